This design comes from an exercise in tuning for small area and a short achievable clock period on the open sky130 flow, not from production work. In this exercise RTL edits were held to simulation tests only and were not proved equivalent to the original. The runs stand in the order in which they began. Some may have run side by side, so a run need not build on the results above it, and the first need not be the original design. The series may have gaps, and a smaller design here may also do less where the tests do not look.

==> design/flow/design.v <==
module lmk_crc (
    input  wire        clk,
    input  wire        rst,         
    input  wire        wr_valid,
    input  wire [2:0]  wr_sel,      
    input  wire [2:0]  wr_size,     
    input  wire [63:0] wr_data,
    output wire [31:0] ctl_rd,      
    output wire [31:0] run_lo,      
    output wire [31:0] run_hi       
);
    localparam [2:0] SEL_CTL  = 3'd0;
    localparam [2:0] SEL_LO   = 3'd1;
    localparam [2:0] SEL_HI   = 3'd2;
    localparam [2:0] SEL_FOLD = 3'd3;
    localparam [2:0] SEL_DATA = 3'd4;
    localparam [2:0] SEL_PORT = 3'd5;
    localparam [31:0] POLY32C  = 32'h82F6_3B78;             
    localparam [63:0] POLY64   = 64'h42F0_E1EB_A9EA_3693;   
    localparam [63:0] POLY64R  = 64'hC96C_5795_D787_0F42;   
    reg  [1:0]  alg;
    reg  [3:0]  data_bytes;
    reg  [3:0]  fold_bytes;
    reg  [63:0] running;
    reg  [31:0] hi_held;
    reg         hi_pending;
    assign ctl_rd = {20'd0, fold_bytes, data_bytes, 2'b00, alg};
    assign run_lo = running[31:0];
    assign run_hi = (alg == 2'd0) ? 32'd0 : running[63:32];
    function [63:0] crc_byte(input [1:0] a, input [63:0] c, input [7:0] b);
        reg [63:0] x;
        integer k;
        begin
            case (a)
                2'd0: begin
                    x = {32'd0, c[31:0] ^ {24'd0, b}};
                    for (k = 0; k < 8; k = k + 1)
                        x = x[0] ? ({32'd0, x[31:1]} ^ {32'd0, POLY32C}) : {32'd0, x[31:1]};
                end
                2'd1: begin
                    x = c ^ {b, 56'd0};
                    for (k = 0; k < 8; k = k + 1)
                        x = x[63] ? ({x[62:0], 1'b0} ^ POLY64) : {x[62:0], 1'b0};
                end
                default: begin
                    x = c ^ {56'd0, b};
                    for (k = 0; k < 8; k = k + 1)
                        x = x[0] ? ({1'b0, x[63:1]} ^ POLY64R) : {1'b0, x[63:1]};
                end
            endcase
            crc_byte = x;
        end
    endfunction
    function [63:0] init_value(input [1:0] a);
        case (a)
            2'd0:    init_value = 64'h0000_0000_FFFF_FFFF;
            2'd1:    init_value = 64'd0;
            default: init_value = 64'hFFFF_FFFF_FFFF_FFFF;
        endcase
    endfunction
    function [3:0] byte_count(input [3:0] f);
        byte_count = (f == 4'd0 || f > 4'd8) ? 4'd8 : f;
    endfunction
    wire       size8  = (wr_size == 3'd7);
    wire [3:0] nb_acc = size8 ? 4'd8 : 4'd4;
    wire [3:0] nb_db  = byte_count(data_bytes);
    wire [3:0] nb_fb  = byte_count(fold_bytes);
    reg  [3:0] nbytes;
    always @(*) begin
        nbytes = 4'd0;
        if (wr_valid) begin
            case (wr_sel)
                SEL_FOLD: nbytes = size8 ? nb_fb : 4'd0;
                SEL_DATA: nbytes = (nb_db < nb_acc) ? nb_db : nb_acc;
                SEL_PORT: nbytes = {1'b0, wr_size} + 4'd1;
                default:  nbytes = 4'd0;
            endcase
        end
    end
    reg  [63:0] crc_next;
    integer     i;
    always @(*) begin
        crc_next = running;
        for (i = 0; i < 8; i = i + 1)
            if (i < nbytes)
                crc_next = crc_byte(alg, crc_next, wr_data[8*i +: 8]);
    end
    wire [1:0] new_alg = (wr_data[1:0] == 2'd3) ? alg : wr_data[1:0];
    always @(posedge clk) begin
        if (rst) begin
            alg        <= 2'd0;
            data_bytes <= 4'd4;
            fold_bytes <= 4'd8;
            running    <= 64'h0000_0000_FFFF_FFFF;
            hi_held    <= 32'd0;
            hi_pending <= 1'b0;
        end else if (wr_valid) begin
            case (wr_sel)
                SEL_CTL: begin
                    alg        <= new_alg;
                    data_bytes <= wr_data[7:4];
                    fold_bytes <= wr_data[11:8];
                    if (wr_data[12])
                        running <= init_value(new_alg);
                end
                SEL_LO: begin
                    if (alg == 2'd0)
                        running <= {32'd0, wr_data[31:0]};
                    else if (size8)
                        running <= wr_data;
                    else
                        running <= {hi_pending ? hi_held : running[63:32], wr_data[31:0]};
                    hi_pending <= 1'b0;
                end
                SEL_HI: begin
                    if (alg != 2'd0) begin
                        hi_held    <= wr_data[31:0];
                        hi_pending <= 1'b1;
                    end
                end
                SEL_FOLD, SEL_DATA, SEL_PORT: begin
                    running <= crc_next;
                end
                default: ;
            endcase
        end
    end
endmodule
==> design/flow/run.sh <==
#!/bin/bash
# synth_recipe.tcl (not shown) runs the flow's synth.tcl, then flattens the netlist and writes it again
# the make line also repeats each setting of config.mk as NAME=value (left out here)
make -C /OpenROAD-flow-scripts/flow DESIGN_CONFIG=/design/flow/config.mk WORK_HOME=/design/flow/orfs CLKGATE_MAP_FILE= SYNTH_SCRIPT=/design/flow/synth_recipe.tcl finish
==> design/flow/config.mk <==
export PLATFORM = sky130hd
export DESIGN_NAME = lmk_crc
export DESIGN_NICKNAME = lmk_crc
export VERILOG_FILES = /design/flow/design.v
export SDC_FILE = /design/flow/constraint.sdc
export NUM_CORES = 4
export LEC_CHECK = 0
export CAP_MARGIN = 20
export CORE_MARGIN = 10
export CORE_UTILIZATION = 40
export SLEW_MARGIN = 20
==> design/flow/constraint.sdc <==
create_clock -name core_clock -period 30.0 [get_ports {clk}]
set_input_delay 6.0000 -clock core_clock [delete_from_list [all_inputs] [get_ports {clk}]]
set_output_delay 6.0000 -clock core_clock [all_outputs]
set_load 0.01 [all_outputs]
==> out/results.txt, run 1 <==
Adder-cell share of the synthesized area: 0.0975%
Number of global-route vias before repair: 45.1k
# nets final: 5824
Critical Path AT: 28.01 ns
Post-synth EDFFs: 0
Multi-input gate area: 0.0464 mm²
Synth warn: 1
Clk pin slew, worst setup/hold paths: 0.10 ns
Sequential share of the synthesized area: 4.17%
Starting DRT DRC Count: 8335
Die footprint: 0.143 mm²
Mux share of post-synthesis cell area: 2.16%
Synth area leader: xnor2_1
Post-synthesis simple-gate area fraction: 8.69%
Reg area: 0.00215 mm²
Share of layout cells above drive strength 1: 11.5%
Global-route wire length before repair: 377000 µm
DR WL/cell: 37.4 µm
Hpwl dp: 213000 µm
DIE HEIGHT: 378 µm
CTS sink count: 107
Drt drc: 0
Clock latency on the worst-skew pair: 0.41 ns
Layout area overhead: 6.14%
Most frequent cells in the layout: 1612 x xnor2_1, 591 x xor2_1, 407 x nor2_1
Post-synth top area share: 27.6%
Grt ovf: 0
Max stage delay on crit path: 0.93 ns
Synth async-reset ratio: 0%
Largest net degree at the start of global routing: 109
Most common cell after layout, fill and taps aside: xnor2_1
CP max stage cell: xnor2_1
Mean Syn Cell Area: 8.79 µm²
Antenna Nets Post-Route: 0
Xor and xnor area share after synthesis: 60.0%
Final hold vios: 0
Synth cell types: 136
Setup Skew: 0.0215 ns
PortBufs: 146
Delay-heaviest family, CP: XOR/XNOR gates
Routability Congestion: 1.08
Area post-placement: 0.0541 mm²
Worst-Margin Slew: 1.31 ns
Max transition margin: 12.8%
Total negative setup slack: 0 ns
Most used cell, CP: xnor3_1
Critical path class: primary input to register
Syn Inst Count: 5841
Flops & latches, synth: 107
RSZ-0062 raised after global routing: false
Final setup fails: 0
Via count: 48.4k
Period minus WS final: 27.71 ns
CP Data Required Time: 30.30 ns
Clock Tree Buf Depth: 2
Antenna violations before repair: 11
Main flop type after synthesis: dfxtp_1
CTS tree: done
Clock root buffer: clkbuf_16
CP Launch Type: primary input
Max_cap viols: 0
Synthesized area: 0.0513 mm²
Final instance area: 0.0545 mm²
Status: complete, no violations
Via density: 6.53
H-tree depth: 3
Fillers: 12.7k
Buffer and inverter count on the worst path: 5
Worst setup EP type: register
Worst min path class: register to register
Core ar.: 0.128 mm²
Total Routed Length: 277000 µm
Crit path max fanout: 74
Post-CTS Setup Bufs: 0
CTS Buf Count: 9
FP Rows: 131
Router iterations before antenna repair: 8
Die W: 378 µm
Top Ports: 169
Post-CTS sizing: 0
Dominant cells by area after synthesis: xnor2_1 28%, xnor3_1 11%, xor2_1 10%
Tcrit/Tclk final: 92.4%
Initial core utilization: 40.2%
CTS hold repair buffers: 0
FMAX: 0.0361 GHz
Largest family of logic cells by synthesized area: XOR/XNOR gates
Compound-Gate Fraction of Synth Area: 18.8%
GRT Total Usage: 36.9%
Slew Viols, Final: 0
[stage by stage]
stage	utilization, %	setup slack [ns]	instances	hold WS, ns
global placement	42.4	2.52	7395	0.441
floorplan	-	9.46	5862	0.436
CTS	42.7	2.92	7412	0.460
detailed placement	42.4	2.54	7396	0.449
global route	42.7	2.16	7414	0.480
finish	42.7	2.29	7418	0.458
[per-layer routing]
layer / global-route usage [%] / vias up / routed length (µm)
li1: - / 19948 / -
met1: 49.0 / 23535 / 107000
met2: 52.9 / 4061 / 111000
met3: 11.0 / 859 / 38800
met4: 20.6 / 2 / 19700
met5: 0 / - / 16
[area by class of cell]
class	count	area share [%]
multi-input cells	5202	85.2
repair buffers	403	6.30
flip-flops and latches	107	3.95
well taps	1662	3.82
clock buffers	9	0.413
clock inverters	7	0.179
inverters	24	0.177
diodes	4	0.0184
[worst paths after layout]
| path | from | to | slack [ns] | cells after the start |
|---|---|---|---|---|
| max | wr_size[0] | running[23] | 2.29 | 50 |
| min | hi_held[15] | hi_held[15] | 0.46 | 2 |
| max reg2reg | data_bytes[0] | running[23] | 8.58 | 47 |
| min reg2reg | hi_held[15] | hi_held[15] | 0.46 | 2 |
[Yosys cell counts (62+ instances only)]
cell type  instances
a211oi_1          76
a21oi_1          332
a221oi_1         152
buf_2             69
buf_4            110
buf_6             70
clkbuf_1         214
dfxtp_1          107
mux2i_1           96
nand2_1          331
nor2_1           411
o21ai_0          199
o221ai_1          62
xnor2_1         1620
xnor2_2          105
xnor3_1          256
xor2_1           597
[flip-flops by register name (all words and copies together), names as in the netlist]
name,count
alg,2
data_bytes,4
fold_bytes,4
hi_held,32
hi_pending,1
running,64
[kinds of logic (layout without fill, tap and decap cells)]
group           after synthesis  count (layout)
compound gates             1322            1322
xor+xnor                   2736            2736
fa+ha+maj                     4               4
buf+inv                     553             443
flops                       107             107
mux                         107             107
other cells                   1              26
simple gates               1011            1011
[worst register-to-register path, delay by kind of cell (launching register included)]
kind / cells / cell delay, ns
and+or+nand+nor: 4 / 1.31
DFF: 1 / 0.62
muxes: 1 / 0.64
buffers and inverters: 2 / 0.95
xor gates and xnor gates: 23 / 12.46
adders and majority gates: 1 / 0.23
AOI/OAI and AO/OA: 16 / 5.11
Power of run 1 is not shown: the default activity estimate is doubtful for this run.
==> inputs of run 2 (changes only) <==
==> design/flow/design.v (replaced) <==
module lmk_crc (
    input  wire        clk,
    input  wire        rst,
    input  wire        wr_valid,
    input  wire [2:0]  wr_sel,
    input  wire [2:0]  wr_size,
    input  wire [63:0] wr_data,
    output wire [31:0] ctl_rd,
    output wire [31:0] run_lo,
    output wire [31:0] run_hi
);
    reg  [1:0]  alg;
    reg  [3:0]  data_bytes;
    reg  [3:0]  fold_bytes;
    reg  [63:0] s;
    reg  [31:0] hi_held;
    reg         hi_pending;
    wire a0 = (alg == 2'd0);
    wire a1 = (alg == 2'd1);
    function [31:0] rev32(input [31:0] v);
        integer k;
        for (k = 0; k < 32; k = k + 1) rev32[k] = v[31-k];
    endfunction
    assign ctl_rd = {20'd0, fold_bytes, data_bytes, 2'b00, alg};
    assign run_lo = a1 ? rev32(s[63:32]) : s[31:0];
    assign run_hi = a1 ? rev32(s[31:0]) : (a0 ? 32'd0 : s[63:32]);
    function [63:0] st8(input [63:0] y, input a0);
        begin
            st8[0] = y[8] ^ (a0 ? (y[0] ^ y[1] ^ y[2] ^ y[3] ^ y[4]) : (y[0] ^ y[1] ^ y[2] ^ y[4] ^ y[6]));
            st8[1] = y[9] ^ (a0 ? (y[0] ^ y[1] ^ y[2] ^ y[3] ^ y[4] ^ y[5]) : (y[0] ^ y[1] ^ y[2] ^ y[3] ^ y[5] ^ y[7]));
            st8[2] = y[10] ^ (a0 ? (y[1] ^ y[2] ^ y[3] ^ y[4] ^ y[5] ^ y[6]) : (y[0] ^ y[3]));
            st8[3] = y[11] ^ (a0 ? (y[2] ^ y[3] ^ y[4] ^ y[5] ^ y[6] ^ y[7]) : (y[0] ^ y[1] ^ y[4]));
            st8[4] = y[12] ^ (a0 ? (y[1] ^ y[2] ^ y[5] ^ y[6] ^ y[7]) : (y[1] ^ y[2] ^ y[5]));
            st8[5] = y[13] ^ (a0 ? (y[1] ^ y[4] ^ y[6] ^ y[7]) : (y[0] ^ y[2] ^ y[3] ^ y[6]));
            st8[6] = y[14] ^ (a0 ? (y[1] ^ y[3] ^ y[4] ^ y[5] ^ y[7]) : (y[0] ^ y[1] ^ y[3] ^ y[4] ^ y[7]));
            st8[7] = y[15] ^ (a0 ? (y[1] ^ y[3] ^ y[5] ^ y[6]) : (y[5] ^ y[6]));
            st8[8] = y[16] ^ (a0 ? (y[0] ^ y[2] ^ y[4] ^ y[6] ^ y[7]) : (y[0] ^ y[6] ^ y[7]));
            st8[9] = y[17] ^ (a0 ? (y[0] ^ y[2] ^ y[4] ^ y[5] ^ y[7]) : (y[0] ^ y[2] ^ y[4] ^ y[6] ^ y[7]));
            st8[10] = y[18] ^ (a0 ? (y[2] ^ y[4] ^ y[5] ^ y[6]) : (y[0] ^ y[2] ^ y[3] ^ y[4] ^ y[5] ^ y[6] ^ y[7]));
            st8[11] = y[19] ^ (a0 ? (y[3] ^ y[5] ^ y[6] ^ y[7]) : (y[0] ^ y[2] ^ y[3] ^ y[5] ^ y[7]));
            st8[12] = y[20] ^ (a0 ? (y[1] ^ y[2] ^ y[3] ^ y[6] ^ y[7]) : (y[0] ^ y[2] ^ y[3]));
            st8[13] = y[21] ^ (a0 ? (y[1] ^ y[7]) : (y[1] ^ y[3] ^ y[4]));
            st8[14] = y[22] ^ (a0 ? (y[1] ^ y[3] ^ y[4]) : (y[0] ^ y[2] ^ y[4] ^ y[5]));
            st8[15] = y[23] ^ (a0 ? (y[0] ^ y[2] ^ y[4] ^ y[5]) : (y[1] ^ y[3] ^ y[5] ^ y[6]));
            st8[16] = y[24] ^ (a0 ? (y[0] ^ y[1] ^ y[3] ^ y[5] ^ y[6]) : (y[0] ^ y[2] ^ y[4] ^ y[6] ^ y[7]));
            st8[17] = y[25] ^ (a0 ? (y[0] ^ y[1] ^ y[2] ^ y[4] ^ y[6] ^ y[7]) : (y[0] ^ y[2] ^ y[3] ^ y[4] ^ y[5] ^ y[6] ^ y[7]));
            st8[18] = y[26] ^ (a0 ? (y[4] ^ y[5] ^ y[7]) : (y[0] ^ y[2] ^ y[3] ^ y[5] ^ y[7]));
            st8[19] = y[27] ^ (a0 ? (y[0] ^ y[1] ^ y[2] ^ y[3] ^ y[4] ^ y[5] ^ y[6]) : (y[2] ^ y[3]));
            st8[20] = y[28] ^ (a0 ? (y[1] ^ y[2] ^ y[3] ^ y[4] ^ y[5] ^ y[6] ^ y[7]) : (y[3] ^ y[4]));
            st8[21] = y[29] ^ (a0 ? (y[0] ^ y[1] ^ y[5] ^ y[6] ^ y[7]) : (y[0] ^ y[4] ^ y[5]));
            st8[22] = y[30] ^ (a0 ? (y[0] ^ y[3] ^ y[4] ^ y[6] ^ y[7]) : (y[1] ^ y[5] ^ y[6]));
            st8[23] = y[31] ^ (a0 ? (y[2] ^ y[3] ^ y[5] ^ y[7]) : (y[0] ^ y[2] ^ y[6] ^ y[7]));
            st8[24] = y[32] ^ (a0 ? (y[1] ^ y[2] ^ y[6]) : (y[0] ^ y[2] ^ y[3] ^ y[4] ^ y[6] ^ y[7]));
            st8[25] = y[33] ^ (a0 ? (y[0] ^ y[2] ^ y[3] ^ y[7]) : (y[0] ^ y[2] ^ y[3] ^ y[5] ^ y[6] ^ y[7]));
            st8[26] = y[34] ^ (a0 ? (y[2]) : (y[2] ^ y[3] ^ y[7]));
            st8[27] = y[35] ^ (a0 ? (y[3]) : (y[1] ^ y[2] ^ y[3] ^ y[6]));
            st8[28] = y[36] ^ (a0 ? (y[0] ^ y[4]) : (y[2] ^ y[3] ^ y[4] ^ y[7]));
            st8[29] = y[37] ^ (a0 ? (y[0] ^ y[1] ^ y[5]) : (y[1] ^ y[2] ^ y[3] ^ y[5] ^ y[6]));
            st8[30] = y[38] ^ (a0 ? (y[0] ^ y[1] ^ y[2] ^ y[6]) : (y[2] ^ y[3] ^ y[4] ^ y[6] ^ y[7]));
            st8[31] = y[39] ^ (a0 ? (y[0] ^ y[1] ^ y[2] ^ y[3] ^ y[7]) : (y[1] ^ y[2] ^ y[3] ^ y[5] ^ y[6] ^ y[7]));
            st8[32] = y[40] ^ (a0 ? (1'b0) : (y[1] ^ y[3] ^ y[7]));
            st8[33] = y[41] ^ (a0 ? (1'b0) : (y[0] ^ y[1] ^ y[6]));
            st8[34] = y[42] ^ (a0 ? (1'b0) : (y[0] ^ y[1] ^ y[2] ^ y[7]));
            st8[35] = y[43] ^ (a0 ? (1'b0) : (y[0] ^ y[3] ^ y[4] ^ y[6]));
            st8[36] = y[44] ^ (a0 ? (1'b0) : (y[0] ^ y[1] ^ y[4] ^ y[5] ^ y[7]));
            st8[37] = y[45] ^ (a0 ? (1'b0) : (y[0] ^ y[4] ^ y[5]));
            st8[38] = y[46] ^ (a0 ? (1'b0) : (y[1] ^ y[5] ^ y[6]));
            st8[39] = y[47] ^ (a0 ? (1'b0) : (y[0] ^ y[2] ^ y[6] ^ y[7]));
            st8[40] = y[48] ^ (a0 ? (1'b0) : (y[2] ^ y[3] ^ y[4] ^ y[6] ^ y[7]));
            st8[41] = y[49] ^ (a0 ? (1'b0) : (y[1] ^ y[2] ^ y[3] ^ y[5] ^ y[6] ^ y[7]));
            st8[42] = y[50] ^ (a0 ? (1'b0) : (y[0] ^ y[1] ^ y[3] ^ y[7]));
            st8[43] = y[51] ^ (a0 ? (1'b0) : (y[0] ^ y[6]));
            st8[44] = y[52] ^ (a0 ? (1'b0) : (y[1] ^ y[7]));
            st8[45] = y[53] ^ (a0 ? (1'b0) : (y[1] ^ y[4] ^ y[6]));
            st8[46] = y[54] ^ (a0 ? (1'b0) : (y[0] ^ y[2] ^ y[5] ^ y[7]));
            st8[47] = y[55] ^ (a0 ? (1'b0) : (y[2] ^ y[3] ^ y[4]));
            st8[48] = y[56] ^ (a0 ? (1'b0) : (y[3] ^ y[4] ^ y[5]));
            st8[49] = y[57] ^ (a0 ? (1'b0) : (y[0] ^ y[4] ^ y[5] ^ y[6]));
            st8[50] = y[58] ^ (a0 ? (1'b0) : (y[0] ^ y[1] ^ y[5] ^ y[6] ^ y[7]));
            st8[51] = y[59] ^ (a0 ? (1'b0) : (y[0] ^ y[4] ^ y[7]));
            st8[52] = y[60] ^ (a0 ? (1'b0) : (y[2] ^ y[4] ^ y[5] ^ y[6]));
            st8[53] = y[61] ^ (a0 ? (1'b0) : (y[0] ^ y[3] ^ y[5] ^ y[6] ^ y[7]));
            st8[54] = y[62] ^ (a0 ? (1'b0) : (y[2] ^ y[7]));
            st8[55] = y[63] ^ (a0 ? (1'b0) : (y[1] ^ y[2] ^ y[3] ^ y[4] ^ y[6]));
            st8[56] = (a0 ? (1'b0) : (y[0] ^ y[2] ^ y[3] ^ y[4] ^ y[5] ^ y[7]));
            st8[57] = (a0 ? (1'b0) : (y[0] ^ y[2] ^ y[3] ^ y[5]));
            st8[58] = (a0 ? (1'b0) : (y[1] ^ y[3] ^ y[4] ^ y[6]));
            st8[59] = (a0 ? (1'b0) : (y[2] ^ y[4] ^ y[5] ^ y[7]));
            st8[60] = (a0 ? (1'b0) : (y[0] ^ y[1] ^ y[2] ^ y[3] ^ y[4] ^ y[5]));
            st8[61] = (a0 ? (1'b0) : (y[0] ^ y[1] ^ y[2] ^ y[3] ^ y[4] ^ y[5] ^ y[6]));
            st8[62] = (a0 ? (1'b0) : (y[1] ^ y[2] ^ y[3] ^ y[4] ^ y[5] ^ y[6] ^ y[7]));
            st8[63] = (a0 ? (1'b0) : (y[0] ^ y[1] ^ y[3] ^ y[5] ^ y[7]));
        end
    endfunction
    function [63:0] st16(input [63:0] y, input a0);
        begin
            st16[0] = y[16] ^ (a0 ? (y[0] ^ y[4] ^ y[7] ^ y[8] ^ y[9] ^ y[10] ^ y[11] ^ y[12]) : (y[0] ^ y[2] ^ y[3] ^ y[7] ^ y[8] ^ y[9] ^ y[10] ^ y[12] ^ y[14]));
            st16[1] = y[17] ^ (a0 ? (y[0] ^ y[1] ^ y[5] ^ y[8] ^ y[9] ^ y[10] ^ y[11] ^ y[12] ^ y[13]) : (y[1] ^ y[3] ^ y[4] ^ y[8] ^ y[9] ^ y[10] ^ y[11] ^ y[13] ^ y[15]));
            st16[2] = y[18] ^ (a0 ? (y[0] ^ y[1] ^ y[2] ^ y[6] ^ y[9] ^ y[10] ^ y[11] ^ y[12] ^ y[13] ^ y[14]) : (y[0] ^ y[3] ^ y[4] ^ y[5] ^ y[7] ^ y[8] ^ y[11]));
            st16[3] = y[19] ^ (a0 ? (y[1] ^ y[2] ^ y[3] ^ y[7] ^ y[10] ^ y[11] ^ y[12] ^ y[13] ^ y[14] ^ y[15]) : (y[0] ^ y[1] ^ y[4] ^ y[5] ^ y[6] ^ y[8] ^ y[9] ^ y[12]));
            st16[4] = y[20] ^ (a0 ? (y[0] ^ y[2] ^ y[3] ^ y[7] ^ y[9] ^ y[10] ^ y[13] ^ y[14] ^ y[15]) : (y[1] ^ y[2] ^ y[5] ^ y[6] ^ y[7] ^ y[9] ^ y[10] ^ y[13]));
            st16[5] = y[21] ^ (a0 ? (y[0] ^ y[1] ^ y[3] ^ y[7] ^ y[9] ^ y[12] ^ y[14] ^ y[15]) : (y[2] ^ y[3] ^ y[6] ^ y[7] ^ y[8] ^ y[10] ^ y[11] ^ y[14]));
            st16[6] = y[22] ^ (a0 ? (y[0] ^ y[1] ^ y[2] ^ y[7] ^ y[9] ^ y[11] ^ y[12] ^ y[13] ^ y[15]) : (y[3] ^ y[4] ^ y[7] ^ y[8] ^ y[9] ^ y[11] ^ y[12] ^ y[15]));
            st16[7] = y[23] ^ (a0 ? (y[1] ^ y[2] ^ y[3] ^ y[4] ^ y[7] ^ y[9] ^ y[11] ^ y[13] ^ y[14]) : (y[2] ^ y[3] ^ y[4] ^ y[5] ^ y[7] ^ y[13] ^ y[14]));
            st16[8] = y[24] ^ (a0 ? (y[2] ^ y[3] ^ y[4] ^ y[5] ^ y[8] ^ y[10] ^ y[12] ^ y[14] ^ y[15]) : (y[0] ^ y[3] ^ y[4] ^ y[5] ^ y[6] ^ y[8] ^ y[14] ^ y[15]));
            st16[9] = y[25] ^ (a0 ? (y[3] ^ y[5] ^ y[6] ^ y[7] ^ y[8] ^ y[10] ^ y[12] ^ y[13] ^ y[15]) : (y[1] ^ y[2] ^ y[3] ^ y[4] ^ y[5] ^ y[6] ^ y[8] ^ y[10] ^ y[12] ^ y[14] ^ y[15]));
            st16[10] = y[26] ^ (a0 ? (y[6] ^ y[10] ^ y[12] ^ y[13] ^ y[14]) : (y[4] ^ y[5] ^ y[6] ^ y[8] ^ y[10] ^ y[11] ^ y[12] ^ y[13] ^ y[14] ^ y[15]));
            st16[11] = y[27] ^ (a0 ? (y[0] ^ y[7] ^ y[11] ^ y[13] ^ y[14] ^ y[15]) : (y[2] ^ y[3] ^ y[5] ^ y[6] ^ y[8] ^ y[10] ^ y[11] ^ y[13] ^ y[15]));
            st16[12] = y[28] ^ (a0 ? (y[0] ^ y[1] ^ y[4] ^ y[7] ^ y[9] ^ y[10] ^ y[11] ^ y[14] ^ y[15]) : (y[0] ^ y[2] ^ y[4] ^ y[6] ^ y[8] ^ y[10] ^ y[11]));
            st16[13] = y[29] ^ (a0 ? (y[1] ^ y[2] ^ y[4] ^ y[5] ^ y[7] ^ y[9] ^ y[15]) : (y[0] ^ y[1] ^ y[3] ^ y[5] ^ y[7] ^ y[9] ^ y[11] ^ y[12]));
            st16[14] = y[30] ^ (a0 ? (y[2] ^ y[3] ^ y[4] ^ y[5] ^ y[6] ^ y[7] ^ y[9] ^ y[11] ^ y[12]) : (y[0] ^ y[1] ^ y[2] ^ y[4] ^ y[6] ^ y[8] ^ y[10] ^ y[12] ^ y[13]));
            st16[15] = y[31] ^ (a0 ? (y[0] ^ y[3] ^ y[4] ^ y[5] ^ y[6] ^ y[7] ^ y[8] ^ y[10] ^ y[12] ^ y[13]) : (y[0] ^ y[1] ^ y[2] ^ y[3] ^ y[5] ^ y[7] ^ y[9] ^ y[11] ^ y[13] ^ y[14]));
            st16[16] = y[32] ^ (a0 ? (y[1] ^ y[4] ^ y[5] ^ y[6] ^ y[7] ^ y[8] ^ y[9] ^ y[11] ^ y[13] ^ y[14]) : (y[1] ^ y[2] ^ y[3] ^ y[4] ^ y[6] ^ y[8] ^ y[10] ^ y[12] ^ y[14] ^ y[15]));
            st16[17] = y[33] ^ (a0 ? (y[0] ^ y[2] ^ y[5] ^ y[6] ^ y[7] ^ y[8] ^ y[9] ^ y[10] ^ y[12] ^ y[14] ^ y[15]) : (y[4] ^ y[5] ^ y[8] ^ y[10] ^ y[11] ^ y[12] ^ y[13] ^ y[14] ^ y[15]));
            st16[18] = y[34] ^ (a0 ? (y[1] ^ y[3] ^ y[4] ^ y[6] ^ y[12] ^ y[13] ^ y[15]) : (y[2] ^ y[3] ^ y[5] ^ y[6] ^ y[7] ^ y[8] ^ y[10] ^ y[11] ^ y[13] ^ y[15]));
            st16[19] = y[35] ^ (a0 ? (y[2] ^ y[5] ^ y[8] ^ y[9] ^ y[10] ^ y[11] ^ y[12] ^ y[13] ^ y[14]) : (y[2] ^ y[4] ^ y[6] ^ y[10] ^ y[11]));
            st16[20] = y[36] ^ (a0 ? (y[3] ^ y[6] ^ y[9] ^ y[10] ^ y[11] ^ y[12] ^ y[13] ^ y[14] ^ y[15]) : (y[0] ^ y[3] ^ y[5] ^ y[7] ^ y[11] ^ y[12]));
            st16[21] = y[37] ^ (a0 ? (y[0] ^ y[8] ^ y[9] ^ y[13] ^ y[14] ^ y[15]) : (y[1] ^ y[4] ^ y[6] ^ y[8] ^ y[12] ^ y[13]));
            st16[22] = y[38] ^ (a0 ? (y[1] ^ y[4] ^ y[7] ^ y[8] ^ y[11] ^ y[12] ^ y[14] ^ y[15]) : (y[0] ^ y[2] ^ y[5] ^ y[7] ^ y[9] ^ y[13] ^ y[14]));
            st16[23] = y[39] ^ (a0 ? (y[0] ^ y[2] ^ y[4] ^ y[5] ^ y[7] ^ y[10] ^ y[11] ^ y[13] ^ y[15]) : (y[0] ^ y[1] ^ y[3] ^ y[6] ^ y[8] ^ y[10] ^ y[14] ^ y[15]));
            st16[24] = y[40] ^ (a0 ? (y[0] ^ y[1] ^ y[3] ^ y[4] ^ y[5] ^ y[6] ^ y[7] ^ y[9] ^ y[10] ^ y[14]) : (y[1] ^ y[3] ^ y[4] ^ y[8] ^ y[10] ^ y[11] ^ y[12] ^ y[14] ^ y[15]));
            st16[25] = y[41] ^ (a0 ? (y[0] ^ y[1] ^ y[2] ^ y[4] ^ y[5] ^ y[6] ^ y[7] ^ y[8] ^ y[10] ^ y[11] ^ y[15]) : (y[3] ^ y[4] ^ y[5] ^ y[7] ^ y[8] ^ y[10] ^ y[11] ^ y[13] ^ y[14] ^ y[15]));
            st16[26] = y[42] ^ (a0 ? (y[1] ^ y[2] ^ y[3] ^ y[4] ^ y[5] ^ y[6] ^ y[10]) : (y[0] ^ y[2] ^ y[3] ^ y[4] ^ y[5] ^ y[6] ^ y[7] ^ y[10] ^ y[11] ^ y[15]));
            st16[27] = y[43] ^ (a0 ? (y[2] ^ y[3] ^ y[4] ^ y[5] ^ y[6] ^ y[7] ^ y[11]) : (y[0] ^ y[1] ^ y[2] ^ y[4] ^ y[5] ^ y[6] ^ y[9] ^ y[10] ^ y[11] ^ y[14]));
            st16[28] = y[44] ^ (a0 ? (y[0] ^ y[3] ^ y[4] ^ y[5] ^ y[6] ^ y[7] ^ y[8] ^ y[12]) : (y[0] ^ y[1] ^ y[2] ^ y[3] ^ y[5] ^ y[6] ^ y[7] ^ y[10] ^ y[11] ^ y[12] ^ y[15]));
            st16[29] = y[45] ^ (a0 ? (y[1] ^ y[4] ^ y[5] ^ y[6] ^ y[7] ^ y[8] ^ y[9] ^ y[13]) : (y[1] ^ y[4] ^ y[6] ^ y[9] ^ y[10] ^ y[11] ^ y[13] ^ y[14]));
            st16[30] = y[46] ^ (a0 ? (y[2] ^ y[5] ^ y[6] ^ y[7] ^ y[8] ^ y[9] ^ y[10] ^ y[14]) : (y[0] ^ y[2] ^ y[5] ^ y[7] ^ y[10] ^ y[11] ^ y[12] ^ y[14] ^ y[15]));
            st16[31] = y[47] ^ (a0 ? (y[3] ^ y[6] ^ y[7] ^ y[8] ^ y[9] ^ y[10] ^ y[11] ^ y[15]) : (y[1] ^ y[2] ^ y[6] ^ y[7] ^ y[9] ^ y[10] ^ y[11] ^ y[13] ^ y[14] ^ y[15]));
            st16[32] = y[48] ^ (a0 ? (1'b0) : (y[9] ^ y[11] ^ y[15]));
            st16[33] = y[49] ^ (a0 ? (1'b0) : (y[0] ^ y[2] ^ y[3] ^ y[7] ^ y[8] ^ y[9] ^ y[14]));
            st16[34] = y[50] ^ (a0 ? (1'b0) : (y[1] ^ y[3] ^ y[4] ^ y[8] ^ y[9] ^ y[10] ^ y[15]));
            st16[35] = y[51] ^ (a0 ? (1'b0) : (y[3] ^ y[4] ^ y[5] ^ y[7] ^ y[8] ^ y[11] ^ y[12] ^ y[14]));
            st16[36] = y[52] ^ (a0 ? (1'b0) : (y[0] ^ y[4] ^ y[5] ^ y[6] ^ y[8] ^ y[9] ^ y[12] ^ y[13] ^ y[15]));
            st16[37] = y[53] ^ (a0 ? (1'b0) : (y[1] ^ y[2] ^ y[3] ^ y[5] ^ y[6] ^ y[8] ^ y[12] ^ y[13]));
            st16[38] = y[54] ^ (a0 ? (1'b0) : (y[2] ^ y[3] ^ y[4] ^ y[6] ^ y[7] ^ y[9] ^ y[13] ^ y[14]));
            st16[39] = y[55] ^ (a0 ? (1'b0) : (y[0] ^ y[3] ^ y[4] ^ y[5] ^ y[7] ^ y[8] ^ y[10] ^ y[14] ^ y[15]));
            st16[40] = y[56] ^ (a0 ? (1'b0) : (y[0] ^ y[1] ^ y[2] ^ y[3] ^ y[4] ^ y[5] ^ y[6] ^ y[7] ^ y[10] ^ y[11] ^ y[12] ^ y[14] ^ y[15]));
            st16[41] = y[57] ^ (a0 ? (1'b0) : (y[1] ^ y[4] ^ y[5] ^ y[6] ^ y[9] ^ y[10] ^ y[11] ^ y[13] ^ y[14] ^ y[15]));
            st16[42] = y[58] ^ (a0 ? (1'b0) : (y[3] ^ y[5] ^ y[6] ^ y[8] ^ y[9] ^ y[11] ^ y[15]));
            st16[43] = y[59] ^ (a0 ? (1'b0) : (y[0] ^ y[2] ^ y[3] ^ y[4] ^ y[6] ^ y[8] ^ y[14]));
            st16[44] = y[60] ^ (a0 ? (1'b0) : (y[0] ^ y[1] ^ y[3] ^ y[4] ^ y[5] ^ y[7] ^ y[9] ^ y[15]));
            st16[45] = y[61] ^ (a0 ? (1'b0) : (y[0] ^ y[1] ^ y[3] ^ y[4] ^ y[5] ^ y[6] ^ y[7] ^ y[9] ^ y[12] ^ y[14]));
            st16[46] = y[62] ^ (a0 ? (1'b0) : (y[0] ^ y[1] ^ y[2] ^ y[4] ^ y[5] ^ y[6] ^ y[7] ^ y[8] ^ y[10] ^ y[13] ^ y[15]));
            st16[47] = y[63] ^ (a0 ? (1'b0) : (y[1] ^ y[5] ^ y[6] ^ y[10] ^ y[11] ^ y[12]));
            st16[48] = (a0 ? (1'b0) : (y[0] ^ y[2] ^ y[6] ^ y[7] ^ y[11] ^ y[12] ^ y[13]));
            st16[49] = (a0 ? (1'b0) : (y[1] ^ y[3] ^ y[7] ^ y[8] ^ y[12] ^ y[13] ^ y[14]));
            st16[50] = (a0 ? (1'b0) : (y[2] ^ y[4] ^ y[8] ^ y[9] ^ y[13] ^ y[14] ^ y[15]));
            st16[51] = (a0 ? (1'b0) : (y[0] ^ y[2] ^ y[5] ^ y[7] ^ y[8] ^ y[12] ^ y[15]));
            st16[52] = (a0 ? (1'b0) : (y[1] ^ y[2] ^ y[6] ^ y[7] ^ y[10] ^ y[12] ^ y[13] ^ y[14]));
            st16[53] = (a0 ? (1'b0) : (y[0] ^ y[2] ^ y[3] ^ y[7] ^ y[8] ^ y[11] ^ y[13] ^ y[14] ^ y[15]));
            st16[54] = (a0 ? (1'b0) : (y[0] ^ y[1] ^ y[2] ^ y[4] ^ y[7] ^ y[10] ^ y[15]));
            st16[55] = (a0 ? (1'b0) : (y[0] ^ y[1] ^ y[5] ^ y[7] ^ y[9] ^ y[10] ^ y[11] ^ y[12] ^ y[14]));
            st16[56] = (a0 ? (1'b0) : (y[1] ^ y[2] ^ y[6] ^ y[8] ^ y[10] ^ y[11] ^ y[12] ^ y[13] ^ y[15]));
            st16[57] = (a0 ? (1'b0) : (y[8] ^ y[10] ^ y[11] ^ y[13]));
            st16[58] = (a0 ? (1'b0) : (y[0] ^ y[9] ^ y[11] ^ y[12] ^ y[14]));
            st16[59] = (a0 ? (1'b0) : (y[1] ^ y[10] ^ y[12] ^ y[13] ^ y[15]));
            st16[60] = (a0 ? (1'b0) : (y[0] ^ y[3] ^ y[7] ^ y[8] ^ y[9] ^ y[10] ^ y[11] ^ y[12] ^ y[13]));
            st16[61] = (a0 ? (1'b0) : (y[1] ^ y[4] ^ y[8] ^ y[9] ^ y[10] ^ y[11] ^ y[12] ^ y[13] ^ y[14]));
            st16[62] = (a0 ? (1'b0) : (y[0] ^ y[2] ^ y[5] ^ y[9] ^ y[10] ^ y[11] ^ y[12] ^ y[13] ^ y[14] ^ y[15]));
            st16[63] = (a0 ? (1'b0) : (y[1] ^ y[2] ^ y[6] ^ y[7] ^ y[8] ^ y[9] ^ y[11] ^ y[13] ^ y[15]));
        end
    endfunction
    function [63:0] st32(input [63:0] y, input a0);
        begin
            st32[0] = y[32] ^ (a0 ? (y[1] ^ y[2] ^ y[4] ^ y[5] ^ y[6] ^ y[7] ^ y[9] ^ y[11] ^ y[14] ^ y[15] ^ y[16] ^ y[20] ^ y[23] ^ y[24] ^ y[25] ^ y[26] ^ y[27] ^ y[28]) : (y[4] ^ y[6] ^ y[7] ^ y[8] ^ y[11] ^ y[13] ^ y[16] ^ y[18] ^ y[19] ^ y[23] ^ y[24] ^ y[25] ^ y[26] ^ y[28] ^ y[30]));
            st32[1] = y[33] ^ (a0 ? (y[2] ^ y[3] ^ y[5] ^ y[6] ^ y[7] ^ y[8] ^ y[10] ^ y[12] ^ y[15] ^ y[16] ^ y[17] ^ y[21] ^ y[24] ^ y[25] ^ y[26] ^ y[27] ^ y[28] ^ y[29]) : (y[5] ^ y[7] ^ y[8] ^ y[9] ^ y[12] ^ y[14] ^ y[17] ^ y[19] ^ y[20] ^ y[24] ^ y[25] ^ y[26] ^ y[27] ^ y[29] ^ y[31]));
            st32[2] = y[34] ^ (a0 ? (y[3] ^ y[4] ^ y[6] ^ y[7] ^ y[8] ^ y[9] ^ y[11] ^ y[13] ^ y[16] ^ y[17] ^ y[18] ^ y[22] ^ y[25] ^ y[26] ^ y[27] ^ y[28] ^ y[29] ^ y[30]) : (y[0] ^ y[4] ^ y[7] ^ y[9] ^ y[10] ^ y[11] ^ y[15] ^ y[16] ^ y[19] ^ y[20] ^ y[21] ^ y[23] ^ y[24] ^ y[27]));
            st32[3] = y[35] ^ (a0 ? (y[0] ^ y[4] ^ y[5] ^ y[7] ^ y[8] ^ y[9] ^ y[10] ^ y[12] ^ y[14] ^ y[17] ^ y[18] ^ y[19] ^ y[23] ^ y[26] ^ y[27] ^ y[28] ^ y[29] ^ y[30] ^ y[31]) : (y[0] ^ y[1] ^ y[5] ^ y[8] ^ y[10] ^ y[11] ^ y[12] ^ y[16] ^ y[17] ^ y[20] ^ y[21] ^ y[22] ^ y[24] ^ y[25] ^ y[28]));
            st32[4] = y[36] ^ (a0 ? (y[0] ^ y[2] ^ y[4] ^ y[7] ^ y[8] ^ y[10] ^ y[13] ^ y[14] ^ y[16] ^ y[18] ^ y[19] ^ y[23] ^ y[25] ^ y[26] ^ y[29] ^ y[30] ^ y[31]) : (y[0] ^ y[1] ^ y[2] ^ y[6] ^ y[9] ^ y[11] ^ y[12] ^ y[13] ^ y[17] ^ y[18] ^ y[21] ^ y[22] ^ y[23] ^ y[25] ^ y[26] ^ y[29]));
            st32[5] = y[37] ^ (a0 ? (y[0] ^ y[2] ^ y[3] ^ y[4] ^ y[6] ^ y[7] ^ y[8] ^ y[16] ^ y[17] ^ y[19] ^ y[23] ^ y[25] ^ y[28] ^ y[30] ^ y[31]) : (y[1] ^ y[2] ^ y[3] ^ y[7] ^ y[10] ^ y[12] ^ y[13] ^ y[14] ^ y[18] ^ y[19] ^ y[22] ^ y[23] ^ y[24] ^ y[26] ^ y[27] ^ y[30]));
            st32[6] = y[38] ^ (a0 ? (y[2] ^ y[3] ^ y[6] ^ y[8] ^ y[11] ^ y[14] ^ y[15] ^ y[16] ^ y[17] ^ y[18] ^ y[23] ^ y[25] ^ y[27] ^ y[28] ^ y[29] ^ y[31]) : (y[0] ^ y[2] ^ y[3] ^ y[4] ^ y[8] ^ y[11] ^ y[13] ^ y[14] ^ y[15] ^ y[19] ^ y[20] ^ y[23] ^ y[24] ^ y[25] ^ y[27] ^ y[28] ^ y[31]));
            st32[7] = y[39] ^ (a0 ? (y[0] ^ y[1] ^ y[2] ^ y[3] ^ y[5] ^ y[6] ^ y[11] ^ y[12] ^ y[14] ^ y[17] ^ y[18] ^ y[19] ^ y[20] ^ y[23] ^ y[25] ^ y[27] ^ y[29] ^ y[30]) : (y[0] ^ y[1] ^ y[3] ^ y[5] ^ y[6] ^ y[7] ^ y[8] ^ y[9] ^ y[11] ^ y[12] ^ y[13] ^ y[14] ^ y[15] ^ y[18] ^ y[19] ^ y[20] ^ y[21] ^ y[23] ^ y[29] ^ y[30]));
            st32[8] = y[40] ^ (a0 ? (y[1] ^ y[2] ^ y[3] ^ y[4] ^ y[6] ^ y[7] ^ y[12] ^ y[13] ^ y[15] ^ y[18] ^ y[19] ^ y[20] ^ y[21] ^ y[24] ^ y[26] ^ y[28] ^ y[30] ^ y[31]) : (y[0] ^ y[1] ^ y[2] ^ y[4] ^ y[6] ^ y[7] ^ y[8] ^ y[9] ^ y[10] ^ y[12] ^ y[13] ^ y[14] ^ y[15] ^ y[16] ^ y[19] ^ y[20] ^ y[21] ^ y[22] ^ y[24] ^ y[30] ^ y[31]));
            st32[9] = y[41] ^ (a0 ? (y[0] ^ y[1] ^ y[3] ^ y[6] ^ y[8] ^ y[9] ^ y[11] ^ y[13] ^ y[15] ^ y[19] ^ y[21] ^ y[22] ^ y[23] ^ y[24] ^ y[26] ^ y[28] ^ y[29] ^ y[31]) : (y[1] ^ y[2] ^ y[3] ^ y[4] ^ y[5] ^ y[6] ^ y[9] ^ y[10] ^ y[14] ^ y[15] ^ y[17] ^ y[18] ^ y[19] ^ y[20] ^ y[21] ^ y[22] ^ y[24] ^ y[26] ^ y[28] ^ y[30] ^ y[31]));
            st32[10] = y[42] ^ (a0 ? (y[5] ^ y[6] ^ y[10] ^ y[11] ^ y[12] ^ y[15] ^ y[22] ^ y[26] ^ y[28] ^ y[29] ^ y[30]) : (y[2] ^ y[3] ^ y[5] ^ y[8] ^ y[10] ^ y[13] ^ y[15] ^ y[20] ^ y[21] ^ y[22] ^ y[24] ^ y[26] ^ y[27] ^ y[28] ^ y[29] ^ y[30] ^ y[31]));
            st32[11] = y[43] ^ (a0 ? (y[0] ^ y[6] ^ y[7] ^ y[11] ^ y[12] ^ y[13] ^ y[16] ^ y[23] ^ y[27] ^ y[29] ^ y[30] ^ y[31]) : (y[3] ^ y[7] ^ y[8] ^ y[9] ^ y[13] ^ y[14] ^ y[18] ^ y[19] ^ y[21] ^ y[22] ^ y[24] ^ y[26] ^ y[27] ^ y[29] ^ y[31]));
            st32[12] = y[44] ^ (a0 ? (y[2] ^ y[4] ^ y[5] ^ y[6] ^ y[8] ^ y[9] ^ y[11] ^ y[12] ^ y[13] ^ y[15] ^ y[16] ^ y[17] ^ y[20] ^ y[23] ^ y[25] ^ y[26] ^ y[27] ^ y[30] ^ y[31]) : (y[6] ^ y[7] ^ y[9] ^ y[10] ^ y[11] ^ y[13] ^ y[14] ^ y[15] ^ y[16] ^ y[18] ^ y[20] ^ y[22] ^ y[24] ^ y[26] ^ y[27]));
            st32[13] = y[45] ^ (a0 ? (y[0] ^ y[1] ^ y[2] ^ y[3] ^ y[4] ^ y[10] ^ y[11] ^ y[12] ^ y[13] ^ y[15] ^ y[17] ^ y[18] ^ y[20] ^ y[21] ^ y[23] ^ y[25] ^ y[31]) : (y[0] ^ y[7] ^ y[8] ^ y[10] ^ y[11] ^ y[12] ^ y[14] ^ y[15] ^ y[16] ^ y[17] ^ y[19] ^ y[21] ^ y[23] ^ y[25] ^ y[27] ^ y[28]));
            st32[14] = y[46] ^ (a0 ? (y[3] ^ y[6] ^ y[7] ^ y[9] ^ y[12] ^ y[13] ^ y[15] ^ y[18] ^ y[19] ^ y[20] ^ y[21] ^ y[22] ^ y[23] ^ y[25] ^ y[27] ^ y[28]) : (y[1] ^ y[8] ^ y[9] ^ y[11] ^ y[12] ^ y[13] ^ y[15] ^ y[16] ^ y[17] ^ y[18] ^ y[20] ^ y[22] ^ y[24] ^ y[26] ^ y[28] ^ y[29]));
            st32[15] = y[47] ^ (a0 ? (y[0] ^ y[4] ^ y[7] ^ y[8] ^ y[10] ^ y[13] ^ y[14] ^ y[16] ^ y[19] ^ y[20] ^ y[21] ^ y[22] ^ y[23] ^ y[24] ^ y[26] ^ y[28] ^ y[29]) : (y[0] ^ y[2] ^ y[9] ^ y[10] ^ y[12] ^ y[13] ^ y[14] ^ y[16] ^ y[17] ^ y[18] ^ y[19] ^ y[21] ^ y[23] ^ y[25] ^ y[27] ^ y[29] ^ y[30]));
            st32[16] = y[48] ^ (a0 ? (y[0] ^ y[1] ^ y[5] ^ y[8] ^ y[9] ^ y[11] ^ y[14] ^ y[15] ^ y[17] ^ y[20] ^ y[21] ^ y[22] ^ y[23] ^ y[24] ^ y[25] ^ y[27] ^ y[29] ^ y[30]) : (y[1] ^ y[3] ^ y[10] ^ y[11] ^ y[13] ^ y[14] ^ y[15] ^ y[17] ^ y[18] ^ y[19] ^ y[20] ^ y[22] ^ y[24] ^ y[26] ^ y[28] ^ y[30] ^ y[31]));
            st32[17] = y[49] ^ (a0 ? (y[1] ^ y[2] ^ y[6] ^ y[9] ^ y[10] ^ y[12] ^ y[15] ^ y[16] ^ y[18] ^ y[21] ^ y[22] ^ y[23] ^ y[24] ^ y[25] ^ y[26] ^ y[28] ^ y[30] ^ y[31]) : (y[2] ^ y[6] ^ y[7] ^ y[8] ^ y[12] ^ y[13] ^ y[14] ^ y[15] ^ y[20] ^ y[21] ^ y[24] ^ y[26] ^ y[27] ^ y[28] ^ y[29] ^ y[30] ^ y[31]));
            st32[18] = y[50] ^ (a0 ? (y[0] ^ y[1] ^ y[3] ^ y[4] ^ y[5] ^ y[6] ^ y[9] ^ y[10] ^ y[13] ^ y[14] ^ y[15] ^ y[17] ^ y[19] ^ y[20] ^ y[22] ^ y[28] ^ y[29] ^ y[31]) : (y[0] ^ y[3] ^ y[4] ^ y[6] ^ y[9] ^ y[11] ^ y[14] ^ y[15] ^ y[18] ^ y[19] ^ y[21] ^ y[22] ^ y[23] ^ y[24] ^ y[26] ^ y[27] ^ y[29] ^ y[31]));
            st32[19] = y[51] ^ (a0 ? (y[9] ^ y[10] ^ y[18] ^ y[21] ^ y[24] ^ y[25] ^ y[26] ^ y[27] ^ y[28] ^ y[29] ^ y[30]) : (y[0] ^ y[1] ^ y[5] ^ y[6] ^ y[8] ^ y[10] ^ y[11] ^ y[12] ^ y[13] ^ y[15] ^ y[18] ^ y[20] ^ y[22] ^ y[26] ^ y[27]));
            st32[20] = y[52] ^ (a0 ? (y[10] ^ y[11] ^ y[19] ^ y[22] ^ y[25] ^ y[26] ^ y[27] ^ y[28] ^ y[29] ^ y[30] ^ y[31]) : (y[1] ^ y[2] ^ y[6] ^ y[7] ^ y[9] ^ y[11] ^ y[12] ^ y[13] ^ y[14] ^ y[16] ^ y[19] ^ y[21] ^ y[23] ^ y[27] ^ y[28]));
            st32[21] = y[53] ^ (a0 ? (y[1] ^ y[2] ^ y[4] ^ y[5] ^ y[6] ^ y[7] ^ y[9] ^ y[12] ^ y[14] ^ y[15] ^ y[16] ^ y[24] ^ y[25] ^ y[29] ^ y[30] ^ y[31]) : (y[0] ^ y[2] ^ y[3] ^ y[7] ^ y[8] ^ y[10] ^ y[12] ^ y[13] ^ y[14] ^ y[15] ^ y[17] ^ y[20] ^ y[22] ^ y[24] ^ y[28] ^ y[29]));
            st32[22] = y[54] ^ (a0 ? (y[0] ^ y[1] ^ y[3] ^ y[4] ^ y[8] ^ y[9] ^ y[10] ^ y[11] ^ y[13] ^ y[14] ^ y[17] ^ y[20] ^ y[23] ^ y[24] ^ y[27] ^ y[28] ^ y[30] ^ y[31]) : (y[1] ^ y[3] ^ y[4] ^ y[8] ^ y[9] ^ y[11] ^ y[13] ^ y[14] ^ y[15] ^ y[16] ^ y[18] ^ y[21] ^ y[23] ^ y[25] ^ y[29] ^ y[30]));
            st32[23] = y[55] ^ (a0 ? (y[6] ^ y[7] ^ y[10] ^ y[12] ^ y[16] ^ y[18] ^ y[20] ^ y[21] ^ y[23] ^ y[26] ^ y[27] ^ y[29] ^ y[31]) : (y[2] ^ y[4] ^ y[5] ^ y[9] ^ y[10] ^ y[12] ^ y[14] ^ y[15] ^ y[16] ^ y[17] ^ y[19] ^ y[22] ^ y[24] ^ y[26] ^ y[30] ^ y[31]));
            st32[24] = y[56] ^ (a0 ? (y[0] ^ y[1] ^ y[2] ^ y[4] ^ y[5] ^ y[6] ^ y[8] ^ y[9] ^ y[13] ^ y[14] ^ y[15] ^ y[16] ^ y[17] ^ y[19] ^ y[20] ^ y[21] ^ y[22] ^ y[23] ^ y[25] ^ y[26] ^ y[30]) : (y[3] ^ y[4] ^ y[5] ^ y[7] ^ y[8] ^ y[10] ^ y[15] ^ y[17] ^ y[19] ^ y[20] ^ y[24] ^ y[26] ^ y[27] ^ y[28] ^ y[30] ^ y[31]));
            st32[25] = y[57] ^ (a0 ? (y[1] ^ y[2] ^ y[3] ^ y[5] ^ y[6] ^ y[7] ^ y[9] ^ y[10] ^ y[14] ^ y[15] ^ y[16] ^ y[17] ^ y[18] ^ y[20] ^ y[21] ^ y[22] ^ y[23] ^ y[24] ^ y[26] ^ y[27] ^ y[31]) : (y[0] ^ y[5] ^ y[7] ^ y[9] ^ y[13] ^ y[19] ^ y[20] ^ y[21] ^ y[23] ^ y[24] ^ y[26] ^ y[27] ^ y[29] ^ y[30] ^ y[31]));
            st32[26] = y[58] ^ (a0 ? (y[0] ^ y[1] ^ y[3] ^ y[5] ^ y[8] ^ y[9] ^ y[10] ^ y[14] ^ y[17] ^ y[18] ^ y[19] ^ y[20] ^ y[21] ^ y[22] ^ y[26]) : (y[1] ^ y[4] ^ y[7] ^ y[10] ^ y[11] ^ y[13] ^ y[14] ^ y[16] ^ y[18] ^ y[19] ^ y[20] ^ y[21] ^ y[22] ^ y[23] ^ y[26] ^ y[27] ^ y[31]));
            st32[27] = y[59] ^ (a0 ? (y[0] ^ y[1] ^ y[2] ^ y[4] ^ y[6] ^ y[9] ^ y[10] ^ y[11] ^ y[15] ^ y[18] ^ y[19] ^ y[20] ^ y[21] ^ y[22] ^ y[23] ^ y[27]) : (y[2] ^ y[4] ^ y[5] ^ y[6] ^ y[7] ^ y[12] ^ y[13] ^ y[14] ^ y[15] ^ y[16] ^ y[17] ^ y[18] ^ y[20] ^ y[21] ^ y[22] ^ y[25] ^ y[26] ^ y[27] ^ y[30]));
            st32[28] = y[60] ^ (a0 ? (y[0] ^ y[1] ^ y[2] ^ y[3] ^ y[5] ^ y[7] ^ y[10] ^ y[11] ^ y[12] ^ y[16] ^ y[19] ^ y[20] ^ y[21] ^ y[22] ^ y[23] ^ y[24] ^ y[28]) : (y[3] ^ y[5] ^ y[6] ^ y[7] ^ y[8] ^ y[13] ^ y[14] ^ y[15] ^ y[16] ^ y[17] ^ y[18] ^ y[19] ^ y[21] ^ y[22] ^ y[23] ^ y[26] ^ y[27] ^ y[28] ^ y[31]));
            st32[29] = y[61] ^ (a0 ? (y[1] ^ y[2] ^ y[3] ^ y[4] ^ y[6] ^ y[8] ^ y[11] ^ y[12] ^ y[13] ^ y[17] ^ y[20] ^ y[21] ^ y[22] ^ y[23] ^ y[24] ^ y[25] ^ y[29]) : (y[0] ^ y[9] ^ y[11] ^ y[13] ^ y[14] ^ y[15] ^ y[17] ^ y[20] ^ y[22] ^ y[25] ^ y[26] ^ y[27] ^ y[29] ^ y[30]));
            st32[30] = y[62] ^ (a0 ? (y[0] ^ y[2] ^ y[3] ^ y[4] ^ y[5] ^ y[7] ^ y[9] ^ y[12] ^ y[13] ^ y[14] ^ y[18] ^ y[21] ^ y[22] ^ y[23] ^ y[24] ^ y[25] ^ y[26] ^ y[30]) : (y[1] ^ y[10] ^ y[12] ^ y[14] ^ y[15] ^ y[16] ^ y[18] ^ y[21] ^ y[23] ^ y[26] ^ y[27] ^ y[28] ^ y[30] ^ y[31]));
            st32[31] = y[63] ^ (a0 ? (y[0] ^ y[1] ^ y[3] ^ y[4] ^ y[5] ^ y[6] ^ y[8] ^ y[10] ^ y[13] ^ y[14] ^ y[15] ^ y[19] ^ y[22] ^ y[23] ^ y[24] ^ y[25] ^ y[26] ^ y[27] ^ y[31]) : (y[2] ^ y[4] ^ y[6] ^ y[7] ^ y[8] ^ y[15] ^ y[17] ^ y[18] ^ y[22] ^ y[23] ^ y[25] ^ y[26] ^ y[27] ^ y[29] ^ y[30] ^ y[31]));
            st32[32] = (a0 ? (1'b0) : (y[3] ^ y[4] ^ y[5] ^ y[6] ^ y[9] ^ y[11] ^ y[13] ^ y[25] ^ y[27] ^ y[31]));
            st32[33] = (a0 ? (1'b0) : (y[0] ^ y[5] ^ y[8] ^ y[10] ^ y[11] ^ y[12] ^ y[13] ^ y[14] ^ y[16] ^ y[18] ^ y[19] ^ y[23] ^ y[24] ^ y[25] ^ y[30]));
            st32[34] = (a0 ? (1'b0) : (y[0] ^ y[1] ^ y[6] ^ y[9] ^ y[11] ^ y[12] ^ y[13] ^ y[14] ^ y[15] ^ y[17] ^ y[19] ^ y[20] ^ y[24] ^ y[25] ^ y[26] ^ y[31]));
            st32[35] = (a0 ? (1'b0) : (y[0] ^ y[1] ^ y[2] ^ y[4] ^ y[6] ^ y[8] ^ y[10] ^ y[11] ^ y[12] ^ y[14] ^ y[15] ^ y[19] ^ y[20] ^ y[21] ^ y[23] ^ y[24] ^ y[27] ^ y[28] ^ y[30]));
            st32[36] = (a0 ? (1'b0) : (y[0] ^ y[1] ^ y[2] ^ y[3] ^ y[5] ^ y[7] ^ y[9] ^ y[11] ^ y[12] ^ y[13] ^ y[15] ^ y[16] ^ y[20] ^ y[21] ^ y[22] ^ y[24] ^ y[25] ^ y[28] ^ y[29] ^ y[31]));
            st32[37] = (a0 ? (1'b0) : (y[1] ^ y[2] ^ y[3] ^ y[7] ^ y[10] ^ y[11] ^ y[12] ^ y[14] ^ y[17] ^ y[18] ^ y[19] ^ y[21] ^ y[22] ^ y[24] ^ y[28] ^ y[29]));
            st32[38] = (a0 ? (1'b0) : (y[0] ^ y[2] ^ y[3] ^ y[4] ^ y[8] ^ y[11] ^ y[12] ^ y[13] ^ y[15] ^ y[18] ^ y[19] ^ y[20] ^ y[22] ^ y[23] ^ y[25] ^ y[29] ^ y[30]));
            st32[39] = (a0 ? (1'b0) : (y[1] ^ y[3] ^ y[4] ^ y[5] ^ y[9] ^ y[12] ^ y[13] ^ y[14] ^ y[16] ^ y[19] ^ y[20] ^ y[21] ^ y[23] ^ y[24] ^ y[26] ^ y[30] ^ y[31]));
            st32[40] = (a0 ? (1'b0) : (y[2] ^ y[5] ^ y[7] ^ y[8] ^ y[10] ^ y[11] ^ y[14] ^ y[15] ^ y[16] ^ y[17] ^ y[18] ^ y[19] ^ y[20] ^ y[21] ^ y[22] ^ y[23] ^ y[26] ^ y[27] ^ y[28] ^ y[30] ^ y[31]));
            st32[41] = (a0 ? (1'b0) : (y[0] ^ y[3] ^ y[4] ^ y[7] ^ y[9] ^ y[12] ^ y[13] ^ y[15] ^ y[17] ^ y[20] ^ y[21] ^ y[22] ^ y[25] ^ y[26] ^ y[27] ^ y[29] ^ y[30] ^ y[31]));
            st32[42] = (a0 ? (1'b0) : (y[1] ^ y[5] ^ y[6] ^ y[7] ^ y[10] ^ y[11] ^ y[14] ^ y[19] ^ y[21] ^ y[22] ^ y[24] ^ y[25] ^ y[27] ^ y[31]));
            st32[43] = (a0 ? (1'b0) : (y[0] ^ y[2] ^ y[4] ^ y[12] ^ y[13] ^ y[15] ^ y[16] ^ y[18] ^ y[19] ^ y[20] ^ y[22] ^ y[24] ^ y[30]));
            st32[44] = (a0 ? (1'b0) : (y[1] ^ y[3] ^ y[5] ^ y[13] ^ y[14] ^ y[16] ^ y[17] ^ y[19] ^ y[20] ^ y[21] ^ y[23] ^ y[25] ^ y[31]));
            st32[45] = (a0 ? (1'b0) : (y[2] ^ y[7] ^ y[8] ^ y[11] ^ y[13] ^ y[14] ^ y[15] ^ y[16] ^ y[17] ^ y[19] ^ y[20] ^ y[21] ^ y[22] ^ y[23] ^ y[25] ^ y[28] ^ y[30]));
            st32[46] = (a0 ? (1'b0) : (y[3] ^ y[8] ^ y[9] ^ y[12] ^ y[14] ^ y[15] ^ y[16] ^ y[17] ^ y[18] ^ y[20] ^ y[21] ^ y[22] ^ y[23] ^ y[24] ^ y[26] ^ y[29] ^ y[31]));
            st32[47] = (a0 ? (1'b0) : (y[0] ^ y[6] ^ y[7] ^ y[8] ^ y[9] ^ y[10] ^ y[11] ^ y[15] ^ y[17] ^ y[21] ^ y[22] ^ y[26] ^ y[27] ^ y[28]));
            st32[48] = (a0 ? (1'b0) : (y[1] ^ y[7] ^ y[8] ^ y[9] ^ y[10] ^ y[11] ^ y[12] ^ y[16] ^ y[18] ^ y[22] ^ y[23] ^ y[27] ^ y[28] ^ y[29]));
            st32[49] = (a0 ? (1'b0) : (y[0] ^ y[2] ^ y[8] ^ y[9] ^ y[10] ^ y[11] ^ y[12] ^ y[13] ^ y[17] ^ y[19] ^ y[23] ^ y[24] ^ y[28] ^ y[29] ^ y[30]));
            st32[50] = (a0 ? (1'b0) : (y[0] ^ y[1] ^ y[3] ^ y[9] ^ y[10] ^ y[11] ^ y[12] ^ y[13] ^ y[14] ^ y[18] ^ y[20] ^ y[24] ^ y[25] ^ y[29] ^ y[30] ^ y[31]));
            st32[51] = (a0 ? (1'b0) : (y[0] ^ y[1] ^ y[2] ^ y[6] ^ y[7] ^ y[8] ^ y[10] ^ y[12] ^ y[14] ^ y[15] ^ y[16] ^ y[18] ^ y[21] ^ y[23] ^ y[24] ^ y[28] ^ y[31]));
            st32[52] = (a0 ? (1'b0) : (y[1] ^ y[2] ^ y[3] ^ y[4] ^ y[6] ^ y[9] ^ y[15] ^ y[17] ^ y[18] ^ y[22] ^ y[23] ^ y[26] ^ y[28] ^ y[29] ^ y[30]));
            st32[53] = (a0 ? (1'b0) : (y[0] ^ y[2] ^ y[3] ^ y[4] ^ y[5] ^ y[7] ^ y[10] ^ y[16] ^ y[18] ^ y[19] ^ y[23] ^ y[24] ^ y[27] ^ y[29] ^ y[30] ^ y[31]));
            st32[54] = (a0 ? (1'b0) : (y[0] ^ y[1] ^ y[3] ^ y[5] ^ y[7] ^ y[13] ^ y[16] ^ y[17] ^ y[18] ^ y[20] ^ y[23] ^ y[26] ^ y[31]));
            st32[55] = (a0 ? (1'b0) : (y[0] ^ y[1] ^ y[2] ^ y[7] ^ y[11] ^ y[13] ^ y[14] ^ y[16] ^ y[17] ^ y[21] ^ y[23] ^ y[25] ^ y[26] ^ y[27] ^ y[28] ^ y[30]));
            st32[56] = (a0 ? (1'b0) : (y[0] ^ y[1] ^ y[2] ^ y[3] ^ y[8] ^ y[12] ^ y[14] ^ y[15] ^ y[17] ^ y[18] ^ y[22] ^ y[24] ^ y[26] ^ y[27] ^ y[28] ^ y[29] ^ y[31]));
            st32[57] = (a0 ? (1'b0) : (y[1] ^ y[2] ^ y[3] ^ y[6] ^ y[7] ^ y[8] ^ y[9] ^ y[11] ^ y[15] ^ y[24] ^ y[26] ^ y[27] ^ y[29]));
            st32[58] = (a0 ? (1'b0) : (y[0] ^ y[2] ^ y[3] ^ y[4] ^ y[7] ^ y[8] ^ y[9] ^ y[10] ^ y[12] ^ y[16] ^ y[25] ^ y[27] ^ y[28] ^ y[30]));
            st32[59] = (a0 ? (1'b0) : (y[0] ^ y[1] ^ y[3] ^ y[4] ^ y[5] ^ y[8] ^ y[9] ^ y[10] ^ y[11] ^ y[13] ^ y[17] ^ y[26] ^ y[28] ^ y[29] ^ y[31]));
            st32[60] = (a0 ? (1'b0) : (y[0] ^ y[1] ^ y[2] ^ y[5] ^ y[7] ^ y[8] ^ y[9] ^ y[10] ^ y[12] ^ y[13] ^ y[14] ^ y[16] ^ y[19] ^ y[23] ^ y[24] ^ y[25] ^ y[26] ^ y[27] ^ y[28] ^ y[29]));
            st32[61] = (a0 ? (1'b0) : (y[1] ^ y[2] ^ y[3] ^ y[6] ^ y[8] ^ y[9] ^ y[10] ^ y[11] ^ y[13] ^ y[14] ^ y[15] ^ y[17] ^ y[20] ^ y[24] ^ y[25] ^ y[26] ^ y[27] ^ y[28] ^ y[29] ^ y[30]));
            st32[62] = (a0 ? (1'b0) : (y[2] ^ y[3] ^ y[4] ^ y[7] ^ y[9] ^ y[10] ^ y[11] ^ y[12] ^ y[14] ^ y[15] ^ y[16] ^ y[18] ^ y[21] ^ y[25] ^ y[26] ^ y[27] ^ y[28] ^ y[29] ^ y[30] ^ y[31]));
            st32[63] = (a0 ? (1'b0) : (y[3] ^ y[5] ^ y[6] ^ y[7] ^ y[10] ^ y[12] ^ y[15] ^ y[17] ^ y[18] ^ y[22] ^ y[23] ^ y[24] ^ y[25] ^ y[27] ^ y[29] ^ y[31]));
        end
    endfunction
    function [2:0] cnt_m1(input [3:0] f);    
        cnt_m1 = (f == 4'd0 || f > 4'd8) ? 3'd7 : f[2:0] - 3'd1;
    endfunction
    wire       size8 = (wr_size == 3'd7);
    wire [2:0] m_db  = cnt_m1(data_bytes);
    wire [2:0] m_fb  = cnt_m1(fold_bytes);
    wire [2:0] m_db4 = (!size8 && m_db > 3'd3) ? 3'd3 : m_db;
    reg  [2:0] m;       
    reg        proc;
    always @(*) begin
        m = 3'd0; proc = 1'b0;
        case (wr_sel)
            3'd3: begin m = m_fb;    proc = size8; end
            3'd4: begin m = m_db4;   proc = 1'b1;  end
            3'd5: begin m = wr_size; proc = 1'b1;  end
            default: ;
        endcase
    end
    reg [63:0] dx;
    integer b, t;
    always @(*) begin
        for (b = 0; b < 8; b = b + 1)
            for (t = 0; t < 8; t = t + 1)
                dx[8*b+t] = (b <= m) & (a1 ? wr_data[8*b+7-t] : wr_data[8*b+t]);
    end
    wire [63:0] y0 = {a0 ? 32'd0 : s[63:32], s[31:0]} ^ dx;
    wire [63:0] y1 = m[0] ? st8(y0, a0)  : y0;
    wire [63:0] y2 = m[1] ? st16(y1, a0) : y1;
    wire [63:0] y3 = m[2] ? st32(y2, a0) : y2;
    wire [63:0] crc = st8(y3, a0);
    wire [1:0] new_alg = (wr_data[1:0] == 2'd3) ? alg : wr_data[1:0];
    wire       flip    = a1 ^ (new_alg == 2'd1);
    always @(posedge clk) begin
        if (rst) begin
            alg        <= 2'd0;
            data_bytes <= 4'd4;
            fold_bytes <= 4'd8;
            s          <= 64'h0000_0000_FFFF_FFFF;
            hi_held    <= 32'd0;
            hi_pending <= 1'b0;
        end else if (wr_valid) begin
            case (wr_sel)
                3'd0: begin
                    alg        <= new_alg;
                    data_bytes <= wr_data[7:4];
                    fold_bytes <= wr_data[11:8];
                    if (wr_data[12])
                        s <= (new_alg == 2'd0) ? 64'h0000_0000_FFFF_FFFF :
                             (new_alg == 2'd1) ? 64'd0 : 64'hFFFF_FFFF_FFFF_FFFF;
                    else if (flip)
                        s <= {rev32(s[31:0]), rev32(s[63:32])};
                end
                3'd1: begin
                    if (a0)
                        s <= {32'd0, wr_data[31:0]};
                    else if (a1)
                        s <= size8 ? {rev32(wr_data[31:0]), rev32(wr_data[63:32])}
                                   : {rev32(wr_data[31:0]), hi_pending ? rev32(hi_held) : s[31:0]};
                    else
                        s <= size8 ? wr_data : {hi_pending ? hi_held : s[63:32], wr_data[31:0]};
                    hi_pending <= 1'b0;
                end
                3'd2: begin
                    if (!a0) begin
                        hi_held    <= wr_data[31:0];
                        hi_pending <= 1'b1;
                    end
                end
                3'd3, 3'd4, 3'd5: begin
                    if (proc) s <= crc;
                end
                default: ;
            endcase
        end
    end
endmodule
==> out/results.txt, run 2 <==
Antenna violations before repair: 5
Via count: 31.9k
Synth top cells by count: 918 x xnor2_1, 481 x nand2_1, 327 x nor2_1
CTS Buf Count: 9
Delay-heaviest family, CP: compound AO/OA/AOI/OAI gates
CTS hold repair buffers: 0
Placed Cells incl. Taps: 5026
FMAX: 0.0608 GHz
Routability Congestion: 1.06
Top Ports: 169
Synthesized area: 0.0313 mm²
Max FFs per register: 64
Crit path max fanout: 80
Clk pin slew, worst setup/hold paths: 0.09 ns
Initial core utilization: 40.4%
Worst Reg-to-Reg Cells: 28
Total Routed Length: 170000 µm
Most used cell, CP: xnor3_1
Syn Inst Count: 4001
Flops & latches, synth: 107
CTS sink count: 107
Max_cap viols: 0
Die W: 300 µm
Post-synth EDFFs: 0
Via density: 6.32
Top-count cell post-synth: xnor2_1
Hold wc startpoint: hi_held[31]
Critical Path AT: 16.73 ns
GRT Total Usage: 35.9%
Die footprint: 0.0898 mm²
Buffer and inverter count on the worst path: 2
Dominant cells by area after synthesis: xnor2_1 26%, xor2_1 8.5%, xnor3_1 8.2%
Largest net degree at the start of global routing: 136
Reg2Reg Launch Point: alg[0]
Worst setup EP type: register
Share of layout cells above drive strength 1: 9.27%
Tcrit/Tclk final: 54.8%
Layout area overhead: 9.62%
Largest Register: s
Mean Syn Cell Area: 7.82 µm²
Number of global-route vias before repair: 28.8k
Worst hold path depth: 2
Hpwl dp: 133000 µm
DR WL/cell: 33.7 µm
Place WS: 13.52 ns
Reg2reg end: s[19]
Fillers: 8012
Status: complete, no violations
Max transition margin: 18.8%
Final hold vios: 0
Antenna Nets Post-Route: 0
Starting DRT DRC Count: 5355
PortBufs: 146
Critical path class: primary input to register
Clock Tree Buf Depth: 2
Clock root buffer: clkbuf_16
Post-CTS Setup Bufs: 0
Worst R2R Setup Slack: 18.97 ns
CP Data Required Time: 30.29 ns
DIE HEIGHT: 300 µm
Synth warn: 1
CP max stage cell: xor2_1
Synth async-reset ratio: 0%
Synth cell types: 109
Biggest regs: s x64, hi_held x32
Slew Viols, Final: 0
Global-route wire length before repair: 232000 µm
Synth area leader: xnor2_1
Post-synth top area share: 25.7%
Period minus WS final: 16.44 ns
H-tree depth: 3
Worst-Margin Slew: 1.20 ns
CTS tree: done
Most frequent cells in the layout: 918 x xnor2_1, 478 x nand2_1, 325 x nor2_1
Worst min path class: register to register
Max stage delay on crit path: 0.82 ns
Setup Skew: 0.0199 ns
Non-Filler Instances: 5044
Total negative setup slack: 0 ns
Grt ovf: 0
CP Launch Type: primary input
RSZ-0062 raised after global routing: false
Final setup fails: 0
Hold endpoint: hi_held[31]
Final WS setup: 13.56 ns
Most common cell after layout, fill and taps aside: xnor2_1
FP Rows: 102
Drt drc: 0
Sequential share of the synthesized area: 6.85%
Main flop type after synthesis: dfxtp_1
Router iterations before antenna repair: 8
# nets final: 4072
Core ar.: 0.0775 mm²
Clock latency on the worst-skew pair: 0.39 ns
Post-CTS sizing: 0
==> run 2: cell types whose count changed in the layout (fill, tap and decap cells not counted), sizes merged, moves of 112 or more <==
cell,before,now
a221oi,162,16
buf,258,146
nand2,331,481
xnor2,1774,968
xnor3,272,117
xor2,642,328
==> run 2: metal layers <==
metal | track usage [%] | part of all wire [%]
met1 | 48.0 | 39
met2 | 52.6 | 41
met3 | 10.4 | 14
met4 | 16.8 | 6.0
met5 | 0 | 0.021
==> run 2: logic make-up after synthesis <==
family                   share of synthesized area (%)
AO/OA/AOI/OAI                                     19.3
XOR/XNOR                                          48.9
adder cells (fa/ha/maj)                         0.0800
buffers and inverters                             5.10
flip-flops                                        6.85
multiplexers                                      5.17
other                                           0.0120
AND/OR/NAND/NOR                                   14.6
==> run 2: worst reg2reg max path, delay by kind of cell, from the launching register on <==
family                 cells  cell delay [ns]
AO/OA/AOI/OAI              7             3.24
XOR/XNOR                  14             4.47
buffers and inverters      3             1.19
flip-flops                 1             0.32
multiplexers               1             0.54
AND/OR/NAND/NOR            3             1.18
==> run 2: layout make-up <==
class                   count  area [µm²]  area share, %
clock buffers               9         225          0.657
diodes                      2        5.00         0.0146
repair buffers            291        2570           7.49
multi-input cells        3571       27900           81.3
clock inverters             7         101          0.295
inverters                  17        63.8          0.186
well taps                1040        1300           3.79
flip-flops and latches    107        2150           6.26
==> run 2: how the worst max path moves through the flow <==
| stage | from | to | slack [ns] | cells after the start |
|---|---|---|---|---|
| floorplan | wr_sel[2] | s[1] | 16.53 | 28 |
| global placement | wr_size[1] | s[1] | 13.70 | 26 |
| detailed placement | wr_sel[1] | s[1] | 13.52 | 25 |
| CTS | wr_sel[1] | s[10] | 13.96 | 25 |
| global route | wr_sel[1] | s[1] | 13.21 | 25 |
| finish | wr_sel[1] | s[10] | 13.56 | 25 |
==> run 2: per-stage QoR <==
stage / hold slack [ns] / utilization, % / area, µm²
after floorplan: 0.436 / - / 31400
after global placement: 0.442 / 43.8 / 33900
after detailed placement: 0.446 / 43.8 / 34000
after CTS: 0.459 / 44.3 / 34300
after global routing: 0.471 / 44.3 / 34300
final: 0.461 / 44.3 / 34300
Power of run 2 is not shown: default switching activity piles up to over one toggle a cycle in this logic, so the estimate is an artifact.
==> inputs of run 3 (changes only) <==
==> design/flow/design.v (replaced) <==
module lmk_crc (
    input  wire        clk,
    input  wire        rst,         
    input  wire        wr_valid,
    input  wire [2:0]  wr_sel,      
    input  wire [2:0]  wr_size,     
    input  wire [63:0] wr_data,
    output wire [31:0] ctl_rd,
    output wire [31:0] run_lo,
    output wire [31:0] run_hi
);
    reg  [1:0]  alg;
    reg  [3:0]  data_bytes;
    reg  [3:0]  fold_bytes;
    reg  [63:0] y;             
    reg         p8, p16;       
    reg  [31:0] hi_held;
    reg         hi_pending;
    wire a0 = (alg == 2'd0);
    wire a1 = (alg == 2'd1);
    function [31:0] rev32(input [31:0] v);
        integer k;
        for (k = 0; k < 32; k = k + 1) rev32[k] = v[31-k];
    endfunction
    function [63:0] st8(input [63:0] y, input a0);
        reg [7:0] u, v;
        reg [38:0] t;
        begin
            u = y[7:0] & {8{a0}};
            v = y[7:0] & {8{~a0}};
            t[0] = v[2] ^ v[3];
            t[1] = v[0] ^ v[7];
            t[2] = v[1] ^ v[6];
            t[3] = v[4] ^ v[5];
            t[4] = y[6] ^ u[1];
            t[5] = y[0] ^ y[2];
            t[6] = y[3] ^ u[6];
            t[7] = v[0] ^ t[0];
            t[8] = v[3] ^ t[1];
            t[9] = u[1] ^ t[6];
            t[10] = u[5] ^ v[0];
            t[11] = y[7] ^ v[6];
            t[12] = v[3] ^ v[4];
            t[13] = v[7] ^ t[0];
            t[14] = y[4] ^ u[3];
            t[15] = y[1] ^ y[3];
            t[16] = y[5] ^ u[4];
            t[17] = u[6] ^ u[7];
            t[18] = v[2] ^ v[7];
            t[19] = y[2] ^ u[0];
            t[20] = v[2] ^ t[1];
            t[21] = v[0] ^ v[6];
            t[22] = v[5] ^ t[2];
            t[23] = y[1] ^ v[6];
            t[24] = u[2] ^ u[4];
            t[25] = y[2] ^ y[5];
            t[26] = u[4] ^ u[7];
            t[27] = y[4] ^ y[7];
            t[28] = u[3] ^ t[4];
            t[29] = y[4] ^ u[5];
            t[30] = t[5] ^ t[11];
            t[31] = v[0] ^ v[2];
            t[32] = u[7] ^ t[9];
            t[33] = y[0] ^ v[4];
            t[34] = v[1] ^ v[5];
            t[35] = v[3] ^ v[7];
            t[36] = v[1] ^ t[3];
            t[37] = v[4] ^ t[2];
            t[38] = t[2] ^ t[3];
            st8[0] = t[5] ^ t[14] ^ t[23] ^ y[8];
            st8[1] = v[7] ^ t[5] ^ t[15] ^ t[16] ^ y[9];
            st8[2] = t[9] ^ t[10] ^ t[24] ^ y[10];
            st8[3] = u[2] ^ v[1] ^ t[10] ^ t[14] ^ t[17] ^ y[11];
            st8[4] = y[1] ^ t[17] ^ t[25] ^ y[12];
            st8[5] = t[4] ^ t[7] ^ t[26] ^ y[13];
            st8[6] = t[10] ^ t[15] ^ t[27] ^ y[14];
            st8[7] = y[5] ^ t[28] ^ y[15];
            st8[8] = y[0] ^ y[6] ^ y[7] ^ t[24] ^ y[16];
            st8[9] = t[29] ^ t[30] ^ y[17];
            st8[10] = y[4] ^ y[6] ^ t[8] ^ t[25] ^ y[18];
            st8[11] = y[5] ^ y[7] ^ t[6] ^ t[31] ^ y[19];
            st8[12] = y[2] ^ v[0] ^ t[32] ^ y[20];
            st8[13] = y[1] ^ u[7] ^ t[12] ^ y[21];
            st8[14] = u[1] ^ v[5] ^ t[14] ^ t[31] ^ y[22];
            st8[15] = u[0] ^ u[2] ^ v[3] ^ t[2] ^ t[16] ^ y[23];
            st8[16] = u[5] ^ t[18] ^ t[28] ^ t[33] ^ y[24];
            st8[17] = v[3] ^ v[5] ^ t[4] ^ t[5] ^ t[27] ^ y[25];
            st8[18] = y[7] ^ t[7] ^ t[16] ^ y[26];
            st8[19] = u[4] ^ u[5] ^ t[9] ^ t[19] ^ y[27];
            st8[20] = u[2] ^ t[29] ^ t[32] ^ y[28];
            st8[21] = y[5] ^ u[1] ^ t[17] ^ t[33] ^ y[29];
            st8[22] = y[6] ^ u[0] ^ u[3] ^ t[26] ^ t[34] ^ y[30];
            st8[23] = y[2] ^ u[3] ^ t[10] ^ t[11] ^ y[31];
            st8[24] = y[2] ^ v[4] ^ t[4] ^ t[8] ^ y[32];
            st8[25] = y[3] ^ v[5] ^ t[30] ^ y[33];
            st8[26] = y[2] ^ t[35] ^ y[34];
            st8[27] = y[3] ^ v[2] ^ t[2] ^ y[35];
            st8[28] = y[4] ^ u[0] ^ t[13] ^ y[36];
            st8[29] = y[5] ^ u[0] ^ t[0] ^ t[23] ^ y[37];
            st8[30] = v[7] ^ t[4] ^ t[12] ^ t[19] ^ y[38];
            st8[31] = v[5] ^ t[11] ^ t[15] ^ t[19] ^ y[39];
            st8[32] = v[1] ^ t[35] ^ y[40];
            st8[33] = v[0] ^ t[2] ^ y[41];
            st8[34] = v[1] ^ t[20] ^ y[42];
            st8[35] = t[12] ^ t[21] ^ y[43];
            st8[36] = t[1] ^ t[36] ^ y[44];
            st8[37] = v[0] ^ t[3] ^ y[45];
            st8[38] = t[22] ^ y[46];
            st8[39] = v[6] ^ t[20] ^ y[47];
            st8[40] = v[4] ^ v[6] ^ t[13] ^ y[48];
            st8[41] = t[13] ^ t[22] ^ y[49];
            st8[42] = v[1] ^ t[8] ^ y[50];
            st8[43] = t[21] ^ y[51];
            st8[44] = v[1] ^ v[7] ^ y[52];
            st8[45] = t[37] ^ y[53];
            st8[46] = v[5] ^ t[20] ^ y[54];
            st8[47] = v[4] ^ t[0] ^ y[55];
            st8[48] = v[3] ^ t[3] ^ y[56];
            st8[49] = t[3] ^ t[21] ^ y[57];
            st8[50] = t[1] ^ t[22] ^ y[58];
            st8[51] = v[4] ^ t[1] ^ y[59];
            st8[52] = v[2] ^ v[6] ^ t[3] ^ y[60];
            st8[53] = v[5] ^ v[6] ^ t[8] ^ y[61];
            st8[54] = t[18] ^ y[62];
            st8[55] = t[0] ^ t[37] ^ y[63];
            st8[56] = t[0] ^ t[1] ^ t[3];
            st8[57] = v[5] ^ t[7];
            st8[58] = t[2] ^ t[12];
            st8[59] = t[3] ^ t[18];
            st8[60] = t[7] ^ t[36];
            st8[61] = t[7] ^ t[38];
            st8[62] = t[13] ^ t[38];
            st8[63] = t[8] ^ t[34];
        end
    endfunction
    function [63:0] st16(input [63:0] y, input a0);
        reg [15:0] u, v;
        reg [92:0] t;
        begin
            u = y[15:0] & {16{a0}};
            v = y[15:0] & {16{~a0}};
            t[0] = v[3] ^ v[8];
            t[1] = v[1] ^ v[10];
            t[2] = v[0] ^ v[7];
            t[3] = v[11] ^ v[15];
            t[4] = v[2] ^ v[14];
            t[5] = v[4] ^ v[5];
            t[6] = v[12] ^ v[13];
            t[7] = v[2] ^ v[6];
            t[8] = v[0] ^ v[9];
            t[9] = y[14] ^ u[9];
            t[10] = y[4] ^ u[7];
            t[11] = y[7] ^ y[9];
            t[12] = y[8] ^ y[10];
            t[13] = y[11] ^ u[14];
            t[14] = v[6] ^ t[5];
            t[15] = v[8] ^ t[7];
            t[16] = v[10] ^ v[11];
            t[17] = y[15] ^ u[2];
            t[18] = y[3] ^ y[5];
            t[19] = v[11] ^ v[12];
            t[20] = v[9] ^ t[2];
            t[21] = y[0] ^ u[4];
            t[22] = y[1] ^ u[5];
            t[23] = y[13] ^ u[0];
            t[24] = v[4] ^ v[15];
            t[25] = u[1] ^ u[12];
            t[26] = u[9] ^ t[13];
            t[27] = y[12] ^ u[13];
            t[28] = y[2] ^ y[10];
            t[29] = y[6] ^ t[10];
            t[30] = y[7] ^ u[8];
            t[31] = v[4] ^ v[6];
            t[32] = v[14] ^ t[0];
            t[33] = v[14] ^ t[1];
            t[34] = v[13] ^ t[4];
            t[35] = v[9] ^ t[3];
            t[36] = v[3] ^ t[12];
            t[37] = u[6] ^ u[10];
            t[38] = u[14] ^ u[15];
            t[39] = v[5] ^ v[6];
            t[40] = y[3] ^ t[9];
            t[41] = u[0] ^ t[17];
            t[42] = y[4] ^ u[1];
            t[43] = y[6] ^ y[15];
            t[44] = y[6] ^ t[3];
            t[45] = v[3] ^ v[12];
            t[46] = y[5] ^ u[6];
            t[47] = v[2] ^ v[5];
            t[48] = v[15] ^ t[2];
            t[49] = t[1] ^ t[6];
            t[50] = y[12] ^ u[11];
            t[51] = t[4] ^ t[21];
            t[52] = y[9] ^ t[22];
            t[53] = y[11] ^ t[36];
            t[54] = y[0] ^ t[26];
            t[55] = v[7] ^ t[5];
            t[56] = y[1] ^ u[2];
            t[57] = u[3] ^ v[8];
            t[58] = u[7] ^ u[11];
            t[59] = t[8] ^ t[14];
            t[60] = u[3] ^ v[1];
            t[61] = t[11] ^ t[60];
            t[62] = t[23] ^ t[38];
            t[63] = y[7] ^ t[40];
            t[64] = u[15] ^ t[15];
            t[65] = t[16] ^ t[25];
            t[66] = v[4] ^ t[27];
            t[67] = u[12] ^ t[18];
            t[68] = v[6] ^ t[17];
            t[69] = u[7] ^ t[12];
            t[70] = y[10] ^ v[8];
            t[71] = y[12] ^ t[44];
            t[72] = v[5] ^ v[10];
            t[73] = t[0] ^ t[7];
            t[74] = u[4] ^ u[15];
            t[75] = y[2] ^ t[29];
            t[76] = v[13] ^ t[1];
            t[77] = v[9] ^ v[11];
            t[78] = v[13] ^ t[41];
            t[79] = t[9] ^ t[46];
            t[80] = v[8] ^ t[47];
            t[81] = u[5] ^ u[13];
            t[82] = v[1] ^ t[32];
            t[83] = v[12] ^ t[3];
            t[84] = v[2] ^ t[1];
            t[85] = t[0] ^ t[4];
            t[86] = v[9] ^ t[24];
            t[87] = v[8] ^ t[6];
            t[88] = t[5] ^ t[48];
            t[89] = t[2] ^ t[3];
            t[90] = t[14] ^ t[45];
            t[91] = v[13] ^ t[35];
            t[92] = v[1] ^ t[20];
            st16[0] = t[11] ^ t[36] ^ t[50] ^ t[51] ^ y[16];
            st16[1] = u[12] ^ t[23] ^ t[24] ^ t[52] ^ t[53] ^ y[17];
            st16[2] = u[2] ^ u[13] ^ t[0] ^ t[25] ^ t[37] ^ t[54] ^ t[55] ^ y[18];
            st16[3] = u[10] ^ t[27] ^ t[38] ^ t[56] ^ t[57] ^ t[58] ^ t[59] ^ y[19];
            st16[4] = t[28] ^ t[39] ^ t[61] ^ t[62] ^ y[20];
            st16[5] = u[0] ^ t[63] ^ t[64] ^ t[65] ^ y[21];
            st16[6] = y[11] ^ u[1] ^ t[0] ^ t[11] ^ t[41] ^ t[66] ^ y[22];
            st16[7] = y[2] ^ y[13] ^ u[11] ^ v[5] ^ t[42] ^ t[63] ^ y[23];
            st16[8] = y[4] ^ y[8] ^ y[14] ^ u[10] ^ v[0] ^ t[67] ^ t[68] ^ y[24];
            st16[9] = v[1] ^ t[4] ^ t[18] ^ t[43] ^ t[66] ^ t[69] ^ y[25];
            st16[10] = y[13] ^ y[14] ^ t[5] ^ t[70] ^ t[71] ^ y[26];
            st16[11] = y[15] ^ u[7] ^ t[13] ^ t[23] ^ t[72] ^ t[73] ^ y[27];
            st16[12] = y[10] ^ u[1] ^ t[10] ^ t[54] ^ t[64] ^ y[28];
            st16[13] = y[5] ^ v[0] ^ v[3] ^ t[11] ^ t[19] ^ t[56] ^ t[74] ^ y[29];
            st16[14] = u[5] ^ u[9] ^ v[0] ^ t[50] ^ t[57] ^ t[75] ^ t[76] ^ y[30];
            st16[15] = y[13] ^ v[1] ^ t[30] ^ t[37] ^ t[51] ^ t[67] ^ t[77] ^ y[31];
            st16[16] = y[8] ^ u[11] ^ u[13] ^ v[2] ^ v[10] ^ v[15] ^ t[9] ^ t[22] ^ t[29] ^ t[45] ^ y[32];
            st16[17] = y[12] ^ v[4] ^ v[11] ^ t[69] ^ t[78] ^ t[79] ^ y[33];
            st16[18] = y[3] ^ y[13] ^ u[4] ^ v[7] ^ t[43] ^ t[65] ^ t[80] ^ y[34];
            st16[19] = u[8] ^ u[12] ^ t[26] ^ t[28] ^ t[31] ^ t[81] ^ y[35];
            st16[20] = y[3] ^ u[15] ^ v[5] ^ t[2] ^ t[26] ^ t[27] ^ t[37] ^ y[36];
            st16[21] = y[8] ^ u[9] ^ v[1] ^ v[12] ^ t[31] ^ t[62] ^ y[37];
            st16[22] = y[14] ^ u[11] ^ v[13] ^ t[8] ^ t[25] ^ t[30] ^ t[47] ^ t[74] ^ y[38];
            st16[23] = y[10] ^ t[21] ^ t[58] ^ t[68] ^ t[81] ^ t[82] ^ y[39];
            st16[24] = u[0] ^ u[6] ^ t[10] ^ t[22] ^ t[40] ^ t[70] ^ t[83] ^ y[40];
            st16[25] = y[7] ^ v[14] ^ t[42] ^ t[46] ^ t[53] ^ t[78] ^ y[41];
            st16[26] = t[2] ^ t[18] ^ t[28] ^ t[42] ^ t[44] ^ y[42];
            st16[27] = y[5] ^ y[11] ^ u[3] ^ t[8] ^ t[33] ^ t[75] ^ y[43];
            st16[28] = t[18] ^ t[21] ^ t[30] ^ t[71] ^ t[84] ^ y[44];
            st16[29] = y[13] ^ u[8] ^ v[14] ^ t[16] ^ t[29] ^ t[52] ^ y[45];
            st16[30] = v[0] ^ t[28] ^ t[30] ^ t[79] ^ t[83] ^ y[46];
            st16[31] = y[10] ^ y[11] ^ u[8] ^ t[34] ^ t[43] ^ t[61] ^ y[47];
            st16[32] = t[35] ^ y[48];
            st16[33] = t[20] ^ t[85] ^ y[49];
            st16[34] = t[0] ^ t[1] ^ t[86] ^ y[50];
            st16[35] = t[19] ^ t[32] ^ t[55] ^ y[51];
            st16[36] = v[15] ^ t[59] ^ t[87] ^ y[52];
            st16[37] = v[1] ^ v[5] ^ t[6] ^ t[73] ^ y[53];
            st16[38] = v[3] ^ v[7] ^ v[9] ^ t[31] ^ t[34] ^ y[54];
            st16[39] = v[10] ^ t[32] ^ t[88] ^ y[55];
            st16[40] = t[1] ^ t[4] ^ t[89] ^ t[90] ^ y[56];
            st16[41] = t[14] ^ t[33] ^ t[91] ^ y[57];
            st16[42] = t[0] ^ t[35] ^ t[39] ^ y[58];
            st16[43] = v[0] ^ t[31] ^ t[85] ^ y[59];
            st16[44] = v[3] ^ v[15] ^ t[5] ^ t[92] ^ y[60];
            st16[45] = v[14] ^ t[90] ^ t[92] ^ y[61];
            st16[46] = t[15] ^ t[76] ^ t[88] ^ y[62];
            st16[47] = t[1] ^ t[19] ^ t[39] ^ y[63];
            st16[48] = v[11] ^ t[2] ^ t[6] ^ t[7];
            st16[49] = v[7] ^ t[6] ^ t[82];
            st16[50] = v[8] ^ t[34] ^ t[86];
            st16[51] = v[12] ^ t[48] ^ t[80];
            st16[52] = v[6] ^ v[7] ^ t[4] ^ t[49];
            st16[53] = t[0] ^ t[34] ^ t[89];
            st16[54] = t[2] ^ t[24] ^ t[84];
            st16[55] = v[5] ^ t[19] ^ t[20] ^ t[33];
            st16[56] = t[3] ^ t[15] ^ t[49];
            st16[57] = v[8] ^ v[13] ^ t[16];
            st16[58] = v[14] ^ t[8] ^ t[19];
            st16[59] = v[15] ^ t[49];
            st16[60] = t[0] ^ t[6] ^ t[16] ^ t[20];
            st16[61] = v[4] ^ t[33] ^ t[77] ^ t[87];
            st16[62] = t[3] ^ t[4] ^ t[6] ^ t[8] ^ t[72];
            st16[63] = v[1] ^ v[7] ^ t[15] ^ t[91];
        end
    endfunction
    function [63:0] st32(input [63:0] y, input a0);
        reg [31:0] u, v;
        reg [207:0] t;
        begin
            u = y[31:0] & {32{a0}};
            v = y[31:0] & {32{~a0}};
            t[0] = v[14] ^ v[24];
            t[1] = v[0] ^ v[13];
            t[2] = v[2] ^ v[30];
            t[3] = v[3] ^ v[31];
            t[4] = v[7] ^ v[27];
            t[5] = v[10] ^ v[28];
            t[6] = v[1] ^ v[11];
            t[7] = v[9] ^ v[12];
            t[8] = v[17] ^ v[26];
            t[9] = v[16] ^ v[23];
            t[10] = v[8] ^ v[15];
            t[11] = v[18] ^ v[22];
            t[12] = v[19] ^ v[20];
            t[13] = v[21] ^ v[25];
            t[14] = v[4] ^ t[2];
            t[15] = v[29] ^ t[3];
            t[16] = u[6] ^ u[16];
            t[17] = v[6] ^ t[6];
            t[18] = y[6] ^ y[15];
            t[19] = t[4] ^ t[5];
            t[20] = v[5] ^ t[9];
            t[21] = y[23] ^ u[2];
            t[22] = y[26] ^ u[9];
            t[23] = v[8] ^ v[19];
            t[24] = u[4] ^ u[31];
            t[25] = y[30] ^ u[25];
            t[26] = v[12] ^ t[0];
            t[27] = v[21] ^ t[10];
            t[28] = y[21] ^ v[14];
            t[29] = y[22] ^ u[0];
            t[30] = y[20] ^ u[23];
            t[31] = u[1] ^ u[10];
            t[32] = v[20] ^ t[1];
            t[33] = y[7] ^ y[24];
            t[34] = y[28] ^ v[13];
            t[35] = u[20] ^ v[18];
            t[36] = y[12] ^ u[3];
            t[37] = y[9] ^ u[17];
            t[38] = y[27] ^ u[30];
            t[39] = v[22] ^ t[13];
            t[40] = y[3] ^ y[19];
            t[41] = y[31] ^ u[18];
            t[42] = v[25] ^ t[7];
            t[43] = y[14] ^ u[5];
            t[44] = v[15] ^ v[16];
            t[45] = v[3] ^ v[29];
            t[46] = y[11] ^ y[25];
            t[47] = y[17] ^ u[21];
            t[48] = y[29] ^ v[9];
            t[49] = v[14] ^ t[12];
            t[50] = y[4] ^ u[13];
            t[51] = u[8] ^ v[10];
            t[52] = u[25] ^ t[38];
            t[53] = v[23] ^ v[24];
            t[54] = y[26] ^ v[17];
            t[55] = y[15] ^ v[24];
            t[56] = t[1] ^ t[12];
            t[57] = t[18] ^ t[28];
            t[58] = u[24] ^ v[27];
            t[59] = v[13] ^ t[3];
            t[60] = v[1] ^ v[2];
            t[61] = t[7] ^ t[15];
            t[62] = t[8] ^ t[11];
            t[63] = y[16] ^ t[35];
            t[64] = u[1] ^ t[46];
            t[65] = u[15] ^ t[33];
            t[66] = y[5] ^ y[8];
            t[67] = y[27] ^ t[16];
            t[68] = u[2] ^ t[47];
            t[69] = y[11] ^ u[29];
            t[70] = u[6] ^ v[15];
            t[71] = u[22] ^ u[26];
            t[72] = u[28] ^ t[37];
            t[73] = y[0] ^ y[10];
            t[74] = y[12] ^ u[23];
            t[75] = y[28] ^ u[29];
            t[76] = u[7] ^ u[19];
            t[77] = u[30] ^ t[24];
            t[78] = y[2] ^ y[23];
            t[79] = y[13] ^ u[8];
            t[80] = y[29] ^ v[21];
            t[81] = u[0] ^ t[16];
            t[82] = u[17] ^ v[13];
            t[83] = v[27] ^ t[26];
            t[84] = y[1] ^ y[20];
            t[85] = y[5] ^ t[21];
            t[86] = y[2] ^ v[8];
            t[87] = v[9] ^ v[22];
            t[88] = v[16] ^ t[36];
            t[89] = u[11] ^ t[29];
            t[90] = v[18] ^ t[14];
            t[91] = v[26] ^ t[0];
            t[92] = v[8] ^ t[6];
            t[93] = u[4] ^ t[58];
            t[94] = v[17] ^ t[2];
            t[95] = t[5] ^ t[43];
            t[96] = u[22] ^ t[22];
            t[97] = v[29] ^ t[31];
            t[98] = t[25] ^ t[96];
            t[99] = v[5] ^ v[12];
            t[100] = t[10] ^ t[17];
            t[101] = v[7] ^ t[9];
            t[102] = v[11] ^ v[25];
            t[103] = t[1] ^ t[23];
            t[104] = v[0] ^ t[27];
            t[105] = v[23] ^ t[14];
            t[106] = v[1] ^ t[20];
            t[107] = v[11] ^ t[19];
            t[108] = v[10] ^ t[4];
            t[109] = v[9] ^ t[45];
            t[110] = y[4] ^ u[27];
            t[111] = u[5] ^ u[14];
            t[112] = v[30] ^ t[64];
            t[113] = t[21] ^ t[23];
            t[114] = t[34] ^ t[63];
            t[115] = y[25] ^ u[10];
            t[116] = y[26] ^ t[65];
            t[117] = v[31] ^ t[36];
            t[118] = t[48] ^ t[68];
            t[119] = t[67] ^ t[116];
            t[120] = y[7] ^ v[21];
            t[121] = y[16] ^ t[51];
            t[122] = u[3] ^ v[0];
            t[123] = t[50] ^ t[53];
            t[124] = t[52] ^ t[69];
            t[125] = t[70] ^ t[122];
            t[126] = t[71] ^ t[124];
            t[127] = t[72] ^ t[123];
            t[128] = y[17] ^ u[18];
            t[129] = u[9] ^ u[27];
            t[130] = u[14] ^ t[66];
            t[131] = v[20] ^ t[74];
            t[132] = v[24] ^ t[6];
            t[133] = t[39] ^ t[132];
            t[134] = t[73] ^ t[128];
            t[135] = t[76] ^ t[77];
            t[136] = y[0] ^ y[18];
            t[137] = y[7] ^ t[40];
            t[138] = v[26] ^ t[25];
            t[139] = t[11] ^ t[24];
            t[140] = y[3] ^ y[8];
            t[141] = y[14] ^ t[140];
            t[142] = y[11] ^ v[7];
            t[143] = t[82] ^ t[84];
            t[144] = y[4] ^ t[57];
            t[145] = y[13] ^ y[30];
            t[146] = y[19] ^ u[28];
            t[147] = t[33] ^ t[86];
            t[148] = t[41] ^ t[87];
            t[149] = y[1] ^ y[24];
            t[150] = y[31] ^ u[23];
            t[151] = v[5] ^ t[54];
            t[152] = y[22] ^ u[6];
            t[153] = y[26] ^ u[12];
            t[154] = v[20] ^ v[27];
            t[155] = t[3] ^ t[55];
            t[156] = y[13] ^ t[30];
            t[157] = v[28] ^ t[4];
            t[158] = y[18] ^ u[21];
            t[159] = v[29] ^ t[92];
            t[160] = y[21] ^ u[7];
            t[161] = t[79] ^ t[93];
            t[162] = y[15] ^ t[95];
            t[163] = u[8] ^ t[29];
            t[164] = t[41] ^ t[97];
            t[165] = y[22] ^ v[26];
            t[166] = y[31] ^ t[18];
            t[167] = v[11] ^ t[43];
            t[168] = y[10] ^ u[29];
            t[169] = v[22] ^ t[32];
            t[170] = u[10] ^ u[31];
            t[171] = v[6] ^ t[60];
            t[172] = v[21] ^ t[7];
            t[173] = t[101] ^ t[171];
            t[174] = y[23] ^ u[24];
            t[175] = u[0] ^ t[44];
            t[176] = v[19] ^ t[0];
            t[177] = y[21] ^ u[3];
            t[178] = v[4] ^ t[4];
            t[179] = y[27] ^ u[19];
            t[180] = v[7] ^ t[8];
            t[181] = v[13] ^ v[25];
            t[182] = t[31] ^ t[89];
            t[183] = v[6] ^ t[8];
            t[184] = v[4] ^ v[5];
            t[185] = v[9] ^ t[184];
            t[186] = v[10] ^ v[18];
            t[187] = v[30] ^ t[186];
            t[188] = t[20] ^ t[103];
            t[189] = v[15] ^ t[8];
            t[190] = v[31] ^ t[17];
            t[191] = t[0] ^ t[42];
            t[192] = t[5] ^ t[104];
            t[193] = v[2] ^ v[7];
            t[194] = t[32] ^ t[61];
            t[195] = v[17] ^ t[11];
            t[196] = v[12] ^ t[11];
            t[197] = t[56] ^ t[196];
            t[198] = t[59] ^ t[106];
            t[199] = t[27] ^ t[62];
            t[200] = v[11] ^ t[94];
            t[201] = v[28] ^ t[10];
            t[202] = v[6] ^ v[15];
            t[203] = v[0] ^ t[15];
            t[204] = v[14] ^ t[13];
            t[205] = t[1] ^ t[8];
            t[206] = t[100] ^ t[109];
            t[207] = t[19] ^ t[42];
            st32[0] = y[6] ^ t[22] ^ t[65] ^ t[110] ^ t[111] ^ t[112] ^ t[113] ^ t[114] ^ y[32];
            st32[1] = u[28] ^ t[49] ^ t[66] ^ t[115] ^ t[117] ^ t[118] ^ t[119] ^ y[33];
            st32[2] = u[18] ^ t[12] ^ t[120] ^ t[121] ^ t[125] ^ t[126] ^ t[127] ^ y[34];
            st32[3] = u[26] ^ v[16] ^ t[75] ^ t[129] ^ t[130] ^ t[131] ^ t[133] ^ t[134] ^ t[135] ^ y[35];
            st32[4] = u[14] ^ u[16] ^ v[22] ^ t[7] ^ t[17] ^ t[54] ^ t[78] ^ t[79] ^ t[80] ^ t[115] ^ t[135] ^ t[136] ^ y[36];
            st32[5] = u[28] ^ v[1] ^ t[51] ^ t[78] ^ t[81] ^ t[82] ^ t[83] ^ t[137] ^ t[138] ^ t[139] ^ y[37];
            st32[6] = u[17] ^ v[4] ^ t[41] ^ t[46] ^ t[55] ^ t[56] ^ t[67] ^ t[75] ^ t[78] ^ t[141] ^ y[38];
            st32[7] = y[6] ^ y[12] ^ y[14] ^ u[27] ^ t[25] ^ t[27] ^ t[40] ^ t[48] ^ t[85] ^ t[136] ^ t[142] ^ t[143] ^ y[39];
            st32[8] = u[26] ^ v[0] ^ v[10] ^ t[84] ^ t[88] ^ t[144] ^ t[145] ^ t[146] ^ t[147] ^ t[148] ^ y[40];
            st32[9] = y[9] ^ u[13] ^ v[20] ^ t[40] ^ t[51] ^ t[57] ^ t[75] ^ t[89] ^ t[90] ^ t[149] ^ t[150] ^ t[151] ^ y[41];
            st32[10] = y[5] ^ y[10] ^ y[30] ^ u[11] ^ v[2] ^ v[8] ^ t[34] ^ t[80] ^ t[152] ^ t[153] ^ t[154] ^ t[155] ^ y[42];
            st32[11] = y[13] ^ u[11] ^ u[12] ^ v[3] ^ t[11] ^ t[23] ^ t[38] ^ t[48] ^ t[81] ^ t[91] ^ t[120] ^ t[150] ^ y[43];
            st32[12] = u[2] ^ u[5] ^ t[0] ^ t[18] ^ t[37] ^ t[52] ^ t[121] ^ t[139] ^ t[142] ^ t[153] ^ t[156] ^ y[44];
            st32[13] = y[15] ^ u[13] ^ u[20] ^ t[24] ^ t[28] ^ t[64] ^ t[88] ^ t[113] ^ t[134] ^ t[157] ^ y[45];
            st32[14] = y[9] ^ y[28] ^ u[25] ^ u[27] ^ t[8] ^ t[55] ^ t[76] ^ t[88] ^ t[152] ^ t[156] ^ t[158] ^ t[159] ^ y[46];
            st32[15] = y[14] ^ y[23] ^ y[29] ^ t[42] ^ t[63] ^ t[71] ^ t[73] ^ t[94] ^ t[146] ^ t[160] ^ t[161] ^ y[47];
            st32[16] = v[18] ^ v[19] ^ t[30] ^ t[47] ^ t[59] ^ t[69] ^ t[129] ^ t[138] ^ t[149] ^ t[162] ^ t[163] ^ y[48];
            st32[17] = y[24] ^ u[16] ^ t[4] ^ t[34] ^ t[57] ^ t[86] ^ t[98] ^ t[131] ^ t[164] ^ y[49];
            st32[18] = y[0] ^ v[27] ^ t[31] ^ t[35] ^ t[40] ^ t[80] ^ t[127] ^ t[165] ^ t[166] ^ t[167] ^ y[50];
            st32[19] = u[24] ^ u[28] ^ t[22] ^ t[52] ^ t[99] ^ t[100] ^ t[158] ^ t[168] ^ t[169] ^ y[51];
            st32[20] = y[19] ^ v[14] ^ t[34] ^ t[126] ^ t[170] ^ t[172] ^ t[173] ^ y[52];
            st32[21] = y[12] ^ y[29] ^ u[1] ^ u[9] ^ u[25] ^ v[3] ^ v[17] ^ t[16] ^ t[77] ^ t[147] ^ t[162] ^ t[169] ^ y[53];
            st32[22] = y[1] ^ y[11] ^ v[29] ^ t[13] ^ t[35] ^ t[72] ^ t[110] ^ t[141] ^ t[145] ^ t[170] ^ t[174] ^ t[175] ^ y[54];
            st32[23] = y[16] ^ u[7] ^ u[20] ^ u[21] ^ u[27] ^ t[14] ^ t[70] ^ t[74] ^ t[148] ^ t[151] ^ t[168] ^ t[176] ^ y[55];
            st32[24] = y[19] ^ u[1] ^ t[19] ^ t[30] ^ t[50] ^ t[68] ^ t[81] ^ t[98] ^ t[130] ^ t[155] ^ y[56];
            st32[25] = y[20] ^ u[14] ^ u[22] ^ v[19] ^ v[30] ^ t[1] ^ t[37] ^ t[85] ^ t[119] ^ t[164] ^ t[177] ^ y[57];
            st32[26] = y[10] ^ y[18] ^ y[19] ^ v[31] ^ t[9] ^ t[22] ^ t[143] ^ t[163] ^ t[167] ^ t[177] ^ t[178] ^ y[58];
            st32[27] = y[2] ^ y[18] ^ u[9] ^ v[16] ^ v[30] ^ t[30] ^ t[99] ^ t[144] ^ t[179] ^ t[180] ^ t[181] ^ t[182] ^ y[59];
            st32[28] = u[12] ^ v[31] ^ t[10] ^ t[28] ^ t[58] ^ t[85] ^ t[114] ^ t[137] ^ t[182] ^ t[183] ^ y[60];
            st32[29] = u[12] ^ v[14] ^ t[30] ^ t[112] ^ t[118] ^ t[125] ^ t[161] ^ t[165] ^ y[61];
            st32[30] = y[18] ^ u[13] ^ v[1] ^ t[21] ^ t[93] ^ t[95] ^ t[98] ^ t[117] ^ t[160] ^ t[175] ^ y[62];
            st32[31] = y[8] ^ y[25] ^ u[3] ^ v[7] ^ v[18] ^ t[2] ^ t[29] ^ t[50] ^ t[54] ^ t[97] ^ t[111] ^ t[166] ^ t[174] ^ t[179] ^ y[63];
            st32[32] = v[6] ^ v[27] ^ t[59] ^ t[102] ^ t[185];
            st32[33] = t[26] ^ t[102] ^ t[187] ^ t[188];
            st32[34] = t[56] ^ t[189] ^ t[190] ^ t[191];
            st32[35] = t[12] ^ t[17] ^ t[83] ^ t[105] ^ t[192];
            st32[36] = v[5] ^ v[28] ^ t[44] ^ t[133] ^ t[193] ^ t[194];
            st32[37] = v[19] ^ v[21] ^ t[5] ^ t[6] ^ t[26] ^ t[45] ^ t[193] ^ t[195];
            st32[38] = t[10] ^ t[45] ^ t[102] ^ t[105] ^ t[197];
            st32[39] = v[4] ^ v[30] ^ t[12] ^ t[91] ^ t[172] ^ t[198];
            st32[40] = v[31] ^ t[2] ^ t[20] ^ t[49] ^ t[107] ^ t[199];
            st32[41] = v[30] ^ t[39] ^ t[178] ^ t[189] ^ t[194];
            st32[42] = v[5] ^ t[39] ^ t[108] ^ t[176] ^ t[190];
            st32[43] = v[24] ^ t[14] ^ t[44] ^ t[197];
            st32[44] = v[17] ^ t[13] ^ t[49] ^ t[198];
            st32[45] = v[13] ^ t[39] ^ t[49] ^ t[101] ^ t[200] ^ t[201];
            st32[46] = v[20] ^ t[0] ^ t[9] ^ t[61] ^ t[199];
            st32[47] = t[87] ^ t[104] ^ t[107] ^ t[183];
            st32[48] = t[7] ^ t[9] ^ t[11] ^ t[19] ^ t[159];
            st32[49] = v[29] ^ t[5] ^ t[7] ^ t[53] ^ t[103] ^ t[200];
            st32[50] = t[6] ^ t[15] ^ t[32] ^ t[187] ^ t[191];
            st32[51] = v[18] ^ v[31] ^ t[26] ^ t[173] ^ t[192];
            st32[52] = v[1] ^ v[28] ^ t[62] ^ t[105] ^ t[109] ^ t[202];
            st32[53] = v[19] ^ v[24] ^ t[20] ^ t[90] ^ t[108] ^ t[203];
            st32[54] = v[18] ^ t[3] ^ t[32] ^ t[106] ^ t[180];
            st32[55] = t[2] ^ t[6] ^ t[9] ^ t[157] ^ t[204] ^ t[205];
            st32[56] = t[60] ^ t[62] ^ t[83] ^ t[201] ^ t[203];
            st32[57] = v[2] ^ v[24] ^ v[26] ^ t[4] ^ t[206];
            st32[58] = v[0] ^ v[3] ^ v[8] ^ v[16] ^ t[14] ^ t[207];
            st32[59] = t[5] ^ t[15] ^ t[92] ^ t[185] ^ t[205];
            st32[60] = v[29] ^ t[60] ^ t[91] ^ t[188] ^ t[207];
            st32[61] = t[0] ^ t[2] ^ t[5] ^ t[8] ^ t[154] ^ t[181] ^ t[206];
            st32[62] = v[26] ^ t[44] ^ t[61] ^ t[90] ^ t[107] ^ t[204];
            st32[63] = v[25] ^ t[15] ^ t[53] ^ t[99] ^ t[108] ^ t[195] ^ t[202];
        end
    endfunction
    wire [63:0] y8 = p8  ? st8(y, a0)   : y;
    wire [63:0] s  = p16 ? st16(y8, a0) : y8;
    assign ctl_rd = {20'd0, fold_bytes, data_bytes, 2'b00, alg};
    assign run_lo = a1 ? rev32(s[63:32]) : s[31:0];
    assign run_hi = a1 ? rev32(s[31:0]) : (a0 ? 32'd0 : s[63:32]);
    function [2:0] cnt_m1(input [3:0] f);    
        cnt_m1 = (f == 4'd0 || f > 4'd8) ? 3'd7 : f[2:0] - 3'd1;
    endfunction
    wire       size8 = (wr_size == 3'd7);
    wire [2:0] m_db  = cnt_m1(data_bytes);
    wire [2:0] m_fb  = cnt_m1(fold_bytes);
    wire [2:0] m_db4 = (!size8 && m_db > 3'd3) ? 3'd3 : m_db;
    reg  [2:0] m;       
    reg        proc;
    always @(*) begin
        m = 3'd0; proc = 1'b0;
        case (wr_sel)
            3'd3: begin m = m_fb;    proc = size8; end
            3'd4: begin m = m_db4;   proc = 1'b1;  end
            3'd5: begin m = wr_size; proc = 1'b1;  end
            default: ;
        endcase
    end
    reg [63:0] dx;
    integer b, t;
    always @(*) begin
        for (b = 0; b < 8; b = b + 1)
            for (t = 0; t < 8; t = t + 1)
                dx[8*b+t] = (b <= m) & (a1 ? wr_data[8*b+7-t] : wr_data[8*b+t]);
    end
    wire [63:0] x0  = {a0 ? 32'd0 : s[63:32], s[31:0]} ^ dx;
    wire [63:0] x1  = st8(x0, a0);
    wire [63:0] x2  = m[2] ? st32(x1, a0) : x1;
    wire [1:0] new_alg = (wr_data[1:0] == 2'd3) ? alg : wr_data[1:0];
    wire       flip    = a1 ^ (new_alg == 2'd1);
    always @(posedge clk) begin
        if (rst) begin
            alg        <= 2'd0;
            data_bytes <= 4'd4;
            fold_bytes <= 4'd8;
            y          <= 64'h0000_0000_FFFF_FFFF;
            p8         <= 1'b0;
            p16        <= 1'b0;
            hi_held    <= 32'd0;
            hi_pending <= 1'b0;
        end else if (wr_valid) begin
            case (wr_sel)
                3'd0: begin
                    alg        <= new_alg;
                    data_bytes <= wr_data[7:4];
                    fold_bytes <= wr_data[11:8];
                    p8         <= 1'b0;
                    p16        <= 1'b0;
                    if (wr_data[12])
                        y <= (new_alg == 2'd0) ? 64'h0000_0000_FFFF_FFFF :
                             (new_alg == 2'd1) ? 64'd0 : 64'hFFFF_FFFF_FFFF_FFFF;
                    else if (flip)
                        y <= {rev32(s[31:0]), rev32(s[63:32])};
                    else
                        y <= s;
                end
                3'd1: begin
                    if (a0)
                        y <= {32'd0, wr_data[31:0]};
                    else if (a1)
                        y <= size8 ? {rev32(wr_data[31:0]), rev32(wr_data[63:32])}
                                   : {rev32(wr_data[31:0]), hi_pending ? rev32(hi_held) : s[31:0]};
                    else
                        y <= size8 ? wr_data : {hi_pending ? hi_held : s[63:32], wr_data[31:0]};
                    p8         <= 1'b0;
                    p16        <= 1'b0;
                    hi_pending <= 1'b0;
                end
                3'd2: begin
                    if (!a0) begin
                        hi_held    <= wr_data[31:0];
                        hi_pending <= 1'b1;
                    end
                end
                3'd3, 3'd4, 3'd5: begin
                    if (proc) begin
                        y   <= x2;
                        p8  <= m[0];
                        p16 <= m[1];
                    end
                end
                default: ;
            endcase
        end
    end
endmodule
==> out/results.txt, run 3 <==
Router iterations before antenna repair: 9
Max FFs per register: 64
Critical path class: register to output pin
Compound-Gate Fraction of Synth Area: 19.5%
RSZ-0062 raised after global routing: false
Largest family of logic cells by synthesized area: XOR/XNOR gates
Clock root buffer: clkbuf_16
GRT Total Usage: 40.2%
Drt drc: 0
Post-synth top area share: 23.1%
Xor and xnor area share after synthesis: 46.8%
Antenna violations before repair: 11
Worst R2R Setup Slack: 20.57 ns
H-tree depth: 3
Share of layout cells above drive strength 1: 9.12%
# nets final: 4194
Post-synth EDFFs: 0
PortBufs: 146
Synth async-reset ratio: 0%
Biggest regs: y x64, hi_held x32
Top-count cell post-synth: xnor2_1
Via count: 33.0k
CP Data Required Time: 24.00 ns
Dominant cells by area after synthesis: xnor2_1 23%, xnor3_1 12%, dfxtp_1 6.9%
Clock latency on the worst-skew pair: 0.42 ns
Number of global-route vias before repair: 30.0k
Initial core utilization: 40.5%
Grt ovf: 0
Clk pin slew, worst setup/hold paths: 0.09 ns
Reg2reg end: y[45]
Synth warn: 1
Crit-path cells: buf_4 > or2_4 > buf_4 > nand2_1 > xor3_1 > a21o_1 > buf_4 > xnor2_2 > xor2_1 > nand2_1 > xor2_1 > xnor2_1 > mux2i_1 > inv_1 > o21ai_0 > clkdlybuf4s50_1
Worst min path class: register to register
Routability Congestion: 1.09
Flops & latches, synth: 109
DR WL/cell: 36.7 µm
Setup Skew: 0.0260 ns
Layout area overhead: 9.87%
Post-CTS sizing: 0
Top Ports: 169
Synth area leader: xnor2_1
Main flop type after synthesis: dfxtp_1
Antenna Nets Post-Route: 0
Slew Viols, Final: 0
Largest net degree at the start of global routing: 127
Buffer and inverter count on the worst path: 5
Crit path depth: 16
Post-synthesis simple-gate area fraction: 16.5%
Adder-cell share of the synthesized area: 0.0795%
Most frequent cells in the layout: 827 x xnor2_1, 467 x nor2_1, 443 x nand2_1
Die W: 301 µm
Post-CTS Setup Bufs: 0
Final hold vios: 0
CTS hold repair buffers: 0
Worst-Margin Slew: 1.30 ns
FMAX: 0.0763 GHz
Starting DRT DRC Count: 5457
CTS tree: done
Global-route wire length before repair: 254000 µm
Syn Inst Count: 4103
Most common cell after layout, fill and taps aside: xnor2_1
CP Launch Type: register
Largest Register: y
Most used cell, CP: buf_4
Synth top cells by count: 830 x xnor2_1, 468 x nor2_1, 444 x nand2_1
Total negative setup slack: 0 ns
FP Rows: 102
Critical Path AT: 7.10 ns
Die footprint: 0.0903 mm²
Max stage delay on crit path: 0.86 ns
Sequential share of the synthesized area: 6.93%
Final setup fails: 0
Crit path max fanout: 61
Clock Tree Buf Depth: 2
CP startpoint: alg[0]
Worst setup EP type: output pin
Max transition margin: 13.6%
Tcrit/Tclk final: 43.7%
Via density: 6.38
Hpwl dp: 148000 µm
CP max stage cell: mux2i_1
Synthesized area: 0.0315 mm²
Worst hold margin: 0.458 ns
Worst Setup EP: run_hi[14]
Period minus WS final: 13.10 ns
Delay-heaviest family, CP: buffers and inverters
Worst Reg-to-Reg Cells: 23
Max_cap viols: 0
Mean Syn Cell Area: 7.67 µm²
Status: complete, no violations
DIE HEIGHT: 301 µm
Worst hold path depth: 2
CTS sink count: 109
Core ar.: 0.0777 mm²
Total Routed Length: 190000 µm
CTS Buf Count: 9
Reg2Reg Launch Point: alg[0]
Mux share of post-synthesis cell area: 4.87%
Synth cell types: 100
==> run 3: cell types whose count changed after synthesis, sizes merged, moves of 12 or more <==
cell / previous run / this run
nor2: 330 / 479
xor2: 328 / 232
xnor2: 968 / 875
a21oi: 320 / 408
o21ai: 163 / 245
xnor3: 117 / 174
o22ai: 68 / 15
nand2: 481 / 445
a22o: 34 / 4
o32a: 25 / 2
and2: 18 / 40
a221oi: 16 / 28
a32oi: 13 / 1
==> run 3: worst min-delay path by stage <==
stage | startpoint | end
CTS | hi_held[6] | hi_held[6]
floorplan | hi_held[26] | hi_held[26]
detailed placement | hi_held[6] | hi_held[6]
finish | hi_held[26] | hi_held[26]
global route | hi_held[6] | hi_held[6]
global placement | hi_held[26] | hi_held[26]
==> run 3: logic make-up after synthesis <==
kind of cell / Yosys count
AO/OA/AOI/OAI: 995
XOR/XNOR: 1304
adder cells (fa/ha/maj): 2
buffers and inverters: 357
flip-flops: 109
multiplexers: 141
other: 1
AND/OR/NAND/NOR: 1194
==> run 3: per-stage QoR <==
stage / std cells / instance area, µm² / utilization, % / setup WS [ns]
global route: 5164 / 34600 / 44.5 / 16.74
CTS: 5163 / 34500 / 44.4 / 17.16
global placement: 5147 / 34200 / 44.0 / 17.04
floorplan: 4124 / 31600 / - / 18.78
detailed placement: 5147 / 34200 / 44.0 / 17.13
finish: 5172 / 34600 / 44.5 / 16.90
==> run 3: cell type report <==
class,count,area (µm²)
inverters,21,78.8
well taps,1040,1300
multi-input cells,3658,27900
repair buffers,320,2770
flip-flops and latches,109,2190
clock buffers,9,225
fillers,8079,43100
diodes,8,20.0
clock inverters,7,96.3
==> run 3: tightest hold or removal path, cell delays in order, from the launching register on <==
cell and delay [ns]:
dfxtp_1 0.31, nand2_1 0.05, a21oi_1 0.05
==> run 3: per-layer routing <==
metal	global-route usage (%)	wire length, µm	part of all wire, %
met4	32.0	18800	9.9
met3	9.73	21500	11
met1	49.6	71000	37
met2	59.1	78300	41
met5	0	181	0.095
Power of run 3 is left out for the same reason.
==> inputs of run 4 (changes only) <==
==> design/flow/design.v (replaced) <==
module lmk_crc (
    input  wire        clk,
    input  wire        rst,         
    input  wire        wr_valid,
    input  wire [2:0]  wr_sel,      
    input  wire [2:0]  wr_size,     
    input  wire [63:0] wr_data,
    output wire [31:0] ctl_rd,
    output wire [31:0] run_lo,
    output wire [31:0] run_hi
);
    reg  [1:0]     alg;
    reg  [3:0]     data_bytes;
    reg  [3:0]     fold_bytes;
    reg  [63:0]    y;           
    reg  [2-1:0] p;           
    reg  [31:0]    hi_held;
    reg            hi_pending;
    wire a0 = (alg == 2'd0);
    wire a1 = (alg == 2'd1);
    function [31:0] rev32(input [31:0] v);
        integer k;
        for (k = 0; k < 32; k = k + 1) rev32[k] = v[31-k];
    endfunction
    function [63:0] h1_8(input [63:0] y, input a0);
        reg [7:0] u, v;
        reg [38:0] t;
        begin
            u = y[7:0] & {8{a0}};
            v = y[7:0] & {8{~a0}};
            t[0] = v[2] ^ v[3];
            t[1] = v[0] ^ v[7];
            t[2] = v[1] ^ v[6];
            t[3] = v[4] ^ v[5];
            t[4] = y[6] ^ u[1];
            t[5] = y[0] ^ y[2];
            t[6] = y[3] ^ u[6];
            t[7] = v[0] ^ t[0];
            t[8] = v[3] ^ t[1];
            t[9] = u[1] ^ t[6];
            t[10] = u[5] ^ v[0];
            t[11] = y[7] ^ v[6];
            t[12] = v[3] ^ v[4];
            t[13] = v[7] ^ t[0];
            t[14] = y[4] ^ u[3];
            t[15] = y[1] ^ y[3];
            t[16] = y[5] ^ u[4];
            t[17] = u[6] ^ u[7];
            t[18] = v[2] ^ v[7];
            t[19] = y[2] ^ u[0];
            t[20] = v[2] ^ t[1];
            t[21] = v[0] ^ v[6];
            t[22] = v[5] ^ t[2];
            t[23] = y[1] ^ v[6];
            t[24] = u[2] ^ u[4];
            t[25] = y[2] ^ y[5];
            t[26] = u[4] ^ u[7];
            t[27] = y[4] ^ y[7];
            t[28] = u[3] ^ t[4];
            t[29] = y[4] ^ u[5];
            t[30] = t[5] ^ t[11];
            t[31] = v[0] ^ v[2];
            t[32] = u[7] ^ t[9];
            t[33] = y[0] ^ v[4];
            t[34] = v[1] ^ v[5];
            t[35] = v[3] ^ v[7];
            t[36] = v[1] ^ t[3];
            t[37] = v[4] ^ t[2];
            t[38] = t[2] ^ t[3];
            h1_8[0] = t[5] ^ t[14] ^ t[23] ^ y[8];
            h1_8[1] = v[7] ^ t[5] ^ t[15] ^ t[16] ^ y[9];
            h1_8[2] = t[9] ^ t[10] ^ t[24] ^ y[10];
            h1_8[3] = u[2] ^ v[1] ^ t[10] ^ t[14] ^ t[17] ^ y[11];
            h1_8[4] = y[1] ^ t[17] ^ t[25] ^ y[12];
            h1_8[5] = t[4] ^ t[7] ^ t[26] ^ y[13];
            h1_8[6] = t[10] ^ t[15] ^ t[27] ^ y[14];
            h1_8[7] = y[5] ^ t[28] ^ y[15];
            h1_8[8] = y[0] ^ y[6] ^ y[7] ^ t[24] ^ y[16];
            h1_8[9] = t[29] ^ t[30] ^ y[17];
            h1_8[10] = y[4] ^ y[6] ^ t[8] ^ t[25] ^ y[18];
            h1_8[11] = y[5] ^ y[7] ^ t[6] ^ t[31] ^ y[19];
            h1_8[12] = y[2] ^ v[0] ^ t[32] ^ y[20];
            h1_8[13] = y[1] ^ u[7] ^ t[12] ^ y[21];
            h1_8[14] = u[1] ^ v[5] ^ t[14] ^ t[31] ^ y[22];
            h1_8[15] = u[0] ^ u[2] ^ v[3] ^ t[2] ^ t[16] ^ y[23];
            h1_8[16] = u[5] ^ t[18] ^ t[28] ^ t[33] ^ y[24];
            h1_8[17] = v[3] ^ v[5] ^ t[4] ^ t[5] ^ t[27] ^ y[25];
            h1_8[18] = y[7] ^ t[7] ^ t[16] ^ y[26];
            h1_8[19] = u[4] ^ u[5] ^ t[9] ^ t[19] ^ y[27];
            h1_8[20] = u[2] ^ t[29] ^ t[32] ^ y[28];
            h1_8[21] = y[5] ^ u[1] ^ t[17] ^ t[33] ^ y[29];
            h1_8[22] = y[6] ^ u[0] ^ u[3] ^ t[26] ^ t[34] ^ y[30];
            h1_8[23] = y[2] ^ u[3] ^ t[10] ^ t[11] ^ y[31];
            h1_8[24] = y[2] ^ v[4] ^ t[4] ^ t[8] ^ y[32];
            h1_8[25] = y[3] ^ v[5] ^ t[30] ^ y[33];
            h1_8[26] = y[2] ^ t[35] ^ y[34];
            h1_8[27] = y[3] ^ v[2] ^ t[2] ^ y[35];
            h1_8[28] = y[4] ^ u[0] ^ t[13] ^ y[36];
            h1_8[29] = y[5] ^ u[0] ^ t[0] ^ t[23] ^ y[37];
            h1_8[30] = v[7] ^ t[4] ^ t[12] ^ t[19] ^ y[38];
            h1_8[31] = v[5] ^ t[11] ^ t[15] ^ t[19] ^ y[39];
            h1_8[32] = v[1] ^ t[35] ^ y[40];
            h1_8[33] = v[0] ^ t[2] ^ y[41];
            h1_8[34] = v[1] ^ t[20] ^ y[42];
            h1_8[35] = t[12] ^ t[21] ^ y[43];
            h1_8[36] = t[1] ^ t[36] ^ y[44];
            h1_8[37] = v[0] ^ t[3] ^ y[45];
            h1_8[38] = t[22] ^ y[46];
            h1_8[39] = v[6] ^ t[20] ^ y[47];
            h1_8[40] = v[4] ^ v[6] ^ t[13] ^ y[48];
            h1_8[41] = t[13] ^ t[22] ^ y[49];
            h1_8[42] = v[1] ^ t[8] ^ y[50];
            h1_8[43] = t[21] ^ y[51];
            h1_8[44] = v[1] ^ v[7] ^ y[52];
            h1_8[45] = t[37] ^ y[53];
            h1_8[46] = v[5] ^ t[20] ^ y[54];
            h1_8[47] = v[4] ^ t[0] ^ y[55];
            h1_8[48] = v[3] ^ t[3] ^ y[56];
            h1_8[49] = t[3] ^ t[21] ^ y[57];
            h1_8[50] = t[1] ^ t[22] ^ y[58];
            h1_8[51] = v[4] ^ t[1] ^ y[59];
            h1_8[52] = v[2] ^ v[6] ^ t[3] ^ y[60];
            h1_8[53] = v[5] ^ v[6] ^ t[8] ^ y[61];
            h1_8[54] = t[18] ^ y[62];
            h1_8[55] = t[0] ^ t[37] ^ y[63];
            h1_8[56] = t[0] ^ t[1] ^ t[3];
            h1_8[57] = v[5] ^ t[7];
            h1_8[58] = t[2] ^ t[12];
            h1_8[59] = t[3] ^ t[18];
            h1_8[60] = t[7] ^ t[36];
            h1_8[61] = t[7] ^ t[38];
            h1_8[62] = t[13] ^ t[38];
            h1_8[63] = t[8] ^ t[34];
        end
    endfunction
    function [63:0] h1_32(input [63:0] y, input a0);
        reg [31:0] u, v;
        reg [207:0] t;
        begin
            u = y[31:0] & {32{a0}};
            v = y[31:0] & {32{~a0}};
            t[0] = v[14] ^ v[24];
            t[1] = v[0] ^ v[13];
            t[2] = v[2] ^ v[30];
            t[3] = v[3] ^ v[31];
            t[4] = v[7] ^ v[27];
            t[5] = v[10] ^ v[28];
            t[6] = v[1] ^ v[11];
            t[7] = v[9] ^ v[12];
            t[8] = v[17] ^ v[26];
            t[9] = v[16] ^ v[23];
            t[10] = v[8] ^ v[15];
            t[11] = v[18] ^ v[22];
            t[12] = v[19] ^ v[20];
            t[13] = v[21] ^ v[25];
            t[14] = v[4] ^ t[2];
            t[15] = v[29] ^ t[3];
            t[16] = u[6] ^ u[16];
            t[17] = v[6] ^ t[6];
            t[18] = y[6] ^ y[15];
            t[19] = t[4] ^ t[5];
            t[20] = v[5] ^ t[9];
            t[21] = y[23] ^ u[2];
            t[22] = y[26] ^ u[9];
            t[23] = v[8] ^ v[19];
            t[24] = u[4] ^ u[31];
            t[25] = y[30] ^ u[25];
            t[26] = v[12] ^ t[0];
            t[27] = v[21] ^ t[10];
            t[28] = y[21] ^ v[14];
            t[29] = y[22] ^ u[0];
            t[30] = y[20] ^ u[23];
            t[31] = u[1] ^ u[10];
            t[32] = v[20] ^ t[1];
            t[33] = y[7] ^ y[24];
            t[34] = y[28] ^ v[13];
            t[35] = u[20] ^ v[18];
            t[36] = y[12] ^ u[3];
            t[37] = y[9] ^ u[17];
            t[38] = y[27] ^ u[30];
            t[39] = v[22] ^ t[13];
            t[40] = y[3] ^ y[19];
            t[41] = y[31] ^ u[18];
            t[42] = v[25] ^ t[7];
            t[43] = y[14] ^ u[5];
            t[44] = v[15] ^ v[16];
            t[45] = v[3] ^ v[29];
            t[46] = y[11] ^ y[25];
            t[47] = y[17] ^ u[21];
            t[48] = y[29] ^ v[9];
            t[49] = v[14] ^ t[12];
            t[50] = y[4] ^ u[13];
            t[51] = u[8] ^ v[10];
            t[52] = u[25] ^ t[38];
            t[53] = v[23] ^ v[24];
            t[54] = y[26] ^ v[17];
            t[55] = y[15] ^ v[24];
            t[56] = t[1] ^ t[12];
            t[57] = t[18] ^ t[28];
            t[58] = u[24] ^ v[27];
            t[59] = v[13] ^ t[3];
            t[60] = v[1] ^ v[2];
            t[61] = t[7] ^ t[15];
            t[62] = t[8] ^ t[11];
            t[63] = y[16] ^ t[35];
            t[64] = u[1] ^ t[46];
            t[65] = u[15] ^ t[33];
            t[66] = y[5] ^ y[8];
            t[67] = y[27] ^ t[16];
            t[68] = u[2] ^ t[47];
            t[69] = y[11] ^ u[29];
            t[70] = u[6] ^ v[15];
            t[71] = u[22] ^ u[26];
            t[72] = u[28] ^ t[37];
            t[73] = y[0] ^ y[10];
            t[74] = y[12] ^ u[23];
            t[75] = y[28] ^ u[29];
            t[76] = u[7] ^ u[19];
            t[77] = u[30] ^ t[24];
            t[78] = y[2] ^ y[23];
            t[79] = y[13] ^ u[8];
            t[80] = y[29] ^ v[21];
            t[81] = u[0] ^ t[16];
            t[82] = u[17] ^ v[13];
            t[83] = v[27] ^ t[26];
            t[84] = y[1] ^ y[20];
            t[85] = y[5] ^ t[21];
            t[86] = y[2] ^ v[8];
            t[87] = v[9] ^ v[22];
            t[88] = v[16] ^ t[36];
            t[89] = u[11] ^ t[29];
            t[90] = v[18] ^ t[14];
            t[91] = v[26] ^ t[0];
            t[92] = v[8] ^ t[6];
            t[93] = u[4] ^ t[58];
            t[94] = v[17] ^ t[2];
            t[95] = t[5] ^ t[43];
            t[96] = u[22] ^ t[22];
            t[97] = v[29] ^ t[31];
            t[98] = t[25] ^ t[96];
            t[99] = v[5] ^ v[12];
            t[100] = t[10] ^ t[17];
            t[101] = v[7] ^ t[9];
            t[102] = v[11] ^ v[25];
            t[103] = t[1] ^ t[23];
            t[104] = v[0] ^ t[27];
            t[105] = v[23] ^ t[14];
            t[106] = v[1] ^ t[20];
            t[107] = v[11] ^ t[19];
            t[108] = v[10] ^ t[4];
            t[109] = v[9] ^ t[45];
            t[110] = y[4] ^ u[27];
            t[111] = u[5] ^ u[14];
            t[112] = v[30] ^ t[64];
            t[113] = t[21] ^ t[23];
            t[114] = t[34] ^ t[63];
            t[115] = y[25] ^ u[10];
            t[116] = y[26] ^ t[65];
            t[117] = v[31] ^ t[36];
            t[118] = t[48] ^ t[68];
            t[119] = t[67] ^ t[116];
            t[120] = y[7] ^ v[21];
            t[121] = y[16] ^ t[51];
            t[122] = u[3] ^ v[0];
            t[123] = t[50] ^ t[53];
            t[124] = t[52] ^ t[69];
            t[125] = t[70] ^ t[122];
            t[126] = t[71] ^ t[124];
            t[127] = t[72] ^ t[123];
            t[128] = y[17] ^ u[18];
            t[129] = u[9] ^ u[27];
            t[130] = u[14] ^ t[66];
            t[131] = v[20] ^ t[74];
            t[132] = v[24] ^ t[6];
            t[133] = t[39] ^ t[132];
            t[134] = t[73] ^ t[128];
            t[135] = t[76] ^ t[77];
            t[136] = y[0] ^ y[18];
            t[137] = y[7] ^ t[40];
            t[138] = v[26] ^ t[25];
            t[139] = t[11] ^ t[24];
            t[140] = y[3] ^ y[8];
            t[141] = y[14] ^ t[140];
            t[142] = y[11] ^ v[7];
            t[143] = t[82] ^ t[84];
            t[144] = y[4] ^ t[57];
            t[145] = y[13] ^ y[30];
            t[146] = y[19] ^ u[28];
            t[147] = t[33] ^ t[86];
            t[148] = t[41] ^ t[87];
            t[149] = y[1] ^ y[24];
            t[150] = y[31] ^ u[23];
            t[151] = v[5] ^ t[54];
            t[152] = y[22] ^ u[6];
            t[153] = y[26] ^ u[12];
            t[154] = v[20] ^ v[27];
            t[155] = t[3] ^ t[55];
            t[156] = y[13] ^ t[30];
            t[157] = v[28] ^ t[4];
            t[158] = y[18] ^ u[21];
            t[159] = v[29] ^ t[92];
            t[160] = y[21] ^ u[7];
            t[161] = t[79] ^ t[93];
            t[162] = y[15] ^ t[95];
            t[163] = u[8] ^ t[29];
            t[164] = t[41] ^ t[97];
            t[165] = y[22] ^ v[26];
            t[166] = y[31] ^ t[18];
            t[167] = v[11] ^ t[43];
            t[168] = y[10] ^ u[29];
            t[169] = v[22] ^ t[32];
            t[170] = u[10] ^ u[31];
            t[171] = v[6] ^ t[60];
            t[172] = v[21] ^ t[7];
            t[173] = t[101] ^ t[171];
            t[174] = y[23] ^ u[24];
            t[175] = u[0] ^ t[44];
            t[176] = v[19] ^ t[0];
            t[177] = y[21] ^ u[3];
            t[178] = v[4] ^ t[4];
            t[179] = y[27] ^ u[19];
            t[180] = v[7] ^ t[8];
            t[181] = v[13] ^ v[25];
            t[182] = t[31] ^ t[89];
            t[183] = v[6] ^ t[8];
            t[184] = v[4] ^ v[5];
            t[185] = v[9] ^ t[184];
            t[186] = v[10] ^ v[18];
            t[187] = v[30] ^ t[186];
            t[188] = t[20] ^ t[103];
            t[189] = v[15] ^ t[8];
            t[190] = v[31] ^ t[17];
            t[191] = t[0] ^ t[42];
            t[192] = t[5] ^ t[104];
            t[193] = v[2] ^ v[7];
            t[194] = t[32] ^ t[61];
            t[195] = v[17] ^ t[11];
            t[196] = v[12] ^ t[11];
            t[197] = t[56] ^ t[196];
            t[198] = t[59] ^ t[106];
            t[199] = t[27] ^ t[62];
            t[200] = v[11] ^ t[94];
            t[201] = v[28] ^ t[10];
            t[202] = v[6] ^ v[15];
            t[203] = v[0] ^ t[15];
            t[204] = v[14] ^ t[13];
            t[205] = t[1] ^ t[8];
            t[206] = t[100] ^ t[109];
            t[207] = t[19] ^ t[42];
            h1_32[0] = y[6] ^ t[22] ^ t[65] ^ t[110] ^ t[111] ^ t[112] ^ t[113] ^ t[114] ^ y[32];
            h1_32[1] = u[28] ^ t[49] ^ t[66] ^ t[115] ^ t[117] ^ t[118] ^ t[119] ^ y[33];
            h1_32[2] = u[18] ^ t[12] ^ t[120] ^ t[121] ^ t[125] ^ t[126] ^ t[127] ^ y[34];
            h1_32[3] = u[26] ^ v[16] ^ t[75] ^ t[129] ^ t[130] ^ t[131] ^ t[133] ^ t[134] ^ t[135] ^ y[35];
            h1_32[4] = u[14] ^ u[16] ^ v[22] ^ t[7] ^ t[17] ^ t[54] ^ t[78] ^ t[79] ^ t[80] ^ t[115] ^ t[135] ^ t[136] ^ y[36];
            h1_32[5] = u[28] ^ v[1] ^ t[51] ^ t[78] ^ t[81] ^ t[82] ^ t[83] ^ t[137] ^ t[138] ^ t[139] ^ y[37];
            h1_32[6] = u[17] ^ v[4] ^ t[41] ^ t[46] ^ t[55] ^ t[56] ^ t[67] ^ t[75] ^ t[78] ^ t[141] ^ y[38];
            h1_32[7] = y[6] ^ y[12] ^ y[14] ^ u[27] ^ t[25] ^ t[27] ^ t[40] ^ t[48] ^ t[85] ^ t[136] ^ t[142] ^ t[143] ^ y[39];
            h1_32[8] = u[26] ^ v[0] ^ v[10] ^ t[84] ^ t[88] ^ t[144] ^ t[145] ^ t[146] ^ t[147] ^ t[148] ^ y[40];
            h1_32[9] = y[9] ^ u[13] ^ v[20] ^ t[40] ^ t[51] ^ t[57] ^ t[75] ^ t[89] ^ t[90] ^ t[149] ^ t[150] ^ t[151] ^ y[41];
            h1_32[10] = y[5] ^ y[10] ^ y[30] ^ u[11] ^ v[2] ^ v[8] ^ t[34] ^ t[80] ^ t[152] ^ t[153] ^ t[154] ^ t[155] ^ y[42];
            h1_32[11] = y[13] ^ u[11] ^ u[12] ^ v[3] ^ t[11] ^ t[23] ^ t[38] ^ t[48] ^ t[81] ^ t[91] ^ t[120] ^ t[150] ^ y[43];
            h1_32[12] = u[2] ^ u[5] ^ t[0] ^ t[18] ^ t[37] ^ t[52] ^ t[121] ^ t[139] ^ t[142] ^ t[153] ^ t[156] ^ y[44];
            h1_32[13] = y[15] ^ u[13] ^ u[20] ^ t[24] ^ t[28] ^ t[64] ^ t[88] ^ t[113] ^ t[134] ^ t[157] ^ y[45];
            h1_32[14] = y[9] ^ y[28] ^ u[25] ^ u[27] ^ t[8] ^ t[55] ^ t[76] ^ t[88] ^ t[152] ^ t[156] ^ t[158] ^ t[159] ^ y[46];
            h1_32[15] = y[14] ^ y[23] ^ y[29] ^ t[42] ^ t[63] ^ t[71] ^ t[73] ^ t[94] ^ t[146] ^ t[160] ^ t[161] ^ y[47];
            h1_32[16] = v[18] ^ v[19] ^ t[30] ^ t[47] ^ t[59] ^ t[69] ^ t[129] ^ t[138] ^ t[149] ^ t[162] ^ t[163] ^ y[48];
            h1_32[17] = y[24] ^ u[16] ^ t[4] ^ t[34] ^ t[57] ^ t[86] ^ t[98] ^ t[131] ^ t[164] ^ y[49];
            h1_32[18] = y[0] ^ v[27] ^ t[31] ^ t[35] ^ t[40] ^ t[80] ^ t[127] ^ t[165] ^ t[166] ^ t[167] ^ y[50];
            h1_32[19] = u[24] ^ u[28] ^ t[22] ^ t[52] ^ t[99] ^ t[100] ^ t[158] ^ t[168] ^ t[169] ^ y[51];
            h1_32[20] = y[19] ^ v[14] ^ t[34] ^ t[126] ^ t[170] ^ t[172] ^ t[173] ^ y[52];
            h1_32[21] = y[12] ^ y[29] ^ u[1] ^ u[9] ^ u[25] ^ v[3] ^ v[17] ^ t[16] ^ t[77] ^ t[147] ^ t[162] ^ t[169] ^ y[53];
            h1_32[22] = y[1] ^ y[11] ^ v[29] ^ t[13] ^ t[35] ^ t[72] ^ t[110] ^ t[141] ^ t[145] ^ t[170] ^ t[174] ^ t[175] ^ y[54];
            h1_32[23] = y[16] ^ u[7] ^ u[20] ^ u[21] ^ u[27] ^ t[14] ^ t[70] ^ t[74] ^ t[148] ^ t[151] ^ t[168] ^ t[176] ^ y[55];
            h1_32[24] = y[19] ^ u[1] ^ t[19] ^ t[30] ^ t[50] ^ t[68] ^ t[81] ^ t[98] ^ t[130] ^ t[155] ^ y[56];
            h1_32[25] = y[20] ^ u[14] ^ u[22] ^ v[19] ^ v[30] ^ t[1] ^ t[37] ^ t[85] ^ t[119] ^ t[164] ^ t[177] ^ y[57];
            h1_32[26] = y[10] ^ y[18] ^ y[19] ^ v[31] ^ t[9] ^ t[22] ^ t[143] ^ t[163] ^ t[167] ^ t[177] ^ t[178] ^ y[58];
            h1_32[27] = y[2] ^ y[18] ^ u[9] ^ v[16] ^ v[30] ^ t[30] ^ t[99] ^ t[144] ^ t[179] ^ t[180] ^ t[181] ^ t[182] ^ y[59];
            h1_32[28] = u[12] ^ v[31] ^ t[10] ^ t[28] ^ t[58] ^ t[85] ^ t[114] ^ t[137] ^ t[182] ^ t[183] ^ y[60];
            h1_32[29] = u[12] ^ v[14] ^ t[30] ^ t[112] ^ t[118] ^ t[125] ^ t[161] ^ t[165] ^ y[61];
            h1_32[30] = y[18] ^ u[13] ^ v[1] ^ t[21] ^ t[93] ^ t[95] ^ t[98] ^ t[117] ^ t[160] ^ t[175] ^ y[62];
            h1_32[31] = y[8] ^ y[25] ^ u[3] ^ v[7] ^ v[18] ^ t[2] ^ t[29] ^ t[50] ^ t[54] ^ t[97] ^ t[111] ^ t[166] ^ t[174] ^ t[179] ^ y[63];
            h1_32[32] = v[6] ^ v[27] ^ t[59] ^ t[102] ^ t[185];
            h1_32[33] = t[26] ^ t[102] ^ t[187] ^ t[188];
            h1_32[34] = t[56] ^ t[189] ^ t[190] ^ t[191];
            h1_32[35] = t[12] ^ t[17] ^ t[83] ^ t[105] ^ t[192];
            h1_32[36] = v[5] ^ v[28] ^ t[44] ^ t[133] ^ t[193] ^ t[194];
            h1_32[37] = v[19] ^ v[21] ^ t[5] ^ t[6] ^ t[26] ^ t[45] ^ t[193] ^ t[195];
            h1_32[38] = t[10] ^ t[45] ^ t[102] ^ t[105] ^ t[197];
            h1_32[39] = v[4] ^ v[30] ^ t[12] ^ t[91] ^ t[172] ^ t[198];
            h1_32[40] = v[31] ^ t[2] ^ t[20] ^ t[49] ^ t[107] ^ t[199];
            h1_32[41] = v[30] ^ t[39] ^ t[178] ^ t[189] ^ t[194];
            h1_32[42] = v[5] ^ t[39] ^ t[108] ^ t[176] ^ t[190];
            h1_32[43] = v[24] ^ t[14] ^ t[44] ^ t[197];
            h1_32[44] = v[17] ^ t[13] ^ t[49] ^ t[198];
            h1_32[45] = v[13] ^ t[39] ^ t[49] ^ t[101] ^ t[200] ^ t[201];
            h1_32[46] = v[20] ^ t[0] ^ t[9] ^ t[61] ^ t[199];
            h1_32[47] = t[87] ^ t[104] ^ t[107] ^ t[183];
            h1_32[48] = t[7] ^ t[9] ^ t[11] ^ t[19] ^ t[159];
            h1_32[49] = v[29] ^ t[5] ^ t[7] ^ t[53] ^ t[103] ^ t[200];
            h1_32[50] = t[6] ^ t[15] ^ t[32] ^ t[187] ^ t[191];
            h1_32[51] = v[18] ^ v[31] ^ t[26] ^ t[173] ^ t[192];
            h1_32[52] = v[1] ^ v[28] ^ t[62] ^ t[105] ^ t[109] ^ t[202];
            h1_32[53] = v[19] ^ v[24] ^ t[20] ^ t[90] ^ t[108] ^ t[203];
            h1_32[54] = v[18] ^ t[3] ^ t[32] ^ t[106] ^ t[180];
            h1_32[55] = t[2] ^ t[6] ^ t[9] ^ t[157] ^ t[204] ^ t[205];
            h1_32[56] = t[60] ^ t[62] ^ t[83] ^ t[201] ^ t[203];
            h1_32[57] = v[2] ^ v[24] ^ v[26] ^ t[4] ^ t[206];
            h1_32[58] = v[0] ^ v[3] ^ v[8] ^ v[16] ^ t[14] ^ t[207];
            h1_32[59] = t[5] ^ t[15] ^ t[92] ^ t[185] ^ t[205];
            h1_32[60] = v[29] ^ t[60] ^ t[91] ^ t[188] ^ t[207];
            h1_32[61] = t[0] ^ t[2] ^ t[5] ^ t[8] ^ t[154] ^ t[181] ^ t[206];
            h1_32[62] = v[26] ^ t[44] ^ t[61] ^ t[90] ^ t[107] ^ t[204];
            h1_32[63] = v[25] ^ t[15] ^ t[53] ^ t[99] ^ t[108] ^ t[195] ^ t[202];
        end
    endfunction
    function [63:0] h2_8(input [63:0] y, input a0);
        reg [29:0] t;
        begin
            t[0] = y[2] ^ y[3];
            t[1] = y[0] ^ y[7];
            t[2] = y[1] ^ y[5];
            t[3] = y[4] ^ y[6];
            t[4] = y[1] ^ y[7];
            t[5] = y[3] ^ y[4];
            t[6] = y[2] ^ y[4];
            t[7] = y[0] ^ t[0];
            t[8] = y[5] ^ y[6];
            t[9] = y[7] ^ t[0];
            t[10] = y[1] ^ y[3];
            t[11] = y[2] ^ y[6];
            t[12] = y[0] ^ y[1];
            t[13] = y[2] ^ t[3];
            t[14] = y[0] ^ y[5];
            t[15] = t[2] ^ t[7];
            t[16] = y[3] ^ t[1];
            t[17] = y[3] ^ y[5];
            t[18] = y[0] ^ y[6];
            t[19] = y[4] ^ t[1];
            t[20] = y[6] ^ t[2];
            t[21] = y[5] ^ t[13];
            t[22] = y[6] ^ t[4];
            t[23] = y[7] ^ t[6];
            t[24] = y[0] ^ t[3];
            t[25] = t[1] ^ t[5];
            t[26] = y[2] ^ y[7];
            t[27] = y[2] ^ t[1];
            t[28] = t[3] ^ t[9];
            t[29] = y[1] ^ t[3];
            h2_8[0] = y[8] ^ (t[6] ^ t[12]) ^ (a0 ? (y[3]) : (y[6]));
            h2_8[1] = y[9] ^ (t[15]) ^ (a0 ? (y[4]) : (y[7]));
            h2_8[2] = y[10] ^ (y[3]) ^ (a0 ? (t[2] ^ t[13]) : (y[0]));
            h2_8[3] = y[11] ^ (y[4]) ^ (a0 ? (t[8] ^ t[9]) : (t[12]));
            h2_8[4] = y[12] ^ (y[2] ^ t[2]) ^ (a0 & (y[6] ^ y[7]));
            h2_8[5] = y[13] ^ (y[6]) ^ (a0 ? (y[4] ^ t[4]) : (t[7]));
            h2_8[6] = y[14] ^ (t[4] ^ t[5]) ^ (a0 ? (y[5]) : (y[0]));
            h2_8[7] = y[15] ^ (t[8]) ^ (a0 & (t[10]));
            h2_8[8] = y[16] ^ (y[6] ^ t[1]) ^ (a0 & (t[6]));
            h2_8[9] = y[17] ^ (t[1] ^ t[6]) ^ (a0 ? (y[5]) : (y[6]));
            h2_8[10] = y[18] ^ (t[21]) ^ (~a0 & (t[16]));
            h2_8[11] = y[19] ^ (y[7] ^ t[17]) ^ (a0 ? (y[6]) : (y[0] ^ y[2]));
            h2_8[12] = y[20] ^ (t[0]) ^ (a0 ? (t[22]) : (y[0]));
            h2_8[13] = y[21] ^ (y[1]) ^ (a0 ? (y[7]) : (t[5]));
            h2_8[14] = y[22] ^ (y[4]) ^ (a0 ? (t[10]) : (y[2] ^ t[14]));
            h2_8[15] = y[23] ^ (y[5]) ^ (a0 ? (y[0] ^ t[6]) : (y[6] ^ t[10]));
            h2_8[16] = y[24] ^ (t[18]) ^ (a0 ? (y[3] ^ t[2]) : (t[23]));
            h2_8[17] = y[25] ^ (t[1] ^ t[13]) ^ (a0 ? (y[1]) : (t[17]));
            h2_8[18] = y[26] ^ (y[5] ^ y[7]) ^ (a0 ? (y[4]) : (t[7]));
            h2_8[19] = y[27] ^ (t[0]) ^ (a0 & (t[2] ^ t[24]));
            h2_8[20] = y[28] ^ (t[5]) ^ (a0 & (y[7] ^ t[2] ^ t[11]));
            h2_8[21] = y[29] ^ (t[14]) ^ (a0 ? (t[22]) : (y[4]));
            h2_8[22] = y[30] ^ (y[6]) ^ (a0 ? (t[25]) : (t[2]));
            h2_8[23] = y[31] ^ (t[26]) ^ (a0 ? (t[17]) : (t[18]));
            h2_8[24] = y[32] ^ (t[11]) ^ (a0 ? (y[1]) : (t[25]));
            h2_8[25] = y[33] ^ (t[0] ^ t[1]) ^ (~a0 & (t[8]));
            h2_8[26] = y[34] ^ (y[2]) ^ (~a0 & (y[3] ^ y[7]));
            h2_8[27] = y[35] ^ (y[3]) ^ (~a0 & (y[1] ^ t[11]));
            h2_8[28] = y[36] ^ (y[4]) ^ (a0 ? (y[0]) : (t[9]));
            h2_8[29] = y[37] ^ (t[2]) ^ (a0 ? (y[0]) : (y[6] ^ t[0]));
            h2_8[30] = y[38] ^ (t[11]) ^ (a0 ? (t[12]) : (y[7] ^ t[5]));
            h2_8[31] = y[39] ^ (t[0] ^ t[4]) ^ (a0 ? (y[0]) : (t[8]));
            h2_8[32] = y[40] ^ (~a0 & (y[3] ^ t[4]));
            h2_8[33] = y[41] ^ (~a0 & (y[6] ^ t[12]));
            h2_8[34] = y[42] ^ (~a0 & (y[1] ^ t[27]));
            h2_8[35] = y[43] ^ (~a0 & (y[3] ^ t[24]));
            h2_8[36] = y[44] ^ (~a0 & (t[2] ^ t[19]));
            h2_8[37] = y[45] ^ (~a0 & (y[4] ^ t[14]));
            h2_8[38] = y[46] ^ (~a0 & (t[20]));
            h2_8[39] = y[47] ^ (~a0 & (t[1] ^ t[11]));
            h2_8[40] = y[48] ^ (~a0 & (t[28]));
            h2_8[41] = y[49] ^ (~a0 & (t[9] ^ t[20]));
            h2_8[42] = y[50] ^ (~a0 & (t[1] ^ t[10]));
            h2_8[43] = y[51] ^ (~a0 & (t[18]));
            h2_8[44] = y[52] ^ (~a0 & (t[4]));
            h2_8[45] = y[53] ^ (~a0 & (t[29]));
            h2_8[46] = y[54] ^ (~a0 & (y[5] ^ t[27]));
            h2_8[47] = y[55] ^ (~a0 & (y[4] ^ t[0]));
            h2_8[48] = y[56] ^ (~a0 & (y[5] ^ t[5]));
            h2_8[49] = y[57] ^ (~a0 & (t[3] ^ t[14]));
            h2_8[50] = y[58] ^ (~a0 & (t[1] ^ t[20]));
            h2_8[51] = y[59] ^ (~a0 & (t[19]));
            h2_8[52] = y[60] ^ (~a0 & (t[21]));
            h2_8[53] = y[61] ^ (~a0 & (t[8] ^ t[16]));
            h2_8[54] = y[62] ^ (~a0 & (t[26]));
            h2_8[55] = y[63] ^ (~a0 & (t[0] ^ t[29]));
            h2_8[56] = (~a0 & (y[5] ^ t[0] ^ t[19]));
            h2_8[57] = (~a0 & (y[5] ^ t[7]));
            h2_8[58] = (~a0 & (t[3] ^ t[10]));
            h2_8[59] = (~a0 & (y[5] ^ t[23]));
            h2_8[60] = (~a0 & (y[4] ^ t[15]));
            h2_8[61] = (~a0 & (t[3] ^ t[15]));
            h2_8[62] = (~a0 & (t[2] ^ t[28]));
            h2_8[63] = (~a0 & (t[2] ^ t[16]));
        end
    endfunction
    function [63:0] h2_16(input [63:0] y, input a0);
        reg [72:0] t;
        begin
            t[0] = y[5] ^ y[7];
            t[1] = y[10] ^ y[11];
            t[2] = y[3] ^ y[14];
            t[3] = y[2] ^ y[6];
            t[4] = y[4] ^ y[8];
            t[5] = y[0] ^ y[9];
            t[6] = y[1] ^ y[12];
            t[7] = y[13] ^ y[15];
            t[8] = y[1] ^ y[9];
            t[9] = y[8] ^ y[13];
            t[10] = y[0] ^ y[15];
            t[11] = y[11] ^ y[12];
            t[12] = y[10] ^ y[12];
            t[13] = y[7] ^ t[2];
            t[14] = y[5] ^ y[6];
            t[15] = y[3] ^ y[15];
            t[16] = y[2] ^ y[13];
            t[17] = y[9] ^ y[14];
            t[18] = y[10] ^ t[3];
            t[19] = t[0] ^ t[4];
            t[20] = y[2] ^ t[1];
            t[21] = y[14] ^ t[5];
            t[22] = t[1] ^ t[6];
            t[23] = y[4] ^ y[11];
            t[24] = y[8] ^ t[3];
            t[25] = y[0] ^ y[1];
            t[26] = y[1] ^ y[4];
            t[27] = y[7] ^ y[14];
            t[28] = y[9] ^ y[11];
            t[29] = y[4] ^ y[6];
            t[30] = y[7] ^ t[5];
            t[31] = y[8] ^ t[12];
            t[32] = t[1] ^ t[9];
            t[33] = y[5] ^ y[12];
            t[34] = y[7] ^ y[9];
            t[35] = t[2] ^ t[10];
            t[36] = y[11] ^ t[8];
            t[37] = y[5] ^ y[15];
            t[38] = y[2] ^ y[14];
            t[39] = y[3] ^ y[5];
            t[40] = y[0] ^ y[3];
            t[41] = y[4] ^ t[3];
            t[42] = y[8] ^ t[0];
            t[43] = t[0] ^ t[5];
            t[44] = y[0] ^ y[11];
            t[45] = y[13] ^ t[6];
            t[46] = t[18] ^ t[45];
            t[47] = t[7] ^ t[13];
            t[48] = t[4] ^ t[5];
            t[49] = t[14] ^ t[48];
            t[50] = y[15] ^ t[6];
            t[51] = y[15] ^ t[11];
            t[52] = t[2] ^ t[4];
            t[53] = y[2] ^ t[12];
            t[54] = t[14] ^ t[15];
            t[55] = y[7] ^ y[13];
            t[56] = y[6] ^ y[14];
            t[57] = y[11] ^ t[4];
            t[58] = t[18] ^ t[39];
            t[59] = y[4] ^ t[1];
            t[60] = t[0] ^ t[28];
            t[61] = t[0] ^ t[40];
            t[62] = y[6] ^ t[7];
            t[63] = t[6] ^ t[29];
            t[64] = y[10] ^ t[10];
            t[65] = y[6] ^ y[8];
            t[66] = y[15] ^ t[1];
            t[67] = y[2] ^ y[8];
            t[68] = t[6] ^ t[9];
            t[69] = t[0] ^ t[22];
            t[70] = y[0] ^ t[3];
            t[71] = t[4] ^ t[17];
            t[72] = t[7] ^ t[24];
            h2_16[0] = y[16] ^ (t[30] ^ t[31]) ^ (a0 ? (t[23]) : (y[2] ^ t[2]));
            h2_16[1] = y[17] ^ (t[8] ^ t[32]) ^ (a0 ? (y[0] ^ t[33]) : (y[4] ^ t[15]));
            h2_16[2] = y[18] ^ (t[44]) ^ (a0 ? (t[17] ^ t[46]) : (y[3] ^ t[19]));
            h2_16[3] = y[19] ^ (t[6]) ^ (a0 ? (t[20] ^ t[47]) : (t[49]));
            h2_16[4] = y[20] ^ (y[10] ^ t[16] ^ t[34]) ^ (a0 ? (t[35]) : (y[1] ^ t[14]));
            h2_16[5] = y[21] ^ (t[13]) ^ (a0 ? (t[5] ^ t[50]) : (t[1] ^ t[24]));
            h2_16[6] = y[22] ^ (t[34] ^ t[51]) ^ (a0 ? (t[16] ^ t[25]) : (y[3] ^ t[4]));
            h2_16[7] = y[23] ^ (y[4] ^ t[13] ^ t[16]) ^ (a0 ? (t[36]) : (y[5]));
            h2_16[8] = y[24] ^ (t[37] ^ t[52]) ^ (a0 ? (t[53]) : (y[0] ^ y[6]));
            h2_16[9] = y[25] ^ (t[31] ^ t[54]) ^ (a0 ? (t[55]) : (t[26] ^ t[38]));
            h2_16[10] = y[26] ^ (y[13] ^ t[12] ^ t[56]) ^ (~a0 & (t[37] ^ t[57]));
            h2_16[11] = y[27] ^ (y[11] ^ t[7]) ^ (a0 ? (y[0] ^ t[27]) : (y[8] ^ t[58]));
            h2_16[12] = y[28] ^ (y[0] ^ t[59]) ^ (a0 ? (y[15] ^ t[8] ^ t[27]) : (t[24]));
            h2_16[13] = y[29] ^ (t[0] ^ t[8]) ^ (a0 ? (y[2] ^ y[4] ^ y[15]) : (t[11] ^ t[40]));
            h2_16[14] = y[30] ^ (y[12] ^ t[41]) ^ (a0 ? (y[3] ^ t[60]) : (y[10] ^ t[9] ^ t[25]));
            h2_16[15] = y[31] ^ (y[13] ^ t[61]) ^ (a0 ? (y[6] ^ t[4] ^ t[12]) : (t[36] ^ t[38]));
            h2_16[16] = y[32] ^ (y[1] ^ t[4] ^ t[56]) ^ (a0 ? (y[13] ^ t[60]) : (t[15] ^ t[53]));
            h2_16[17] = y[33] ^ (y[14] ^ t[31] ^ t[37]) ^ (a0 ? (t[3] ^ t[30]) : (y[13] ^ t[23]));
            h2_16[18] = y[34] ^ (y[3] ^ t[62]) ^ (a0 ? (y[4] ^ t[6]) : (t[20] ^ t[42]));
            h2_16[19] = y[35] ^ (t[20]) ^ (a0 ? (t[9] ^ t[17] ^ t[33]) : (t[29]));
            h2_16[20] = y[36] ^ (y[3] ^ t[11]) ^ (a0 ? (y[10] ^ t[17] ^ t[62]) : (y[0] ^ t[0]));
            h2_16[21] = y[37] ^ (t[9]) ^ (a0 ? (y[15] ^ t[21]) : (t[63]));
            h2_16[22] = y[38] ^ (t[27]) ^ (a0 ? (t[50] ^ t[57]) : (y[5] ^ t[5] ^ t[16]));
            h2_16[23] = y[39] ^ (t[64]) ^ (a0 ? (t[0] ^ t[16] ^ t[23]) : (y[1] ^ t[2] ^ t[65]));
            h2_16[24] = y[40] ^ (y[10] ^ t[2] ^ t[26]) ^ (a0 ? (y[6] ^ t[43]) : (y[8] ^ t[51]));
            h2_16[25] = y[41] ^ (t[19] ^ t[66]) ^ (a0 ? (t[3] ^ t[25]) : (y[13] ^ t[2]));
            h2_16[26] = y[42] ^ (y[4] ^ t[58]) ^ (a0 ? (y[1]) : (y[7] ^ y[11] ^ t[10]));
            h2_16[27] = y[43] ^ (y[5] ^ t[3] ^ t[23]) ^ (a0 ? (y[3] ^ y[7]) : (y[1] ^ y[10] ^ t[21]));
            h2_16[28] = y[44] ^ (y[6] ^ y[12] ^ t[61]) ^ (a0 ? (t[4]) : (y[1] ^ y[15] ^ t[20]));
            h2_16[29] = y[45] ^ (y[13] ^ t[8] ^ t[29]) ^ (a0 ? (t[42]) : (y[14] ^ t[1]));
            h2_16[30] = y[46] ^ (y[10] ^ t[0] ^ t[38]) ^ (a0 ? (y[9] ^ t[65]) : (t[10] ^ t[11]));
            h2_16[31] = y[47] ^ (y[6] ^ t[34] ^ t[66]) ^ (a0 ? (y[3] ^ y[8]) : (y[1] ^ y[14] ^ t[16]));
            h2_16[32] = y[48] ^ (~a0 & (y[15] ^ t[28]));
            h2_16[33] = y[49] ^ (~a0 & (t[5] ^ t[13] ^ t[67]));
            h2_16[34] = y[50] ^ (~a0 & (y[10] ^ t[4] ^ t[8] ^ t[15]));
            h2_16[35] = y[51] ^ (~a0 & (t[2] ^ t[11] ^ t[19]));
            h2_16[36] = y[52] ^ (~a0 & (y[12] ^ t[7] ^ t[49]));
            h2_16[37] = y[53] ^ (~a0 & (t[3] ^ t[39] ^ t[68]));
            h2_16[38] = y[54] ^ (~a0 & (y[9] ^ y[13] ^ t[13] ^ t[41]));
            h2_16[39] = y[55] ^ (~a0 & (y[10] ^ t[19] ^ t[35]));
            h2_16[40] = y[56] ^ (~a0 & (t[35] ^ t[41] ^ t[69]));
            h2_16[41] = y[57] ^ (~a0 & (y[14] ^ t[7] ^ t[8] ^ t[14] ^ t[59]));
            h2_16[42] = y[58] ^ (~a0 & (y[8] ^ t[28] ^ t[54]));
            h2_16[43] = y[59] ^ (~a0 & (t[52] ^ t[70]));
            h2_16[44] = y[60] ^ (~a0 & (t[15] ^ t[26] ^ t[43]));
            h2_16[45] = y[61] ^ (~a0 & (t[2] ^ t[43] ^ t[63]));
            h2_16[46] = y[62] ^ (~a0 & (t[7] ^ t[18] ^ t[19] ^ t[25]));
            h2_16[47] = y[63] ^ (~a0 & (t[14] ^ t[22]));
            h2_16[48] = (~a0 & (t[11] ^ t[55] ^ t[70]));
            h2_16[49] = (~a0 & (t[13] ^ t[68]));
            h2_16[50] = (~a0 & (y[2] ^ t[7] ^ t[71]));
            h2_16[51] = (~a0 & (y[2] ^ y[12] ^ t[10] ^ t[42]));
            h2_16[52] = (~a0 & (t[27] ^ t[46]));
            h2_16[53] = (~a0 & (t[44] ^ t[47] ^ t[67]));
            h2_16[54] = (~a0 & (y[2] ^ y[7] ^ t[26] ^ t[64]));
            h2_16[55] = (~a0 & (t[21] ^ t[69]));
            h2_16[56] = (~a0 & (t[22] ^ t[72]));
            h2_16[57] = (~a0 & (t[32]));
            h2_16[58] = (~a0 & (t[11] ^ t[21]));
            h2_16[59] = (~a0 & (y[10] ^ t[6] ^ t[7]));
            h2_16[60] = (~a0 & (y[3] ^ y[12] ^ t[30] ^ t[32]));
            h2_16[61] = (~a0 & (y[13] ^ t[22] ^ t[71]));
            h2_16[62] = (~a0 & (t[7] ^ t[20] ^ t[21] ^ t[33]));
            h2_16[63] = (~a0 & (y[7] ^ t[36] ^ t[72]));
        end
    endfunction
    wire [63:0] r0 = y;
    wire [63:0] r1 = p[0] ? h2_8(r0, a0) : r0;
    wire [63:0] r2 = p[1] ? h2_16(r1, a0) : r1;
    wire [63:0] s = r2;
    assign ctl_rd = {20'd0, fold_bytes, data_bytes, 2'b00, alg};
    assign run_lo = a1 ? rev32(s[63:32]) : s[31:0];
    assign run_hi = a1 ? rev32(s[31:0]) : (a0 ? 32'd0 : s[63:32]);
    function [2:0] cnt_m1(input [3:0] f);
        cnt_m1 = (f == 4'd0 || f > 4'd8) ? 3'd7 : f[2:0] - 3'd1;
    endfunction
    function [7:0] therm(input [2:0] c);    
        integer k;
        for (k = 0; k < 8; k = k + 1) therm[k] = (k <= c);
    endfunction
    wire [2:0] m_db = cnt_m1(data_bytes);
    wire [2:0] m_fb = cnt_m1(fold_bytes);
    wire [7:0] t_db = therm(m_db);
    wire [7:0] t_fb = therm(m_fb);
    wire       size8  = (wr_size == 3'd7);
    wire       s_fold = (wr_sel == 3'd3);
    wire       s_data = (wr_sel == 3'd4);
    wire       s_port = (wr_sel == 3'd5);
    wire       proc   = (s_fold & size8) | s_data | s_port;
    wire [2:0] m_db4  = (!size8 && m_db[2]) ? 3'd3 : m_db;
    wire [2:0] m      = s_fold ? m_fb : s_data ? m_db4 : wr_size;    
    wire [7:0] t_port = therm(wr_size);
    wire [7:0] bmask  = ({8{s_fold}} & t_fb) |
                        ({8{s_data}} & t_db & {{4{size8}}, 4'hF}) |
                        ({8{s_port}} & t_port);
    reg [63:0] dx;
    integer b, t;
    always @(*) begin
        for (b = 0; b < 8; b = b + 1)
            for (t = 0; t < 8; t = t + 1)
                dx[8*b+t] = (b == 0 || bmask[b]) & (a1 ? wr_data[8*b+7-t] : wr_data[8*b+t]);
    end
    wire [63:0] x0 = {a0 ? 32'd0 : s[63:32], s[31:0]} ^ dx;
    wire [63:0] x1 = h1_8(x0, a0);
    wire [63:0] x2 = m[2] ? h1_32(x1, a0) : x1;
    wire [63:0] xn = x2;
    wire [1:0] new_alg = (wr_data[1:0] == 2'd3) ? alg : wr_data[1:0];
    wire       flip    = a1 ^ (new_alg == 2'd1);
    always @(posedge clk) begin
        if (rst) begin
            alg        <= 2'd0;
            data_bytes <= 4'd4;
            fold_bytes <= 4'd8;
            y          <= 64'h0000_0000_FFFF_FFFF;
            p          <= 0;
            hi_pending <= 1'b0;
        end else if (wr_valid) begin
            case (wr_sel)
                3'd0: begin
                    alg        <= new_alg;
                    data_bytes <= wr_data[7:4];
                    fold_bytes <= wr_data[11:8];
                    p          <= 0;
                    if (wr_data[12])
                        y <= (new_alg == 2'd0) ? 64'h0000_0000_FFFF_FFFF :
                             (new_alg == 2'd1) ? 64'd0 : 64'hFFFF_FFFF_FFFF_FFFF;
                    else if (flip)
                        y <= {rev32(s[31:0]), rev32(s[63:32])};
                    else
                        y <= s;
                end
                3'd1: begin
                    if (a0)
                        y <= {32'd0, wr_data[31:0]};
                    else if (a1)
                        y <= size8 ? {rev32(wr_data[31:0]), rev32(wr_data[63:32])}
                                   : {rev32(wr_data[31:0]), hi_pending ? rev32(hi_held) : s[31:0]};
                    else
                        y <= size8 ? wr_data : {hi_pending ? hi_held : s[63:32], wr_data[31:0]};
                    p          <= 0;
                    hi_pending <= 1'b0;
                end
                3'd2: begin
                    if (!a0)
                        hi_pending <= 1'b1;
                end
                default: begin
                    if (proc) begin
                        y <= xn;
                        p <= {m[1], m[0]};
                    end
                end
            endcase
        end
    end
    always @(posedge clk)
        if (!rst && wr_valid && wr_sel == 3'd2 && !a0)
            hi_held <= wr_data[31:0];
endmodule
==> design/flow/flow/run.sh (new file) <==
#!/bin/bash
# Own layout flow: the standard ORFS flow (standard.sh, unchanged synthesis
# script synth_recipe.tcl) with two changes:
#  - ABC maps for area (flow/abc_area.script in place of ORFS's abc_speed.script);
#  - the resizer's timing repair aims for SETUP_SLACK_MARGIN ns of setup slack,
#    so it sizes up the longest paths (the clock period and SDC are unchanged).
# Every tool's log stays under orfs/logs; make's own output goes to flow_make.log.
set -euo pipefail
here=$(pwd)
rm -rf scripts_mod
cp -r "$FLOW_HOME/scripts" scripts_mod
cp flow/abc_area.script scripts_mod/abc_speed.script
margin=$(cat flow/setup_margin 2>/dev/null || echo 19)
bash standard.sh SCRIPTS_DIR="$here/scripts_mod" SETUP_SLACK_MARGIN="$margin" finish > flow_make.log 2>&1
==> design/flow/flow/abc_area.script (new file) <==
strash
dch
map -a
topo
dnsize
==> design/flow/flow/setup_margin (new file) <==
19
==> design/flow/standard.sh (new file) <==
#!/bin/bash
# synth_recipe.tcl (not shown) runs the flow's synth.tcl, then flattens the netlist and writes it again
# the make line also repeats each setting of config.mk as NAME=value (left out here)
make -C /OpenROAD-flow-scripts/flow DESIGN_CONFIG=/design/flow/config.mk WORK_HOME=/design/flow/orfs CLKGATE_MAP_FILE= SYNTH_SCRIPT=/design/flow/synth_recipe.tcl "${@:-finish}"
removed: design/flow/run.sh
==> out/results.txt, run 4 <==
Mean Syn Cell Area: 6.18 µm²
Share of layout cells above drive strength 1: 19.1%
Dominant cells by area after synthesis: xor2_1 28%, nand2_1 12%, o21ai_0 11%
Most frequent cells in the layout: 666 x nand2_1, 662 x xor2_1, 433 x o21ai_0
Largest net degree at the start of global routing: 113
DR WL/cell: 31.8 µm
Hold wc startpoint: fold_bytes[1]
Antenna Nets Post-Route: 0
RSZ-0062 raised after global routing: true
Worst Reg-to-Reg Cells: 45
Multi-input gate area: 0.0236 mm²
Crit path max fanout: 18
Reg2Reg Launch Point: y[7]
Hpwl dp: 128000 µm
Slew Viols, Final: 0
Reg2reg end: y[41]
Worst R2R Setup Slack: 21.30 ns
Period minus WS final: 11.11 ns
Hold endpoint: fold_bytes[1]
Clock Tree Buf Depth: 2
Main flop type after synthesis: dfxtp_1
Initial core utilization: 40.4%
Synth warn: 1
Die W: 267 µm
Flops & latches, synth: 109
Sequential share of the synthesized area: 10.2%
CP Data Required Time: 24.00 ns
DIE HEIGHT: 267 µm
Top-count cell post-synth: nand2_1
Critical path class: register to output pin
Via count: 31.7k
Worst hold path depth: 2
GRT Total Usage: 44.0%
Critical Path AT: 5.11 ns
Total Routed Length: 163000 µm
Grt ovf: 0
Routability Congestion: 1.13
FMAX: 0.0900 GHz
Tcrit/Tclk final: 37.0%
H-tree depth: 3
Syn Inst Count: 3955
Fillers: 6248
Post-synth top area share: 27.6%
Clk pin slew, worst setup/hold paths: 0.09 ns
# nets final: 4409
Max transition margin: 16.9%
Layout area overhead: 32.2%
Setup Skew: 0.0270 ns
Synth top cells by count: 776 x nand2_1, 770 x xor2_1, 527 x o21ai_0
Via density: 6.19
Worst setup EP type: output pin
Clock root buffer: clkbuf_16
Status: complete, no violations
Drt drc: 0
Synth cell types: 41
Number of global-route vias before repair: 28.1k
Max_cap viols: 0
FP Rows: 90
Largest Register: y
Antenna violations before repair: 6
Most common cell after layout, fill and taps aside: nand2_1
PortBufs: 146
Final setup fails: 0
CP startpoint: y[7]
Top Ports: 169
CTS Buf Count: 9
CTS tree: done
Reg area: 0.00253 mm²
Final core occ: 53.5%
Global-route wire length before repair: 223000 µm
CTS hold repair buffers: 0
Worst hold margin: 0.465 ns
Synthesized area: 0.0245 mm²
Clock latency on the worst-skew pair: 0.41 ns
Biggest regs: y x64, hi_held x32
Final hold vios: 0
Worst min path class: register to register
Non-Filler Instances: 5123
Core ar.: 0.0605 mm²
Synth async-reset ratio: 0%
Router iterations before antenna repair: 7
Worst-Margin Slew: 1.24 ns
Starting DRT DRC Count: 4993
CP Launch Type: register
Max FFs per register: 64
Post-synth EDFFs: 32
Total negative setup slack: 0 ns
CTS sink count: 109
Placed Cells incl. Taps: 4966
Die footprint: 0.0714 mm²
Synth area leader: xor2_1
run 4: cells by family after synthesis:
logic type               share of synthesized area, %
AND/OR/NAND/NOR                                  20.8
adder cells (fa/ha/maj)                         0.102
other                                          0.0153
multiplexers                                    0.164
buffers and inverters                            5.83
AO/OA/AOI/OAI                                    25.0
flip-flops                                       10.2
XOR/XNOR                                         37.9
run 4: cell type report:
class                   count  share of cell area, %
multi-input cells        3509                   73.1
repair buffers            369                   10.4
clock inverters             7                  0.290
flip-flops and latches    109                   7.83
well taps                 782                   3.03
clock buffers               9                  0.696
inverters                 336                   4.66
diodes                      2                 0.0155
run 4: metal layers:
metal / vias up / global-route usage (%) / share of wire (%)
met5: - / 0 / 0.034
met4: 8 / 32.8 / 9.6
met3: 641 / 12.2 / 13
met2: 2545 / 63.5 / 40
met1: 14695 / 55.0 / 37
li1: 13807 / - / -
run 4: worst max-delay path by stage:
stage,end,cells past startpoint
floorplan,run_hi[28],18
global placement,y[28],26
detailed placement,y[28],26
CTS,run_hi[30],20
global route,run_lo[20],25
finish,run_lo[20],25
run 4: metrics by stage:
| stage | instance area (µm²) | setup WS, ns |
|---|---|---|
| 2_1_floorplan | 25500 | 15.97 |
| 3_3_place_gp | 28500 | 16.53 |
| 3_5_place_dp | 28500 | 16.65 |
| 4_1_cts | 30700 | 18.92 |
| 5_1_grt | 32300 | 18.67 |
| 6_report | 32300 | 18.89 |
run 4: critical path: stages (launching register included):
cell and delay (ns):
dfxtp_4 0.45, clkinv_2 0.16, nand2_1 0.15, nand2_4 0.14, xor2_4 0.21, clkinv_1 0.13, a21oi_1 0.15, o21ai_0 0.10
o21ai_0 0.10, xor2_1 0.18, nand2_1 0.08, nand2_1 0.12, buf_8 0.22, clkinv_4 0.15, nand2_2 0.11, nand2_4 0.10
xor2_2 0.22, a21oi_1 0.11, o21ai_2 0.19, xnor2_1 0.16, nand2_1 0.06, o21ai_1 0.27, clkinv_1 0.20, nand2_1 0.10
o21ai_0 0.21, clkdlybuf4s50_1 0.57
run 4: timing repair:
action / in CTS / in global routing
hold endpoints to repair: 0 / 0
gates resized for setup: 353 / 194
gates cloned: 0 / 1
pin swaps: 37 / 43
setup buffers: 46 / 92
setup endpoints to repair: 128 / 122
Power of run 4 is left out for the same reason.
==> inputs of run 5 (changes only) <==
==> design/flow/design.v (replaced) <==
module lmk_crc (
    input  wire        clk,
    input  wire        rst,         
    input  wire        wr_valid,
    input  wire [2:0]  wr_sel,      
    input  wire [2:0]  wr_size,     
    input  wire [63:0] wr_data,
    output wire [31:0] ctl_rd,
    output wire [31:0] run_lo,
    output wire [31:0] run_hi
);
    reg  [1:0]     alg;
    reg  [3:0]     data_bytes;
    reg  [3:0]     fold_bytes;
    reg  [63:0]    y;           
    reg  [2-1:0] p;           
    reg  [31:0]    hi_held;
    reg            hi_pending;
    wire a0 = (alg == 2'd0);
    wire a1 = (alg == 2'd1);
    function [31:0] rev32(input [31:0] v);
        integer k;
        for (k = 0; k < 32; k = k + 1) rev32[k] = v[31-k];
    endfunction
    function [63:0] h1_8(input [63:0] y, input a0);
        reg [29:0] t;
        begin
            t[0] = y[2] ^ y[3];
            t[1] = y[0] ^ y[7];
            t[2] = y[1] ^ y[5];
            t[3] = y[4] ^ y[6];
            t[4] = y[1] ^ y[7];
            t[5] = y[3] ^ y[4];
            t[6] = y[2] ^ y[4];
            t[7] = y[0] ^ t[0];
            t[8] = y[5] ^ y[6];
            t[9] = y[7] ^ t[0];
            t[10] = y[1] ^ y[3];
            t[11] = y[2] ^ y[6];
            t[12] = y[0] ^ y[1];
            t[13] = y[2] ^ t[3];
            t[14] = y[0] ^ y[5];
            t[15] = t[2] ^ t[7];
            t[16] = y[3] ^ t[1];
            t[17] = y[3] ^ y[5];
            t[18] = y[0] ^ y[6];
            t[19] = y[4] ^ t[1];
            t[20] = y[6] ^ t[2];
            t[21] = y[5] ^ t[13];
            t[22] = y[6] ^ t[4];
            t[23] = y[7] ^ t[6];
            t[24] = y[0] ^ t[3];
            t[25] = t[1] ^ t[5];
            t[26] = y[2] ^ y[7];
            t[27] = y[2] ^ t[1];
            t[28] = t[3] ^ t[9];
            t[29] = y[1] ^ t[3];
            h1_8[0] = y[8] ^ (t[6] ^ t[12]) ^ (a0 ? (y[3]) : (y[6]));
            h1_8[1] = y[9] ^ (t[15]) ^ (a0 ? (y[4]) : (y[7]));
            h1_8[2] = y[10] ^ (y[3]) ^ (a0 ? (t[2] ^ t[13]) : (y[0]));
            h1_8[3] = y[11] ^ (y[4]) ^ (a0 ? (t[8] ^ t[9]) : (t[12]));
            h1_8[4] = y[12] ^ (y[2] ^ t[2]) ^ (a0 & (y[6] ^ y[7]));
            h1_8[5] = y[13] ^ (y[6]) ^ (a0 ? (y[4] ^ t[4]) : (t[7]));
            h1_8[6] = y[14] ^ (t[4] ^ t[5]) ^ (a0 ? (y[5]) : (y[0]));
            h1_8[7] = y[15] ^ (t[8]) ^ (a0 & (t[10]));
            h1_8[8] = y[16] ^ (y[6] ^ t[1]) ^ (a0 & (t[6]));
            h1_8[9] = y[17] ^ (t[1] ^ t[6]) ^ (a0 ? (y[5]) : (y[6]));
            h1_8[10] = y[18] ^ (t[21]) ^ (~a0 & (t[16]));
            h1_8[11] = y[19] ^ (y[7] ^ t[17]) ^ (a0 ? (y[6]) : (y[0] ^ y[2]));
            h1_8[12] = y[20] ^ (t[0]) ^ (a0 ? (t[22]) : (y[0]));
            h1_8[13] = y[21] ^ (y[1]) ^ (a0 ? (y[7]) : (t[5]));
            h1_8[14] = y[22] ^ (y[4]) ^ (a0 ? (t[10]) : (y[2] ^ t[14]));
            h1_8[15] = y[23] ^ (y[5]) ^ (a0 ? (y[0] ^ t[6]) : (y[6] ^ t[10]));
            h1_8[16] = y[24] ^ (t[18]) ^ (a0 ? (y[3] ^ t[2]) : (t[23]));
            h1_8[17] = y[25] ^ (t[1] ^ t[13]) ^ (a0 ? (y[1]) : (t[17]));
            h1_8[18] = y[26] ^ (y[5] ^ y[7]) ^ (a0 ? (y[4]) : (t[7]));
            h1_8[19] = y[27] ^ (t[0]) ^ (a0 & (t[2] ^ t[24]));
            h1_8[20] = y[28] ^ (t[5]) ^ (a0 & (y[7] ^ t[2] ^ t[11]));
            h1_8[21] = y[29] ^ (t[14]) ^ (a0 ? (t[22]) : (y[4]));
            h1_8[22] = y[30] ^ (y[6]) ^ (a0 ? (t[25]) : (t[2]));
            h1_8[23] = y[31] ^ (t[26]) ^ (a0 ? (t[17]) : (t[18]));
            h1_8[24] = y[32] ^ (t[11]) ^ (a0 ? (y[1]) : (t[25]));
            h1_8[25] = y[33] ^ (t[0] ^ t[1]) ^ (~a0 & (t[8]));
            h1_8[26] = y[34] ^ (y[2]) ^ (~a0 & (y[3] ^ y[7]));
            h1_8[27] = y[35] ^ (y[3]) ^ (~a0 & (y[1] ^ t[11]));
            h1_8[28] = y[36] ^ (y[4]) ^ (a0 ? (y[0]) : (t[9]));
            h1_8[29] = y[37] ^ (t[2]) ^ (a0 ? (y[0]) : (y[6] ^ t[0]));
            h1_8[30] = y[38] ^ (t[11]) ^ (a0 ? (t[12]) : (y[7] ^ t[5]));
            h1_8[31] = y[39] ^ (t[0] ^ t[4]) ^ (a0 ? (y[0]) : (t[8]));
            h1_8[32] = y[40] ^ (~a0 & (y[3] ^ t[4]));
            h1_8[33] = y[41] ^ (~a0 & (y[6] ^ t[12]));
            h1_8[34] = y[42] ^ (~a0 & (y[1] ^ t[27]));
            h1_8[35] = y[43] ^ (~a0 & (y[3] ^ t[24]));
            h1_8[36] = y[44] ^ (~a0 & (t[2] ^ t[19]));
            h1_8[37] = y[45] ^ (~a0 & (y[4] ^ t[14]));
            h1_8[38] = y[46] ^ (~a0 & (t[20]));
            h1_8[39] = y[47] ^ (~a0 & (t[1] ^ t[11]));
            h1_8[40] = y[48] ^ (~a0 & (t[28]));
            h1_8[41] = y[49] ^ (~a0 & (t[9] ^ t[20]));
            h1_8[42] = y[50] ^ (~a0 & (t[1] ^ t[10]));
            h1_8[43] = y[51] ^ (~a0 & (t[18]));
            h1_8[44] = y[52] ^ (~a0 & (t[4]));
            h1_8[45] = y[53] ^ (~a0 & (t[29]));
            h1_8[46] = y[54] ^ (~a0 & (y[5] ^ t[27]));
            h1_8[47] = y[55] ^ (~a0 & (y[4] ^ t[0]));
            h1_8[48] = y[56] ^ (~a0 & (y[5] ^ t[5]));
            h1_8[49] = y[57] ^ (~a0 & (t[3] ^ t[14]));
            h1_8[50] = y[58] ^ (~a0 & (t[1] ^ t[20]));
            h1_8[51] = y[59] ^ (~a0 & (t[19]));
            h1_8[52] = y[60] ^ (~a0 & (t[21]));
            h1_8[53] = y[61] ^ (~a0 & (t[8] ^ t[16]));
            h1_8[54] = y[62] ^ (~a0 & (t[26]));
            h1_8[55] = y[63] ^ (~a0 & (t[0] ^ t[29]));
            h1_8[56] = (~a0 & (y[5] ^ t[0] ^ t[19]));
            h1_8[57] = (~a0 & (y[5] ^ t[7]));
            h1_8[58] = (~a0 & (t[3] ^ t[10]));
            h1_8[59] = (~a0 & (y[5] ^ t[23]));
            h1_8[60] = (~a0 & (y[4] ^ t[15]));
            h1_8[61] = (~a0 & (t[3] ^ t[15]));
            h1_8[62] = (~a0 & (t[2] ^ t[28]));
            h1_8[63] = (~a0 & (t[2] ^ t[16]));
        end
    endfunction
    function [63:0] h1_32(input [63:0] y, input a0);
        reg [155:0] t;
        begin
            t[0] = y[7] ^ y[27];
            t[1] = y[1] ^ y[14];
            t[2] = y[0] ^ y[13];
            t[3] = y[2] ^ y[15];
            t[4] = y[12] ^ y[24];
            t[5] = y[10] ^ y[28];
            t[6] = y[21] ^ y[23];
            t[7] = y[3] ^ y[31];
            t[8] = y[19] ^ y[30];
            t[9] = y[8] ^ y[17];
            t[10] = y[18] ^ y[22];
            t[11] = y[9] ^ y[26];
            t[12] = y[11] ^ y[25];
            t[13] = y[5] ^ y[20];
            t[14] = y[29] ^ t[0];
            t[15] = y[4] ^ y[6];
            t[16] = y[16] ^ t[6];
            t[17] = y[16] ^ y[23];
            t[18] = y[25] ^ y[30];
            t[19] = y[29] ^ t[2];
            t[20] = t[1] ^ t[4];
            t[21] = y[13] ^ y[20];
            t[22] = y[4] ^ t[8];
            t[23] = y[18] ^ y[26];
            t[24] = y[1] ^ y[11];
            t[25] = y[15] ^ y[22];
            t[26] = y[3] ^ y[6];
            t[27] = t[5] ^ t[9];
            t[28] = y[8] ^ y[14];
            t[29] = t[3] ^ t[10];
            t[30] = y[26] ^ y[28];
            t[31] = y[0] ^ y[10];
            t[32] = y[19] ^ y[24];
            t[33] = y[9] ^ y[12];
            t[34] = y[2] ^ y[17];
            t[35] = t[7] ^ t[11];
            t[36] = y[5] ^ y[9];
            t[37] = y[16] ^ y[21];
            t[38] = y[22] ^ t[12];
            t[39] = y[16] ^ y[31];
            t[40] = y[6] ^ y[21];
            t[41] = y[10] ^ t[10];
            t[42] = y[20] ^ t[2];
            t[43] = y[7] ^ t[3];
            t[44] = y[0] ^ y[27];
            t[45] = y[8] ^ t[5];
            t[46] = y[7] ^ y[24];
            t[47] = y[5] ^ t[14];
            t[48] = y[14] ^ y[31];
            t[49] = y[11] ^ t[0];
            t[50] = y[29] ^ t[9];
            t[51] = y[2] ^ y[23];
            t[52] = y[18] ^ y[29];
            t[53] = y[1] ^ t[15];
            t[54] = y[8] ^ y[23];
            t[55] = y[14] ^ y[30];
            t[56] = y[6] ^ y[15];
            t[57] = y[30] ^ t[1];
            t[58] = y[27] ^ t[3];
            t[59] = t[1] ^ t[13];
            t[60] = y[25] ^ t[47];
            t[61] = y[9] ^ y[19];
            t[62] = y[20] ^ t[6];
            t[63] = y[0] ^ y[12];
            t[64] = y[18] ^ t[14];
            t[65] = y[20] ^ y[24];
            t[66] = y[3] ^ y[7];
            t[67] = y[13] ^ y[27];
            t[68] = t[7] ^ t[12];
            t[69] = y[16] ^ y[17];
            t[70] = y[11] ^ t[8];
            t[71] = y[7] ^ y[13];
            t[72] = t[4] ^ t[43];
            t[73] = y[10] ^ y[18];
            t[74] = y[2] ^ t[7];
            t[75] = y[11] ^ y[27];
            t[76] = y[4] ^ y[12];
            t[77] = y[19] ^ y[28];
            t[78] = y[14] ^ t[16];
            t[79] = y[1] ^ t[13];
            t[80] = y[6] ^ t[16];
            t[81] = y[3] ^ y[4];
            t[82] = y[2] ^ t[2];
            t[83] = y[24] ^ t[11];
            t[84] = y[10] ^ t[1];
            t[85] = y[19] ^ t[20];
            t[86] = y[9] ^ t[19];
            t[87] = y[17] ^ t[7];
            t[88] = t[12] ^ t[17];
            t[89] = t[30] ^ t[46];
            t[90] = y[26] ^ t[9];
            t[91] = t[4] ^ t[60];
            t[92] = t[3] ^ t[5];
            t[93] = t[37] ^ t[92];
            t[94] = y[4] ^ t[49];
            t[95] = y[9] ^ y[16];
            t[96] = t[10] ^ t[50];
            t[97] = y[15] ^ t[31];
            t[98] = y[5] ^ t[27];
            t[99] = y[23] ^ t[11];
            t[100] = t[37] ^ t[38];
            t[101] = y[10] ^ t[39];
            t[102] = y[17] ^ y[22];
            t[103] = t[24] ^ t[33];
            t[104] = y[0] ^ t[9];
            t[105] = y[25] ^ t[15];
            t[106] = y[26] ^ t[41];
            t[107] = y[27] ^ t[34];
            t[108] = y[8] ^ y[21];
            t[109] = t[8] ^ t[21];
            t[110] = y[3] ^ y[28];
            t[111] = t[25] ^ t[35];
            t[112] = t[32] ^ t[40];
            t[113] = y[11] ^ t[54];
            t[114] = y[5] ^ y[26];
            t[115] = y[29] ^ y[30];
            t[116] = y[6] ^ y[11];
            t[117] = y[24] ^ t[74];
            t[118] = y[13] ^ y[31];
            t[119] = y[3] ^ t[32];
            t[120] = y[21] ^ t[10];
            t[121] = t[11] ^ t[56];
            t[122] = y[5] ^ y[31];
            t[123] = t[18] ^ t[76];
            t[124] = y[12] ^ t[6];
            t[125] = y[17] ^ t[12];
            t[126] = y[16] ^ t[0];
            t[127] = y[19] ^ y[25];
            t[128] = t[0] ^ t[6];
            t[129] = t[18] ^ t[33];
            t[130] = y[17] ^ t[65];
            t[131] = y[8] ^ t[6];
            t[132] = y[25] ^ t[36];
            t[133] = y[13] ^ t[5];
            t[134] = y[9] ^ y[25];
            t[135] = y[0] ^ t[25];
            t[136] = y[14] ^ y[29];
            t[137] = y[29] ^ t[18];
            t[138] = y[8] ^ t[24];
            t[139] = y[26] ^ y[31];
            t[140] = t[1] ^ t[80];
            t[141] = t[13] ^ t[22];
            t[142] = y[22] ^ t[82];
            t[143] = y[20] ^ y[21];
            t[144] = t[24] ^ t[31];
            t[145] = y[2] ^ t[4];
            t[146] = y[29] ^ t[21];
            t[147] = y[5] ^ t[2];
            t[148] = t[20] ^ t[44];
            t[149] = t[22] ^ t[29];
            t[150] = y[13] ^ t[16];
            t[151] = t[27] ^ t[49];
            t[152] = t[17] ^ t[45];
            t[153] = y[0] ^ t[45];
            t[154] = t[12] ^ t[57];
            t[155] = t[26] ^ t[83];
            h1_32[0] = y[32] ^ (t[15] ^ t[88] ^ t[89]) ^ (a0 ? (y[9] ^ t[58] ^ t[59]) : (y[8] ^ y[13] ^ y[18] ^ t[8]));
            h1_32[1] = y[33] ^ (t[90] ^ t[91]) ^ (a0 ? (t[26] ^ t[93]) : (y[20] ^ t[48] ^ t[61]));
            h1_32[2] = y[34] ^ (t[94] ^ t[95]) ^ (a0 ? (y[13] ^ t[18] ^ t[26] ^ t[30] ^ t[96]) : (t[32] ^ t[62] ^ t[97]));
            h1_32[3] = y[35] ^ (t[63] ^ t[98]) ^ (a0 ? (t[22] ^ t[48] ^ t[64] ^ t[99]) : (y[1] ^ t[65] ^ t[100]));
            h1_32[4] = y[36] ^ (y[25] ^ t[19] ^ t[23] ^ t[51]) ^ (a0 ? (y[7] ^ t[22] ^ t[28] ^ t[101]) : (t[40] ^ t[102] ^ t[103]));
            h1_32[5] = y[37] ^ (t[8] ^ t[51] ^ t[66]) ^ (a0 ? (y[28] ^ t[39] ^ t[104] ^ t[105]) : (t[20] ^ t[67] ^ t[106]));
            h1_32[6] = y[38] ^ (y[23] ^ y[28] ^ t[28] ^ t[58] ^ t[68]) ^ (a0 ? (y[6] ^ t[52] ^ t[69]) : (y[4] ^ t[32] ^ t[42]));
            h1_32[7] = y[39] ^ (y[23] ^ t[26] ^ t[52] ^ t[59] ^ t[63] ^ t[70]) ^ (a0 ? (y[25] ^ t[107]) : (y[9] ^ y[15] ^ t[71] ^ t[108]));
            h1_32[8] = y[40] ^ (y[21] ^ y[31] ^ t[53] ^ t[72] ^ t[109]) ^ (a0 ? (t[23] ^ t[110]) : (y[22] ^ t[28] ^ t[31] ^ t[95]));
            h1_32[9] = y[41] ^ (y[1] ^ y[28] ^ t[111] ^ t[112]) ^ (a0 ? (t[19] ^ t[113]) : (y[4] ^ t[13] ^ t[34] ^ t[55] ^ t[73]));
            h1_32[10] = y[42] ^ (t[5] ^ t[25] ^ t[114] ^ t[115]) ^ (a0 ? (y[12] ^ t[116]) : (y[27] ^ t[21] ^ t[108] ^ t[117]));
            h1_32[11] = y[43] ^ (t[14] ^ t[118]) ^ (a0 ? (y[30] ^ t[17] ^ t[63] ^ t[116]) : (t[11] ^ t[28] ^ t[119] ^ t[120]));
            h1_32[12] = y[44] ^ (y[16] ^ t[21] ^ t[75] ^ t[121]) ^ (a0 ? (t[9] ^ t[51] ^ t[122] ^ t[123]) : (y[14] ^ t[41] ^ t[46]));
            h1_32[13] = y[45] ^ (t[97] ^ t[124] ^ t[125]) ^ (a0 ? (y[1] ^ y[4] ^ y[18] ^ t[21] ^ t[74]) : (t[28] ^ t[77] ^ t[126]));
            h1_32[14] = y[46] ^ (y[15] ^ y[28] ^ t[10] ^ t[21] ^ t[33]) ^ (a0 ? (t[26] ^ t[127] ^ t[128]) : (y[16] ^ y[24] ^ y[26] ^ t[24] ^ t[50]));
            h1_32[15] = y[47] ^ (y[10] ^ y[19] ^ t[19] ^ t[78]) ^ (a0 ? (y[4] ^ y[8] ^ y[20] ^ y[22] ^ t[89]) : (y[18] ^ t[107] ^ t[129]));
            h1_32[16] = y[48] ^ (y[11] ^ t[25] ^ t[57] ^ t[130]) ^ (a0 ? (y[29] ^ t[44] ^ t[131] ^ t[132]) : (y[19] ^ t[7] ^ t[23] ^ t[133]));
            h1_32[17] = y[49] ^ (y[30] ^ y[31] ^ t[3] ^ t[4] ^ t[30] ^ t[40]) ^ (a0 ? (y[1] ^ t[17] ^ t[41] ^ t[134]) : (t[14] ^ t[21] ^ t[28]));
            h1_32[18] = y[50] ^ (t[7] ^ t[15] ^ t[61] ^ t[135] ^ t[136]) ^ (a0 ? (y[17] ^ t[79] ^ t[133]) : (y[24] ^ t[6] ^ t[23] ^ t[75]));
            h1_32[19] = y[51] ^ (y[10] ^ y[27] ^ t[23]) ^ (a0 ? (y[9] ^ y[21] ^ y[24] ^ y[28] ^ t[137]) : (y[6] ^ y[12] ^ t[2] ^ t[13] ^ t[25] ^ t[138]));
            h1_32[20] = y[52] ^ (t[75] ^ t[77]) ^ (a0 ? (y[10] ^ y[22] ^ t[137] ^ t[139]) : (y[2] ^ t[33] ^ t[71] ^ t[140]));
            h1_32[21] = y[53] ^ (t[72] ^ t[136]) ^ (a0 ? (t[18] ^ t[36] ^ t[39] ^ t[53]) : (y[3] ^ y[22] ^ t[27] ^ t[42]));
            h1_32[22] = y[54] ^ (y[9] ^ y[13] ^ t[57] ^ t[81] ^ t[113]) ^ (a0 ? (y[31] ^ t[5] ^ t[44] ^ t[130]) : (y[15] ^ y[25] ^ t[37] ^ t[52]));
            h1_32[23] = y[55] ^ (y[12] ^ y[26] ^ t[101]) ^ (a0 ? (y[6] ^ t[62] ^ t[64]) : (y[14] ^ y[24] ^ t[3] ^ t[22] ^ t[36] ^ t[102]));
            h1_32[24] = y[56] ^ (y[15] ^ t[90] ^ t[141]) ^ (a0 ? (t[134] ^ t[140] ^ t[142]) : (y[24] ^ t[0] ^ t[5] ^ t[7]));
            h1_32[25] = y[57] ^ (y[31] ^ t[13] ^ t[83] ^ t[128]) ^ (a0 ? (t[26] ^ t[29] ^ t[69] ^ t[84]) : (t[8] ^ t[19]));
            h1_32[26] = y[58] ^ (y[19] ^ t[1] ^ t[106] ^ t[143]) ^ (a0 ? (y[3] ^ t[36] ^ t[104]) : (t[17] ^ t[94] ^ t[118]));
            h1_32[27] = y[59] ^ (y[27] ^ t[15] ^ t[29] ^ t[143]) ^ (a0 ? (y[23] ^ t[61] ^ t[144]) : (y[12] ^ y[14] ^ t[18] ^ t[69] ^ t[71] ^ t[114]));
            h1_32[28] = y[60] ^ (y[5] ^ y[22] ^ t[16] ^ t[66] ^ t[77]) ^ (a0 ? (y[20] ^ t[144] ^ t[145]) : (t[9] ^ t[23] ^ t[48] ^ t[56] ^ t[67]));
            h1_32[29] = y[61] ^ (y[17] ^ t[38] ^ t[146]) ^ (a0 ? (y[3] ^ t[53] ^ t[131] ^ t[145]) : (y[15] ^ t[11] ^ t[44] ^ t[55]));
            h1_32[30] = y[62] ^ (t[23] ^ t[55] ^ t[124]) ^ (a0 ? (t[46] ^ t[81] ^ t[132] ^ t[142]) : (y[1] ^ y[15] ^ y[27] ^ t[5] ^ t[39]));
            h1_32[31] = y[63] ^ (y[27] ^ t[25] ^ t[54] ^ t[105] ^ t[139]) ^ (a0 ? (t[84] ^ t[119] ^ t[147]) : (y[7] ^ y[30] ^ t[34] ^ t[52]));
            h1_32[32] = (~a0 & (t[15] ^ t[36] ^ t[67] ^ t[68]));
            h1_32[33] = (~a0 & (t[4] ^ t[8] ^ t[28] ^ t[73] ^ t[88] ^ t[147]));
            h1_32[34] = (~a0 & (y[31] ^ t[42] ^ t[85] ^ t[121] ^ t[125]));
            h1_32[35] = (~a0 & (t[3] ^ t[15] ^ t[45] ^ t[62] ^ t[70] ^ t[148]));
            h1_32[36] = (~a0 & (y[28] ^ t[7] ^ t[72] ^ t[79] ^ t[86] ^ t[100]));
            h1_32[37] = (~a0 & (y[11] ^ y[29] ^ t[5] ^ t[34] ^ t[66] ^ t[85] ^ t[120]));
            h1_32[38] = (~a0 & (y[3] ^ y[12] ^ y[20] ^ t[12] ^ t[19] ^ t[54] ^ t[149]));
            h1_32[39] = (~a0 & (t[20] ^ t[35] ^ t[141] ^ t[150]));
            h1_32[40] = (~a0 & (y[26] ^ t[8] ^ t[13] ^ t[16] ^ t[29] ^ t[48] ^ t[151]));
            h1_32[41] = (~a0 & (y[17] ^ y[21] ^ t[14] ^ t[42] ^ t[111] ^ t[123]));
            h1_32[42] = (~a0 & (t[0] ^ t[38] ^ t[84] ^ t[112] ^ t[122]));
            h1_32[43] = (~a0 & (y[16] ^ t[4] ^ t[42] ^ t[149]));
            h1_32[44] = (~a0 & (t[59] ^ t[87] ^ t[127] ^ t[150]));
            h1_32[45] = (~a0 & (y[28] ^ t[9] ^ t[38] ^ t[43] ^ t[78] ^ t[109]));
            h1_32[46] = (~a0 & (y[15] ^ y[20] ^ t[4] ^ t[35] ^ t[78] ^ t[96]));
            h1_32[47] = (~a0 & (t[11] ^ t[40] ^ t[135] ^ t[151]));
            h1_32[48] = (~a0 & (t[10] ^ t[14] ^ t[103] ^ t[152]));
            h1_32[49] = (~a0 & (t[4] ^ t[27] ^ t[51] ^ t[70] ^ t[86]));
            h1_32[50] = (~a0 & (y[20] ^ y[30] ^ t[20] ^ t[68] ^ t[73] ^ t[86]));
            h1_32[51] = (~a0 & (y[18] ^ y[31] ^ t[20] ^ t[43] ^ t[80] ^ t[153]));
            h1_32[52] = (~a0 & (y[17] ^ t[29] ^ t[53] ^ t[99] ^ t[110] ^ t[115]));
            h1_32[53] = (~a0 & (y[18] ^ t[17] ^ t[22] ^ t[31] ^ t[47] ^ t[117]));
            h1_32[54] = (~a0 & (y[7] ^ t[2] ^ t[17] ^ t[23] ^ t[79] ^ t[87]));
            h1_32[55] = (~a0 & (t[0] ^ t[2] ^ t[16] ^ t[30] ^ t[34] ^ t[154]));
            h1_32[56] = (~a0 & (t[7] ^ t[29] ^ t[30] ^ t[50] ^ t[148]));
            h1_32[57] = (~a0 & (t[3] ^ t[14] ^ t[138] ^ t[155]));
            h1_32[58] = (~a0 & (y[2] ^ t[81] ^ t[126] ^ t[129] ^ t[153]));
            h1_32[59] = (~a0 & (y[4] ^ t[19] ^ t[24] ^ t[35] ^ t[98]));
            h1_32[60] = (~a0 & (t[11] ^ t[60] ^ t[82] ^ t[85] ^ t[152]));
            h1_32[61] = (~a0 & (t[27] ^ t[58] ^ t[146] ^ t[154] ^ t[155]));
            h1_32[62] = (~a0 & (t[12] ^ t[35] ^ t[55] ^ t[64] ^ t[76] ^ t[93]));
            h1_32[63] = (~a0 & (y[23] ^ t[41] ^ t[56] ^ t[87] ^ t[91]));
        end
    endfunction
    function [63:0] h2_8(input [63:0] y, input a0);
        reg [29:0] t;
        begin
            t[0] = y[2] ^ y[3];
            t[1] = y[0] ^ y[7];
            t[2] = y[1] ^ y[5];
            t[3] = y[4] ^ y[6];
            t[4] = y[1] ^ y[7];
            t[5] = y[3] ^ y[4];
            t[6] = y[2] ^ y[4];
            t[7] = y[0] ^ t[0];
            t[8] = y[5] ^ y[6];
            t[9] = y[7] ^ t[0];
            t[10] = y[1] ^ y[3];
            t[11] = y[2] ^ y[6];
            t[12] = y[0] ^ y[1];
            t[13] = y[2] ^ t[3];
            t[14] = y[0] ^ y[5];
            t[15] = t[2] ^ t[7];
            t[16] = y[3] ^ t[1];
            t[17] = y[3] ^ y[5];
            t[18] = y[0] ^ y[6];
            t[19] = y[4] ^ t[1];
            t[20] = y[6] ^ t[2];
            t[21] = y[5] ^ t[13];
            t[22] = y[6] ^ t[4];
            t[23] = y[7] ^ t[6];
            t[24] = y[0] ^ t[3];
            t[25] = t[1] ^ t[5];
            t[26] = y[2] ^ y[7];
            t[27] = y[2] ^ t[1];
            t[28] = t[3] ^ t[9];
            t[29] = y[1] ^ t[3];
            h2_8[0] = y[8] ^ (t[6] ^ t[12]) ^ (a0 ? (y[3]) : (y[6]));
            h2_8[1] = y[9] ^ (t[15]) ^ (a0 ? (y[4]) : (y[7]));
            h2_8[2] = y[10] ^ (y[3]) ^ (a0 ? (t[2] ^ t[13]) : (y[0]));
            h2_8[3] = y[11] ^ (y[4]) ^ (a0 ? (t[8] ^ t[9]) : (t[12]));
            h2_8[4] = y[12] ^ (y[2] ^ t[2]) ^ (a0 & (y[6] ^ y[7]));
            h2_8[5] = y[13] ^ (y[6]) ^ (a0 ? (y[4] ^ t[4]) : (t[7]));
            h2_8[6] = y[14] ^ (t[4] ^ t[5]) ^ (a0 ? (y[5]) : (y[0]));
            h2_8[7] = y[15] ^ (t[8]) ^ (a0 & (t[10]));
            h2_8[8] = y[16] ^ (y[6] ^ t[1]) ^ (a0 & (t[6]));
            h2_8[9] = y[17] ^ (t[1] ^ t[6]) ^ (a0 ? (y[5]) : (y[6]));
            h2_8[10] = y[18] ^ (t[21]) ^ (~a0 & (t[16]));
            h2_8[11] = y[19] ^ (y[7] ^ t[17]) ^ (a0 ? (y[6]) : (y[0] ^ y[2]));
            h2_8[12] = y[20] ^ (t[0]) ^ (a0 ? (t[22]) : (y[0]));
            h2_8[13] = y[21] ^ (y[1]) ^ (a0 ? (y[7]) : (t[5]));
            h2_8[14] = y[22] ^ (y[4]) ^ (a0 ? (t[10]) : (y[2] ^ t[14]));
            h2_8[15] = y[23] ^ (y[5]) ^ (a0 ? (y[0] ^ t[6]) : (y[6] ^ t[10]));
            h2_8[16] = y[24] ^ (t[18]) ^ (a0 ? (y[3] ^ t[2]) : (t[23]));
            h2_8[17] = y[25] ^ (t[1] ^ t[13]) ^ (a0 ? (y[1]) : (t[17]));
            h2_8[18] = y[26] ^ (y[5] ^ y[7]) ^ (a0 ? (y[4]) : (t[7]));
            h2_8[19] = y[27] ^ (t[0]) ^ (a0 & (t[2] ^ t[24]));
            h2_8[20] = y[28] ^ (t[5]) ^ (a0 & (y[7] ^ t[2] ^ t[11]));
            h2_8[21] = y[29] ^ (t[14]) ^ (a0 ? (t[22]) : (y[4]));
            h2_8[22] = y[30] ^ (y[6]) ^ (a0 ? (t[25]) : (t[2]));
            h2_8[23] = y[31] ^ (t[26]) ^ (a0 ? (t[17]) : (t[18]));
            h2_8[24] = y[32] ^ (t[11]) ^ (a0 ? (y[1]) : (t[25]));
            h2_8[25] = y[33] ^ (t[0] ^ t[1]) ^ (~a0 & (t[8]));
            h2_8[26] = y[34] ^ (y[2]) ^ (~a0 & (y[3] ^ y[7]));
            h2_8[27] = y[35] ^ (y[3]) ^ (~a0 & (y[1] ^ t[11]));
            h2_8[28] = y[36] ^ (y[4]) ^ (a0 ? (y[0]) : (t[9]));
            h2_8[29] = y[37] ^ (t[2]) ^ (a0 ? (y[0]) : (y[6] ^ t[0]));
            h2_8[30] = y[38] ^ (t[11]) ^ (a0 ? (t[12]) : (y[7] ^ t[5]));
            h2_8[31] = y[39] ^ (t[0] ^ t[4]) ^ (a0 ? (y[0]) : (t[8]));
            h2_8[32] = y[40] ^ (~a0 & (y[3] ^ t[4]));
            h2_8[33] = y[41] ^ (~a0 & (y[6] ^ t[12]));
            h2_8[34] = y[42] ^ (~a0 & (y[1] ^ t[27]));
            h2_8[35] = y[43] ^ (~a0 & (y[3] ^ t[24]));
            h2_8[36] = y[44] ^ (~a0 & (t[2] ^ t[19]));
            h2_8[37] = y[45] ^ (~a0 & (y[4] ^ t[14]));
            h2_8[38] = y[46] ^ (~a0 & (t[20]));
            h2_8[39] = y[47] ^ (~a0 & (t[1] ^ t[11]));
            h2_8[40] = y[48] ^ (~a0 & (t[28]));
            h2_8[41] = y[49] ^ (~a0 & (t[9] ^ t[20]));
            h2_8[42] = y[50] ^ (~a0 & (t[1] ^ t[10]));
            h2_8[43] = y[51] ^ (~a0 & (t[18]));
            h2_8[44] = y[52] ^ (~a0 & (t[4]));
            h2_8[45] = y[53] ^ (~a0 & (t[29]));
            h2_8[46] = y[54] ^ (~a0 & (y[5] ^ t[27]));
            h2_8[47] = y[55] ^ (~a0 & (y[4] ^ t[0]));
            h2_8[48] = y[56] ^ (~a0 & (y[5] ^ t[5]));
            h2_8[49] = y[57] ^ (~a0 & (t[3] ^ t[14]));
            h2_8[50] = y[58] ^ (~a0 & (t[1] ^ t[20]));
            h2_8[51] = y[59] ^ (~a0 & (t[19]));
            h2_8[52] = y[60] ^ (~a0 & (t[21]));
            h2_8[53] = y[61] ^ (~a0 & (t[8] ^ t[16]));
            h2_8[54] = y[62] ^ (~a0 & (t[26]));
            h2_8[55] = y[63] ^ (~a0 & (t[0] ^ t[29]));
            h2_8[56] = (~a0 & (y[5] ^ t[0] ^ t[19]));
            h2_8[57] = (~a0 & (y[5] ^ t[7]));
            h2_8[58] = (~a0 & (t[3] ^ t[10]));
            h2_8[59] = (~a0 & (y[5] ^ t[23]));
            h2_8[60] = (~a0 & (y[4] ^ t[15]));
            h2_8[61] = (~a0 & (t[3] ^ t[15]));
            h2_8[62] = (~a0 & (t[2] ^ t[28]));
            h2_8[63] = (~a0 & (t[2] ^ t[16]));
        end
    endfunction
    function [63:0] h2_16(input [63:0] y, input a0);
        reg [72:0] t;
        begin
            t[0] = y[5] ^ y[7];
            t[1] = y[10] ^ y[11];
            t[2] = y[3] ^ y[14];
            t[3] = y[2] ^ y[6];
            t[4] = y[4] ^ y[8];
            t[5] = y[0] ^ y[9];
            t[6] = y[1] ^ y[12];
            t[7] = y[13] ^ y[15];
            t[8] = y[1] ^ y[9];
            t[9] = y[8] ^ y[13];
            t[10] = y[0] ^ y[15];
            t[11] = y[11] ^ y[12];
            t[12] = y[10] ^ y[12];
            t[13] = y[7] ^ t[2];
            t[14] = y[5] ^ y[6];
            t[15] = y[3] ^ y[15];
            t[16] = y[2] ^ y[13];
            t[17] = y[9] ^ y[14];
            t[18] = y[10] ^ t[3];
            t[19] = t[0] ^ t[4];
            t[20] = y[2] ^ t[1];
            t[21] = y[14] ^ t[5];
            t[22] = t[1] ^ t[6];
            t[23] = y[4] ^ y[11];
            t[24] = y[8] ^ t[3];
            t[25] = y[0] ^ y[1];
            t[26] = y[1] ^ y[4];
            t[27] = y[7] ^ y[14];
            t[28] = y[9] ^ y[11];
            t[29] = y[4] ^ y[6];
            t[30] = y[7] ^ t[5];
            t[31] = y[8] ^ t[12];
            t[32] = t[1] ^ t[9];
            t[33] = y[5] ^ y[12];
            t[34] = y[7] ^ y[9];
            t[35] = t[2] ^ t[10];
            t[36] = y[11] ^ t[8];
            t[37] = y[5] ^ y[15];
            t[38] = y[2] ^ y[14];
            t[39] = y[3] ^ y[5];
            t[40] = y[0] ^ y[3];
            t[41] = y[4] ^ t[3];
            t[42] = y[8] ^ t[0];
            t[43] = t[0] ^ t[5];
            t[44] = y[0] ^ y[11];
            t[45] = y[13] ^ t[6];
            t[46] = t[18] ^ t[45];
            t[47] = t[7] ^ t[13];
            t[48] = t[4] ^ t[5];
            t[49] = t[14] ^ t[48];
            t[50] = y[15] ^ t[6];
            t[51] = y[15] ^ t[11];
            t[52] = t[2] ^ t[4];
            t[53] = y[2] ^ t[12];
            t[54] = t[14] ^ t[15];
            t[55] = y[7] ^ y[13];
            t[56] = y[6] ^ y[14];
            t[57] = y[11] ^ t[4];
            t[58] = t[18] ^ t[39];
            t[59] = y[4] ^ t[1];
            t[60] = t[0] ^ t[28];
            t[61] = t[0] ^ t[40];
            t[62] = y[6] ^ t[7];
            t[63] = t[6] ^ t[29];
            t[64] = y[10] ^ t[10];
            t[65] = y[6] ^ y[8];
            t[66] = y[15] ^ t[1];
            t[67] = y[2] ^ y[8];
            t[68] = t[6] ^ t[9];
            t[69] = t[0] ^ t[22];
            t[70] = y[0] ^ t[3];
            t[71] = t[4] ^ t[17];
            t[72] = t[7] ^ t[24];
            h2_16[0] = y[16] ^ (t[30] ^ t[31]) ^ (a0 ? (t[23]) : (y[2] ^ t[2]));
            h2_16[1] = y[17] ^ (t[8] ^ t[32]) ^ (a0 ? (y[0] ^ t[33]) : (y[4] ^ t[15]));
            h2_16[2] = y[18] ^ (t[44]) ^ (a0 ? (t[17] ^ t[46]) : (y[3] ^ t[19]));
            h2_16[3] = y[19] ^ (t[6]) ^ (a0 ? (t[20] ^ t[47]) : (t[49]));
            h2_16[4] = y[20] ^ (y[10] ^ t[16] ^ t[34]) ^ (a0 ? (t[35]) : (y[1] ^ t[14]));
            h2_16[5] = y[21] ^ (t[13]) ^ (a0 ? (t[5] ^ t[50]) : (t[1] ^ t[24]));
            h2_16[6] = y[22] ^ (t[34] ^ t[51]) ^ (a0 ? (t[16] ^ t[25]) : (y[3] ^ t[4]));
            h2_16[7] = y[23] ^ (y[4] ^ t[13] ^ t[16]) ^ (a0 ? (t[36]) : (y[5]));
            h2_16[8] = y[24] ^ (t[37] ^ t[52]) ^ (a0 ? (t[53]) : (y[0] ^ y[6]));
            h2_16[9] = y[25] ^ (t[31] ^ t[54]) ^ (a0 ? (t[55]) : (t[26] ^ t[38]));
            h2_16[10] = y[26] ^ (y[13] ^ t[12] ^ t[56]) ^ (~a0 & (t[37] ^ t[57]));
            h2_16[11] = y[27] ^ (y[11] ^ t[7]) ^ (a0 ? (y[0] ^ t[27]) : (y[8] ^ t[58]));
            h2_16[12] = y[28] ^ (y[0] ^ t[59]) ^ (a0 ? (y[15] ^ t[8] ^ t[27]) : (t[24]));
            h2_16[13] = y[29] ^ (t[0] ^ t[8]) ^ (a0 ? (y[2] ^ y[4] ^ y[15]) : (t[11] ^ t[40]));
            h2_16[14] = y[30] ^ (y[12] ^ t[41]) ^ (a0 ? (y[3] ^ t[60]) : (y[10] ^ t[9] ^ t[25]));
            h2_16[15] = y[31] ^ (y[13] ^ t[61]) ^ (a0 ? (y[6] ^ t[4] ^ t[12]) : (t[36] ^ t[38]));
            h2_16[16] = y[32] ^ (y[1] ^ t[4] ^ t[56]) ^ (a0 ? (y[13] ^ t[60]) : (t[15] ^ t[53]));
            h2_16[17] = y[33] ^ (y[14] ^ t[31] ^ t[37]) ^ (a0 ? (t[3] ^ t[30]) : (y[13] ^ t[23]));
            h2_16[18] = y[34] ^ (y[3] ^ t[62]) ^ (a0 ? (y[4] ^ t[6]) : (t[20] ^ t[42]));
            h2_16[19] = y[35] ^ (t[20]) ^ (a0 ? (t[9] ^ t[17] ^ t[33]) : (t[29]));
            h2_16[20] = y[36] ^ (y[3] ^ t[11]) ^ (a0 ? (y[10] ^ t[17] ^ t[62]) : (y[0] ^ t[0]));
            h2_16[21] = y[37] ^ (t[9]) ^ (a0 ? (y[15] ^ t[21]) : (t[63]));
            h2_16[22] = y[38] ^ (t[27]) ^ (a0 ? (t[50] ^ t[57]) : (y[5] ^ t[5] ^ t[16]));
            h2_16[23] = y[39] ^ (t[64]) ^ (a0 ? (t[0] ^ t[16] ^ t[23]) : (y[1] ^ t[2] ^ t[65]));
            h2_16[24] = y[40] ^ (y[10] ^ t[2] ^ t[26]) ^ (a0 ? (y[6] ^ t[43]) : (y[8] ^ t[51]));
            h2_16[25] = y[41] ^ (t[19] ^ t[66]) ^ (a0 ? (t[3] ^ t[25]) : (y[13] ^ t[2]));
            h2_16[26] = y[42] ^ (y[4] ^ t[58]) ^ (a0 ? (y[1]) : (y[7] ^ y[11] ^ t[10]));
            h2_16[27] = y[43] ^ (y[5] ^ t[3] ^ t[23]) ^ (a0 ? (y[3] ^ y[7]) : (y[1] ^ y[10] ^ t[21]));
            h2_16[28] = y[44] ^ (y[6] ^ y[12] ^ t[61]) ^ (a0 ? (t[4]) : (y[1] ^ y[15] ^ t[20]));
            h2_16[29] = y[45] ^ (y[13] ^ t[8] ^ t[29]) ^ (a0 ? (t[42]) : (y[14] ^ t[1]));
            h2_16[30] = y[46] ^ (y[10] ^ t[0] ^ t[38]) ^ (a0 ? (y[9] ^ t[65]) : (t[10] ^ t[11]));
            h2_16[31] = y[47] ^ (y[6] ^ t[34] ^ t[66]) ^ (a0 ? (y[3] ^ y[8]) : (y[1] ^ y[14] ^ t[16]));
            h2_16[32] = y[48] ^ (~a0 & (y[15] ^ t[28]));
            h2_16[33] = y[49] ^ (~a0 & (t[5] ^ t[13] ^ t[67]));
            h2_16[34] = y[50] ^ (~a0 & (y[10] ^ t[4] ^ t[8] ^ t[15]));
            h2_16[35] = y[51] ^ (~a0 & (t[2] ^ t[11] ^ t[19]));
            h2_16[36] = y[52] ^ (~a0 & (y[12] ^ t[7] ^ t[49]));
            h2_16[37] = y[53] ^ (~a0 & (t[3] ^ t[39] ^ t[68]));
            h2_16[38] = y[54] ^ (~a0 & (y[9] ^ y[13] ^ t[13] ^ t[41]));
            h2_16[39] = y[55] ^ (~a0 & (y[10] ^ t[19] ^ t[35]));
            h2_16[40] = y[56] ^ (~a0 & (t[35] ^ t[41] ^ t[69]));
            h2_16[41] = y[57] ^ (~a0 & (y[14] ^ t[7] ^ t[8] ^ t[14] ^ t[59]));
            h2_16[42] = y[58] ^ (~a0 & (y[8] ^ t[28] ^ t[54]));
            h2_16[43] = y[59] ^ (~a0 & (t[52] ^ t[70]));
            h2_16[44] = y[60] ^ (~a0 & (t[15] ^ t[26] ^ t[43]));
            h2_16[45] = y[61] ^ (~a0 & (t[2] ^ t[43] ^ t[63]));
            h2_16[46] = y[62] ^ (~a0 & (t[7] ^ t[18] ^ t[19] ^ t[25]));
            h2_16[47] = y[63] ^ (~a0 & (t[14] ^ t[22]));
            h2_16[48] = (~a0 & (t[11] ^ t[55] ^ t[70]));
            h2_16[49] = (~a0 & (t[13] ^ t[68]));
            h2_16[50] = (~a0 & (y[2] ^ t[7] ^ t[71]));
            h2_16[51] = (~a0 & (y[2] ^ y[12] ^ t[10] ^ t[42]));
            h2_16[52] = (~a0 & (t[27] ^ t[46]));
            h2_16[53] = (~a0 & (t[44] ^ t[47] ^ t[67]));
            h2_16[54] = (~a0 & (y[2] ^ y[7] ^ t[26] ^ t[64]));
            h2_16[55] = (~a0 & (t[21] ^ t[69]));
            h2_16[56] = (~a0 & (t[22] ^ t[72]));
            h2_16[57] = (~a0 & (t[32]));
            h2_16[58] = (~a0 & (t[11] ^ t[21]));
            h2_16[59] = (~a0 & (y[10] ^ t[6] ^ t[7]));
            h2_16[60] = (~a0 & (y[3] ^ y[12] ^ t[30] ^ t[32]));
            h2_16[61] = (~a0 & (y[13] ^ t[22] ^ t[71]));
            h2_16[62] = (~a0 & (t[7] ^ t[20] ^ t[21] ^ t[33]));
            h2_16[63] = (~a0 & (y[7] ^ t[36] ^ t[72]));
        end
    endfunction
    wire [63:0] r0 = y;
    wire [63:0] r1 = p[0] ? h2_8(r0, a0) : r0;
    wire [63:0] r2 = p[1] ? h2_16(r1, a0) : r1;
    wire [63:0] s = r2;
    assign ctl_rd = {20'd0, fold_bytes, data_bytes, 2'b00, alg};
    assign run_lo = a1 ? rev32(s[63:32]) : s[31:0];
    assign run_hi = a1 ? rev32(s[31:0]) : (a0 ? 32'd0 : s[63:32]);
    function [2:0] cnt_m1(input [3:0] f);
        cnt_m1 = (f == 4'd0 || f > 4'd8) ? 3'd7 : f[2:0] - 3'd1;
    endfunction
    function [7:0] therm(input [2:0] c);    
        integer k;
        for (k = 0; k < 8; k = k + 1) therm[k] = (k <= c);
    endfunction
    wire [2:0] m_db = cnt_m1(data_bytes);
    wire [2:0] m_fb = cnt_m1(fold_bytes);
    wire [7:0] t_db = therm(m_db);
    wire [7:0] t_fb = therm(m_fb);
    wire       size8  = (wr_size == 3'd7);
    wire       s_fold = (wr_sel == 3'd3);
    wire       s_data = (wr_sel == 3'd4);
    wire       s_port = (wr_sel == 3'd5);
    wire       proc   = (s_fold & size8) | s_data | s_port;
    wire [2:0] m_db4  = (!size8 && m_db[2]) ? 3'd3 : m_db;
    wire [2:0] m      = s_fold ? m_fb : s_data ? m_db4 : wr_size;    
    wire [7:0] t_port = therm(wr_size);
    wire [7:0] bmask  = ({8{s_fold}} & t_fb) |
                        ({8{s_data}} & t_db & {{4{size8}}, 4'hF}) |
                        ({8{s_port}} & t_port);
    reg [63:0] dx;
    integer b, t;
    always @(*) begin
        for (b = 0; b < 8; b = b + 1)
            for (t = 0; t < 8; t = t + 1)
                dx[8*b+t] = (b == 0 || bmask[b]) & (a1 ? wr_data[8*b+7-t] : wr_data[8*b+t]);
    end
    wire [63:0] x0 = {a0 ? 32'd0 : s[63:32], s[31:0]} ^ dx;
    wire [63:0] x1 = h1_8(x0, a0);
    wire [63:0] x2 = m[2] ? h1_32(x1, a0) : x1;
    wire [63:0] xn = x2;
    wire [1:0] new_alg = (wr_data[1:0] == 2'd3) ? alg : wr_data[1:0];
    wire       flip    = a1 ^ (new_alg == 2'd1);
    always @(posedge clk) begin
        if (rst) begin
            alg        <= 2'd0;
            data_bytes <= 4'd4;
            fold_bytes <= 4'd8;
            y          <= 64'h0000_0000_FFFF_FFFF;
            p          <= 0;
            hi_pending <= 1'b0;
        end else if (wr_valid) begin
            case (wr_sel)
                3'd0: begin
                    alg        <= new_alg;
                    data_bytes <= wr_data[7:4];
                    fold_bytes <= wr_data[11:8];
                    p          <= 0;
                    if (wr_data[12])
                        y <= (new_alg == 2'd0) ? 64'h0000_0000_FFFF_FFFF :
                             (new_alg == 2'd1) ? 64'd0 : 64'hFFFF_FFFF_FFFF_FFFF;
                    else if (flip)
                        y <= {rev32(s[31:0]), rev32(s[63:32])};
                    else
                        y <= s;
                end
                3'd1: begin
                    if (a0)
                        y <= {32'd0, wr_data[31:0]};
                    else if (a1)
                        y <= size8 ? {rev32(wr_data[31:0]), rev32(wr_data[63:32])}
                                   : {rev32(wr_data[31:0]), hi_pending ? rev32(hi_held) : s[31:0]};
                    else
                        y <= size8 ? wr_data : {hi_pending ? hi_held : s[63:32], wr_data[31:0]};
                    p          <= 0;
                    hi_pending <= 1'b0;
                end
                3'd2: begin
                    if (!a0)
                        hi_pending <= 1'b1;
                end
                default: begin
                    if (proc) begin
                        y <= xn;
                        p <= {m[1], m[0]};
                    end
                end
            endcase
        end
    end
    always @(posedge clk)
        if (!rst && wr_valid && wr_sel == 3'd2 && !a0)
            hi_held <= wr_data[31:0];
endmodule
==> design/flow/flow/run.sh (replaced) <==
#!/bin/bash
# Own layout flow: the standard ORFS flow (standard.sh, unchanged synthesis
# script synth_recipe.tcl) with three changes:
#  - ABC maps for area (flow/abc_area.script in place of ORFS's abc_speed.script);
#  - the resizer's timing repair aims for flow/setup_margin ns of setup slack,
#    so it sizes up the longest paths (the clock period and SDC are unchanged);
#  - every port still gets a buffer, but a sky130_fd_sc_hd__buf_2 rather than
#    the delay cell buffer_ports picks by default.
# Every tool's log stays under orfs/logs; make's own output goes to flow_make.log.
set -euo pipefail
here=$(pwd)
rm -rf scripts_mod
cp -r "$FLOW_HOME/scripts" scripts_mod
cp flow/abc_area.script scripts_mod/abc_speed.script
margin=$(cat flow/setup_margin 2>/dev/null || echo 19)
bash standard.sh SCRIPTS_DIR="$here/scripts_mod" SETUP_SLACK_MARGIN="$margin" \
    "BUFFER_PORTS_ARGS=-buffer_cell sky130_fd_sc_hd__buf_2" finish > flow_make.log 2>&1
--- a/design/flow/config.mk
+++ b/design/flow/config.mk
@@ -9,3 +9,3 @@
 export CORE_MARGIN = 10
-export CORE_UTILIZATION = 40
+export CORE_UTILIZATION = 70
 export SLEW_MARGIN = 20
==> out/results.txt, run 5 <==
Status: stopped before the end
Fail Step: global routing
Err: [ERROR GRT-0232] Routing congestion too high. Check the congestion heatmap in the GUI.
Hpwl dp: 94300 µm
H-tree depth: 3
Largest net degree at the start of global routing: 119
Synth async-reset ratio: 0%
Worst_ep kind: register data pin
Top Ports: 169
Synth cell types: 39
FP Rows: 67
Synth top cells by count: 799 x nand2_1, 766 x xor2_1, 504 x o21ai_0
Synthesized area: 0.0239 mm²
Die W: 205 µm
Post-synth EDFFs: 32
Synth area leader: xor2_1
CTS sink count: 109
Initial core utilization: 71.1%
Top-count cell post-synth: nand2_1
Sequential share of the synthesized area: 10.5%
CTS Buf Count: 9
Dominant cells by area after synthesis: xor2_1 28%, nand2_1 13%, o21ai_0 11%
Clock root buffer: clkbuf_16
Clock Tree Buf Depth: 2
GRT repair_timing worst endpoint: y[46]$_SDFFE_PP0P_/D
Flops & latches, synth: 109
Synth warn: 1
Mean Syn Cell Area: 6.25 µm²
Routability Congestion: 1.40
Grt ovf: 139
Main flop type after synthesis: dfxtp_1
Syn Inst Count: 3825
Post-synth top area share: 28.1%
GRT Total Usage: 73.5%
PortBufs: 146
DIE HEIGHT: 205 µm
## run 5: changes by cell type after synthesis, sizes merged, moves of 23 or more
cell / previous run / this run
o22ai: 40 / 71
a31oi: 63 / 33
nor2: 377 / 261
a21oi: 411 / 435
nand2: 776 / 799
o21ai: 527 / 504
## run 5: how the worst max path moves through the flow
stage	slack, ns	cells after the start	end	from
4_1_cts	18.93	25	y[7]	wr_sel[1]
3_3_place_gp	17.55	26	y[1]	wr_sel[1]
3_5_place_dp	17.19	26	y[1]	wr_sel[1]
2_1_floorplan	15.26	21	run_lo[11]	alg[1]
## run 5: kinds of logic after synthesis
kind of cell             share of synthesized area [%]
buffers and inverters                             5.71
flip-flops                                        10.5
AND/OR/NAND/NOR                                   19.2
multiplexers                                    0.0889
AO/OA/AOI/OAI                                     26.4
adder cells (fa/ha/maj)                          0.105
other                                           0.0157
XOR/XNOR                                          38.0
## run 5: per-layer routing
| metal | overflow | track usage [%] |
|---|---|---|
| met5 | 0 | 42.8 |
| met4 | 48 | 69.8 |
| met3 | 8 | 62.1 |
| met2 | 79 | 87.3 |
| met1 | 4 | 72.9 |
## run 5: stage by stage
stage	cell area, µm²	cells	worst slack, ns
CTS	26700	4505	18.93
detailed placement	25800	4477	17.19
global placement	25800	4477	17.55
floorplan	24200	3846	15.26
## run 5: repair_timing
| action | CTS |
|---|---|
| pin swaps | 7 |
| setup buffers | 12 |
| setup endpoints to repair | 128 |
| hold buffers | 0 |
| gates resized for setup | 122 |
==> inputs of run 6 (changes only) <==
--- a/design/flow/design.v
+++ b/design/flow/design.v
@@ -16,2 +16,3 @@
     reg  [2-1:0] p;           
+    reg            pa0;         
     reg  [31:0]    hi_held;
@@ -590,4 +591,4 @@
     wire [63:0] r0 = y;
-    wire [63:0] r1 = p[0] ? h2_8(r0, a0) : r0;
-    wire [63:0] r2 = p[1] ? h2_16(r1, a0) : r1;
+    wire [63:0] r1 = p[0] ? h2_8(r0, pa0) : r0;
+    wire [63:0] r2 = p[1] ? h2_16(r1, pa0) : r1;
     wire [63:0] s = r2;
@@ -631,3 +632,32 @@
     wire       flip    = a1 ^ (new_alg == 2'd1);
+    reg [63:0] y_other;
+    always @(*) begin
+        y_other = y;
+        if (rst)
+            y_other = 64'h0000_0000_FFFF_FFFF;
+        else if (wr_valid && wr_sel == 3'd0) begin
+            if (wr_data[12])
+                y_other = (new_alg == 2'd0) ? 64'h0000_0000_FFFF_FFFF :
+                          (new_alg == 2'd1) ? 64'd0 : 64'hFFFF_FFFF_FFFF_FFFF;
+            else if (flip)
+                y_other = {rev32(s[31:0]), rev32(s[63:32])};
+        end else if (wr_valid && wr_sel == 3'd1) begin
+            if (a0)
+                y_other = {32'd0, wr_data[31:0]};
+            else if (a1)
+                y_other = size8 ? {rev32(wr_data[31:0]), rev32(wr_data[63:32])}
+                                : {rev32(wr_data[31:0]), hi_pending ? rev32(hi_held) : s[31:0]};
+            else
+                y_other = size8 ? wr_data : {hi_pending ? hi_held : s[63:32], wr_data[31:0]};
+        end
+    end
+    wire take = !rst && wr_valid && proc;
+    wire load = rst || (wr_valid && (wr_sel == 3'd1 || (wr_sel == 3'd0 && (wr_data[12] || flip))));
     always @(posedge clk) begin
+        y <= take ? xn : y_other;
+        if (take) begin
+            p   <= {m[1], m[0]};
+            pa0 <= a0;
+        end else if (load)
+            p   <= 0;
         if (rst) begin
@@ -636,42 +666,13 @@
             fold_bytes <= 4'd8;
-            y          <= 64'h0000_0000_FFFF_FFFF;
-            p          <= 0;
             hi_pending <= 1'b0;
         end else if (wr_valid) begin
-            case (wr_sel)
-                3'd0: begin
-                    alg        <= new_alg;
-                    data_bytes <= wr_data[7:4];
-                    fold_bytes <= wr_data[11:8];
-                    p          <= 0;
-                    if (wr_data[12])
-                        y <= (new_alg == 2'd0) ? 64'h0000_0000_FFFF_FFFF :
-                             (new_alg == 2'd1) ? 64'd0 : 64'hFFFF_FFFF_FFFF_FFFF;
-                    else if (flip)
-                        y <= {rev32(s[31:0]), rev32(s[63:32])};
-                    else
-                        y <= s;
-                end
-                3'd1: begin
-                    if (a0)
-                        y <= {32'd0, wr_data[31:0]};
-                    else if (a1)
-                        y <= size8 ? {rev32(wr_data[31:0]), rev32(wr_data[63:32])}
-                                   : {rev32(wr_data[31:0]), hi_pending ? rev32(hi_held) : s[31:0]};
-                    else
-                        y <= size8 ? wr_data : {hi_pending ? hi_held : s[63:32], wr_data[31:0]};
-                    p          <= 0;
-                    hi_pending <= 1'b0;
-                end
-                3'd2: begin
-                    if (!a0)
-                        hi_pending <= 1'b1;
-                end
-                default: begin
-                    if (proc) begin
-                        y <= xn;
-                        p <= {m[1], m[0]};
-                    end
-                end
-            endcase
+            if (wr_sel == 3'd0) begin
+                alg        <= new_alg;
+                data_bytes <= wr_data[7:4];
+                fold_bytes <= wr_data[11:8];
+            end
+            if (wr_sel == 3'd1)
+                hi_pending <= 1'b0;
+            if (wr_sel == 3'd2 && !a0)
+                hi_pending <= 1'b1;
         end
==> out/results.txt, run 6 <==
Status: stopped before the end
Fail Step: global routing
Err: [ERROR GRT-0232] Routing congestion too high. Check the congestion heatmap in the GUI.
GRT Total Usage: 68.7%
Post-synth top area share: 27.5%
FP Rows: 67
Synth top cells by count: 873 x nand2_1, 751 x xor2_1, 375 x o21ai_0
Sequential share of the synthesized area: 13.3%
Synth async-reset ratio: 0%
Routability Congestion: 1.40
Dominant cells by area after synthesis: xor2_1 27%, nand2_1 14%, edfxtp_1 12%
Die W: 205 µm
Largest net degree at the start of global routing: 100
PortBufs: 146
Synth cell types: 44
CTS Buf Count: 9
H-tree depth: 3
Main flop type after synthesis: edfxtp_1
Top Ports: 169
Post-synth EDFFs: 99
GRT repair_timing worst endpoint: y[25]$_DFFE_PP_/D
Flops & latches, synth: 110
Synth warn: 1
DIE HEIGHT: 205 µm
Synthesized area: 0.0239 mm²
CTS hold repair buffers: 0
Initial core utilization: 71.2%
Hpwl dp: 93800 µm
Mean Syn Cell Area: 6.53 µm²
Clock Tree Buf Depth: 2
Synth area leader: xor2_1
Clock root buffer: clkbuf_16
Place WS: 16.98 ns
CTS sink count: 110
Worst_ep kind: register data pin
Top-count cell post-synth: nand2_1
Syn Inst Count: 3668
Grt ovf: 1
## run 6: changes by cell type after synthesis, moves of 15 or more
cell / previous run / this run
a211oi_1: 11 / 32
a21oi_1: 435 / 276
a22oi_1: 8 / 37
dfxtp_1: 77 / 11
edfxtp_1: 32 / 99
nand2_1: 799 / 873
nand3_1: 32 / 66
nor2_1: 261 / 224
o211ai_1: 46 / 61
o21a_1: 5 / 27
o21ai_0: 504 / 375
xor2_1: 766 / 751
## run 6: logic make-up after synthesis
kind of cell,Yosys count,synth area share [%]
compound gates,965,23.3
simple gates,1241,20.5
other cells,1,0.0157
fa+ha+maj,2,0.105
buf+inv,336,5.61
flops,110,13.3
mux,1,0.0418
xor+xnor,1012,37.0
## run 6: worst max path at each step
stage | startpoint | to | slack, ns | cells after the start
4_1_cts | wr_sel[0] | y[18] | 18.90 | 25
2_1_floorplan | pa0 | run_hi[28] | 17.66 | 18
3_3_place_gp | wr_sel[0] | y[21] | 17.16 | 26
3_5_place_dp | wr_sel[0] | y[21] | 16.98 | 26
## run 6: stage by stage
stage | cells | area [µm²] | hold WS [ns]
global placement | 4320 | 25700 | 0.449
floorplan | 3689 | 24100 | 0.479
detailed placement | 4320 | 25700 | 0.456
CTS | 4360 | 26800 | 0.468
## run 6: metal layers
metal / overflow / GRT usage [%]
met5: 0 / 33.7
met2: 0 / 84.4
met3: 0 / 56.5
met4: 1 / 63.0
met1: 0 / 68.2
## run 6: what timing repair did
action,in CTS
cloned,0
setup buffers,24
setup endpoints to repair,128
pin swaps,7
gates resized for setup,129
==> inputs of run 7 (changes only) <==
--- a/design/flow/design.v
+++ b/design/flow/design.v
@@ -16,3 +16,2 @@
     reg  [2-1:0] p;           
-    reg            pa0;         
     reg  [31:0]    hi_held;
@@ -591,4 +590,4 @@
     wire [63:0] r0 = y;
-    wire [63:0] r1 = p[0] ? h2_8(r0, pa0) : r0;
-    wire [63:0] r2 = p[1] ? h2_16(r1, pa0) : r1;
+    wire [63:0] r1 = p[0] ? h2_8(r0, a0) : r0;
+    wire [63:0] r2 = p[1] ? h2_16(r1, a0) : r1;
     wire [63:0] s = r2;
@@ -614,7 +613,6 @@
     wire [2:0] m_db4  = (!size8 && m_db[2]) ? 3'd3 : m_db;
-    wire [2:0] m      = s_fold ? m_fb : s_data ? m_db4 : wr_size;    
+    wire [2:0] m      = !wr_sel[2] ? m_fb : wr_sel[0] ? wr_size : m_db4;    
     wire [7:0] t_port = therm(wr_size);
-    wire [7:0] bmask  = ({8{s_fold}} & t_fb) |
-                        ({8{s_data}} & t_db & {{4{size8}}, 4'hF}) |
-                        ({8{s_port}} & t_port);
+    wire [7:0] t_dacc = t_db & {{4{size8}}, 4'hF};
+    wire [7:0] bmask  = !wr_sel[2] ? t_fb : wr_sel[0] ? t_port : t_dacc;
     reg [63:0] dx;
@@ -632,32 +630,3 @@
     wire       flip    = a1 ^ (new_alg == 2'd1);
-    reg [63:0] y_other;
-    always @(*) begin
-        y_other = y;
-        if (rst)
-            y_other = 64'h0000_0000_FFFF_FFFF;
-        else if (wr_valid && wr_sel == 3'd0) begin
-            if (wr_data[12])
-                y_other = (new_alg == 2'd0) ? 64'h0000_0000_FFFF_FFFF :
-                          (new_alg == 2'd1) ? 64'd0 : 64'hFFFF_FFFF_FFFF_FFFF;
-            else if (flip)
-                y_other = {rev32(s[31:0]), rev32(s[63:32])};
-        end else if (wr_valid && wr_sel == 3'd1) begin
-            if (a0)
-                y_other = {32'd0, wr_data[31:0]};
-            else if (a1)
-                y_other = size8 ? {rev32(wr_data[31:0]), rev32(wr_data[63:32])}
-                                : {rev32(wr_data[31:0]), hi_pending ? rev32(hi_held) : s[31:0]};
-            else
-                y_other = size8 ? wr_data : {hi_pending ? hi_held : s[63:32], wr_data[31:0]};
-        end
-    end
-    wire take = !rst && wr_valid && proc;
-    wire load = rst || (wr_valid && (wr_sel == 3'd1 || (wr_sel == 3'd0 && (wr_data[12] || flip))));
     always @(posedge clk) begin
-        y <= take ? xn : y_other;
-        if (take) begin
-            p   <= {m[1], m[0]};
-            pa0 <= a0;
-        end else if (load)
-            p   <= 0;
         if (rst) begin
@@ -666,18 +635,47 @@
             fold_bytes <= 4'd8;
+            y          <= 64'h0000_0000_FFFF_FFFF;
+            p          <= 0;
+            hi_held    <= 32'd0;
             hi_pending <= 1'b0;
         end else if (wr_valid) begin
-            if (wr_sel == 3'd0) begin
-                alg        <= new_alg;
-                data_bytes <= wr_data[7:4];
-                fold_bytes <= wr_data[11:8];
-            end
-            if (wr_sel == 3'd1)
-                hi_pending <= 1'b0;
-            if (wr_sel == 3'd2 && !a0)
-                hi_pending <= 1'b1;
+            case (wr_sel)
+                3'd0: begin
+                    alg        <= new_alg;
+                    data_bytes <= wr_data[7:4];
+                    fold_bytes <= wr_data[11:8];
+                    p          <= 0;
+                    if (wr_data[12])
+                        y <= (new_alg == 2'd0) ? 64'h0000_0000_FFFF_FFFF :
+                             (new_alg == 2'd1) ? 64'd0 : 64'hFFFF_FFFF_FFFF_FFFF;
+                    else if (flip)
+                        y <= {rev32(s[31:0]), rev32(s[63:32])};
+                    else
+                        y <= s;
+                end
+                3'd1: begin
+                    if (a0)
+                        y <= {32'd0, wr_data[31:0]};
+                    else if (a1)
+                        y <= size8 ? {rev32(wr_data[31:0]), rev32(wr_data[63:32])}
+                                   : {rev32(wr_data[31:0]), hi_pending ? rev32(hi_held) : s[31:0]};
+                    else
+                        y <= size8 ? wr_data : {hi_pending ? hi_held : s[63:32], wr_data[31:0]};
+                    p          <= 0;
+                    hi_pending <= 1'b0;
+                end
+                3'd2: begin
+                    if (!a0) begin
+                        hi_held    <= wr_data[31:0];
+                        hi_pending <= 1'b1;
+                    end
+                end
+                default: begin
+                    if (proc) begin
+                        y <= xn;
+                        p <= {m[1], m[0]};
+                    end
+                end
+            endcase
         end
     end
-    always @(posedge clk)
-        if (!rst && wr_valid && wr_sel == 3'd2 && !a0)
-            hi_held <= wr_data[31:0];
 endmodule
--- a/design/flow/config.mk
+++ b/design/flow/config.mk
@@ -9,3 +9,3 @@
 export CORE_MARGIN = 10
-export CORE_UTILIZATION = 70
+export CORE_UTILIZATION = 50
 export SLEW_MARGIN = 20
==> out/results.txt, run 7 <==
CTS sink count: 109
Largest Register: y
Post-synth top area share: 28.1%
FMAX: 0.0904 GHz
Tcrit/Tclk final: 36.9%
Syn Inst Count: 3938
Worst min path class: register to register
H-tree depth: 3
Synth warn: 1
Synth top cells by count: 768 x nand2_1, 768 x xor2_1, 565 x o21ai_0
GRT Total Usage: 49.5%
Final hold vios: 0
Number of global-route vias before repair: 27.6k
Largest net degree at the start of global routing: 74
Top Ports: 169
Status: complete, no violations
Clock Tree Buf Depth: 2
Share of layout cells above drive strength 1: 14.3%
Worst-Margin Slew: 1.45 ns
CTS Buf Count: 9
Clock root buffer: clkbuf_16
Crit path max fanout: 10
Most frequent cells in the layout: 715 x xor2_1, 696 x nand2_1, 531 x o21ai_0
CP Launch Type: primary input
Max FFs per register: 64
PortBufs: 146
Final setup fails: 0
CTS tree: done
Router iterations before antenna repair: 13
Initial core utilization: 50.4%
Critical path class: primary input to register
Synth cell types: 40
Total negative setup slack: 0 ns
Biggest regs: y x64, hi_held x32
Via density: 6.58
Most common cell after layout, fill and taps aside: xor2_1
Global-route wire length before repair: 204000 µm
# nets final: 4313
Starting DRT DRC Count: 6206
Clock latency on the worst-skew pair: 0.42 ns
Hpwl dp: 112000 µm
Fillers: 4808
Routability Congestion: 1.15
Critical Path AT: 11.35 ns
Antenna violations before repair: 8
DR WL/cell: 30.6 µm
CP Data Required Time: 30.29 ns
Synthesized area: 0.0239 mm²
DIE HEIGHT: 239 µm
Die footprint: 0.0570 mm²
Sequential share of the synthesized area: 9.11%
Total Routed Length: 149000 µm
Drt drc: 0
CP startpoint: wr_sel[0]
Clk pin slew, worst setup/hold paths: 0.11 ns
Slew Viols, Final: 0
Setup Skew: 0.0315 ns
Reg2Reg Launch Point: y[0]
Core ar.: 0.0475 mm²
Via count: 32.0k
Mean Syn Cell Area: 6.08 µm²
Layout area overhead: 18.4%
RSZ-0062 raised after global routing: true
Max_cap viols: 0
Flops & latches, synth: 109
Dominant cells by area after synthesis: xor2_1 28%, nand2_1 12%, o21ai_0 12%
Synth async-reset ratio: 0%
FP Rows: 80
Post-synth EDFFs: 0
Main flop type after synthesis: dfxtp_1
Grt ovf: 0
Period minus WS final: 11.06 ns
Worst setup EP type: register
Die W: 239 µm
Hold wc startpoint: fold_bytes[1]
Antenna Nets Post-Route: 0
Max transition margin: 3.00%
Synth area leader: xor2_1
[run 7: path summary, 6_finish.rpt]
| kind | depth (start not counted) | slack (ns) | to |
|---|---|---|---|
| worst max-delay path | 23 | 18.94 | y[15] |
| worst min-delay path | 2 | 0.47 | fold_bytes[1] |
| worst max register to register | 39 | 21.01 | y[19] |
| worst min register to register | 2 | 0.47 | fold_bytes[1] |
[run 7: through the flow]
step	instance area [µm²]	std cells	worst slack, ns	hold WS [ns]	utilization, %
2_1_floorplan	24200	3959	15.64	0.444	-
3_3_place_gp	26300	4783	17.23	0.447	55.2
3_5_place_dp	26300	4784	17.10	0.454	55.3
4_1_cts	27200	4809	18.92	0.469	57.3
5_1_grt	28300	4858	18.90	0.487	59.6
6_report	28300	4867	18.94	0.467	59.6
[run 7: layer usage]
metal  vias up  GRT usage, %  share of wire (%)
met3       873          22.8                 17
met4         8          39.0                 11
met2      3087          68.8                 38
met5         -             0              0.035
met1     14346          57.7                 34
li1      13710             -                  -
[run 7: repair_timing]
item / CTS / global route
resized for setup: 138 / 135
gates cloned: 0 / 2
setup endpoints to repair: 127 / 116
hold buffers: 0 / 0
pin swaps: 4 / 14
setup buffers: 9 / 46
[run 7: worst max-delay path, cell delays in order]
cell and delay, ns:
buf_2 0.15, clkinvlp_4 0.17, nor4_1 0.07, a31o_2 0.22, o21ai_2 0.26, clkinv_2 0.26, nor3_1 0.25, xor2_1 0.20
xor2_1 0.18, xor2_1 0.10, or2_2 0.29, nand2_2 0.41, clkinv_1 0.37, nor2_1 0.22, nor2_2 0.14, xor2_4 0.51
xor2_1 0.32, xor2_1 0.20, xnor2_1 0.16, xor2_1 0.16, nand2_1 0.08, a21oi_2 0.46, o21ai_0 0.16
[run 7: cell families (layout without fill, tap and decap cells)]
logic type                 Yosys count  in the layout  synth area share, %
AOI/OAI and AO/OA                 1220           1220                 27.4
xor gates and xnor gates          1016           1016                 37.2
adders and majority gates            2              2                0.104
buffers and inverters              340            624                 5.67
DFF                                109            109                 9.11
muxes                                4              4                0.167
other                                1             31               0.0157
and+or+nand+nor                   1246           1246                 20.4
[run 7: layout make-up]
class	instances	area [µm²]	area share [%]
diodes	9	22.5	0.0795
flip-flops and latches	109	2220	7.82
clock inverters	7	82.6	0.291
clock buffers	9	225	0.795
repair inverters	1	11.3	0.0397
inverters	318	1340	4.74
well taps	615	769	2.71
multi-input cells	3510	21800	76.8
repair buffers	289	1910	6.74
Power of run 7 is left out for the same reason.
==> inputs of run 8 (changes only) <==
--- a/design/flow/config.mk
+++ b/design/flow/config.mk
@@ -9,3 +9,3 @@
 export CORE_MARGIN = 10
-export CORE_UTILIZATION = 50
+export CORE_UTILIZATION = 40
 export SLEW_MARGIN = 20
==> out/results.txt, run 8 <==
Most common cell after layout, fill and taps aside: xor2_1
Drt drc: 0
Largest net degree at the start of global routing: 92
Dominant cells by area after synthesis: xor2_1 28%, nand2_1 12%, o21ai_0 12%
CTS Buf Count: 9
Final hold vios: 0
Synthesized area: 0.0239 mm²
Clock latency on the worst-skew pair: 0.42 ns
Synth async-reset ratio: 0%
DR WL/cell: 31.0 µm
Via count: 31.5k
CTS hold repair buffers: 0
FMAX: 0.0905 GHz
Max transition margin: 18.3%
Synth top cells by count: 768 x nand2_1, 768 x xor2_1, 565 x o21ai_0
Largest family of logic cells by synthesized area: XOR/XNOR gates
Xor and xnor area share after synthesis: 37.2%
Global-route wire length before repair: 212000 µm
RSZ-0062 raised after global routing: true
Total negative setup slack: 0 ns
Post-synth top area share: 28.1%
FP Rows: 89
Final setup fails: 0
Die W: 265 µm
Grt ovf: 0
Hpwl dp: 118000 µm
H-tree depth: 3
Synth warn: 1
Post-synthesis simple-gate area fraction: 20.4%
CP max stage cell: clkinv_1
Worst setup EP type: register
Share of layout cells above drive strength 1: 15.1%
Post-synth EDFFs: 0
Starting DRT DRC Count: 5260
Mux share of post-synthesis cell area: 0.167%
Synth area leader: xor2_1
CP Data Required Time: 30.31 ns
Slew Viols, Final: 0
Sequential share of the synthesized area: 9.11%
Number of global-route vias before repair: 27.3k
Routability Congestion: 1.13
Tcrit/Tclk final: 36.8%
Top Ports: 169
Total Routed Length: 156000 µm
Delay-heaviest family, CP: buffers and inverters
Compound-Gate Fraction of Synth Area: 27.4%
Router iterations before antenna repair: 9
Worst-Margin Slew: 1.21 ns
Die footprint: 0.0701 mm²
Syn Inst Count: 3938
Clock Tree Buf Depth: 2
Core ar.: 0.0591 mm²
Antenna Nets Post-Route: 0
Adder-cell share of the synthesized area: 0.104%
CTS tree: done
Max stage delay on crit path: 1.14 ns
Crit path max fanout: 36
CTS sink count: 109
Via density: 6.23
Main flop type after synthesis: dfxtp_1
Synth cell types: 40
Critical path class: primary input to register
Clk pin slew, worst setup/hold paths: 0.10 ns
Status: complete, no violations
Initial core utilization: 40.5%
# nets final: 4344
Flops & latches, synth: 109
CP Launch Type: primary input
Antenna violations before repair: 1
Setup Skew: 0.0181 ns
Layout area overhead: 21.2%
Max_cap viols: 0
Biggest regs: y x64, hi_held x32
PortBufs: 146
Max FFs per register: 64
Worst min path class: register to register
Largest Register: y
Buffer and inverter count on the worst path: 7
Critical Path AT: 11.37 ns
Most frequent cells in the layout: 711 x xor2_1, 695 x nand2_1, 528 x o21ai_0
Crit-path cells: buf_2 > nor2_2 > buf_4 > clkinv_1 > buf_4 > nor2_1 > clkinv_1 > buf_4 > nor2_2 > clkinv_1 > nor3_1 > nor3_1 > a221oi_1
DIE HEIGHT: 265 µm
Period minus WS final: 11.05 ns
Clock root buffer: clkbuf_16
GRT Total Usage: 41.8%
Mean Syn Cell Area: 6.08 µm²
run 8: stage by stage:
step / hold WS, ns / instance area, µm² / worst slack [ns] / util, % / cells
2_1_floorplan: 0.444 / 24200 / 15.64 / - / 3959
3_3_place_gp: 0.451 / 26500 / 16.77 / 44.9 / 4951
3_5_place_dp: 0.459 / 26500 / 16.76 / 44.9 / 4951
4_1_cts: 0.473 / 27700 / 18.96 / 46.8 / 4977
5_1_grt: 0.490 / 29000 / 18.89 / 49.1 / 5047
6_report: 0.473 / 29000 / 18.95 / 49.1 / 5049
run 8: cell families after synthesis:
logic type,after synthesis
AND/OR/NAND/NOR,1246
AO/OA/AOI/OAI,1220
XOR/XNOR,1016
buffers and inverters,340
flip-flops,109
multiplexers,4
adder cells (fa/ha/maj),2
other,1
run 8: path summary, 6_finish.rpt:
path	end	depth (start not counted)	from	slack, ns
max	y[56]	13	wr_sel[2]	18.95
min	data_bytes[1]	2	data_bytes[1]	0.47
max reg2reg	y[19]	51	y[5]	20.86
min reg2reg	data_bytes[1]	2	data_bytes[1]	0.47
run 8: what timing repair did:
| item | 4_1_cts | 5_1_grt |
|---|---|---|
| endpoints found under the hold margin | 0 | 0 |
| endpoints found under the setup margin | 128 | 119 |
| resized for setup | 176 | 147 |
| setup buffers | 9 | 63 |
| cloned | 1 | 6 |
| pin swaps | 5 | 14 |
run 8: cell type report:
type	count	area [µm²]
Clock inverter	7	86.3
Fill cell	6345	30100
Antenna cell	2	5.00
Tap cell	773	967
Multi-Input combinational cell	3510	21900
Inverter	318	1360
Timing Repair Buffer	319	2290
Sequential cell	109	2210
Timing Repair inverter	2	16.3
Clock buffer	9	225
run 8: routing by layer:
layer  global-route usage [%]  vias to the layer above  wire (µm)
met5                        0                        -         16
met1                     53.5                    14563      58800
met4                     27.5                        2      13600
met2                     60.2                     2546      62100
met3                     12.0                      570      22000
li1                         -                    13783          -
run 8: worst register-to-register path, delay by kind of cell, from the launching register on:
kind	cells	cell delay [ns]
DFF	1	0.50
buffers and inverters	14	2.81
and+or+nand+nor	20	2.65
xor gates and xnor gates	7	1.56
AOI/OAI and AO/OA	10	1.49
Power of run 8 is left out for the same reason.
==> inputs of run 9 (changes only) <==
==> design/flow/flow/setup_margin (replaced) <==
19.5
--- a/design/flow/config.mk
+++ b/design/flow/config.mk
@@ -9,3 +9,3 @@
 export CORE_MARGIN = 10
-export CORE_UTILIZATION = 40
+export CORE_UTILIZATION = 50
 export SLEW_MARGIN = 20
==> out/results.txt, run 9 <==
Status: failed layout checks
SO Viols: max-capacitance violations, max-slew violations
Core ar.: 0.0475 mm²
DIE HEIGHT: 239 µm
Number of global-route vias before repair: 28.6k
Die W: 239 µm
Most used cell, CP: xnor2_1
Antenna violations before repair: 15
Worst hold margin: 0.469 ns
Synth cell types: 40
Post-synth EDFFs: 0
Router iterations before antenna repair: 13
FP Rows: 80
Final core occ: 65.2%
CP Data Required Time: 24.00 ns
Hpwl dp: 111000 µm
Clock root buffer: clkbuf_16
Synth async-reset ratio: 0%
RSZ-0062 raised after global routing: true
Routability Congestion: 1.17
Top Ports: 169
Most common cell after layout, fill and taps aside: nand2_1
Area post-placement: 0.0263 mm²
Post-synth top area share: 28.1%
CTS tree: done
FMAX: 0.0934 GHz
Crit-path cells: nor2_4 > buf_12 > buf_16 > o21ai_0 > a21oi_1 > xnor2_1 > nand2_1 > nand2_4 > clkinv_2 > nand2_1 > nand2_4 > xor2_2 > xnor2_1 > nor2_1 > a21oi_1 > xnor2_1 > nor2_1 > a21oi_4 > clkinv_1 > o22ai_1 > buf_2
# nets final: 4424
Max FFs per register: 64
Slew Viols, Final: 6
Final setup fails: 0
Worst setup EP type: output pin
GRT Total Usage: 50.6%
Flops & latches, synth: 109
Synth top cells by count: 768 x nand2_1, 768 x xor2_1, 565 x o21ai_0
CTS sink count: 109
Clk pin slew, worst setup/hold paths: 0.09 ns
Final hold vios: 0
Max_cap viols: 2
Buffer and inverter count on the worst path: 5
Antenna Nets Post-Route: 0
Dominant cells by area after synthesis: xor2_1 28%, nand2_1 12%, o21ai_0 12%
Synthesized area: 0.0239 mm²
Sequential share of the synthesized area: 9.11%
Critical Path AT: 4.71 ns
Period minus WS final: 10.71 ns
CP max stage cell: xor2_2
Final instance area: 0.0310 mm²
Main flop type after synthesis: dfxtp_1
PortBufs: 146
Starting DRT DRC Count: 7067
Clock Tree Buf Depth: 2
Largest net degree at the start of global routing: 86
Max stage delay on crit path: 0.38 ns
Global-route wire length before repair: 209000 µm
Clock latency on the worst-skew pair: 0.42 ns
Share of layout cells above drive strength 1: 20.1%
Setup Skew: 0.0175 ns
Worst-Margin Slew: 1.82 ns
Initial core utilization: 50.4%
Total negative setup slack: 0 ns
Tcrit/Tclk final: 35.7%
Layout area overhead: 29.5%
Max transition margin: -22.8%
Synth area leader: xor2_1
Drt drc: 0
CTS hold repair buffers: 0
Via count: 33.3k
Mean Syn Cell Area: 6.08 µm²
H-tree depth: 3
CTS Buf Count: 9
Die footprint: 0.0570 mm²
Via density: 6.69
Syn Inst Count: 3938
Total Routed Length: 154000 µm
Fillers: 4512
Most frequent cells in the layout: 675 x nand2_1, 662 x xor2_1, 516 x o21ai_0
DR WL/cell: 31.0 µm
CP Launch Type: register
Delay-heaviest family, CP: compound AO/OA/AOI/OAI gates
Grt ovf: 0
Synth warn: 1
Worst min path class: register to register
Largest Register: y
Crit path max fanout: 29
Critical path class: register to output pin
Biggest regs: y x64, hi_held x32
==> run 9: final cells by class <==
type	count	area (µm²)	share of cell area (%)
diodes	7	17.5	0.0565
clock buffers	10	229	0.738
clock inverters	6	60.1	0.194
inverters	318	1470	4.73
multi-input cells	3510	23100	74.6
flip-flops and latches	109	2210	7.12
well taps	615	769	2.48
repair buffers	400	3120	10.1
repair inverters	1	16.3	0.0525
==> run 9: cell families after synthesis <==
family / share of synthesized area [%]
simple gates: 20.4
compound gates: 27.4
flops: 9.11
buf+inv: 5.67
xor+xnor: 37.2
mux: 0.167
other cells: 0.0157
fa+ha+maj: 0.104
==> run 9: timing repair <==
action                                  4_1_cts  5_1_grt
endpoints found under the setup margin      128      127
resized for setup                           319      266
cloned                                        5        2
setup buffers                                45      110
pin swaps                                    22       42
==> run 9: path summary, 6_finish.rpt <==
check | slack (ns) | end | start | cells after the start
worst min-delay path | 0.47 | fold_bytes[1] | fold_bytes[1] | 2
worst min register to register | 0.47 | fold_bytes[1] | fold_bytes[1] | 2
worst max register to register | 21.53 | y[12] | alg[1] | 43
worst max-delay path | 19.29 | run_hi[16] | alg[1] | 21
==> run 9: layer usage <==
metal,vias up,global-route usage [%],routed length [µm]
li1,13912,-,-
met2,3334,69.0,58400
met5,-,3.11,425
met1,14906,58.3,50400
met4,18,43.1,18100
met3,1135,24.1,27100
==> run 9: tightest hold or removal path, stage by stage, from the launching register on <==
cell      delay (ns)
dfxtp_1         0.32
clkinv_1        0.06
a21oi_1         0.05
==> run 9: stage by stage <==
| step | instances | setup WS [ns] |
|---|---|---|
| after global placement | 4787 | 16.93 |
| after detailed placement | 4788 | 16.86 |
| after CTS | 4854 | 19.42 |
| after global routing | 4969 | 19.22 |
| final | 4976 | 19.29 |
| after floorplan | 3959 | 15.64 |
Power of run 9 is left out for the same reason.

==> afterwards: timing with drivers on the ports <==
Ports are ideal in the flow. The routed layouts listed here were re-timed in OpenROAD. Step 1 sets driving cells, clkbuf_16 on the clock port and buf_2 on the other inputs (assumed; they add their load-dependent delay and slew). Step 2 adds t to the input delays and takes it off the output delays; t is the mean of the earliest and latest rising clock arrival at the registers after step 1. Input paths then give back, and output paths get back, about the clock's delay inside the block. Three values: no drivers, after step 1, after step 2; two values: the first two.
run	shift t [ns]	setup slack, ns	hold WS [ns]	worst setup path after step 2	pins driven straight from the clock port
run 1	0.469	2.289 / 2.328 / 1.860	0.458 / 0.458 / 0.458	input to register	1
run 2	0.436	13.560 / 13.578 / 13.142	0.461 / 0.461 / 0.461	input to register	1
run 3	0.470	16.902 / 16.840 / 16.756	0.458 / 0.458 / 0.458	input to register	1
run 4	0.456	18.892 / 18.837 / 18.471	0.465 / 0.465 / 0.465	input to register	1
run 7	0.465	18.938 / 18.973 / 18.508	0.467 / 0.467 / 0.467	input to register	1
run 8	0.468	18.945 / 18.979 / 18.511	0.473 / 0.473 / 0.473	input to register	1
run 9	0.469	19.290 / 19.234 / 19.038	0.469 / 0.469 / 0.469	input to register	1
The setup slack of run 8, which loses most, moves by +0.034 ns with the drivers and by -0.434 ns with both steps.
